From an optimization exercise on the open Yosys and OpenROAD flow, aimed at small area and a short achievable clock period; shortcuts taken in it are not production practice.
Where RTL was checked, it was by simulation tests only, not by an equivalence proof against the original.
The runs stand in the order in which they began. Some may have run side by side, so a run need not build on the results above it, and the first need not be the original design.
Not every run is shown, and edits may drop behaviour that the tests do not exercise.
For run 1, only the layout was checked, not whether the RTL still works.
No activity file was given, so power comes from the tool's default toggle rates.

==> flow/design.v <==
module fs_lzc #(
    parameter W  = 32,
    parameter LW = 6
) (
    input  [W-1:0]  d,
    output [LW-1:0] n
);
    wire [63:0] v0 = {d, {(64 - W){1'b1}}};
    wire        z5 = ~(|v0[63:32]);
    wire [63:0] v1 = z5 ? {v0[31:0], 32'd0} : v0;
    wire        z4 = ~(|v1[63:48]);
    wire [63:0] v2 = z4 ? {v1[47:0], 16'd0} : v1;
    wire        z3 = ~(|v2[63:56]);
    wire [63:0] v3 = z3 ? {v2[55:0], 8'd0} : v2;
    wire        z2 = ~(|v3[63:60]);
    wire [63:0] v4 = z2 ? {v3[59:0], 4'd0} : v3;
    wire        z1 = ~(|v4[63:62]);
    wire [63:0] v5 = z1 ? {v4[61:0], 2'd0} : v4;
    wire        z0 = ~v5[63];
    wire [5:0]  cnt = {z5, z4, z3, z2, z1, z0};
    assign n = cnt[LW-1:0];
endmodule
module fs_fma (
    input  [31:0] x,
    input  [31:0] y,
    input  [31:0] z,
    output [31:0] r
);
    wire        sx = x[31];
    wire        sy = y[31];
    wire        sz = z[31];
    wire [7:0]  ex = x[30:23];
    wire [7:0]  ey = y[30:23];
    wire [7:0]  ez = z[30:23];
    wire x_nan  = (&ex) &  (|x[22:0]);
    wire y_nan  = (&ey) &  (|y[22:0]);
    wire z_nan  = (&ez) &  (|z[22:0]);
    wire x_inf  = (&ex) & ~(|x[22:0]);
    wire y_inf  = (&ey) & ~(|y[22:0]);
    wire z_inf  = (&ez) & ~(|z[22:0]);
    wire x_zero = ~(|x[30:0]);
    wire y_zero = ~(|y[30:0]);
    wire z_zero = ~(|z[30:0]);
    wire [23:0] mx = {|ex, x[22:0]};
    wire [23:0] my = {|ey, y[22:0]};
    wire [23:0] mz = {|ez, z[22:0]};
    wire signed [11:0] Ex = (|ex) ? {4'd0, ex} : 12'sd1;
    wire signed [11:0] Ey = (|ey) ? {4'd0, ey} : 12'sd1;
    wire signed [11:0] Ez = (|ez) ? {4'd0, ez} : 12'sd1;
    wire sp     = sx ^ sy;
    wire p_zero = x_zero | y_zero;
    wire p_inf  = x_inf | y_inf;
    wire is_nan = x_nan | y_nan | z_nan
                | (x_inf & y_zero) | (y_inf & x_zero)
                | (p_inf & z_inf & (sp != sz));
    wire is_inf = p_inf | z_inf;
    wire inf_s  = p_inf ? sp : sz;
    wire [47:0] P = mx * my;
    wire [5:0]  lzP;
    fs_lzc #(.W(48), .LW(6)) u_lzp (.d(P), .n(lzP));
    wire [47:0] Pn = P << lzP;
    wire signed [11:0] EPm = Ex + Ey - 12'sd253 - $signed({6'd0, lzP});
    wire [4:0]  lzZ;
    fs_lzc #(.W(24), .LW(5)) u_lzz (.d(mz), .n(lzZ));
    wire [47:0] Zn = {mz << lzZ, 24'd0};
    wire signed [11:0] EZm = Ez - 12'sd127 - $signed({7'd0, lzZ});
    wire p_gt  = (EPm > EZm) | ((EPm == EZm) & (Pn >= Zn));
    wire p_big = z_zero | (~p_zero & p_gt);
    wire [47:0]        Mb = p_big ? Pn  : Zn;
    wire [47:0]        Ms = p_big ? (z_zero ? 48'd0 : Zn) : (p_zero ? 48'd0 : Pn);
    wire signed [11:0] Eb = p_big ? EPm : EZm;
    wire signed [11:0] Es = p_big ? EZm : EPm;
    wire               sb = p_big ? sp  : sz;
    wire               eff_sub = sp ^ sz;
    wire signed [11:0] diff = Eb - Es;
    wire [5:0]   dsat  = (diff > 12'sd51) ? 6'd51 : diff[5:0];
    wire [101:0] al    = {Ms, 3'b000, 51'd0} >> dsat;
    wire [50:0]  al_hi = al[101:51];
    wire         al_st = |al[50:0];
    wire [50:0]  al_sm = {al_hi[50:1], al_hi[0] | al_st};
    wire [50:0]  al_bg   = {Mb, 3'b000};
    wire [51:0] S = eff_sub ? ({1'b0, al_bg} - {1'b0, al_sm})
                            : ({1'b0, al_bg} + {1'b0, al_sm});
    wire [5:0]  lzS;
    fs_lzc #(.W(52), .LW(6)) u_lzs (.d(S), .n(lzS));
    wire [51:0] N  = S << lzS;
    wire signed [11:0] Er = Eb + 12'sd1 - $signed({6'd0, lzS});
    wire               tiny   = Er < -12'sd126;
    wire signed [11:0] dsh    = -12'sd126 - Er;
    wire [5:0]         rsh    = ~tiny ? 6'd0 : ((dsh > 12'sd52) ? 6'd52 : dsh[5:0]);
    wire signed [11:0] biased = tiny ? 12'sd0 : (Er + 12'sd127);
    wire [103:0] dn    = {N, 52'd0} >> rsh;
    wire [51:0]  Nr    = dn[103:52];
    wire         st2   = |dn[51:0];
    wire [23:0]  m24   = Nr[51:28];
    wire         g     = Nr[27];
    wire         st    = (|Nr[26:0]) | st2;
    wire         inc   = g & (st | m24[0]);
    wire         ovf   = biased > 12'sd254;
    wire [30:0]  pk  = {biased[7:0], m24[22:0]};
    wire [30:0]  rounded = pk + {30'd0, inc};
    wire sum_zero  = (S == 52'd0);
    wire both_zero = p_zero & z_zero;
    assign r = is_nan    ? 32'h7FC0_0000 :
               is_inf    ? {inf_s, 31'h7F80_0000} :
               both_zero ? {sp & sz, 31'd0} :
               sum_zero  ? 32'd0 :
               ovf       ? {sb, 31'h7F80_0000} :
                           {sb, rounded};
endmodule
module fs_cvt (
    input  [2:0]  minor,
    input  [31:0] a,
    output [31:0] r
);
    wire        i_neg = (minor == 3'd0) & a[31];
    wire [31:0] i_mag = i_neg ? (~a + 32'd1) : a;
    wire [5:0]  i_lz;
    fs_lzc #(.W(32), .LW(6)) u_lz (.d(i_mag), .n(i_lz));
    wire [31:0] i_n   = i_mag << i_lz;
    wire [7:0]  i_exp = 8'd158 - {2'b00, i_lz};
    wire        i_g   = i_n[7];
    wire        i_st  = |i_n[6:0];
    wire        i_inc = i_g & (i_st | i_n[8]);
    wire [30:0] i_rnd = {i_exp, i_n[30:8]} + {30'd0, i_inc};
    wire [31:0] to_f  = (i_mag == 32'd0) ? 32'd0 : {i_neg, i_rnd};
    wire        f_s    = a[31];
    wire [7:0]  f_e    = a[30:23];
    wire        f_nan  = (&f_e) & (|a[22:0]);
    wire        f_inf  = (&f_e) & ~(|a[22:0]);
    wire [23:0] f_m    = {|f_e, a[22:0]};
    wire        trunc  = minor[0];           
    wire        to_sgn = (minor == 3'd2) | (minor == 3'd3);
    wire        left   = f_e >= 8'd150;
    wire [7:0]  lsh    = f_e - 8'd150;
    wire        big    = left & (lsh > 8'd9);           
    wire [33:0] l_val  = {10'd0, f_m} << lsh[3:0];
    wire [7:0]  rsh    = 8'd150 - f_e;
    wire [4:0]  rsh_c  = (rsh > 8'd25) ? 5'd25 : rsh[4:0];
    wire [48:0] r_full = {f_m, 25'd0} >> rsh_c;
    wire [23:0] r_int  = r_full[48:25];
    wire        r_g    = r_full[24];
    wire        r_st   = |r_full[23:0];
    wire        r_inc  = ~trunc & r_g & (r_st | r_int[0]);
    wire [33:0] r_val  = {10'd0, r_int} + {33'd0, r_inc};
    wire [33:0] mag    = left ? l_val : r_val;
    reg [31:0] to_i;
    always @* begin
        if (f_nan) begin
            to_i = 32'd0;
        end else if (to_sgn) begin
            if (f_s)
                to_i = (f_inf | big | (mag > 34'h0_8000_0000)) ? 32'h8000_0000
                                                               : (~mag[31:0] + 32'd1);
            else
                to_i = (f_inf | big | (mag > 34'h0_7FFF_FFFF)) ? 32'h7FFF_FFFF
                                                               : mag[31:0];
        end else begin
            if (f_s)
                to_i = 32'd0;
            else
                to_i = (f_inf | big | (mag > 34'h0_FFFF_FFFF)) ? 32'hFFFF_FFFF
                                                               : mag[31:0];
        end
    end
    assign r = (minor <= 3'd1) ? to_f : to_i;
endmodule
module fs_misc (
    input  [4:0]  op,
    input  [31:0] a,
    input  [31:0] b,
    output [31:0] r
);
    wire a_nan  = (&a[30:23]) & (|a[22:0]);
    wire b_nan  = (&b[30:23]) & (|b[22:0]);
    wire a_zero = ~(|a[30:0]);
    wire b_zero = ~(|b[30:0]);
    wire [31:0] ka = a[31] ? ~a : {1'b1, a[30:0]};
    wire [31:0] kb = b[31] ? ~b : {1'b1, b[30:0]};
    wire        a_lt_b = ka < kb;
    wire [31:0] fmin = (a_nan & b_nan) ? 32'h7FC0_0000 :
                       a_nan ? b : b_nan ? a :
                       ((ka <= kb) ? a : b);
    wire [31:0] fmax = (a_nan & b_nan) ? 32'h7FC0_0000 :
                       a_nan ? b : b_nan ? a :
                       ((ka >= kb) ? a : b);
    wire [7:0]  e = a[30:23];
    reg  [9:0]  cls;
    always @* begin
        cls = 10'd0;
        if (&e) begin
            if (|a[22:0]) cls[a[22] ? 9 : 8] = 1'b1;
            else          cls[a[31] ? 0 : 7] = 1'b1;
        end else if (e == 8'd0) begin
            if (|a[22:0]) cls[a[31] ? 2 : 5] = 1'b1;
            else          cls[a[31] ? 3 : 4] = 1'b1;
        end else begin
            cls[a[31] ? 1 : 6] = 1'b1;
        end
    end
    wire un = a_nan | b_nan;
    wire eq = ~un & ((a_zero & b_zero) | (a == b));
    wire lt = ~un & ~eq & a_lt_b;
    wire gt = ~un & ~eq & ~a_lt_b;
    reg  pd;
    always @* begin
        case (op[2:0])
            3'd0:    pd = eq;
            3'd1:    pd = lt;
            3'd2:    pd = lt | eq;
            3'd3:    pd = gt;
            3'd4:    pd = gt | eq;
            3'd5:    pd = un;
            default: pd = ~eq;
        endcase
    end
    reg [31:0] res;
    always @* begin
        if (op[4]) begin
            res = {31'd0, pd};
        end else begin
            case (op[3:0])
                4'd5:    res = fmin;
                4'd6:    res = fmax;
                4'd7:    res = {1'b0, a[30:0]};
                4'd8:    res = {~a[31], a[30:0]};
                default: res = {22'd0, cls};
            endcase
        end
    end
    assign r = res;
endmodule
module ksc_fslot (
    input             clk,
    input             rst,
    input             in_valid,
    input      [4:0]  op,
    input      [31:0] a,
    input      [31:0] b,
    input      [31:0] c,
    output reg        out_valid,
    output reg [31:0] res
);
    reg        v1;
    reg [4:0]  op1;
    reg [31:0] a1, b1, c1;
    always @(posedge clk) begin
        if (rst) v1 <= 1'b0;
        else     v1 <= in_valid;
        op1 <= op;
        a1  <= a;
        b1  <= b;
        c1  <= c;
    end
    localparam [31:0] ONE  = 32'h3F80_0000;
    localparam [31:0] NEG0 = 32'h8000_0000;
    reg [31:0] fx, fy, fz;
    always @* begin
        case (op1[3:0])
            4'd0:    begin fx = a1;                fy = ONE; fz = b1;                end
            4'd1:    begin fx = a1;                fy = ONE; fz = {~b1[31], b1[30:0]}; end
            4'd2:    begin fx = a1;                fy = b1;  fz = NEG0;              end
            4'd10:   begin fx = {~a1[31], a1[30:0]}; fy = b1;  fz = c1;                end
            default: begin fx = a1;                fy = b1;  fz = c1;                end
        endcase
    end
    wire [31:0] r_fma, r_cvt, r_misc;
    fs_fma  u_fma  (.x(fx), .y(fy), .z(fz), .r(r_fma));
    fs_cvt  u_cvt  (.minor(op1[2:0]), .a(a1), .r(r_cvt));
    fs_misc u_misc (.op(op1), .a(a1), .b(b1), .r(r_misc));
    wire use_fma = ~op1[4] & ((op1[3:0] <= 4'd2) | (op1[3:0] == 4'd9) | (op1[3:0] == 4'd10));
    wire use_cvt = op1[4] & op1[3];
    wire [31:0] r_sel = use_cvt ? r_cvt : use_fma ? r_fma : r_misc;
    always @(posedge clk) begin
        if (rst) out_valid <= 1'b0;
        else     out_valid <= v1;
        res <= r_sel;
    end
endmodule
==> flow/run.sh <==
#!/bin/bash
# synth_recipe.tcl (not shown) runs the flow's synth.tcl, then flattens the netlist and writes it again
# the make line also repeats each setting of config.mk as NAME=value (left out here)
make -C /OpenROAD-flow-scripts/flow DESIGN_CONFIG=/design/flow/config.mk WORK_HOME=/design/flow/orfs CLKGATE_MAP_FILE= SYNTH_SCRIPT=/design/flow/synth_recipe.tcl finish
==> flow/config.mk <==
export PLATFORM = sky130hd
export DESIGN_NAME = ksc_fslot
export DESIGN_NICKNAME = ksc_fslot
export VERILOG_FILES = /design/flow/design.v
export SDC_FILE = /design/flow/constraint.sdc
export NUM_CORES = 4
export LEC_CHECK = 0
export CAP_MARGIN = 20
export CORE_MARGIN = 2
export CORE_UTILIZATION = 40
export PLACE_DENSITY = 0.6
export SLEW_MARGIN = 20
==> flow/constraint.sdc <==
create_clock -name core_clock -period 36.0 [get_ports {clk}]
set_input_delay 7.2000 -clock core_clock [delete_from_list [all_inputs] [get_ports {clk}]]
set_output_delay 7.2000 -clock core_clock [all_outputs]
set_load 0.01 [all_outputs]
==> impl_results.md, run 1 <==
* Run status: timing/DRC/antenna clean
* CTS Sinks at 135
* CORE AREA at 0.158 sq mm
* Antenna cell count at 0
* Number of hold-repair buffers added at the cts stage at 0
* Die area at 0.162 sq mm
* Asr flop ratio synth at 0%
* Distinct cell type count after synthesis at approximately 130
* Slew at the pin with the worst max-slew slack at roughly 1.2 ns
* Final layout net count at just under 10000
* Sequential area share after synthesis at under 10%
* Max Cap Viol at 0
* Most common library cells after synthesis: inv_1 (779), nor2_1 (775), nand2_1 (709)
* Clock root buffer: clkbuf_16
* Required time worst endpoint at 36.42 ns
* Dominant cells by area after synthesis: fa_1 (15%), ha_1 (8.1%), mux2i_1 (5.2%)
* Type of the worst setup path: flop to flop
* Site Rows at 146
* Count of pins over their slew limit at 0
* Number of global-route vias before repair at a little under 70000
* Met1 layer usage reported by global route at 49.7%
* Detail Route Antenna Nets at 0
* Relative max-transition margin at 20.1%
* Critical path data arrival time at between 30 and 40 ns
* Slowest cell on the critical path: mux2i_1
* Remaining global-route overflow at 0
* Max Clock Freq at between 0.02 and 0.03 GHz
* DRC violations left at 0
* Vert. Die Dim at ~400 um
* Proportion of layout cells with a drive suffix above 1 at between 10% and 20%
* Area after DPL at between 0.06 and 0.07 sq mm
* Yosys top cell area share at 15.4%
* Count of buffers inserted at the top-level ports at 136
* Number of enable-type register cells in the synthesized netlist at 0
* TritonCTS clock tree: done
* Final std cell area, no fill at 0.0706 sq mm
* Synth Instances at ~8900
* First-pass GRT wire length at 467000 um
* Mean cell area of the mapped netlist at approximately 7 sq um
* Number of filler cells placed in the layout at about 16000
* Initial antenna violation count at 10
* Yosys warnings at 3
* Top fanout value on the critical path at 76
* Synth-to-Final Area Change at 10.8%
* GR Util All Layers at 37.6%
* Final worst clock skew at 0.0328 ns
* Critical Path Most Common Cell: buf_4
* Sort of element at the end of the critical path: flop
* Routability congestion estimate from global placement at 1.05
* Total standard cell area after synthesis at 0.0637 sq mm
* Top-level port count at 137
* Number of hold violations in the final report at 0
* Worst stage delay on the critical path at 0.61 ns
* Clock input transition at the sequential cells of the worst setup and hold paths at roughly 0.090 ns
* Width of the die at 403 um
* Net count after synthesis at 9954
* Cell type with the largest total area after synthesis: fa_1
* Ys flop type: dfxtp_1
* Share of the clock period used by the worst path after layout at 96.0%
* Pre-antenna DRT Iters at 6
* Min Clock Period, post-route at 34.55 ns
* GR peak layer: met2
* DRT Wirelength at 317000 um
* Met3 usage at 8.93%
* Startpoint class of the critical path: flop
* Number of synthesized register bits at ~140
* HPWL after detailed placement at 253000 um
* Number of failing setup endpoints in the final timing report at 0
* CTS H-tree lvls at 4
* Longest Clk Path Bufs at 2
* Worst-skew pair later-pin latency at between 0.5 and 0.6 ns
* Most frequent cell after synthesis: inv_1
* Via/cell ratio at 6.59
* Routed WL per cell at ~29 um
* Final TNS setup at 0 ns
* Met2 usage in global routing at 57.6%
* Starting utilization of the core area at 40.3%
* TritonCTS Buffers at 17
* Number of design-rule violations left by the first detailed-router iteration at 8609
* Largest net degree at the start of global routing at ~130
* Via count at 72568
* Worst hold path class: flop to flop
==> cell families after synthesis <==
kind of cell             share of synthesized area [%]
XOR/XNOR                                          4.81
flip-flops                                        4.24
multiplexers                                      7.82
AO/OA/AOI/OAI                                     25.6
buffers and inverters                             9.00
adder cells (fa/ha/maj)                           23.5
AND/OR/NAND/NOR                                   25.0
==> sequential cells by signal, indices dropped and copies added, names as in the netlist <==
register,count
b1,32
a1,32
out_valid,1
v1,1
op1,5
c1,32
res,32
==> through the flow <==
step / setup WS (ns) / instances / hold slack [ns] / util [%]
after global routing: -0.293 / 11013 / 0.466 / 44.6
after CTS: 0.0530 / 10969 / 0.462 / 43.9
after global placement: 0.494 / 10937 / 0.438 / 43.5
after floorplan: 0.0664 / 8949 / 0.414 / -
final: 1.45 / 11013 / 0.456 / 44.6
after detailed placement: 0.285 / 10937 / 0.443 / 43.5
==> cells in the final DEF, fill, tap and decap left out, types with 104 or more instances in the layout <==
cell type,netlist,routed
xnor2_1,236,232
nor2_1,775,761
nand2_1,709,703
a21o_1,106,105
a21oi_1,653,630
o21ai_0,409,395
nor3_1,249,237
and3_1,502,502
a211oi_1,150,144
o22ai_1,107,105
nand3_1,213,210
inv_1,779,778
nor4_1,113,104
mux2i_1,330,329
ha_1,410,400
dfxtp_1,135,126
fa_1,491,484
xor2_1,114,112
buf_4,8,491
clkdlybuf4s50_1,0,136
==> worst paths after layout <==
check	startpoint	end	slack, ns	cells after the start
setup / recovery	op1[3]	res[24]	1.45	158
hold / removal	v1	out_valid	0.46	1
setup reg to reg	op1[3]	res[24]	1.45	158
hold reg to reg	v1	out_valid	0.46	1
==> what timing repair did <==
action                     4_1_cts  5_1_grt
setup endpoints to repair        0       31
setup buffers                    0       38
gates resized for setup          0      193
==> per-layer routing <==
layer,wire [um],share of wire (%)
met4,18100,5.7
met5,46,0.015
met1,128000,40
met3,34000,11
met2,137000,43
==> area by class of cell <==
| class | instances | area [sq um] | share of cell area, % |
|---|---|---|---|
| clock buffer | 18 | 439 | 0.622 |
| clock inverter | 14 | 134 | 0.190 |
| inverter | 794 | 2990 | 4.23 |
| multi-input combinational | 7329 | 56300 | 79.7 |
| sequential | 135 | 2720 | 3.85 |
| tap | 2072 | 2590 | 3.67 |
| timing repair buffer | 651 | 5470 | 7.74 |
==> critical path: cells and delay by family, from the launching register on <==
family / cells / cell delay, ns
xor gates and xnor gates: 4 / 0.66
adders and majority gates: 15 / 5.67
and+or+nand+nor: 38 / 8.58
muxes: 6 / 2.29
AOI/OAI and AO/OA: 72 / 13.16
buffers and inverters: 23 / 3.67
DFF: 1 / 0.34
Power of run 1 is not shown: default switching activity piles up to over one toggle a cycle in this logic, so the estimate is an artifact.
==> run 2, diff against run 1 <==
==> flow/design.v (replaced) <==
module fs_lzc #(
    parameter LW = 7
) (
    input  [(1 << LW) - 1:0] d,
    output [LW-1:0]          n,
    output                   z
);
    generate
        if (LW == 1) begin : leaf
            assign z = ~d[1] & ~d[0];
            assign n = ~d[1];
        end else begin : node
            localparam H = 1 << (LW - 1);
            wire [LW-2:0] nh, nl;
            wire          zh, zl;
            fs_lzc #(.LW(LW - 1)) u_h (.d(d[2*H-1:H]), .n(nh), .z(zh));
            fs_lzc #(.LW(LW - 1)) u_l (.d(d[H-1:0]),   .n(nl), .z(zl));
            assign z = zh & zl;
            assign n = zh ? {1'b1, nl} : {1'b0, nh};
        end
    endgenerate
endmodule
module fs_misc (
    input  [4:0]  op,
    input  [31:0] a,
    input  [31:0] b,
    output [31:0] r
);
    wire a_nan  = (&a[30:23]) & (|a[22:0]);
    wire b_nan  = (&b[30:23]) & (|b[22:0]);
    wire a_zero = ~(|a[30:0]);
    wire b_zero = ~(|b[30:0]);
    wire [31:0] ka = a[31] ? ~a : {1'b1, a[30:0]};
    wire [31:0] kb = b[31] ? ~b : {1'b1, b[30:0]};
    wire        a_lt_b = ka < kb;
    wire        a_eq_b = a == b;
    wire take_a = b_nan | (~a_nan & (op[0] ? (a_lt_b | a_eq_b) : ~a_lt_b));
    wire [31:0] fmm = (a_nan & b_nan) ? 32'h7FC0_0000 : (take_a ? a : b);
    wire [7:0] e   = a[30:23];
    wire       e1  = &e;
    wire       e0  = ~(|e);
    wire       mnz = |a[22:0];
    wire       s   = a[31];
    wire [9:0] cls;
    assign cls[0] = e1 & ~mnz & s;
    assign cls[1] = ~e1 & ~e0 & s;
    assign cls[2] = e0 & mnz & s;
    assign cls[3] = e0 & ~mnz & s;
    assign cls[4] = e0 & ~mnz & ~s;
    assign cls[5] = e0 & mnz & ~s;
    assign cls[6] = ~e1 & ~e0 & ~s;
    assign cls[7] = e1 & ~mnz & ~s;
    assign cls[8] = e1 & mnz & ~a[22];
    assign cls[9] = e1 & mnz & a[22];
    wire un = a_nan | b_nan;
    wire eq = ~un & ((a_zero & b_zero) | a_eq_b);
    wire lt = ~un & ~eq & a_lt_b;
    wire gt = ~un & ~eq & ~a_lt_b;
    reg  pd;
    always @* begin
        case (op[2:0])
            3'd0:    pd = eq;
            3'd1:    pd = lt;
            3'd2:    pd = lt | eq;
            3'd3:    pd = gt;
            3'd4:    pd = gt | eq;
            3'd5:    pd = un;
            default: pd = ~eq;
        endcase
    end
    reg [31:0] res;
    always @* begin
        if (op[4]) begin
            if (op[3])
                res = (op[2] | op[1]) ? 32'd0 : a;            
            else
                res = {31'd0, pd};                            
        end else begin
            case (op[3:0])
                4'd5, 4'd6: res = fmm;
                4'd7:       res = {1'b0, a[30:0]};
                4'd8:       res = {~a[31], a[30:0]};
                default:    res = {22'd0, cls};
            endcase
        end
    end
    assign r = res;
endmodule
module ksc_fslot (
    input             clk,
    input             rst,
    input             in_valid,
    input      [4:0]  op,
    input      [31:0] a,
    input      [31:0] b,
    input      [31:0] c,
    output reg        out_valid,
    output reg [31:0] res
);
    reg        v0;
    reg [4:0]  op0;
    reg [31:0] a0, b0, c0;
    always @(posedge clk) begin
        if (rst) v0 <= 1'b0;
        else     v0 <= in_valid;
        op0 <= op;
        a0  <= a;
        b0  <= b;
        c0  <= c;
    end
    localparam [31:0] ONE  = 32'h3F80_0000;
    localparam [31:0] NEG0 = 32'h8000_0000;
    localparam [31:0] K23  = 32'h4B00_0000;    
    localparam [31:0] M32  = 32'hCF80_0000;    
    wire o_fma = ~op0[4] & ((op0[3:0] <= 4'd2) | (op0[3:0] == 4'd9) | (op0[3:0] == 4'd10));
    wire o_cvt = op0[4] & op0[3];
    wire o_f2i = o_cvt & (op0[2] | op0[1]);
    reg [31:0] x, y, z;
    always @* begin
        if (o_fma) begin
            x = (op0[3:0] == 4'd10) ? {~a0[31], a0[30:0]} : a0;
            y = (op0[3:0] <= 4'd1) ? ONE : b0;
            case (op0[3:0])
                4'd0:    z = b0;
                4'd1:    z = {~b0[31], b0[30:0]};
                4'd2:    z = NEG0;
                default: z = c0;
            endcase
        end else begin
            x = K23;
            y = K23;
            if (o_f2i)                         z = a0;
            else if (o_cvt & ~op0[0] & a0[31]) z = M32;
            else                               z = 32'd0;
        end
    end
    wire [31:0] mres;
    fs_misc u_misc (.op(op0), .a(a0), .b(b0), .r(mres));
    wire        sx = x[31], sy = y[31], sz = z[31];
    wire [7:0]  ex = x[30:23], ey = y[30:23], ez = z[30:23];
    wire x_nan  = (&ex) &  (|x[22:0]);
    wire y_nan  = (&ey) &  (|y[22:0]);
    wire z_nan  = (&ez) &  (|z[22:0]);
    wire x_inf  = (&ex) & ~(|x[22:0]);
    wire y_inf  = (&ey) & ~(|y[22:0]);
    wire z_inf  = (&ez) & ~(|z[22:0]);
    wire x_zero = ~(|x[30:0]);
    wire y_zero = ~(|y[30:0]);
    wire z_zero = ~(|z[30:0]);
    wire [23:0] mx = {|ex, x[22:0]};
    wire [23:0] my = {|ey, y[22:0]};
    wire [23:0] mz = {|ez, z[22:0]};
    wire [7:0]  Ex = {ex[7:1], ex[0] | ~(|ex)};
    wire [7:0]  Ey = {ey[7:1], ey[0] | ~(|ey)};
    wire [7:0]  Ez = {ez[7:1], ez[0] | ~(|ez)};
    wire sp      = sx ^ sy;
    wire p_zero  = x_zero | y_zero;
    wire p_inf   = x_inf | y_inf;
    wire is_nan  = x_nan | y_nan | z_nan | (x_inf & y_zero) | (y_inf & x_zero)
                 | (p_inf & z_inf & (sp != sz));
    wire is_inf  = p_inf | z_inf;
    wire inf_s   = p_inf ? sp : sz;
    wire eff_sub = sp ^ sz;
    wire [47:0] prod = mx * my;
    wire [47:0] P    = o_fma ? prod : {16'd0, mres};
    wire signed [10:0] shr = $signed({3'd0, Ex}) + $signed({3'd0, Ey})
                           - $signed({3'd0, Ez}) - 11'sd100;
    wire        top  = p_zero | shr[10] | (shr == 11'sd0);
    wire [9:0]  shc  = top ? 10'd0 : shr[9:0];
    wire [8:0]  slim = shc[8:0] + {1'b0, Ez};           
    wire [6:0]  sh   = (shc > 10'd77) ? 7'd77 : shc[6:0];
    wire [76:0] afull = {mz, 53'd0} >> sh;
    wire [23:0] smask = (sh > 7'd52) ? ~(24'hFF_FFFF << (sh - 7'd52)) : 24'd0;
    wire        ast   = |(mz & smask);
    wire [76:0] A     = {afull[76:1], ast};
    wire [7:0] fe     = a0[30:23];
    wire       f_nan  = (&fe) & (|a0[22:0]);
    wire       f_s    = a0[31];
    wire       to_sgn = ~op0[2];
    wire       clamp  = f_nan | (to_sgn ? (fe >= 8'd158) : (f_s | (fe >= 8'd159)));
    wire [1:0] ckind  = f_nan ? 2'd0 : to_sgn ? (f_s ? 2'd2 : 2'd3) : (f_s ? 2'd0 : 2'd1);
    reg        v1;
    reg [47:0] P1;
    reg [76:0] A1;
    reg [8:0]  slim1;
    reg        sub1, sp1, nan1, inf1, infs1, bz1, bzs1, raw1, f2i1, trunc1, cl1;
    reg [1:0]  ck1;
    always @(posedge clk) begin
        if (rst) v1 <= 1'b0;
        else     v1 <= v0;
        P1     <= P;
        A1     <= A;
        slim1  <= slim;
        sub1   <= eff_sub;
        sp1    <= sp;
        nan1   <= is_nan;
        inf1   <= is_inf;
        infs1  <= inf_s;
        bz1    <= p_zero & z_zero;
        bzs1   <= sp & sz;
        raw1   <= ~o_fma & ~(o_cvt & ~o_f2i);
        f2i1   <= o_f2i;
        trunc1 <= op0[0];
        cl1    <= o_f2i & clamp;
        ck1    <= ckind;
    end
    wire        finc = ~trunc1 & A1[2] & (A1[3] | A1[1] | A1[0]);
    wire [78:0] bop  = sub1 ? ~{2'b00, A1} : {2'b00, A1};
    wire [78:0] bopf = f2i1 ? {bop[78:3], 3'b111} : bop;
    wire        cin  = f2i1 ? (sub1 ^ finc) : sub1;
    wire [78:0] T    = {28'd0, P1, 3'd0} + bopf + {78'd0, cin};
    wire        neg  = T[78] & ~f2i1;
    wire [77:0] R    = neg ? (~T[77:0] + 78'd1) : T[77:0];
    wire [6:0] lz;
    wire       rz;
    fs_lzc #(.LW(7)) u_lz (.d({R, 50'd0}), .n(lz), .z(rz));
    reg        v2;
    reg [77:0] R2;
    reg [6:0]  lz2;
    reg        rz2;
    reg [8:0]  slim2;
    reg        sb2, nan2, inf2, infs2, bz2, bzs2, raw2, cl2;
    reg [1:0]  ck2;
    always @(posedge clk) begin
        if (rst) v2 <= 1'b0;
        else     v2 <= v1;
        R2    <= R;
        lz2   <= lz;
        rz2   <= rz;
        slim2 <= slim1;
        sb2   <= sp1 ^ neg;
        nan2  <= nan1;
        inf2  <= inf1;
        infs2 <= infs1;
        bz2   <= bz1;
        bzs2  <= bzs1;
        raw2  <= raw1;
        cl2   <= cl1;
        ck2   <= ck1;
    end
    wire        hid  = {2'b00, lz2} <= slim2;            
    wire [6:0]  s    = hid ? lz2 : slim2[6:0];
    wire [77:0] N    = R2 << s;
    wire [52:0] msk  = {53{1'b1}} >> s;
    wire        st   = |(R2[52:0] & msk);
    wire [22:0] man  = N[76:54];
    wire        g    = N[53];
    wire [9:0]  e1   = {1'b0, slim2} + 10'd1 - {3'd0, lz2};    
    wire        ovf  = hid & (e1 >= 10'd255);
    wire        rinc = g & (st | man[0]);
    wire [30:0] pk   = {hid ? e1[7:0] : 8'd0, man} + {30'd0, rinc};
    wire [31:0] fres = nan2 ? 32'h7FC0_0000 :
                       inf2 ? {infs2, 31'h7F80_0000} :
                       rz2  ? {bz2 & bzs2, 31'd0} :
                       ovf  ? {sb2, 31'h7F80_0000} :
                              {sb2, pk};
    reg  [31:0] kval;
    always @* begin
        case (ck2)
            2'd0: kval = 32'h0000_0000;
            2'd1: kval = 32'hFFFF_FFFF;
            2'd2: kval = 32'h8000_0000;
            default: kval = 32'h7FFF_FFFF;
        endcase
    end
    wire [31:0] rres = cl2 ? kval : R2[34:3];
    always @(posedge clk) begin
        if (rst) out_valid <= 1'b0;
        else     out_valid <= v2;
        res <= raw2 ? rres : fres;
    end
endmodule
==> run 2 against run 1 <==
  * Design area down 19%
  * Critical path type unchanged
  * Wire length down 30%
  * Synthesized cell count down 26%
  * Still clean
  * Worst setup slack better by 24 ns
==> impl_results.md, run 2 <==
* Synth-to-Final Area Change at 8.92%
* Clock root buffer: clkbuf_16
* Final worst clock skew at 0.0423 ns (+0.00949 ns)
* Asr flop ratio synth at 0% (unchanged)
* Routed WL per cell at 26.8 um (-6.8%)
* TritonCTS Buffers at 47 (+30)
* Top-level port count at 137 (unchanged)
* Count of instances resized after the clock tree is built at 0 (unchanged)
* Slowest cell on the critical path: and2_1
* Yosys top cell area share at 18.8% (+3.4 points)
* Top Metal Used: met5
* TritonCTS clock tree: done
* Amount of wire on met2 after detailed routing at 95100 um (-30%)
* Type of the worst setup path: flop to flop
* Sequential area share after synthesis at 14.8% (+11 points)
* Highest-count cells in the layout ignoring fill and taps: nand2_1 (746), inv_1 (625), fa_1 (493)
* Routability congestion estimate from global placement at 1.05 (+0.19%)
* Via/cell ratio at 6.22 (-5.6%)
* Area after DPL at 0.0554 sq mm (-19%)
* Detail Route Antenna Nets at 0 (unchanged)
* Longest Clk Path Bufs at 3 (+1)
* Total Power at 4.27 mW
* Yosys warnings at 2 (-1)
* CTS Sinks at 388 (+190%)
* Peak supply drop at 0.0668 mV
* Width of the die at 366 um (-9.2%)
* Max Clock Freq at 0.0954 GHz (+230%)
* Most common library cells after synthesis: nand2_1 (746), inv_1 (625), fa_1 (493)
* Initial antenna violation count at 10 (unchanged)
* CTS H-tree lvls at 2 (-2)
* Min Clock Period, post-route at 10.48 ns (-24.06 ns)
* Remaining global-route overflow at 0 (unchanged)
* Startpoint class of the critical path: flop
* Setup bufs post-CTS at 0 (unchanged)
* Run status: timing/DRC/antenna clean
* Number of global-route vias before repair at 49864 (-28%)
* Ys flop type: dfxtp_1
* GR Util All Layers at 32.2% (-5.4 points)
* Site Rows at 132 (-9.6%)
* Number of design-rule violations left by the first detailed-router iteration at 6038 (-30%)
* Synth Instances at 6593 (-26%)
* Max Cap Viol at 0 (unchanged)
* Clock input transition at the sequential cells of the worst setup and hold paths at 0.06 ns (-0.03 ns)
* CORE AREA at 0.130 sq mm (-18%)
* Final TNS setup at 0 ns (unchanged)
* Most frequent cell after synthesis: nand2_1
* Worst-skew pair later-pin latency at 0.65 ns (+0.13 ns)
* Worst stage delay on the critical path at 0.88 ns (+0.27 ns)
* Dominant cells by area after synthesis: fa_1 (19%), dfxtp_1 (15%), ha_1 (7.2%)
* Proportion of layout cells with a drive suffix above 1 at 5.82% (-5.1 points)
* First-pass GRT wire length at 330000 um (-29%)
* Critical path data arrival time at 10.98 ns (-23.98 ns)
* Slew at the pin with the worst max-slew slack at 1.17 ns (-0.0227 ns)
* Number of hold violations in the final report at 0 (unchanged)
* Number of failing setup endpoints in the final timing report at 0 (unchanged)
* Relative max-transition margin at 19.7% (-0.40 points)
* Number of synthesized register bits at 388 (+190%)
* Count of pins over their slew limit at 0 (unchanged)
* Distinct cell type count after synthesis at 103 (-18%)
* Final layout net count at 7353 (-26%)
* Most common cell after layout, fill and taps aside: nand2_1
* Number of filler cells placed in the layout at 13148 (-20%)
* Total leakage power at 25.4 nW
* Via count at 51235 (-29%)
* Vert. Die Dim at 366 um (-9.2%)
* Flop-to-flop setup slack at 25.52 ns (+24.06 ns)
* DRT Wirelength at 221000 um (-30%)
* Number of hold-repair buffers added at the cts stage at 0 (unchanged)
* Power density over the cells at approximately 75 mW/mm^2
* Critical Path Most Common Cell: fa_1
* Number of enable-type register cells in the synthesized netlist at 0 (unchanged)
* Sort of element at the end of the critical path: flop
* Mean cell area of the mapped netlist at 7.95 sq um (+12%)
* Cell type with the largest total area after synthesis: fa_1
* Largest net degree at the start of global routing at 129 (-3.0%)
* Worst hold path class: flop to flop
* Final std cell area, no fill at 0.0571 sq mm (-19%)
* Starting utilization of the core area at 40.4% (+0.085 points)
* Unrepaired setup endpoints after global routing: false
* Net count after synthesis at 7492 (-25%)
* Required time worst endpoint at 36.50 ns (+0.08 ns)
* HPWL after detailed placement at 170000 um (-33%)
* Total length of routed met3 wires at 21400 um (-37%)
* Biggest regs: A1 (77), R2 (77), P1 (48)
* DRC violations left at 0 (unchanged)
* Top fanout value on the critical path at 68 (-11%)
* Met1 Routed Length at 93500 um (-27%)
* Die area at 0.134 sq mm (-18%)
* Count of buffers inserted at the top-level ports at 136 (unchanged)
* Pre-antenna DRT Iters at 8 (+2)
* Share of the clock period used by the worst path after layout at 29.1% (-67 points)
* Total standard cell area after synthesis at 0.0524 sq mm (-18%)
## run 2: worst max-delay path, delay by kind of cell, from the launching register on
family                   cells  cell delay (ns)
adder cells (fa/ha/maj)      8             3.63
XOR/XNOR                     1             0.14
buffers and inverters        4             0.68
flip-flops                   1             0.71
AO/OA/AOI/OAI               11             2.86
AND/OR/NAND/NOR              9             2.30
## run 2: layout make-up
type / instances / area (sq um) / share of cell area [%]
Tap cell: 1742 / 2180 / 3.82
Timing Repair Buffer: 272 / 2390 / 4.20
Clock buffer: 60 / 1340 / 2.34
Inverter: 629 / 2360 / 4.14
Multi-Input combinational cell: 5116 / 40700 / 71.3
Sequential cell: 388 / 7780 / 13.6
Clock inverter: 27 / 319 / 0.559
Antenna cell: 6 / 15.0 / 0.0263
## run 2: routing by layer
layer	track usage (%)	up-vias
met4	13.5	4
li1	-	22646
met2	49.4	2779
met5	0	-
met1	44.2	25238
met3	5.89	568
## run 2: per-stage QoR
| step | instances | utilization, % | setup WS (ns) | hold WS [ns] |
|---|---|---|---|---|
| 4_1_cts | 8234 | 43.9 | 25.67 | 0.328 |
| 6_report | 8240 | 44.0 | 25.52 | 0.324 |
| 3_5_place_dp | 8147 | 42.7 | 25.75 | 0.313 |
| 2_1_floorplan | 6593 | - | 26.97 | 0.310 |
| 3_3_place_gp | 8147 | 42.7 | 25.64 | 0.313 |
| 5_1_grt | 8234 | 43.9 | 24.90 | 0.329 |
## run 2: path summary, 6_finish.rpt
kind | start | end | cells past startpoint
min reg2reg | slim1[7] | slim2[7] | 0
max reg2reg | op0[0] | P1[45] | 33
max | op0[0] | P1[45] | 33
min | slim1[7] | slim2[7] | 0
## run 2: where the power goes
part / total [mW] / internal, mW / switching (mW)
Combinational: 3.03 / 1.02 / 2.00
Sequential: 0.729 / 0.548 / 0.181
Clock: 0.516 / 0.296 / 0.220
Total: 4.27 / 1.87 / 2.40
## run 2: logic make-up (layout without fill, tap and decap cells)
kind of cell	count (synthesis)	count (layout)	share of synthesized area [%]
other cells	0	6	0
buf+inv	1089	988	7.90
compound gates	1479	1479	19.3
simple gates	2196	2196	20.3
fa+ha+maj	796	796	26.1
mux	270	270	5.31
flops	388	388	14.8
xor+xnor	375	375	6.32
--- run 3: outline of the changes from run 2 ---
flow/design.v: 272 -> 2799 lines; modules unchanged: 2
  fs_fma: new, 1910 lines, shown in part
  fs_cvt: new, 617 lines
  ksc_fslot: edited, 184 -> 184 lines
==> module fs_fma as of run 3, first 64 of 1910 lines <==
module fs_fma (
    input  [23:0] x,
    input  [23:0] y,
    output [47:0] r
);
    wire pp1 = x[0] & y[0];
    wire pp2 = x[0] & y[1];
    wire pp3 = x[1] & y[0];
    wire pp4 = x[0] & y[2];
    wire pp5 = x[1] & y[1];
    wire pp6 = x[2] & y[0];
    wire pp7 = x[0] & y[3];
    wire pp8 = x[1] & y[2];
    wire pp9 = x[2] & y[1];
    wire pp10 = x[3] & y[0];
    wire pp11 = x[0] & y[4];
    wire pp12 = x[1] & y[3];
    wire pp13 = x[2] & y[2];
    wire pp14 = x[3] & y[1];
    wire pp15 = x[4] & y[0];
    wire pp16 = x[0] & y[5];
    wire pp17 = x[1] & y[4];
    wire pp18 = x[2] & y[3];
    wire pp19 = x[3] & y[2];
    wire pp20 = x[4] & y[1];
    wire pp21 = x[5] & y[0];
    wire pp22 = x[0] & y[6];
    wire pp23 = x[1] & y[5];
    wire pp24 = x[2] & y[4];
    wire pp25 = x[3] & y[3];
    wire pp26 = x[4] & y[2];
    wire pp27 = x[5] & y[1];
    wire pp28 = x[6] & y[0];
    wire pp29 = x[0] & y[7];
    wire pp30 = x[1] & y[6];
    wire pp31 = x[2] & y[5];
    wire pp32 = x[3] & y[4];
    wire pp33 = x[4] & y[3];
    wire pp34 = x[5] & y[2];
    wire pp35 = x[6] & y[1];
    wire pp36 = x[7] & y[0];
    wire pp37 = x[0] & y[8];
    wire pp38 = x[1] & y[7];
    wire pp39 = x[2] & y[6];
    wire pp40 = x[3] & y[5];
    wire pp41 = x[4] & y[4];
    wire pp42 = x[5] & y[3];
    wire pp43 = x[6] & y[2];
    wire pp44 = x[7] & y[1];
    wire pp45 = x[8] & y[0];
    wire pp46 = x[0] & y[9];
    wire pp47 = x[1] & y[8];
    wire pp48 = x[2] & y[7];
    wire pp49 = x[3] & y[6];
    wire pp50 = x[4] & y[5];
    wire pp51 = x[5] & y[4];
    wire pp52 = x[6] & y[3];
    wire pp53 = x[7] & y[2];
    wire pp54 = x[8] & y[1];
    wire pp55 = x[9] & y[0];
    wire pp56 = x[0] & y[10];
    wire pp57 = x[1] & y[9];
    wire pp58 = x[2] & y[8];
    wire pp59 = x[3] & y[7];
==> module fs_cvt as of run 3 <==
module fs_cvt (
    input  [78:0] x,
    input  [78:0] y,
    output [78:0] s0,
    output [78:0] s1,
    output co
);
    wire gg1 = x[0] & y[0];
    wire gg2 = x[1] & y[1];
    wire gg3 = x[2] & y[2];
    wire gg4 = x[3] & y[3];
    wire gg5 = x[4] & y[4];
    wire gg6 = x[5] & y[5];
    wire gg7 = x[6] & y[6];
    wire gg8 = x[7] & y[7];
    wire gg9 = x[8] & y[8];
    wire gg10 = x[9] & y[9];
    wire gg11 = x[10] & y[10];
    wire gg12 = x[11] & y[11];
    wire gg13 = x[12] & y[12];
    wire gg14 = x[13] & y[13];
    wire gg15 = x[14] & y[14];
    wire gg16 = x[15] & y[15];
    wire gg17 = x[16] & y[16];
    wire gg18 = x[17] & y[17];
    wire gg19 = x[18] & y[18];
    wire gg20 = x[19] & y[19];
    wire gg21 = x[20] & y[20];
    wire gg22 = x[21] & y[21];
    wire gg23 = x[22] & y[22];
    wire gg24 = x[23] & y[23];
    wire gg25 = x[24] & y[24];
    wire gg26 = x[25] & y[25];
    wire gg27 = x[26] & y[26];
    wire gg28 = x[27] & y[27];
    wire gg29 = x[28] & y[28];
    wire gg30 = x[29] & y[29];
    wire gg31 = x[30] & y[30];
    wire gg32 = x[31] & y[31];
    wire gg33 = x[32] & y[32];
    wire gg34 = x[33] & y[33];
    wire gg35 = x[34] & y[34];
    wire gg36 = x[35] & y[35];
    wire gg37 = x[36] & y[36];
    wire gg38 = x[37] & y[37];
    wire gg39 = x[38] & y[38];
    wire gg40 = x[39] & y[39];
    wire gg41 = x[40] & y[40];
    wire gg42 = x[41] & y[41];
    wire gg43 = x[42] & y[42];
    wire gg44 = x[43] & y[43];
    wire gg45 = x[44] & y[44];
    wire gg46 = x[45] & y[45];
    wire gg47 = x[46] & y[46];
    wire gg48 = x[47] & y[47];
    wire gg49 = x[48] & y[48];
    wire gg50 = x[49] & y[49];
    wire gg51 = x[50] & y[50];
    wire gg52 = x[51] & y[51];
    wire gg53 = x[52] & y[52];
    wire gg54 = x[53] & y[53];
    wire gg55 = x[54] & y[54];
    wire gg56 = x[55] & y[55];
    wire gg57 = x[56] & y[56];
    wire gg58 = x[57] & y[57];
    wire gg59 = x[58] & y[58];
    wire gg60 = x[59] & y[59];
    wire gg61 = x[60] & y[60];
    wire gg62 = x[61] & y[61];
    wire gg63 = x[62] & y[62];
    wire gg64 = x[63] & y[63];
    wire gg65 = x[64] & y[64];
    wire gg66 = x[65] & y[65];
    wire gg67 = x[66] & y[66];
    wire gg68 = x[67] & y[67];
    wire gg69 = x[68] & y[68];
    wire gg70 = x[69] & y[69];
    wire gg71 = x[70] & y[70];
    wire gg72 = x[71] & y[71];
    wire gg73 = x[72] & y[72];
    wire gg74 = x[73] & y[73];
    wire gg75 = x[74] & y[74];
    wire gg76 = x[75] & y[75];
    wire gg77 = x[76] & y[76];
    wire gg78 = x[77] & y[77];
    wire gg79 = x[78] & y[78];
    wire hh80 = x[0] ^ y[0];
    wire hh81 = x[1] ^ y[1];
    wire hh82 = x[2] ^ y[2];
    wire hh83 = x[3] ^ y[3];
    wire hh84 = x[4] ^ y[4];
    wire hh85 = x[5] ^ y[5];
    wire hh86 = x[6] ^ y[6];
    wire hh87 = x[7] ^ y[7];
    wire hh88 = x[8] ^ y[8];
    wire hh89 = x[9] ^ y[9];
    wire hh90 = x[10] ^ y[10];
    wire hh91 = x[11] ^ y[11];
    wire hh92 = x[12] ^ y[12];
    wire hh93 = x[13] ^ y[13];
    wire hh94 = x[14] ^ y[14];
    wire hh95 = x[15] ^ y[15];
    wire hh96 = x[16] ^ y[16];
    wire hh97 = x[17] ^ y[17];
    wire hh98 = x[18] ^ y[18];
    wire hh99 = x[19] ^ y[19];
    wire hh100 = x[20] ^ y[20];
    wire hh101 = x[21] ^ y[21];
    wire hh102 = x[22] ^ y[22];
    wire hh103 = x[23] ^ y[23];
    wire hh104 = x[24] ^ y[24];
    wire hh105 = x[25] ^ y[25];
    wire hh106 = x[26] ^ y[26];
    wire hh107 = x[27] ^ y[27];
    wire hh108 = x[28] ^ y[28];
    wire hh109 = x[29] ^ y[29];
    wire hh110 = x[30] ^ y[30];
    wire hh111 = x[31] ^ y[31];
    wire hh112 = x[32] ^ y[32];
    wire hh113 = x[33] ^ y[33];
    wire hh114 = x[34] ^ y[34];
    wire hh115 = x[35] ^ y[35];
    wire hh116 = x[36] ^ y[36];
    wire hh117 = x[37] ^ y[37];
    wire hh118 = x[38] ^ y[38];
    wire hh119 = x[39] ^ y[39];
    wire hh120 = x[40] ^ y[40];
    wire hh121 = x[41] ^ y[41];
    wire hh122 = x[42] ^ y[42];
    wire hh123 = x[43] ^ y[43];
    wire hh124 = x[44] ^ y[44];
    wire hh125 = x[45] ^ y[45];
    wire hh126 = x[46] ^ y[46];
    wire hh127 = x[47] ^ y[47];
    wire hh128 = x[48] ^ y[48];
    wire hh129 = x[49] ^ y[49];
    wire hh130 = x[50] ^ y[50];
    wire hh131 = x[51] ^ y[51];
    wire hh132 = x[52] ^ y[52];
    wire hh133 = x[53] ^ y[53];
    wire hh134 = x[54] ^ y[54];
    wire hh135 = x[55] ^ y[55];
    wire hh136 = x[56] ^ y[56];
    wire hh137 = x[57] ^ y[57];
    wire hh138 = x[58] ^ y[58];
    wire hh139 = x[59] ^ y[59];
    wire hh140 = x[60] ^ y[60];
    wire hh141 = x[61] ^ y[61];
    wire hh142 = x[62] ^ y[62];
    wire hh143 = x[63] ^ y[63];
    wire hh144 = x[64] ^ y[64];
    wire hh145 = x[65] ^ y[65];
    wire hh146 = x[66] ^ y[66];
    wire hh147 = x[67] ^ y[67];
    wire hh148 = x[68] ^ y[68];
    wire hh149 = x[69] ^ y[69];
    wire hh150 = x[70] ^ y[70];
    wire hh151 = x[71] ^ y[71];
    wire hh152 = x[72] ^ y[72];
    wire hh153 = x[73] ^ y[73];
    wire hh154 = x[74] ^ y[74];
    wire hh155 = x[75] ^ y[75];
    wire hh156 = x[76] ^ y[76];
    wire hh157 = x[77] ^ y[77];
    wire hh158 = x[78] ^ y[78];
    wire g159 = gg2 | (hh81 & gg1);
    wire p160 = hh81 & hh80;
    wire g161 = gg4 | (hh83 & gg3);
    wire p162 = hh83 & hh82;
    wire g163 = gg6 | (hh85 & gg5);
    wire p164 = hh85 & hh84;
    wire g165 = gg8 | (hh87 & gg7);
    wire p166 = hh87 & hh86;
    wire g167 = gg10 | (hh89 & gg9);
    wire p168 = hh89 & hh88;
    wire g169 = gg12 | (hh91 & gg11);
    wire p170 = hh91 & hh90;
    wire g171 = gg14 | (hh93 & gg13);
    wire p172 = hh93 & hh92;
    wire g173 = gg16 | (hh95 & gg15);
    wire p174 = hh95 & hh94;
    wire g175 = gg18 | (hh97 & gg17);
    wire p176 = hh97 & hh96;
    wire g177 = gg20 | (hh99 & gg19);
    wire p178 = hh99 & hh98;
    wire g179 = gg22 | (hh101 & gg21);
    wire p180 = hh101 & hh100;
    wire g181 = gg24 | (hh103 & gg23);
    wire p182 = hh103 & hh102;
    wire g183 = gg26 | (hh105 & gg25);
    wire p184 = hh105 & hh104;
    wire g185 = gg28 | (hh107 & gg27);
    wire p186 = hh107 & hh106;
    wire g187 = gg30 | (hh109 & gg29);
    wire p188 = hh109 & hh108;
    wire g189 = gg32 | (hh111 & gg31);
    wire p190 = hh111 & hh110;
    wire g191 = gg34 | (hh113 & gg33);
    wire p192 = hh113 & hh112;
    wire g193 = gg36 | (hh115 & gg35);
    wire p194 = hh115 & hh114;
    wire g195 = gg38 | (hh117 & gg37);
    wire p196 = hh117 & hh116;
    wire g197 = gg40 | (hh119 & gg39);
    wire p198 = hh119 & hh118;
    wire g199 = gg42 | (hh121 & gg41);
    wire p200 = hh121 & hh120;
    wire g201 = gg44 | (hh123 & gg43);
    wire p202 = hh123 & hh122;
    wire g203 = gg46 | (hh125 & gg45);
    wire p204 = hh125 & hh124;
    wire g205 = gg48 | (hh127 & gg47);
    wire p206 = hh127 & hh126;
    wire g207 = gg50 | (hh129 & gg49);
    wire p208 = hh129 & hh128;
    wire g209 = gg52 | (hh131 & gg51);
    wire p210 = hh131 & hh130;
    wire g211 = gg54 | (hh133 & gg53);
    wire p212 = hh133 & hh132;
    wire g213 = gg56 | (hh135 & gg55);
    wire p214 = hh135 & hh134;
    wire g215 = gg58 | (hh137 & gg57);
    wire p216 = hh137 & hh136;
    wire g217 = gg60 | (hh139 & gg59);
    wire p218 = hh139 & hh138;
    wire g219 = gg62 | (hh141 & gg61);
    wire p220 = hh141 & hh140;
    wire g221 = gg64 | (hh143 & gg63);
    wire p222 = hh143 & hh142;
    wire g223 = gg66 | (hh145 & gg65);
    wire p224 = hh145 & hh144;
    wire g225 = gg68 | (hh147 & gg67);
    wire p226 = hh147 & hh146;
    wire g227 = gg70 | (hh149 & gg69);
    wire p228 = hh149 & hh148;
    wire g229 = gg72 | (hh151 & gg71);
    wire p230 = hh151 & hh150;
    wire g231 = gg74 | (hh153 & gg73);
    wire p232 = hh153 & hh152;
    wire g233 = gg76 | (hh155 & gg75);
    wire p234 = hh155 & hh154;
    wire g235 = gg78 | (hh157 & gg77);
    wire p236 = hh157 & hh156;
    wire g237 = g161 | (p162 & g159);
    wire p238 = p162 & p160;
    wire g239 = g165 | (p166 & g163);
    wire p240 = p166 & p164;
    wire g241 = g169 | (p170 & g167);
    wire p242 = p170 & p168;
    wire g243 = g173 | (p174 & g171);
    wire p244 = p174 & p172;
    wire g245 = g177 | (p178 & g175);
    wire p246 = p178 & p176;
    wire g247 = g181 | (p182 & g179);
    wire p248 = p182 & p180;
    wire g249 = g185 | (p186 & g183);
    wire p250 = p186 & p184;
    wire g251 = g189 | (p190 & g187);
    wire p252 = p190 & p188;
    wire g253 = g193 | (p194 & g191);
    wire p254 = p194 & p192;
    wire g255 = g197 | (p198 & g195);
    wire p256 = p198 & p196;
    wire g257 = g201 | (p202 & g199);
    wire p258 = p202 & p200;
    wire g259 = g205 | (p206 & g203);
    wire p260 = p206 & p204;
    wire g261 = g209 | (p210 & g207);
    wire p262 = p210 & p208;
    wire g263 = g213 | (p214 & g211);
    wire p264 = p214 & p212;
    wire g265 = g217 | (p218 & g215);
    wire p266 = p218 & p216;
    wire g267 = g221 | (p222 & g219);
    wire p268 = p222 & p220;
    wire g269 = g225 | (p226 & g223);
    wire p270 = p226 & p224;
    wire g271 = g229 | (p230 & g227);
    wire p272 = p230 & p228;
    wire g273 = g233 | (p234 & g231);
    wire p274 = p234 & p232;
    wire g275 = g239 | (p240 & g237);
    wire p276 = p240 & p238;
    wire g277 = g243 | (p244 & g241);
    wire p278 = p244 & p242;
    wire g279 = g247 | (p248 & g245);
    wire p280 = p248 & p246;
    wire g281 = g251 | (p252 & g249);
    wire p282 = p252 & p250;
    wire g283 = g255 | (p256 & g253);
    wire p284 = p256 & p254;
    wire g285 = g259 | (p260 & g257);
    wire p286 = p260 & p258;
    wire g287 = g263 | (p264 & g261);
    wire p288 = p264 & p262;
    wire g289 = g267 | (p268 & g265);
    wire p290 = p268 & p266;
    wire g291 = g271 | (p272 & g269);
    wire p292 = p272 & p270;
    wire g293 = g277 | (p278 & g275);
    wire p294 = p278 & p276;
    wire g295 = g281 | (p282 & g279);
    wire p296 = p282 & p280;
    wire g297 = g285 | (p286 & g283);
    wire p298 = p286 & p284;
    wire g299 = g289 | (p290 & g287);
    wire p300 = p290 & p288;
    wire g301 = g295 | (p296 & g293);
    wire p302 = p296 & p294;
    wire g303 = g299 | (p300 & g297);
    wire p304 = p300 & p298;
    wire g305 = g303 | (p304 & g301);
    wire p306 = p304 & p302;
    wire g307 = g297 | (p298 & g301);
    wire p308 = p298 & p302;
    wire g309 = g279 | (p280 & g293);
    wire p310 = p280 & p294;
    wire g311 = g283 | (p284 & g301);
    wire p312 = p284 & p302;
    wire g313 = g287 | (p288 & g307);
    wire p314 = p288 & p308;
    wire g315 = g291 | (p292 & g305);
    wire p316 = p292 & p306;
    wire g317 = g241 | (p242 & g275);
    wire p318 = p242 & p276;
    wire g319 = g245 | (p246 & g293);
    wire p320 = p246 & p294;
    wire g321 = g249 | (p250 & g309);
    wire p322 = p250 & p310;
    wire g323 = g253 | (p254 & g301);
    wire p324 = p254 & p302;
    wire g325 = g257 | (p258 & g311);
    wire p326 = p258 & p312;
    wire g327 = g261 | (p262 & g307);
    wire p328 = p262 & p308;
    wire g329 = g265 | (p266 & g313);
    wire p330 = p266 & p314;
    wire g331 = g269 | (p270 & g305);
    wire p332 = p270 & p306;
    wire g333 = g273 | (p274 & g315);
    wire p334 = p274 & p316;
    wire g335 = g163 | (p164 & g237);
    wire p336 = p164 & p238;
    wire g337 = g167 | (p168 & g275);
    wire p338 = p168 & p276;
    wire g339 = g171 | (p172 & g317);
    wire p340 = p172 & p318;
    wire g341 = g175 | (p176 & g293);
    wire p342 = p176 & p294;
    wire g343 = g179 | (p180 & g319);
    wire p344 = p180 & p320;
    wire g345 = g183 | (p184 & g309);
    wire p346 = p184 & p310;
    wire g347 = g187 | (p188 & g321);
    wire p348 = p188 & p322;
    wire g349 = g191 | (p192 & g301);
    wire p350 = p192 & p302;
    wire g351 = g195 | (p196 & g323);
    wire p352 = p196 & p324;
    wire g353 = g199 | (p200 & g311);
    wire p354 = p200 & p312;
    wire g355 = g203 | (p204 & g325);
    wire p356 = p204 & p326;
    wire g357 = g207 | (p208 & g307);
    wire p358 = p208 & p308;
    wire g359 = g211 | (p212 & g327);
    wire p360 = p212 & p328;
    wire g361 = g215 | (p216 & g313);
    wire p362 = p216 & p314;
    wire g363 = g219 | (p220 & g329);
    wire p364 = p220 & p330;
    wire g365 = g223 | (p224 & g305);
    wire p366 = p224 & p306;
    wire g367 = g227 | (p228 & g331);
    wire p368 = p228 & p332;
    wire g369 = g231 | (p232 & g315);
    wire p370 = p232 & p316;
    wire g371 = g235 | (p236 & g333);
    wire p372 = p236 & p334;
    wire g373 = gg3 | (hh82 & g159);
    wire p374 = hh82 & p160;
    wire g375 = gg5 | (hh84 & g237);
    wire p376 = hh84 & p238;
    wire g377 = gg7 | (hh86 & g335);
    wire p378 = hh86 & p336;
    wire g379 = gg9 | (hh88 & g275);
    wire p380 = hh88 & p276;
    wire g381 = gg11 | (hh90 & g337);
    wire p382 = hh90 & p338;
    wire g383 = gg13 | (hh92 & g317);
    wire p384 = hh92 & p318;
    wire g385 = gg15 | (hh94 & g339);
    wire p386 = hh94 & p340;
    wire g387 = gg17 | (hh96 & g293);
    wire p388 = hh96 & p294;
    wire g389 = gg19 | (hh98 & g341);
    wire p390 = hh98 & p342;
    wire g391 = gg21 | (hh100 & g319);
    wire p392 = hh100 & p320;
    wire g393 = gg23 | (hh102 & g343);
    wire p394 = hh102 & p344;
    wire g395 = gg25 | (hh104 & g309);
    wire p396 = hh104 & p310;
    wire g397 = gg27 | (hh106 & g345);
    wire p398 = hh106 & p346;
    wire g399 = gg29 | (hh108 & g321);
    wire p400 = hh108 & p322;
    wire g401 = gg31 | (hh110 & g347);
    wire p402 = hh110 & p348;
    wire g403 = gg33 | (hh112 & g301);
    wire p404 = hh112 & p302;
    wire g405 = gg35 | (hh114 & g349);
    wire p406 = hh114 & p350;
    wire g407 = gg37 | (hh116 & g323);
    wire p408 = hh116 & p324;
    wire g409 = gg39 | (hh118 & g351);
    wire p410 = hh118 & p352;
    wire g411 = gg41 | (hh120 & g311);
    wire p412 = hh120 & p312;
    wire g413 = gg43 | (hh122 & g353);
    wire p414 = hh122 & p354;
    wire g415 = gg45 | (hh124 & g325);
    wire p416 = hh124 & p326;
    wire g417 = gg47 | (hh126 & g355);
    wire p418 = hh126 & p356;
    wire g419 = gg49 | (hh128 & g307);
    wire p420 = hh128 & p308;
    wire g421 = gg51 | (hh130 & g357);
    wire p422 = hh130 & p358;
    wire g423 = gg53 | (hh132 & g327);
    wire p424 = hh132 & p328;
    wire g425 = gg55 | (hh134 & g359);
    wire p426 = hh134 & p360;
    wire g427 = gg57 | (hh136 & g313);
    wire p428 = hh136 & p314;
    wire g429 = gg59 | (hh138 & g361);
    wire p430 = hh138 & p362;
    wire g431 = gg61 | (hh140 & g329);
    wire p432 = hh140 & p330;
    wire g433 = gg63 | (hh142 & g363);
    wire p434 = hh142 & p364;
    wire g435 = gg65 | (hh144 & g305);
    wire p436 = hh144 & p306;
    wire g437 = gg67 | (hh146 & g365);
    wire p438 = hh146 & p366;
    wire g439 = gg69 | (hh148 & g331);
    wire p440 = hh148 & p332;
    wire g441 = gg71 | (hh150 & g367);
    wire p442 = hh150 & p368;
    wire g443 = gg73 | (hh152 & g315);
    wire p444 = hh152 & p316;
    wire g445 = gg75 | (hh154 & g369);
    wire p446 = hh154 & p370;
    wire g447 = gg77 | (hh156 & g333);
    wire p448 = hh156 & p334;
    wire g449 = gg79 | (hh158 & g371);
    wire p450 = hh158 & p372;
    assign s0[0] = hh80;
    assign s1[0] = ~hh80;
    assign s0[1] = hh81 ^ gg1;
    assign s1[1] = hh81 ^ (gg1 | hh80);
    assign s0[2] = hh82 ^ g159;
    assign s1[2] = hh82 ^ (g159 | p160);
    assign s0[3] = hh83 ^ g373;
    assign s1[3] = hh83 ^ (g373 | p374);
    assign s0[4] = hh84 ^ g237;
    assign s1[4] = hh84 ^ (g237 | p238);
    assign s0[5] = hh85 ^ g375;
    assign s1[5] = hh85 ^ (g375 | p376);
    assign s0[6] = hh86 ^ g335;
    assign s1[6] = hh86 ^ (g335 | p336);
    assign s0[7] = hh87 ^ g377;
    assign s1[7] = hh87 ^ (g377 | p378);
    assign s0[8] = hh88 ^ g275;
    assign s1[8] = hh88 ^ (g275 | p276);
    assign s0[9] = hh89 ^ g379;
    assign s1[9] = hh89 ^ (g379 | p380);
    assign s0[10] = hh90 ^ g337;
    assign s1[10] = hh90 ^ (g337 | p338);
    assign s0[11] = hh91 ^ g381;
    assign s1[11] = hh91 ^ (g381 | p382);
    assign s0[12] = hh92 ^ g317;
    assign s1[12] = hh92 ^ (g317 | p318);
    assign s0[13] = hh93 ^ g383;
    assign s1[13] = hh93 ^ (g383 | p384);
    assign s0[14] = hh94 ^ g339;
    assign s1[14] = hh94 ^ (g339 | p340);
    assign s0[15] = hh95 ^ g385;
    assign s1[15] = hh95 ^ (g385 | p386);
    assign s0[16] = hh96 ^ g293;
    assign s1[16] = hh96 ^ (g293 | p294);
    assign s0[17] = hh97 ^ g387;
    assign s1[17] = hh97 ^ (g387 | p388);
    assign s0[18] = hh98 ^ g341;
    assign s1[18] = hh98 ^ (g341 | p342);
    assign s0[19] = hh99 ^ g389;
    assign s1[19] = hh99 ^ (g389 | p390);
    assign s0[20] = hh100 ^ g319;
    assign s1[20] = hh100 ^ (g319 | p320);
    assign s0[21] = hh101 ^ g391;
    assign s1[21] = hh101 ^ (g391 | p392);
    assign s0[22] = hh102 ^ g343;
    assign s1[22] = hh102 ^ (g343 | p344);
    assign s0[23] = hh103 ^ g393;
    assign s1[23] = hh103 ^ (g393 | p394);
    assign s0[24] = hh104 ^ g309;
    assign s1[24] = hh104 ^ (g309 | p310);
    assign s0[25] = hh105 ^ g395;
    assign s1[25] = hh105 ^ (g395 | p396);
    assign s0[26] = hh106 ^ g345;
    assign s1[26] = hh106 ^ (g345 | p346);
    assign s0[27] = hh107 ^ g397;
    assign s1[27] = hh107 ^ (g397 | p398);
    assign s0[28] = hh108 ^ g321;
    assign s1[28] = hh108 ^ (g321 | p322);
    assign s0[29] = hh109 ^ g399;
    assign s1[29] = hh109 ^ (g399 | p400);
    assign s0[30] = hh110 ^ g347;
    assign s1[30] = hh110 ^ (g347 | p348);
    assign s0[31] = hh111 ^ g401;
    assign s1[31] = hh111 ^ (g401 | p402);
    assign s0[32] = hh112 ^ g301;
    assign s1[32] = hh112 ^ (g301 | p302);
    assign s0[33] = hh113 ^ g403;
    assign s1[33] = hh113 ^ (g403 | p404);
    assign s0[34] = hh114 ^ g349;
    assign s1[34] = hh114 ^ (g349 | p350);
    assign s0[35] = hh115 ^ g405;
    assign s1[35] = hh115 ^ (g405 | p406);
    assign s0[36] = hh116 ^ g323;
    assign s1[36] = hh116 ^ (g323 | p324);
    assign s0[37] = hh117 ^ g407;
    assign s1[37] = hh117 ^ (g407 | p408);
    assign s0[38] = hh118 ^ g351;
    assign s1[38] = hh118 ^ (g351 | p352);
    assign s0[39] = hh119 ^ g409;
    assign s1[39] = hh119 ^ (g409 | p410);
    assign s0[40] = hh120 ^ g311;
    assign s1[40] = hh120 ^ (g311 | p312);
    assign s0[41] = hh121 ^ g411;
    assign s1[41] = hh121 ^ (g411 | p412);
    assign s0[42] = hh122 ^ g353;
    assign s1[42] = hh122 ^ (g353 | p354);
    assign s0[43] = hh123 ^ g413;
    assign s1[43] = hh123 ^ (g413 | p414);
    assign s0[44] = hh124 ^ g325;
    assign s1[44] = hh124 ^ (g325 | p326);
    assign s0[45] = hh125 ^ g415;
    assign s1[45] = hh125 ^ (g415 | p416);
    assign s0[46] = hh126 ^ g355;
    assign s1[46] = hh126 ^ (g355 | p356);
    assign s0[47] = hh127 ^ g417;
    assign s1[47] = hh127 ^ (g417 | p418);
    assign s0[48] = hh128 ^ g307;
    assign s1[48] = hh128 ^ (g307 | p308);
    assign s0[49] = hh129 ^ g419;
    assign s1[49] = hh129 ^ (g419 | p420);
    assign s0[50] = hh130 ^ g357;
    assign s1[50] = hh130 ^ (g357 | p358);
    assign s0[51] = hh131 ^ g421;
    assign s1[51] = hh131 ^ (g421 | p422);
    assign s0[52] = hh132 ^ g327;
    assign s1[52] = hh132 ^ (g327 | p328);
    assign s0[53] = hh133 ^ g423;
    assign s1[53] = hh133 ^ (g423 | p424);
    assign s0[54] = hh134 ^ g359;
    assign s1[54] = hh134 ^ (g359 | p360);
    assign s0[55] = hh135 ^ g425;
    assign s1[55] = hh135 ^ (g425 | p426);
    assign s0[56] = hh136 ^ g313;
    assign s1[56] = hh136 ^ (g313 | p314);
    assign s0[57] = hh137 ^ g427;
    assign s1[57] = hh137 ^ (g427 | p428);
    assign s0[58] = hh138 ^ g361;
    assign s1[58] = hh138 ^ (g361 | p362);
    assign s0[59] = hh139 ^ g429;
    assign s1[59] = hh139 ^ (g429 | p430);
    assign s0[60] = hh140 ^ g329;
    assign s1[60] = hh140 ^ (g329 | p330);
    assign s0[61] = hh141 ^ g431;
    assign s1[61] = hh141 ^ (g431 | p432);
    assign s0[62] = hh142 ^ g363;
    assign s1[62] = hh142 ^ (g363 | p364);
    assign s0[63] = hh143 ^ g433;
    assign s1[63] = hh143 ^ (g433 | p434);
    assign s0[64] = hh144 ^ g305;
    assign s1[64] = hh144 ^ (g305 | p306);
    assign s0[65] = hh145 ^ g435;
    assign s1[65] = hh145 ^ (g435 | p436);
    assign s0[66] = hh146 ^ g365;
    assign s1[66] = hh146 ^ (g365 | p366);
    assign s0[67] = hh147 ^ g437;
    assign s1[67] = hh147 ^ (g437 | p438);
    assign s0[68] = hh148 ^ g331;
    assign s1[68] = hh148 ^ (g331 | p332);
    assign s0[69] = hh149 ^ g439;
    assign s1[69] = hh149 ^ (g439 | p440);
    assign s0[70] = hh150 ^ g367;
    assign s1[70] = hh150 ^ (g367 | p368);
    assign s0[71] = hh151 ^ g441;
    assign s1[71] = hh151 ^ (g441 | p442);
    assign s0[72] = hh152 ^ g315;
    assign s1[72] = hh152 ^ (g315 | p316);
    assign s0[73] = hh153 ^ g443;
    assign s1[73] = hh153 ^ (g443 | p444);
    assign s0[74] = hh154 ^ g369;
    assign s1[74] = hh154 ^ (g369 | p370);
    assign s0[75] = hh155 ^ g445;
    assign s1[75] = hh155 ^ (g445 | p446);
    assign s0[76] = hh156 ^ g333;
    assign s1[76] = hh156 ^ (g333 | p334);
    assign s0[77] = hh157 ^ g447;
    assign s1[77] = hh157 ^ (g447 | p448);
    assign s0[78] = hh158 ^ g371;
    assign s1[78] = hh158 ^ (g371 | p372);
    assign co = g449;
endmodule
==> module ksc_fslot as of run 3 <==
module ksc_fslot (
    input             clk,
    input             rst,
    input             in_valid,
    input      [4:0]  op,
    input      [31:0] a,
    input      [31:0] b,
    input      [31:0] c,
    output reg        out_valid,
    output reg [31:0] res
);
    localparam [31:0] ONE  = 32'h3F80_0000;
    localparam [31:0] NEG0 = 32'h8000_0000;
    localparam [31:0] M32  = 32'hCF80_0000;    
    wire i_fma  = ~op[4] & ((op[3:0] <= 4'd2) | (op[3:0] == 4'd9) | (op[3:0] == 4'd10));
    wire i_cvt  = op[4] & op[3];
    wire i_f2i  = i_cvt & (op[2] | op[1]);
    wire i_i2f  = i_cvt & ~op[2] & ~op[1];
    wire i_addb = ~op[4] & ~op[3] & ~op[2] & ~op[1];               
    wire i_mulb = ~op[4] & ((op[3:0] == 4'd2) | (op[3:0] == 4'd9) | (op[3:0] == 4'd10));
    wire i_is1  = i_addb & op[0];
    wire i_is2  = ~op[4] & ~op[3] & ~op[2] & op[1];                
    wire i_selb = ~op[3] & ~i_is2;
    wire i_selc = ~op[4] & op[3];
    wire i_m32  = i_i2f & ~op[0] & a[31];
    wire [31:0] yi = ({32{i_mulb}} & b) | ({32{i_addb}} & ONE);
    wire [31:0] zi = ({32{i_selb}} & {b[31] ^ i_is1, b[30:0]})
                   | ({32{i_selc}} & c)
                   | ({32{i_f2i}}  & a)
                   | ({32{i_m32}}  & M32)
                   | {i_is2, 31'd0};
    reg        v0, fma0, f2i0, i2f0;
    reg [4:0]  op0;
    reg [31:0] x0, y0, z0;
    always @(posedge clk) begin
        if (rst) v0 <= 1'b0;
        else     v0 <= in_valid;
        op0  <= op;
        fma0 <= i_fma;
        f2i0 <= i_f2i;
        i2f0 <= i_i2f;
        x0   <= {a[31] ^ (~op[4] & (op[3:0] == 4'd10)), a[30:0]};
        y0   <= yi;
        z0   <= zi;
    end
    wire [31:0] mres;
    fs_misc u_misc (.op(op0), .a(x0), .b(z0), .r(mres));
    wire [31:0] V = fma0 ? 32'd0 : mres;
    wire        sx = x0[31], sy = y0[31], sz = z0[31];
    wire [7:0]  ex = x0[30:23], ey = y0[30:23], ez = z0[30:23];
    wire x_nan  = (&ex) &  (|x0[22:0]);
    wire y_nan  = (&ey) &  (|y0[22:0]);
    wire z_nan  = (&ez) &  (|z0[22:0]);
    wire x_inf  = (&ex) & ~(|x0[22:0]);
    wire y_inf  = (&ey) & ~(|y0[22:0]);
    wire z_inf  = (&ez) & ~(|z0[22:0]);
    wire x_zero = ~(|x0[30:0]);
    wire y_zero = ~(|y0[30:0]);
    wire z_zero = ~(|z0[30:0]);
    wire [23:0] mx = {|ex, x0[22:0]};
    wire [23:0] my = {|ey, y0[22:0]};
    wire [23:0] mz = {|ez, z0[22:0]};
    wire [7:0]  Ex = {ex[7:1], ex[0] | ~(|ex)};
    wire [7:0]  Ey = {ey[7:1], ey[0] | ~(|ey)};
    wire [7:0]  Ez = {ez[7:1], ez[0] | ~(|ez)};
    wire sp      = fma0 & (sx ^ sy);
    wire p_zero  = x_zero | y_zero;
    wire p_inf   = x_inf | y_inf;
    wire is_nan  = x_nan | y_nan | z_nan | (x_inf & y_zero) | (y_inf & x_zero)
                 | (p_inf & z_inf & (sp != sz));
    wire is_inf  = p_inf | z_inf;
    wire inf_s   = p_inf ? sp : sz;
    wire eff_sub = fma0 ? (sp ^ sz) : (sz & (f2i0 | i2f0));
    wire [47:0] prod;
    fs_fma u_mul (.x(mx), .y(my), .r(prod));
    wire [47:0] P = prod | {16'd0, V};
    wire [9:0]  exy  = fma0 ? ({2'd0, Ex} + {2'd0, Ey}) :
                       (f2i0 | i2f0) ? 10'd300 : 10'd1023;
    wire signed [10:0] shr = $signed({1'b0, exy}) - $signed({3'd0, Ez}) - 11'sd100;
    wire        top  = (fma0 & p_zero) | shr[10];
    wire [9:0]  shc  = top ? 10'd0 : shr[9:0];
    wire [8:0]  slim = shc[8:0] + {1'b0, Ez};           
    wire [6:0]  sh   = shc[6:0] | {7{|shc[9:7]}};       
    wire [76:0] afull = {mz, 53'd0} >> sh;
    wire [23:0] smask = (sh > 7'd52) ? ~(24'hFF_FFFF << (sh - 7'd52)) : 24'd0;
    wire        ast   = |(mz & smask);
    wire [76:0] A     = {afull[76:1], ast};
    wire       f_nan  = z_nan;
    wire       to_sgn = ~op0[2];
    wire       clamp  = f_nan | (to_sgn ? (ez >= 8'd158) : (sz | (ez >= 8'd159)));
    wire [1:0] ckind  = f_nan ? 2'd0 : to_sgn ? (sz ? 2'd2 : 2'd3) : (sz ? 2'd0 : 2'd1);
    reg        v1;
    reg [47:0] P1;
    reg [76:0] A1;
    reg [8:0]  slim1;
    reg        sub1, sp1, nan1, inf1, infs1, bz1, bzs1, raw1, f2i1, trunc1, cl1;
    reg [1:0]  ck1;
    always @(posedge clk) begin
        if (rst) v1 <= 1'b0;
        else     v1 <= v0;
        P1     <= P;
        A1     <= A;
        slim1  <= slim;
        sub1   <= eff_sub;
        sp1    <= sp;
        nan1   <= fma0 & is_nan;
        inf1   <= fma0 & is_inf;
        infs1  <= inf_s;
        bz1    <= fma0 & p_zero & z_zero;
        bzs1   <= sp & sz;
        raw1   <= ~fma0 & ~i2f0;
        f2i1   <= f2i0;
        trunc1 <= op0[0];
        cl1    <= f2i0 & clamp;
        ck1    <= ckind;
    end
    wire        finc = ~trunc1 & A1[2] & (A1[3] | A1[1] | A1[0]);
    wire [78:0] bop  = sub1 ? ~{2'b00, A1} : {2'b00, A1};
    wire [78:0] bopf = f2i1 ? {bop[78:3], 3'b111} : bop;
    wire [78:0] s0, s1;
    wire        co;
    fs_cvt u_add (.x({28'd0, P1, 3'd0}), .y(bopf), .s0(s0), .s1(s1), .co(co));
    wire        use1 = f2i1 ? (sub1 ^ finc) : (sub1 & co);
    wire        neg  = ~f2i1 & sub1 & ~co;
    wire [77:0] R    = (use1 ? s1[77:0] : s0[77:0]) ^ {78{neg}};
    wire [6:0] lz;
    wire       rz;
    fs_lzc #(.LW(7)) u_lz (.d({R, 50'd0}), .n(lz), .z(rz));
    reg        v2;
    reg [77:0] R2;
    reg [6:0]  lz2;
    reg        rz2;
    reg [8:0]  slim2;
    reg        sb2, nan2, inf2, infs2, bz2, bzs2, raw2, cl2;
    reg [1:0]  ck2;
    always @(posedge clk) begin
        if (rst) v2 <= 1'b0;
        else     v2 <= v1;
        R2    <= R;
        lz2   <= lz;
        rz2   <= rz;
        slim2 <= slim1;
        sb2   <= sp1 ^ neg;
        nan2  <= nan1;
        inf2  <= inf1;
        infs2 <= infs1;
        bz2   <= bz1;
        bzs2  <= bzs1;
        raw2  <= raw1;
        cl2   <= cl1;
        ck2   <= ck1;
    end
    wire        hid  = {2'b00, lz2} <= slim2;            
    wire [6:0]  s    = hid ? lz2 : slim2[6:0];
    wire [77:0] N    = R2 << s;
    wire [52:0] msk  = {53{1'b1}} >> s;
    wire        st   = |(R2[52:0] & msk);
    wire [22:0] man  = N[76:54];
    wire        g    = N[53];
    wire [9:0]  e1   = {1'b0, slim2} + 10'd1 - {3'd0, lz2};    
    wire        ovf  = hid & (e1 >= 10'd255);
    wire        rinc = g & (st | man[0]);
    wire [30:0] pk   = {hid ? e1[7:0] : 8'd0, man} + {30'd0, rinc};
    wire [31:0] fres = nan2 ? 32'h7FC0_0000 :
                       inf2 ? {infs2, 31'h7F80_0000} :
                       rz2  ? {bz2 & bzs2, 31'd0} :
                       ovf  ? {sb2, 31'h7F80_0000} :
                              {sb2, pk};
    reg  [31:0] kval;
    always @* begin
        case (ck2)
            2'd0:    kval = 32'h0000_0000;
            2'd1:    kval = 32'hFFFF_FFFF;
            2'd2:    kval = 32'h8000_0000;
            default: kval = 32'h7FFF_FFFF;
        endcase
    end
    wire [31:0] rres = cl2 ? kval : R2[34:3];
    always @(posedge clk) begin
        if (rst) out_valid <= 1'b0;
        else     out_valid <= v2;
        res <= raw2 ? rres : fres;
    end
endmodule
==> run 3 against run 2 <==
  * Sequential power shrank 9.2%
  * Fmax grew 18%
  * Clock power rose by 2%
  * Hold slack worse by 0.0011 ns
  * Global-route usage shrank 3.4 points
  * Design area down 8.8%
  * Clock-buffer cell count is the same
  * Sequential cell count rose by 3
  * Clock skew rose by 0.029 ns
  * Critical path type unchanged
  * Critical endpoint is now P1[46]
  * Largest cell class unchanged
  * Largest power group unchanged
==> impl_results.md, run 3 <==
* Initial antenna violation count at 4 (-6)
* Number of synthesized register bits at 391 (+0.77%)
* Top fanout value on the critical path at 19 (-72%)
* Clock input transition at the sequential cells of the worst setup and hold paths at 0.06 ns (about the same)
* Final core utilization at 44.0% (+0.061 points)
* GR Util All Layers at 28.8% (-3.4 points)
* CTS Sinks at 391 (+0.77%)
* Net count after synthesis at 6548 (-13%)
* TritonCTS clock tree: done
* CORE AREA at 0.118 sq mm (-8.9%)
* Die area at 0.122 sq mm (-8.8%)
* Highest-count cells in the layout ignoring fill and taps: inv_1 (667), fa_1 (510), nand2_1 (498)
* Final layout net count at 6453 (-12%)
* Most frequent cell after synthesis: inv_1
* Number of hold violations in the final report at 0 (unchanged)
* Synth Instances at 5724 (-13%)
* Pre-antenna DRT Iters at 9 (+1)
* Yosys top cell area share at 21.4% (+2.6 points)
* Max Cap Viol at 0 (unchanged)
* Critical path data arrival time at 9.47 ns (-1.51 ns)
* Top-level port count at 137 (unchanged)
* Count of pins over their slew limit at 0 (unchanged)
* Startpoint class of the critical path: flop
* Width of the die at 349 um (-4.5%)
* Routed WL per cell at 24.6 um (-8.3%)
* Largest net degree at the start of global routing at 84 (-35%)
* Critical Path Most Common Cell: fa_1
* Final worst clock skew at 0.0712 ns (+0.0289 ns)
* Max Clock Freq at 0.112 GHz (+18%)
* Total leakage power at 22.2 nW (-13%)
* Asr flop ratio synth at 0% (unchanged)
* Ys flop type: dfxtp_1
* Worst-skew pair later-pin latency at 0.67 ns (+0.02 ns)
* Detail Route Antenna Nets at 0 (unchanged)
* Site Rows at 126 (-4.5%)
* Slowest cell on the critical path: o41ai_1
* Count of instances resized after the clock tree is built at 0 (unchanged)
* Vert. Die Dim at 349 um (-4.5%)
* Post-place setup slack at 26.92 ns (+1.17 ns)
* Unrepaired setup endpoints after global routing: false
* Relative max-transition margin at 19.2% (-0.49 points)
* Type of the worst setup path: flop to flop
* Remaining global-route overflow at 0 (unchanged)
* Number of global-route vias before repair at 42363 (-15%)
* Peak supply drop at 0.0502 mV (-25%)
* Proportion of layout cells with a drive suffix above 1 at 5.81% (-0.016 points)
* Slew at the pin with the worst max-slew slack at 1.19 ns (+0.0142 ns)
* Total standard cell area after synthesis at 0.0477 sq mm (-8.9%)
* Number of enable-type register cells in the synthesized netlist at 0 (unchanged)
* Yosys warnings at 2 (unchanged)
* Total Power at 3.53 mW (-17%)
* Clock root buffer: clkbuf_16
* Sequential area share after synthesis at 16.4% (+1.6 points)
* Sort of element at the end of the critical path: flop
* First-pass GRT wire length at 268000 um (-19%)
* Run status: timing/DRC/antenna clean
* Count of buffers inserted at the top-level ports at 136 (unchanged)
* Setup bufs post-CTS at 0 (unchanged)
* Longest Clk Path Bufs at 3 (unchanged)
* Min Clock Period, post-route at 8.91 ns (-1.57 ns)
* Via count at 42794 (-16%)
* Routability congestion estimate from global placement at 1.00 (-4.6%)
* DRC violations left at 0 (unchanged)
* Final TNS setup at 0 ns (unchanged)
* Share of the clock period used by the worst path after layout at 24.7% (-4.4 points)
* Number of hold-repair buffers added at the cts stage at 0 (unchanged)
* Via/cell ratio at 5.94 (-4.5%)
* Dominant cells by area after synthesis: fa_1 (21%), dfxtp_1 (16%), and2_1 (5.9%)
* Most common cell after layout, fill and taps aside: inv_1
* Power density over the cells at 67.8 mW/mm^2 (-9.5%)
* Cell type with the largest total area after synthesis: fa_1
* Synth-to-Final Area Change at 9.04%
* Setup slack of the critical path after layout at 27.09 ns (+1.57 ns)
* HPWL after detailed placement at 132000 um (-22%)
* Worst hold path class: flop to flop
* Most common library cells after synthesis: inv_1 (667), fa_1 (510), nand2_1 (498)
* TritonCTS Buffers at 46 (-2.1%)
* DRT Wirelength at 177000 um (-20%)
* Biggest regs: A1 (77), R2 (77), P1 (48)
* Number of design-rule violations left by the first detailed-router iteration at 4688 (-22%)
* Worst stage delay on the critical path at 0.75 ns (-0.13 ns)
* Number of failing setup endpoints in the final timing report at 0 (unchanged)
* Distinct cell type count after synthesis at 116 (+13%)
* CTS H-tree lvls at 2 (unchanged)
* Starting utilization of the core area at 40.4% (about the same)
* Required time worst endpoint at 36.56 ns (+0.06 ns)
* Mean cell area of the mapped netlist at 8.34 sq um (+4.9%)
run 3: cell count changes in the layout (fill, tap and decap cells not counted), sizes merged, moves of 76 or more:
cell	before	now
nand3	204	120
a21oi	319	243
and2	84	448
nand2	746	500
ha	302	210
nor2	441	306
and3	223	33
run 3: final cells by class:
| cell class | count | area (sq um) |
|---|---|---|
| diodes | 2 | 5.00 |
| inverters | 671 | 2520 |
| multi-input cells | 4285 | 35900 |
| fillers | 11676 | 66200 |
| flip-flops and latches | 391 | 7840 |
| well taps | 1536 | 1920 |
| clock buffers | 60 | 1310 |
| clock inverters | 25 | 403 |
| repair buffers | 234 | 2100 |
run 3: where the power goes:
group | internal, mW | total (mW) | leakage (nW) | switching [mW]
clock | 0.312 | 0.524 | 0.829 | 0.211
combinational | 0.829 | 2.34 | 18.1 | 1.51
sequential | 0.540 | 0.662 | 3.25 | 0.122
run 3: critical path: cells and delay by family, from the launching register on:
kind,cells,cell delay (ns)
adders and majority gates,9,4.19
AOI/OAI and AO/OA,12,2.81
and+or+nand+nor,3,0.54
buffers and inverters,5,0.64
DFF,1,0.64
run 3: cell families (layout without fill, tap and decap cells):
family	after synthesis	after routing	share of synthesized area, %
AOI/OAI and AO/OA	1200	1200	17.5
xor gates and xnor gates	359	359	6.59
adders and majority gates	720	720	26.9
buffers and inverters	1048	990	8.57
DFF	391	391	16.4
muxes	199	199	4.48
other	0	2	0
and+or+nand+nor	1807	1807	19.6
run 3: worst paths after layout:
path	start	endpoint	slack (ns)	depth (start not counted)
max reg2reg	x0[5]	P1[46]	27.09	29
min	slim1[7]	slim2[7]	0.32	0
max	x0[5]	P1[46]	27.09	29
min reg2reg	slim1[7]	slim2[7]	0.32	0
run 3: routing by layer:
metal | part of all wire (%) | track usage [%] | vias to the layer above
li1 | - | - | 19189
met1 | 40 | 36.4 | 21122
met2 | 47 | 47.7 | 2003
met3 | 7.6 | 4.40 | 480
met4 | 5.8 | 14.7 | 0
met5 | 0 | 0 | -
run 3: through the flow:
step,instances,hold slack [ns],cell area (sq um)
6_report,7204,0.323,52000
5_1_grt,7202,0.330,52000
4_1_cts,7202,0.324,52000
3_5_place_dp,7117,0.312,50300
3_3_place_gp,7117,0.311,50300
2_1_floorplan,5724,0.310,47700
==> run 4: too many edits to list; what changed since run 3 <==
flow/design.v: 2799 -> 2761 lines; modules unchanged: 1
  fs_fma: edited, 1910 -> 1911 lines, shown in part
  fs_cvt: edited, 617 -> 538 lines
  fs_misc: edited, 66 -> 67 lines
  fs_lzc_cmp: new, 34 lines
  ksc_fslot: edited, 184 -> 189 lines
==> module fs_fma as of run 4, first 58 of 1911 lines <==
module fs_fma (
    input  [23:0] x,
    input  [23:0] y,
    output [47:0] r
);
    wire pp1 = ~(x[0] & y[0]);
    wire pp2 = ~(x[0] & y[1]);
    wire pp3 = ~(x[1] & y[0]);
    wire pp4 = ~(x[0] & y[2]);
    wire pp5 = ~(x[1] & y[1]);
    wire pp6 = ~(x[2] & y[0]);
    wire pp7 = ~(x[0] & y[3]);
    wire pp8 = ~(x[1] & y[2]);
    wire pp9 = ~(x[2] & y[1]);
    wire pp10 = ~(x[3] & y[0]);
    wire pp11 = ~(x[0] & y[4]);
    wire pp12 = ~(x[1] & y[3]);
    wire pp13 = ~(x[2] & y[2]);
    wire pp14 = ~(x[3] & y[1]);
    wire pp15 = ~(x[4] & y[0]);
    wire pp16 = ~(x[0] & y[5]);
    wire pp17 = ~(x[1] & y[4]);
    wire pp18 = ~(x[2] & y[3]);
    wire pp19 = ~(x[3] & y[2]);
    wire pp20 = ~(x[4] & y[1]);
    wire pp21 = ~(x[5] & y[0]);
    wire pp22 = ~(x[0] & y[6]);
    wire pp23 = ~(x[1] & y[5]);
    wire pp24 = ~(x[2] & y[4]);
    wire pp25 = ~(x[3] & y[3]);
    wire pp26 = ~(x[4] & y[2]);
    wire pp27 = ~(x[5] & y[1]);
    wire pp28 = ~(x[6] & y[0]);
    wire pp29 = ~(x[0] & y[7]);
    wire pp30 = ~(x[1] & y[6]);
    wire pp31 = ~(x[2] & y[5]);
    wire pp32 = ~(x[3] & y[4]);
    wire pp33 = ~(x[4] & y[3]);
    wire pp34 = ~(x[5] & y[2]);
    wire pp35 = ~(x[6] & y[1]);
    wire pp36 = ~(x[7] & y[0]);
    wire pp37 = ~(x[0] & y[8]);
    wire pp38 = ~(x[1] & y[7]);
    wire pp39 = ~(x[2] & y[6]);
    wire pp40 = ~(x[3] & y[5]);
    wire pp41 = ~(x[4] & y[4]);
    wire pp42 = ~(x[5] & y[3]);
    wire pp43 = ~(x[6] & y[2]);
    wire pp44 = ~(x[7] & y[1]);
    wire pp45 = ~(x[8] & y[0]);
    wire pp46 = ~(x[0] & y[9]);
    wire pp47 = ~(x[1] & y[8]);
    wire pp48 = ~(x[2] & y[7]);
    wire pp49 = ~(x[3] & y[6]);
    wire pp50 = ~(x[4] & y[5]);
    wire pp51 = ~(x[5] & y[4]);
    wire pp52 = ~(x[6] & y[3]);
    wire pp53 = ~(x[7] & y[2]);
==> module fs_cvt, changes in run 4 <==
@@ -2,7 +2,8 @@
     input  [78:0] x,
     input  [78:0] y,
-    output [78:0] s0,
-    output [78:0] s1,
-    output co
+    input         u,
+    input         v,
+    output [77:0] r,
+    output        co
 );
     wire gg1 = x[0] & y[0];
@@ -456,162 +457,82 @@
     wire g449 = gg79 | (hh158 & g371);
     wire p450 = hh158 & p372;
-    assign s0[0] = hh80;
-    assign s1[0] = ~hh80;
-    assign s0[1] = hh81 ^ gg1;
-    assign s1[1] = hh81 ^ (gg1 | hh80);
-    assign s0[2] = hh82 ^ g159;
-    assign s1[2] = hh82 ^ (g159 | p160);
-    assign s0[3] = hh83 ^ g373;
-    assign s1[3] = hh83 ^ (g373 | p374);
-    assign s0[4] = hh84 ^ g237;
-    assign s1[4] = hh84 ^ (g237 | p238);
-    assign s0[5] = hh85 ^ g375;
-    assign s1[5] = hh85 ^ (g375 | p376);
-    assign s0[6] = hh86 ^ g335;
-    assign s1[6] = hh86 ^ (g335 | p336);
-    assign s0[7] = hh87 ^ g377;
-    assign s1[7] = hh87 ^ (g377 | p378);
-    assign s0[8] = hh88 ^ g275;
-    assign s1[8] = hh88 ^ (g275 | p276);
-    assign s0[9] = hh89 ^ g379;
-    assign s1[9] = hh89 ^ (g379 | p380);
-    assign s0[10] = hh90 ^ g337;
-    assign s1[10] = hh90 ^ (g337 | p338);
-    assign s0[11] = hh91 ^ g381;
-    assign s1[11] = hh91 ^ (g381 | p382);
-    assign s0[12] = hh92 ^ g317;
-    assign s1[12] = hh92 ^ (g317 | p318);
-    assign s0[13] = hh93 ^ g383;
-    assign s1[13] = hh93 ^ (g383 | p384);
-    assign s0[14] = hh94 ^ g339;
-    assign s1[14] = hh94 ^ (g339 | p340);
-    assign s0[15] = hh95 ^ g385;
-    assign s1[15] = hh95 ^ (g385 | p386);
-    assign s0[16] = hh96 ^ g293;
-    assign s1[16] = hh96 ^ (g293 | p294);
-    assign s0[17] = hh97 ^ g387;
-    assign s1[17] = hh97 ^ (g387 | p388);
-    assign s0[18] = hh98 ^ g341;
-    assign s1[18] = hh98 ^ (g341 | p342);
-    assign s0[19] = hh99 ^ g389;
-    assign s1[19] = hh99 ^ (g389 | p390);
-    assign s0[20] = hh100 ^ g319;
-    assign s1[20] = hh100 ^ (g319 | p320);
-    assign s0[21] = hh101 ^ g391;
-    assign s1[21] = hh101 ^ (g391 | p392);
-    assign s0[22] = hh102 ^ g343;
-    assign s1[22] = hh102 ^ (g343 | p344);
-    assign s0[23] = hh103 ^ g393;
-    assign s1[23] = hh103 ^ (g393 | p394);
-    assign s0[24] = hh104 ^ g309;
-    assign s1[24] = hh104 ^ (g309 | p310);
-    assign s0[25] = hh105 ^ g395;
-    assign s1[25] = hh105 ^ (g395 | p396);
-    assign s0[26] = hh106 ^ g345;
-    assign s1[26] = hh106 ^ (g345 | p346);
-    assign s0[27] = hh107 ^ g397;
-    assign s1[27] = hh107 ^ (g397 | p398);
-    assign s0[28] = hh108 ^ g321;
-    assign s1[28] = hh108 ^ (g321 | p322);
-    assign s0[29] = hh109 ^ g399;
-    assign s1[29] = hh109 ^ (g399 | p400);
-    assign s0[30] = hh110 ^ g347;
-    assign s1[30] = hh110 ^ (g347 | p348);
-    assign s0[31] = hh111 ^ g401;
-    assign s1[31] = hh111 ^ (g401 | p402);
-    assign s0[32] = hh112 ^ g301;
-    assign s1[32] = hh112 ^ (g301 | p302);
-    assign s0[33] = hh113 ^ g403;
-    assign s1[33] = hh113 ^ (g403 | p404);
-    assign s0[34] = hh114 ^ g349;
-    assign s1[34] = hh114 ^ (g349 | p350);
-    assign s0[35] = hh115 ^ g405;
-    assign s1[35] = hh115 ^ (g405 | p406);
-    assign s0[36] = hh116 ^ g323;
-    assign s1[36] = hh116 ^ (g323 | p324);
-    assign s0[37] = hh117 ^ g407;
-    assign s1[37] = hh117 ^ (g407 | p408);
-    assign s0[38] = hh118 ^ g351;
-    assign s1[38] = hh118 ^ (g351 | p352);
-    assign s0[39] = hh119 ^ g409;
-    assign s1[39] = hh119 ^ (g409 | p410);
-    assign s0[40] = hh120 ^ g311;
-    assign s1[40] = hh120 ^ (g311 | p312);
-    assign s0[41] = hh121 ^ g411;
-    assign s1[41] = hh121 ^ (g411 | p412);
-    assign s0[42] = hh122 ^ g353;
-    assign s1[42] = hh122 ^ (g353 | p354);
-    assign s0[43] = hh123 ^ g413;
-    assign s1[43] = hh123 ^ (g413 | p414);
-    assign s0[44] = hh124 ^ g325;
-    assign s1[44] = hh124 ^ (g325 | p326);
-    assign s0[45] = hh125 ^ g415;
-    assign s1[45] = hh125 ^ (g415 | p416);
-    assign s0[46] = hh126 ^ g355;
-    assign s1[46] = hh126 ^ (g355 | p356);
-    assign s0[47] = hh127 ^ g417;
-    assign s1[47] = hh127 ^ (g417 | p418);
-    assign s0[48] = hh128 ^ g307;
-    assign s1[48] = hh128 ^ (g307 | p308);
-    assign s0[49] = hh129 ^ g419;
-    assign s1[49] = hh129 ^ (g419 | p420);
-    assign s0[50] = hh130 ^ g357;
-    assign s1[50] = hh130 ^ (g357 | p358);
-    assign s0[51] = hh131 ^ g421;
-    assign s1[51] = hh131 ^ (g421 | p422);
-    assign s0[52] = hh132 ^ g327;
-    assign s1[52] = hh132 ^ (g327 | p328);
-    assign s0[53] = hh133 ^ g423;
-    assign s1[53] = hh133 ^ (g423 | p424);
-    assign s0[54] = hh134 ^ g359;
-    assign s1[54] = hh134 ^ (g359 | p360);
-    assign s0[55] = hh135 ^ g425;
-    assign s1[55] = hh135 ^ (g425 | p426);
-    assign s0[56] = hh136 ^ g313;
-    assign s1[56] = hh136 ^ (g313 | p314);
-    assign s0[57] = hh137 ^ g427;
-    assign s1[57] = hh137 ^ (g427 | p428);
-    assign s0[58] = hh138 ^ g361;
-    assign s1[58] = hh138 ^ (g361 | p362);
-    assign s0[59] = hh139 ^ g429;
-    assign s1[59] = hh139 ^ (g429 | p430);
-    assign s0[60] = hh140 ^ g329;
-    assign s1[60] = hh140 ^ (g329 | p330);
-    assign s0[61] = hh141 ^ g431;
-    assign s1[61] = hh141 ^ (g431 | p432);
-    assign s0[62] = hh142 ^ g363;
-    assign s1[62] = hh142 ^ (g363 | p364);
-    assign s0[63] = hh143 ^ g433;
-    assign s1[63] = hh143 ^ (g433 | p434);
-    assign s0[64] = hh144 ^ g305;
-    assign s1[64] = hh144 ^ (g305 | p306);
-    assign s0[65] = hh145 ^ g435;
-    assign s1[65] = hh145 ^ (g435 | p436);
-    assign s0[66] = hh146 ^ g365;
-    assign s1[66] = hh146 ^ (g365 | p366);
-    assign s0[67] = hh147 ^ g437;
-    assign s1[67] = hh147 ^ (g437 | p438);
-    assign s0[68] = hh148 ^ g331;
-    assign s1[68] = hh148 ^ (g331 | p332);
-    assign s0[69] = hh149 ^ g439;
-    assign s1[69] = hh149 ^ (g439 | p440);
-    assign s0[70] = hh150 ^ g367;
-    assign s1[70] = hh150 ^ (g367 | p368);
-    assign s0[71] = hh151 ^ g441;
-    assign s1[71] = hh151 ^ (g441 | p442);
-    assign s0[72] = hh152 ^ g315;
-    assign s1[72] = hh152 ^ (g315 | p316);
-    assign s0[73] = hh153 ^ g443;
-    assign s1[73] = hh153 ^ (g443 | p444);
-    assign s0[74] = hh154 ^ g369;
-    assign s1[74] = hh154 ^ (g369 | p370);
-    assign s0[75] = hh155 ^ g445;
-    assign s1[75] = hh155 ^ (g445 | p446);
-    assign s0[76] = hh156 ^ g333;
-    assign s1[76] = hh156 ^ (g333 | p334);
-    assign s0[77] = hh157 ^ g447;
-    assign s1[77] = hh157 ^ (g447 | p448);
-    assign s0[78] = hh158 ^ g371;
-    assign s1[78] = hh158 ^ (g371 | p372);
+    assign r[0] = hh80 ^ u ^ v;
+    assign r[1] = hh81 ^ v ^ (gg1 | (u & hh80));
+    assign r[2] = hh82 ^ v ^ (g159 | (u & p160));
+    assign r[3] = hh83 ^ v ^ (g373 | (u & p374));
+    assign r[4] = hh84 ^ v ^ (g237 | (u & p238));
+    assign r[5] = hh85 ^ v ^ (g375 | (u & p376));
+    assign r[6] = hh86 ^ v ^ (g335 | (u & p336));
+    assign r[7] = hh87 ^ v ^ (g377 | (u & p378));
+    assign r[8] = hh88 ^ v ^ (g275 | (u & p276));
+    assign r[9] = hh89 ^ v ^ (g379 | (u & p380));
+    assign r[10] = hh90 ^ v ^ (g337 | (u & p338));
+    assign r[11] = hh91 ^ v ^ (g381 | (u & p382));
+    assign r[12] = hh92 ^ v ^ (g317 | (u & p318));
+    assign r[13] = hh93 ^ v ^ (g383 | (u & p384));
+    assign r[14] = hh94 ^ v ^ (g339 | (u & p340));
+    assign r[15] = hh95 ^ v ^ (g385 | (u & p386));
+    assign r[16] = hh96 ^ v ^ (g293 | (u & p294));
+    assign r[17] = hh97 ^ v ^ (g387 | (u & p388));
+    assign r[18] = hh98 ^ v ^ (g341 | (u & p342));
+    assign r[19] = hh99 ^ v ^ (g389 | (u & p390));
+    assign r[20] = hh100 ^ v ^ (g319 | (u & p320));
+    assign r[21] = hh101 ^ v ^ (g391 | (u & p392));
+    assign r[22] = hh102 ^ v ^ (g343 | (u & p344));
+    assign r[23] = hh103 ^ v ^ (g393 | (u & p394));
+    assign r[24] = hh104 ^ v ^ (g309 | (u & p310));
+    assign r[25] = hh105 ^ v ^ (g395 | (u & p396));
+    assign r[26] = hh106 ^ v ^ (g345 | (u & p346));
+    assign r[27] = hh107 ^ v ^ (g397 | (u & p398));
+    assign r[28] = hh108 ^ v ^ (g321 | (u & p322));
+    assign r[29] = hh109 ^ v ^ (g399 | (u & p400));
+    assign r[30] = hh110 ^ v ^ (g347 | (u & p348));
+    assign r[31] = hh111 ^ v ^ (g401 | (u & p402));
+    assign r[32] = hh112 ^ v ^ (g301 | (u & p302));
+    assign r[33] = hh113 ^ v ^ (g403 | (u & p404));
+    assign r[34] = hh114 ^ v ^ (g349 | (u & p350));
+    assign r[35] = hh115 ^ v ^ (g405 | (u & p406));
+    assign r[36] = hh116 ^ v ^ (g323 | (u & p324));
+    assign r[37] = hh117 ^ v ^ (g407 | (u & p408));
+    assign r[38] = hh118 ^ v ^ (g351 | (u & p352));
+    assign r[39] = hh119 ^ v ^ (g409 | (u & p410));
+    assign r[40] = hh120 ^ v ^ (g311 | (u & p312));
+    assign r[41] = hh121 ^ v ^ (g411 | (u & p412));
+    assign r[42] = hh122 ^ v ^ (g353 | (u & p354));
+    assign r[43] = hh123 ^ v ^ (g413 | (u & p414));
+    assign r[44] = hh124 ^ v ^ (g325 | (u & p326));
+    assign r[45] = hh125 ^ v ^ (g415 | (u & p416));
+    assign r[46] = hh126 ^ v ^ (g355 | (u & p356));
+    assign r[47] = hh127 ^ v ^ (g417 | (u & p418));
+    assign r[48] = hh128 ^ v ^ (g307 | (u & p308));
+    assign r[49] = hh129 ^ v ^ (g419 | (u & p420));
+    assign r[50] = hh130 ^ v ^ (g357 | (u & p358));
+    assign r[51] = hh131 ^ v ^ (g421 | (u & p422));
+    assign r[52] = hh132 ^ v ^ (g327 | (u & p328));
+    assign r[53] = hh133 ^ v ^ (g423 | (u & p424));
+    assign r[54] = hh134 ^ v ^ (g359 | (u & p360));
+    assign r[55] = hh135 ^ v ^ (g425 | (u & p426));
+    assign r[56] = hh136 ^ v ^ (g313 | (u & p314));
+    assign r[57] = hh137 ^ v ^ (g427 | (u & p428));
+    assign r[58] = hh138 ^ v ^ (g361 | (u & p362));
+    assign r[59] = hh139 ^ v ^ (g429 | (u & p430));
+    assign r[60] = hh140 ^ v ^ (g329 | (u & p330));
+    assign r[61] = hh141 ^ v ^ (g431 | (u & p432));
+    assign r[62] = hh142 ^ v ^ (g363 | (u & p364));
+    assign r[63] = hh143 ^ v ^ (g433 | (u & p434));
+    assign r[64] = hh144 ^ v ^ (g305 | (u & p306));
+    assign r[65] = hh145 ^ v ^ (g435 | (u & p436));
+    assign r[66] = hh146 ^ v ^ (g365 | (u & p366));
+    assign r[67] = hh147 ^ v ^ (g437 | (u & p438));
+    assign r[68] = hh148 ^ v ^ (g331 | (u & p332));
+    assign r[69] = hh149 ^ v ^ (g439 | (u & p440));
+    assign r[70] = hh150 ^ v ^ (g367 | (u & p368));
+    assign r[71] = hh151 ^ v ^ (g441 | (u & p442));
+    assign r[72] = hh152 ^ v ^ (g315 | (u & p316));
+    assign r[73] = hh153 ^ v ^ (g443 | (u & p444));
+    assign r[74] = hh154 ^ v ^ (g369 | (u & p370));
+    assign r[75] = hh155 ^ v ^ (g445 | (u & p446));
+    assign r[76] = hh156 ^ v ^ (g333 | (u & p334));
+    assign r[77] = hh157 ^ v ^ (g447 | (u & p448));
     assign co = g449;
 endmodule
==> module fs_misc, changes in run 4 <==
@@ -9,8 +9,9 @@
     wire a_zero = ~(|a[30:0]);
     wire b_zero = ~(|b[30:0]);
-    wire [31:0] ka = a[31] ? ~a : {1'b1, a[30:0]};
-    wire [31:0] kb = b[31] ? ~b : {1'b1, b[30:0]};
-    wire        a_lt_b = ka < kb;
-    wire        a_eq_b = a == b;
+    wire lt_m, eq_m;
+    fs_lzc_cmp u_cmp (.a({1'b0, a[30:0]}), .b({1'b0, b[30:0]}), .lt(lt_m), .eq(eq_m));
+    wire sa = a[31], sb = b[31];
+    wire a_lt_b = (sa & ~sb) | (~sa & ~sb & lt_m) | (sa & sb & ~lt_m & ~eq_m);
+    wire a_eq_b = (sa == sb) & eq_m;
     wire take_a = b_nan | (~a_nan & (op[0] ? (a_lt_b | a_eq_b) : ~a_lt_b));
     wire [31:0] fmm = (a_nan & b_nan) ? 32'h7FC0_0000 : (take_a ? a : b);
==> module fs_lzc_cmp as of run 4 <==
module fs_lzc_cmp (
    input  [31:0] a,
    input  [31:0] b,
    output        lt,
    output        eq
);
    wire [31:0] l0 = ~a & b;
    wire [31:0] e0 = ~(a ^ b);
    wire [15:0] l1, e1;
    wire [7:0]  l2, e2;
    wire [3:0]  l3, e3;
    wire [1:0]  l4, e4;
    genvar i;
    generate
        for (i = 0; i < 16; i = i + 1) begin : g1
            assign l1[i] = l0[2*i+1] | (e0[2*i+1] & l0[2*i]);
            assign e1[i] = e0[2*i+1] & e0[2*i];
        end
        for (i = 0; i < 8; i = i + 1) begin : g2
            assign l2[i] = l1[2*i+1] | (e1[2*i+1] & l1[2*i]);
            assign e2[i] = e1[2*i+1] & e1[2*i];
        end
        for (i = 0; i < 4; i = i + 1) begin : g3
            assign l3[i] = l2[2*i+1] | (e2[2*i+1] & l2[2*i]);
            assign e3[i] = e2[2*i+1] & e2[2*i];
        end
        for (i = 0; i < 2; i = i + 1) begin : g4
            assign l4[i] = l3[2*i+1] | (e3[2*i+1] & l3[2*i]);
            assign e4[i] = e3[2*i+1] & e3[2*i];
        end
    endgenerate
    assign lt = l4[1] | (e4[1] & l4[0]);
    assign eq = e4[1] & e4[0];
endmodule
==> module ksc_fslot, changes in run 4 <==
@@ -118,10 +118,9 @@
     wire [78:0] bop  = sub1 ? ~{2'b00, A1} : {2'b00, A1};
     wire [78:0] bopf = f2i1 ? {bop[78:3], 3'b111} : bop;
-    wire [78:0] s0, s1;
-    wire        co;
-    fs_cvt u_add (.x({28'd0, P1, 3'd0}), .y(bopf), .s0(s0), .s1(s1), .co(co));
-    wire        use1 = f2i1 ? (sub1 ^ finc) : (sub1 & co);
-    wire        neg  = ~f2i1 & sub1 & ~co;
-    wire [77:0] R    = (use1 ? s1[77:0] : s0[77:0]) ^ {78{neg}};
+    wire        co, use1, neg;
+    wire [77:0] R;
+    fs_cvt u_add (.x({28'd0, P1, 3'd0}), .y(bopf), .u(use1), .v(neg), .r(R), .co(co));
+    assign use1 = f2i1 ? (sub1 ^ finc) : (sub1 & co);
+    assign neg  = ~f2i1 & sub1 & ~co;
     wire [6:0] lz;
     wire       rz;
@@ -153,5 +152,11 @@
     wire        hid  = {2'b00, lz2} <= slim2;            
     wire [6:0]  s    = hid ? lz2 : slim2[6:0];
-    wire [77:0] N    = R2 << s;
+    wire [77:0] n6   = s[6] ? {R2[13:0], 64'd0} : R2;
+    wire [77:0] n5   = s[5] ? {n6[45:0], 32'd0} : n6;
+    wire [77:0] n4   = s[4] ? {n5[61:0], 16'd0} : n5;
+    wire [77:0] n3   = s[3] ? {n4[69:0],  8'd0} : n4;
+    wire [77:0] n2   = s[2] ? {n3[73:0],  4'd0} : n3;
+    wire [77:0] n1   = s[1] ? {n2[75:0],  2'd0} : n2;
+    wire [77:0] N    = s[0] ? {n1[76:0],  1'd0} : n1;
     wire [52:0] msk  = {53{1'b1}} >> s;
     wire        st   = |(R2[52:0] & msk);
==> run 4 against run 3 <==
  * Register-to-register slack better by 0.03 ns
  * Via count shrank 2.0%
  * Worst setup slack better by 0.028 ns
  * Wire length is 3.9% higher
  * Total power down 6.7%
  * Global-route usage increased by 2.3 points
  * Sequential power up 6.2%
  * Clock power down 4.4%
  * Synthesized cell count shrank 6.1%
  * Critical path depth fell by 4
==> impl_results.md, run 4 <==
* Starting utilization of the core area at 40.3% (-0.12 points)
* Startpoint class of the critical path: flop
* Yosys warnings at 2 (unchanged)
* HPWL after detailed placement at 141000 um (+6.9%)
* Total leakage power at 22.6 nW (+1.8%)
* Largest net degree at the start of global routing at 78 (-7.1%)
* Routability congestion estimate from global placement at 1.06 (+5.7%)
* Sort of element at the end of the critical path: flop
* Required time worst endpoint at 36.58 ns (+0.02 ns)
* Dominant cells by area after synthesis: fa_1 (22%), dfxtp_1 (17%), and2_1 (6.8%)
* Final TNS setup at 0 ns (unchanged)
* Source of the worst register-to-register timing path: x0[8]
* Mean cell area of the mapped netlist at 8.55 sq um (+2.5%)
* Site Rows at 124 (-1.6%)
* Via/cell ratio at 6.08 (+2.3%)
* TritonCTS clock tree: done
* Worst-skew pair later-pin latency at 0.64 ns (-0.03 ns)
* Area after DPL at 0.0488 sq mm (-3.0%)
* Ys flop type: dfxtp_1
* Detail Route Antenna Nets at 0 (unchanged)
* Proportion of power drawn by combinational gates at 63.4% (-3.0 points)
* Via count at 41951 (-2.0%)
* Count of buffers inserted at the top-level ports at 136 (unchanged)
* Proportion of layout cells with a drive suffix above 1 at 6.21% (+0.40 points)
* Slew at the pin with the worst max-slew slack at 1.26 ns (+0.0752 ns)
* Number of failing setup endpoints in the final timing report at 0 (unchanged)
* Clock root buffer: clkbuf_16
* Number of enable-type register cells in the synthesized netlist at 0 (unchanged)
* Switching power total at 1.73 mW (-6.5%)
* Max Cap Viol at 0 (unchanged)
* Number of synthesized register bits at 391 (unchanged)
* CTS Sinks at 391 (unchanged)
* Cell class contributing the biggest share of worst-path delay: adder cells
* Run status: timing/DRC/antenna clean
* Unrepaired setup endpoints after global routing: false
* Initial antenna violation count at 20 (+16)
* Critical Path Most Common Cell: fa_1
* Final worst clock skew at 0.0575 ns (-0.0137 ns)
* First-pass GRT wire length at 274000 um (+2.3%)
* Most common cell after layout, fill and taps aside: inv_1
* CTS H-tree lvls at 2 (unchanged)
* Setup bufs post-CTS at 0 (unchanged)
* Highest-count cells in the layout ignoring fill and taps: inv_1 (598), fa_1 (510), and2_1 (498)
* Min-Delay Startpoint: slim1[4]
* Peak supply drop at 0.0408 mV (-19%)
* Cell type with the largest total area after synthesis: fa_1
* Sequential share of power at 21.4% (+2.6 points)
* Total standard cell area after synthesis at 0.0460 sq mm (-3.7%)
* Final std cells w/o fill at 6901 (-4.2%)
* Synth Instances at 5375 (-6.1%)
* Count of pins over their slew limit at 0 (unchanged)
* DRC violations left at 0 (unchanged)
* CORE AREA at 0.114 sq mm (-3.4%)
* Power density over the cells at 65.3 mW/mm^2 (-3.7%)
* Count of instances resized after the clock tree is built at 0 (unchanged)
* Net count after synthesis at 6201 (-5.3%)
* Vert. Die Dim at 343 um (-1.9%)
* Biggest regs: A1 (77), R2 (77), P1 (48)
* Remaining global-route overflow at 0 (unchanged)
* Number of global-route vias before repair at 41517 (-2.0%)
* Yosys top cell area share at 22.2% (+0.83 points)
* Most frequent cell after synthesis: inv_1
* TritonCTS Buffers at 45 (-2.2%)
* Fraction of power spent switching nets at 52.4% (+0.090 points)
* Critical path data arrival time at 9.46 ns (about the same)
* Number of filler cells placed in the layout at 11385 (-2.5%)
* Beginning of the critical path: x0[8]
* Final std cell area, no fill at 0.0504 sq mm (-3.1%)
* Die area at 0.118 sq mm (-3.7%)
* Top-level port count at 137 (unchanged)
* Relative max-transition margin at 15.1% (-4.2 points)
* Share of the clock period used by the worst path after layout at 24.7% (-0.079 points)
* Cell Int Power at 1.57 mW (-6.9%)
* Top fanout value on the critical path at 15 (-4)
* Dpl cells at 6808 (-4.3%)
* Clock input transition at the sequential cells of the worst setup and hold paths at 0.06 ns (about the same)
* Number of hold violations in the final report at 0 (unchanged)
* Number of hold-repair buffers added at the cts stage at 0 (unchanged)
* Routed WL per cell at 26.7 um (+8.5%)
* Final layout net count at 6169 (-4.4%)
* Flop-to-flop setup slack at 27.12 ns (+0.03 ns)
* Sequential area share after synthesis at 17.0% (+0.63 points)
* Power share of the clock group at 15.2% (+0.4 points)
* Distinct cell type count after synthesis at 115 (-0.86%)
* Pre-antenna DRT Iters at 6 (-3)
* Synth-to-Final Area Change at 9.72%
* CP Buf/Inv Count at 4 (-1)
* Worst hold path class: flop to flop
* Number of design-rule violations left by the first detailed-router iteration at 4006 (-15%)
* Final core utilization at 44.2% (+0.14 points)
* Worst stage delay on the critical path at 0.84 ns (+0.09 ns)
* Most common library cells after synthesis: inv_1 (598), fa_1 (510), and2_1 (498)
* GR Util All Layers at 31.1% (+2.3 points)
* Slowest cell on the critical path: dfxtp_1
* Type of the worst setup path: flop to flop
* Max Clock Freq at 0.113 GHz (+0.32%)
* DRT Wirelength at 184000 um (+3.9%)
* Min Clock Period, post-route at 8.88 ns (-0.0283 ns)
* Asr flop ratio synth at 0% (unchanged)
* Width of the die at 343 um (-1.9%)
* Longest Clk Path Bufs at 3 (unchanged)
## run 4: cell count changes after synthesis, sizes merged, moves of 34 or more
cell	previous run	this run
a22oi	63	29
and2	448	499
clkbuf	280	233
inv	668	598
mux2i	157	106
nand2	500	399
nor2	306	245
xnor2	236	182
xor2	123	89
## run 4: path summary, 6_finish.rpt
check,to,depth (start not counted)
max,P1[46],25
min,slim2[4],0
max reg2reg,P1[46],25
min reg2reg,slim2[4],0
## run 4: kinds of logic after synthesis
family	Yosys count	share of synthesized area (%)
AND/OR/NAND/NOR	1749	20.5
AO/OA/AOI/OAI	1182	18.1
buffers and inverters	917	7.77
adder cells (fa/ha/maj)	723	28.0
flip-flops	391	17.0
XOR/XNOR	271	5.16
multiplexers	142	3.35
## run 4: cell type report
class                   count  area (sq um)  share of cell area [%]
multi-input cells        4067         34700                    68.8
flip-flops and latches    391          7840                    15.5
inverters                 599          2250                    4.46
repair buffers            239          2130                    4.23
well taps                1512          1890                    3.75
clock buffers              56          1240                    2.45
clock inverters            28           373                   0.739
diodes                      9          22.5                  0.0447
## run 4: layer usage
metal | vias to the layer above | global-route usage, % | routed length, um
li1 | 18497 | - | -
met1 | 20663 | 37.1 | 70200
met2 | 2137 | 50.6 | 84700
met3 | 642 | 6.59 | 15100
met4 | 12 | 20.3 | 14100
met5 | - | 0 | 72
## run 4: metrics by stage
step / total power [mW] / hold WS [ns] / setup WS [ns]
final: 3.29 / 0.323 / 27.12
after CTS: 3.21 / 0.321 / 27.05
after detailed placement: 2.70 / 0.312 / 26.66
after floorplan: 1.96 / 0.310 / 27.48
after global placement: 2.70 / 0.310 / 26.65
after global routing: 3.44 / 0.329 / 26.66
## run 4: power by group through the flow
stage                     Combinational [mW]  Clock, mW  Sequential, mW
after floorplan                         1.36          0           0.601
after global placement                  2.00          0           0.697
after detailed placement                2.00          0           0.695
after CTS                               2.01      0.508           0.686
after global routing                    2.21      0.524           0.702
final                                   2.09      0.501           0.703
## run 4: worst register-to-register path: cells and delay by family, from the launching register on
kind	cells	cell delay, ns
compound gates	9	2.81
buf+inv	4	0.55
flops	1	0.84
simple gates	3	0.52
fa+ha+maj	9	4.12
==> run 5, diff against run 4 <==
--- a/flow/design.v
+++ b/flow/design.v
@@ -24,4 +24,5 @@
     input  [23:0] x,
     input  [23:0] y,
+    input  [31:0] v,
     output [47:0] r
 );
@@ -1755,180 +1756,292 @@
     wire g1728 = 1'b0 | (1'b0 & gg1680);
     wire p1729 = 1'b0 & pp1681;
-    wire g1730 = g1684 | (p1685 & g1682);
-    wire p1731 = p1685 & p1683;
-    wire g1732 = g1688 | (p1689 & g1686);
-    wire p1733 = p1689 & p1687;
-    wire g1734 = g1692 | (p1693 & g1690);
-    wire p1735 = p1693 & p1691;
-    wire g1736 = g1696 | (p1697 & g1694);
-    wire p1737 = p1697 & p1695;
-    wire g1738 = g1700 | (p1701 & g1698);
-    wire p1739 = p1701 & p1699;
-    wire g1740 = g1704 | (p1705 & g1702);
-    wire p1741 = p1705 & p1703;
-    wire g1742 = g1708 | (p1709 & g1706);
-    wire p1743 = p1709 & p1707;
-    wire g1744 = g1712 | (p1713 & g1710);
-    wire p1745 = p1713 & p1711;
-    wire g1746 = g1716 | (p1717 & g1714);
-    wire p1747 = p1717 & p1715;
-    wire g1748 = g1720 | (p1721 & g1718);
-    wire p1749 = p1721 & p1719;
-    wire g1750 = g1724 | (p1725 & g1722);
-    wire p1751 = p1725 & p1723;
-    wire g1752 = g1728 | (p1729 & g1726);
-    wire p1753 = p1729 & p1727;
-    wire g1754 = g1732 | (p1733 & g1730);
-    wire p1755 = p1733 & p1731;
-    wire g1756 = g1736 | (p1737 & g1734);
-    wire p1757 = p1737 & p1735;
-    wire g1758 = g1740 | (p1741 & g1738);
-    wire p1759 = p1741 & p1739;
-    wire g1760 = g1744 | (p1745 & g1742);
-    wire p1761 = p1745 & p1743;
-    wire g1762 = g1748 | (p1749 & g1746);
-    wire p1763 = p1749 & p1747;
-    wire g1764 = g1752 | (p1753 & g1750);
-    wire p1765 = p1753 & p1751;
-    wire g1766 = g1756 | (p1757 & g1754);
-    wire p1767 = p1757 & p1755;
-    wire g1768 = g1760 | (p1761 & g1758);
-    wire p1769 = p1761 & p1759;
-    wire g1770 = g1764 | (p1765 & g1762);
-    wire p1771 = p1765 & p1763;
-    wire g1772 = g1768 | (p1769 & g1766);
-    wire p1773 = p1769 & p1767;
-    wire g1774 = g1770 | (p1771 & g1772);
-    wire p1775 = p1771 & p1773;
-    wire g1776 = g1758 | (p1759 & g1766);
-    wire p1777 = p1759 & p1767;
-    wire g1778 = g1762 | (p1763 & g1772);
-    wire p1779 = p1763 & p1773;
-    wire g1780 = g1734 | (p1735 & g1754);
-    wire p1781 = p1735 & p1755;
-    wire g1782 = g1738 | (p1739 & g1766);
-    wire p1783 = p1739 & p1767;
-    wire g1784 = g1742 | (p1743 & g1776);
-    wire p1785 = p1743 & p1777;
-    wire g1786 = g1746 | (p1747 & g1772);
-    wire p1787 = p1747 & p1773;
-    wire g1788 = g1750 | (p1751 & g1778);
-    wire p1789 = p1751 & p1779;
-    wire g1790 = g1686 | (p1687 & g1730);
-    wire p1791 = p1687 & p1731;
-    wire g1792 = g1690 | (p1691 & g1754);
-    wire p1793 = p1691 & p1755;
-    wire g1794 = g1694 | (p1695 & g1780);
-    wire p1795 = p1695 & p1781;
-    wire g1796 = g1698 | (p1699 & g1766);
-    wire p1797 = p1699 & p1767;
-    wire g1798 = g1702 | (p1703 & g1782);
-    wire p1799 = p1703 & p1783;
-    wire g1800 = g1706 | (p1707 & g1776);
-    wire p1801 = p1707 & p1777;
-    wire g1802 = g1710 | (p1711 & g1784);
-    wire p1803 = p1711 & p1785;
-    wire g1804 = g1714 | (p1715 & g1772);
-    wire p1805 = p1715 & p1773;
-    wire g1806 = g1718 | (p1719 & g1786);
-    wire p1807 = p1719 & p1787;
-    wire g1808 = g1722 | (p1723 & g1778);
-    wire p1809 = p1723 & p1779;
-    wire g1810 = g1726 | (p1727 & g1788);
-    wire p1811 = p1727 & p1789;
-    wire g1812 = gg1592 | (pp1593 & g1682);
-    wire p1813 = pp1593 & p1683;
-    wire g1814 = gg1596 | (pp1597 & g1730);
-    wire p1815 = pp1597 & p1731;
-    wire g1816 = gg1600 | (pp1601 & g1790);
-    wire p1817 = pp1601 & p1791;
-    wire g1818 = gg1604 | (pp1605 & g1754);
-    wire p1819 = pp1605 & p1755;
-    wire g1820 = gg1608 | (pp1609 & g1792);
-    wire p1821 = pp1609 & p1793;
-    wire g1822 = gg1612 | (pp1613 & g1780);
-    wire p1823 = pp1613 & p1781;
-    wire g1824 = gg1616 | (pp1617 & g1794);
-    wire p1825 = pp1617 & p1795;
-    wire g1826 = gg1620 | (pp1621 & g1766);
-    wire p1827 = pp1621 & p1767;
-    wire g1828 = gg1624 | (pp1625 & g1796);
-    wire p1829 = pp1625 & p1797;
-    wire g1830 = gg1628 | (pp1629 & g1782);
-    wire p1831 = pp1629 & p1783;
-    wire g1832 = gg1632 | (pp1633 & g1798);
-    wire p1833 = pp1633 & p1799;
-    wire g1834 = gg1636 | (pp1637 & g1776);
-    wire p1835 = pp1637 & p1777;
-    wire g1836 = gg1640 | (pp1641 & g1800);
-    wire p1837 = pp1641 & p1801;
-    wire g1838 = gg1644 | (pp1645 & g1784);
-    wire p1839 = pp1645 & p1785;
-    wire g1840 = gg1648 | (pp1649 & g1802);
-    wire p1841 = pp1649 & p1803;
-    wire g1842 = gg1652 | (pp1653 & g1772);
-    wire p1843 = pp1653 & p1773;
-    wire g1844 = gg1656 | (pp1657 & g1804);
-    wire p1845 = pp1657 & p1805;
-    wire g1846 = gg1660 | (pp1661 & g1786);
-    wire p1847 = pp1661 & p1787;
-    wire g1848 = gg1664 | (pp1665 & g1806);
-    wire p1849 = pp1665 & p1807;
-    wire g1850 = gg1668 | (pp1669 & g1778);
-    wire p1851 = pp1669 & p1779;
-    wire g1852 = gg1672 | (pp1673 & g1808);
-    wire p1853 = pp1673 & p1809;
-    wire g1854 = gg1676 | (pp1677 & g1788);
-    wire p1855 = pp1677 & p1789;
-    wire g1856 = gg1680 | (pp1681 & g1810);
-    wire p1857 = pp1681 & p1811;
-    assign r[0] = pp1589;
-    assign r[1] = pp1591 ^ 1'b0;
-    assign r[2] = pp1593 ^ g1682;
-    assign r[3] = pp1595 ^ g1812;
-    assign r[4] = pp1597 ^ g1730;
-    assign r[5] = pp1599 ^ g1814;
-    assign r[6] = pp1601 ^ g1790;
-    assign r[7] = pp1603 ^ g1816;
-    assign r[8] = pp1605 ^ g1754;
-    assign r[9] = pp1607 ^ g1818;
-    assign r[10] = pp1609 ^ g1792;
-    assign r[11] = pp1611 ^ g1820;
-    assign r[12] = pp1613 ^ g1780;
-    assign r[13] = pp1615 ^ g1822;
-    assign r[14] = pp1617 ^ g1794;
-    assign r[15] = pp1619 ^ g1824;
-    assign r[16] = pp1621 ^ g1766;
-    assign r[17] = pp1623 ^ g1826;
-    assign r[18] = pp1625 ^ g1796;
-    assign r[19] = pp1627 ^ g1828;
-    assign r[20] = pp1629 ^ g1782;
-    assign r[21] = pp1631 ^ g1830;
-    assign r[22] = pp1633 ^ g1798;
-    assign r[23] = pp1635 ^ g1832;
-    assign r[24] = pp1637 ^ g1776;
-    assign r[25] = pp1639 ^ g1834;
-    assign r[26] = pp1641 ^ g1800;
-    assign r[27] = pp1643 ^ g1836;
-    assign r[28] = pp1645 ^ g1784;
-    assign r[29] = pp1647 ^ g1838;
-    assign r[30] = pp1649 ^ g1802;
-    assign r[31] = pp1651 ^ g1840;
-    assign r[32] = pp1653 ^ g1772;
-    assign r[33] = pp1655 ^ g1842;
-    assign r[34] = pp1657 ^ g1804;
-    assign r[35] = pp1659 ^ g1844;
-    assign r[36] = pp1661 ^ g1786;
-    assign r[37] = pp1663 ^ g1846;
-    assign r[38] = pp1665 ^ g1806;
-    assign r[39] = pp1667 ^ g1848;
-    assign r[40] = pp1669 ^ g1778;
-    assign r[41] = pp1671 ^ g1850;
-    assign r[42] = pp1673 ^ g1808;
-    assign r[43] = pp1675 ^ g1852;
-    assign r[44] = pp1677 ^ g1788;
-    assign r[45] = pp1679 ^ g1854;
-    assign r[46] = pp1681 ^ g1810;
-    assign r[47] = 1'b0 ^ g1856;
+    wire g1730 = gg1592 | (pp1593 & g1682);
+    wire p1731 = pp1593 & p1683;
+    wire g1732 = g1684 | (p1685 & g1682);
+    wire p1733 = p1685 & p1683;
+    wire g1734 = gg1600 | (pp1601 & g1686);
+    wire p1735 = pp1601 & p1687;
+    wire g1736 = g1688 | (p1689 & g1686);
+    wire p1737 = p1689 & p1687;
+    wire g1738 = gg1608 | (pp1609 & g1690);
+    wire p1739 = pp1609 & p1691;
+    wire g1740 = g1692 | (p1693 & g1690);
+    wire p1741 = p1693 & p1691;
+    wire g1742 = gg1616 | (pp1617 & g1694);
+    wire p1743 = pp1617 & p1695;
+    wire g1744 = g1696 | (p1697 & g1694);
+    wire p1745 = p1697 & p1695;
+    wire g1746 = gg1624 | (pp1625 & g1698);
+    wire p1747 = pp1625 & p1699;
+    wire g1748 = g1700 | (p1701 & g1698);
+    wire p1749 = p1701 & p1699;
+    wire g1750 = gg1632 | (pp1633 & g1702);
+    wire p1751 = pp1633 & p1703;
+    wire g1752 = g1704 | (p1705 & g1702);
+    wire p1753 = p1705 & p1703;
+    wire g1754 = gg1640 | (pp1641 & g1706);
+    wire p1755 = pp1641 & p1707;
+    wire g1756 = g1708 | (p1709 & g1706);
+    wire p1757 = p1709 & p1707;
+    wire g1758 = gg1648 | (pp1649 & g1710);
+    wire p1759 = pp1649 & p1711;
+    wire g1760 = g1712 | (p1713 & g1710);
+    wire p1761 = p1713 & p1711;
+    wire g1762 = gg1656 | (pp1657 & g1714);
+    wire p1763 = pp1657 & p1715;
+    wire g1764 = g1716 | (p1717 & g1714);
+    wire p1765 = p1717 & p1715;
+    wire g1766 = gg1664 | (pp1665 & g1718);
+    wire p1767 = pp1665 & p1719;
+    wire g1768 = g1720 | (p1721 & g1718);
+    wire p1769 = p1721 & p1719;
+    wire g1770 = gg1672 | (pp1673 & g1722);
+    wire p1771 = pp1673 & p1723;
+    wire g1772 = g1724 | (p1725 & g1722);
+    wire p1773 = p1725 & p1723;
+    wire g1774 = gg1680 | (pp1681 & g1726);
+    wire p1775 = pp1681 & p1727;
+    wire g1776 = g1728 | (p1729 & g1726);
+    wire p1777 = p1729 & p1727;
+    wire g1778 = gg1596 | (pp1597 & g1732);
+    wire p1779 = pp1597 & p1733;
+    wire g1780 = g1686 | (p1687 & g1732);
+    wire p1781 = p1687 & p1733;
+    wire g1782 = g1734 | (p1735 & g1732);
+    wire p1783 = p1735 & p1733;
+    wire g1784 = g1736 | (p1737 & g1732);
+    wire p1785 = p1737 & p1733;
+    wire g1786 = gg1612 | (pp1613 & g1740);
+    wire p1787 = pp1613 & p1741;
+    wire g1788 = g1694 | (p1695 & g1740);
+    wire p1789 = p1695 & p1741;
+    wire g1790 = g1742 | (p1743 & g1740);
+    wire p1791 = p1743 & p1741;
+    wire g1792 = g1744 | (p1745 & g1740);
+    wire p1793 = p1745 & p1741;
+    wire g1794 = gg1628 | (pp1629 & g1748);
+    wire p1795 = pp1629 & p1749;
+    wire g1796 = g1702 | (p1703 & g1748);
+    wire p1797 = p1703 & p1749;
+    wire g1798 = g1750 | (p1751 & g1748);
+    wire p1799 = p1751 & p1749;
+    wire g1800 = g1752 | (p1753 & g1748);
+    wire p1801 = p1753 & p1749;
+    wire g1802 = gg1644 | (pp1645 & g1756);
+    wire p1803 = pp1645 & p1757;
+    wire g1804 = g1710 | (p1711 & g1756);
+    wire p1805 = p1711 & p1757;
+    wire g1806 = g1758 | (p1759 & g1756);
+    wire p1807 = p1759 & p1757;
+    wire g1808 = g1760 | (p1761 & g1756);
+    wire p1809 = p1761 & p1757;
+    wire g1810 = gg1660 | (pp1661 & g1764);
+    wire p1811 = pp1661 & p1765;
+    wire g1812 = g1718 | (p1719 & g1764);
+    wire p1813 = p1719 & p1765;
+    wire g1814 = g1766 | (p1767 & g1764);
+    wire p1815 = p1767 & p1765;
+    wire g1816 = g1768 | (p1769 & g1764);
+    wire p1817 = p1769 & p1765;
+    wire g1818 = gg1676 | (pp1677 & g1772);
+    wire p1819 = pp1677 & p1773;
+    wire g1820 = g1726 | (p1727 & g1772);
+    wire p1821 = p1727 & p1773;
+    wire g1822 = g1774 | (p1775 & g1772);
+    wire p1823 = p1775 & p1773;
+    wire g1824 = g1776 | (p1777 & g1772);
+    wire p1825 = p1777 & p1773;
+    wire g1826 = gg1604 | (pp1605 & g1784);
+    wire p1827 = pp1605 & p1785;
+    wire g1828 = g1690 | (p1691 & g1784);
+    wire p1829 = p1691 & p1785;
+    wire g1830 = g1738 | (p1739 & g1784);
+    wire p1831 = p1739 & p1785;
+    wire g1832 = g1740 | (p1741 & g1784);
+    wire p1833 = p1741 & p1785;
+    wire g1834 = g1786 | (p1787 & g1784);
+    wire p1835 = p1787 & p1785;
+    wire g1836 = g1788 | (p1789 & g1784);
+    wire p1837 = p1789 & p1785;
+    wire g1838 = g1790 | (p1791 & g1784);
+    wire p1839 = p1791 & p1785;
+    wire g1840 = g1792 | (p1793 & g1784);
+    wire p1841 = p1793 & p1785;
+    wire g1842 = gg1636 | (pp1637 & g1800);
+    wire p1843 = pp1637 & p1801;
+    wire g1844 = g1706 | (p1707 & g1800);
+    wire p1845 = p1707 & p1801;
+    wire g1846 = g1754 | (p1755 & g1800);
+    wire p1847 = p1755 & p1801;
+    wire g1848 = g1756 | (p1757 & g1800);
+    wire p1849 = p1757 & p1801;
+    wire g1850 = g1802 | (p1803 & g1800);
+    wire p1851 = p1803 & p1801;
+    wire g1852 = g1804 | (p1805 & g1800);
+    wire p1853 = p1805 & p1801;
+    wire g1854 = g1806 | (p1807 & g1800);
+    wire p1855 = p1807 & p1801;
+    wire g1856 = g1808 | (p1809 & g1800);
+    wire p1857 = p1809 & p1801;
+    wire g1858 = gg1668 | (pp1669 & g1816);
+    wire p1859 = pp1669 & p1817;
+    wire g1860 = g1722 | (p1723 & g1816);
+    wire p1861 = p1723 & p1817;
+    wire g1862 = g1770 | (p1771 & g1816);
+    wire p1863 = p1771 & p1817;
+    wire g1864 = g1772 | (p1773 & g1816);
+    wire p1865 = p1773 & p1817;
+    wire g1866 = g1818 | (p1819 & g1816);
+    wire p1867 = p1819 & p1817;
+    wire g1868 = g1820 | (p1821 & g1816);
+    wire p1869 = p1821 & p1817;
+    wire g1870 = g1822 | (p1823 & g1816);
+    wire p1871 = p1823 & p1817;
+    wire g1872 = g1824 | (p1825 & g1816);
+    wire p1873 = p1825 & p1817;
+    wire g1874 = gg1620 | (pp1621 & g1840);
+    wire p1875 = pp1621 & p1841;
+    wire g1876 = g1698 | (p1699 & g1840);
+    wire p1877 = p1699 & p1841;
+    wire g1878 = g1746 | (p1747 & g1840);
+    wire p1879 = p1747 & p1841;
+    wire g1880 = g1748 | (p1749 & g1840);
+    wire p1881 = p1749 & p1841;
+    wire g1882 = g1794 | (p1795 & g1840);
+    wire p1883 = p1795 & p1841;
+    wire g1884 = g1796 | (p1797 & g1840);
+    wire p1885 = p1797 & p1841;
+    wire g1886 = g1798 | (p1799 & g1840);
+    wire p1887 = p1799 & p1841;
+    wire g1888 = g1800 | (p1801 & g1840);
+    wire p1889 = p1801 & p1841;
+    wire g1890 = g1842 | (p1843 & g1840);
+    wire p1891 = p1843 & p1841;
+    wire g1892 = g1844 | (p1845 & g1840);
+    wire p1893 = p1845 & p1841;
+    wire g1894 = g1846 | (p1847 & g1840);
+    wire p1895 = p1847 & p1841;
+    wire g1896 = g1848 | (p1849 & g1840);
+    wire p1897 = p1849 & p1841;
+    wire g1898 = g1850 | (p1851 & g1840);
+    wire p1899 = p1851 & p1841;
+    wire g1900 = g1852 | (p1853 & g1840);
+    wire p1901 = p1853 & p1841;
+    wire g1902 = g1854 | (p1855 & g1840);
+    wire p1903 = p1855 & p1841;
+    wire g1904 = g1856 | (p1857 & g1840);
+    wire p1905 = p1857 & p1841;
+    wire g1906 = gg1652 | (pp1653 & g1904);
+    wire p1907 = pp1653 & p1905;
+    wire g1908 = g1714 | (p1715 & g1904);
+    wire p1909 = p1715 & p1905;
+    wire g1910 = g1762 | (p1763 & g1904);
+    wire p1911 = p1763 & p1905;
+    wire g1912 = g1764 | (p1765 & g1904);
+    wire p1913 = p1765 & p1905;
+    wire g1914 = g1810 | (p1811 & g1904);
+    wire p1915 = p1811 & p1905;
+    wire g1916 = g1812 | (p1813 & g1904);
+    wire p1917 = p1813 & p1905;
+    wire g1918 = g1814 | (p1815 & g1904);
+    wire p1919 = p1815 & p1905;
+    wire g1920 = g1816 | (p1817 & g1904);
+    wire p1921 = p1817 & p1905;
+    wire g1922 = g1858 | (p1859 & g1904);
+    wire p1923 = p1859 & p1905;
+    wire g1924 = g1860 | (p1861 & g1904);
+    wire p1925 = p1861 & p1905;
+    wire g1926 = g1862 | (p1863 & g1904);
+    wire p1927 = p1863 & p1905;
+    wire g1928 = g1864 | (p1865 & g1904);
+    wire p1929 = p1865 & p1905;
+    wire g1930 = g1866 | (p1867 & g1904);
+    wire p1931 = p1867 & p1905;
+    wire g1932 = g1868 | (p1869 & g1904);
+    wire p1933 = p1869 & p1905;
+    wire g1934 = g1870 | (p1871 & g1904);
+    wire p1935 = p1871 & p1905;
+    wire g1936 = g1872 | (p1873 & g1904);
+    wire p1937 = p1873 & p1905;
+    wire pv1938 = pp1589 | v[0];
+    wire pv1939 = pp1591 | v[1];
+    wire pv1940 = pp1593 | v[2];
+    wire pv1941 = pp1595 | v[3];
+    wire pv1942 = pp1597 | v[4];
+    wire pv1943 = pp1599 | v[5];
+    wire pv1944 = pp1601 | v[6];
+    wire pv1945 = pp1603 | v[7];
+    wire pv1946 = pp1605 | v[8];
+    wire pv1947 = pp1607 | v[9];
+    wire pv1948 = pp1609 | v[10];
+    wire pv1949 = pp1611 | v[11];
+    wire pv1950 = pp1613 | v[12];
+    wire pv1951 = pp1615 | v[13];
+    wire pv1952 = pp1617 | v[14];
+    wire pv1953 = pp1619 | v[15];
+    wire pv1954 = pp1621 | v[16];
+    wire pv1955 = pp1623 | v[17];
+    wire pv1956 = pp1625 | v[18];
+    wire pv1957 = pp1627 | v[19];
+    wire pv1958 = pp1629 | v[20];
+    wire pv1959 = pp1631 | v[21];
+    wire pv1960 = pp1633 | v[22];
+    wire pv1961 = pp1635 | v[23];
+    wire pv1962 = pp1637 | v[24];
+    wire pv1963 = pp1639 | v[25];
+    wire pv1964 = pp1641 | v[26];
+    wire pv1965 = pp1643 | v[27];
+    wire pv1966 = pp1645 | v[28];
+    wire pv1967 = pp1647 | v[29];
+    wire pv1968 = pp1649 | v[30];
+    wire pv1969 = pp1651 | v[31];
+    assign r[0] = pv1938;
+    assign r[1] = pv1939 ^ 1'b0;
+    assign r[2] = pv1940 ^ g1682;
+    assign r[3] = pv1941 ^ g1730;
+    assign r[4] = pv1942 ^ g1732;
+    assign r[5] = pv1943 ^ g1778;
+    assign r[6] = pv1944 ^ g1780;
+    assign r[7] = pv1945 ^ g1782;
+    assign r[8] = pv1946 ^ g1784;
+    assign r[9] = pv1947 ^ g1826;
+    assign r[10] = pv1948 ^ g1828;
+    assign r[11] = pv1949 ^ g1830;
+    assign r[12] = pv1950 ^ g1832;
+    assign r[13] = pv1951 ^ g1834;
+    assign r[14] = pv1952 ^ g1836;
+    assign r[15] = pv1953 ^ g1838;
+    assign r[16] = pv1954 ^ g1840;
+    assign r[17] = pv1955 ^ g1874;
+    assign r[18] = pv1956 ^ g1876;
+    assign r[19] = pv1957 ^ g1878;
+    assign r[20] = pv1958 ^ g1880;
+    assign r[21] = pv1959 ^ g1882;
+    assign r[22] = pv1960 ^ g1884;
+    assign r[23] = pv1961 ^ g1886;
+    assign r[24] = pv1962 ^ g1888;
+    assign r[25] = pv1963 ^ g1890;
+    assign r[26] = pv1964 ^ g1892;
+    assign r[27] = pv1965 ^ g1894;
+    assign r[28] = pv1966 ^ g1896;
+    assign r[29] = pv1967 ^ g1898;
+    assign r[30] = pv1968 ^ g1900;
+    assign r[31] = pv1969 ^ g1902;
+    assign r[32] = pp1653 ^ g1904;
+    assign r[33] = pp1655 ^ g1906;
+    assign r[34] = pp1657 ^ g1908;
+    assign r[35] = pp1659 ^ g1910;
+    assign r[36] = pp1661 ^ g1912;
+    assign r[37] = pp1663 ^ g1914;
+    assign r[38] = pp1665 ^ g1916;
+    assign r[39] = pp1667 ^ g1918;
+    assign r[40] = pp1669 ^ g1920;
+    assign r[41] = pp1671 ^ g1922;
+    assign r[42] = pp1673 ^ g1924;
+    assign r[43] = pp1675 ^ g1926;
+    assign r[44] = pp1677 ^ g1928;
+    assign r[45] = pp1679 ^ g1930;
+    assign r[46] = pp1681 ^ g1932;
+    assign r[47] = 1'b0 ^ g1934;
 endmodule
 module fs_cvt (
@@ -2644,18 +2757,31 @@
     wire inf_s   = p_inf ? sp : sz;
     wire eff_sub = fma0 ? (sp ^ sz) : (sz & (f2i0 | i2f0));
-    wire [47:0] prod;
-    fs_fma u_mul (.x(mx), .y(my), .r(prod));
-    wire [47:0] P = prod | {16'd0, V};
+    wire [47:0] P;
+    fs_fma u_mul (.x(mx), .y(my), .v(V), .r(P));
     wire [9:0]  exy  = fma0 ? ({2'd0, Ex} + {2'd0, Ey}) :
                        (f2i0 | i2f0) ? 10'd300 : 10'd1023;
     wire signed [10:0] shr = $signed({1'b0, exy}) - $signed({3'd0, Ez}) - 11'sd100;
-    wire        top  = (fma0 & p_zero) | shr[10];
+    wire        top  = (fma0 & p_zero) | shr[10];       
+    wire        far  = |shr[9:7];                       
     wire [9:0]  shc  = top ? 10'd0 : shr[9:0];
     wire [8:0]  slim = shc[8:0] + {1'b0, Ez};           
-    wire [6:0]  sh   = shc[6:0] | {7{|shc[9:7]}};       
-    wire [76:0] afull = {mz, 53'd0} >> sh;
-    wire [23:0] smask = (sh > 7'd52) ? ~(24'hFF_FFFF << (sh - 7'd52)) : 24'd0;
-    wire        ast   = |(mz & smask);
-    wire [76:0] A     = {afull[76:1], ast};
+    wire [6:0]  sh   = shr[6:0];
+    wire [76:0] a0s  = {mz, 53'd0};
+    wire [76:0] a1s  = sh[0] ? {1'd0,  a0s[76:1]}  : a0s;
+    wire [76:0] a2s  = sh[1] ? {2'd0,  a1s[76:2]}  : a1s;
+    wire [76:0] a3s  = sh[2] ? {4'd0,  a2s[76:4]}  : a2s;
+    wire [76:0] a4s  = sh[3] ? {8'd0,  a3s[76:8]}  : a3s;
+    wire [76:0] a5s  = sh[4] ? {16'd0, a4s[76:16]} : a4s;
+    wire [76:0] a6s  = sh[5] ? {32'd0, a5s[76:32]} : a5s;
+    wire [76:0] a7s  = sh[6] ? {64'd0, a6s[76:64]} : a6s;
+    wire [23:0] smask;
+    genvar gj;
+    generate
+        for (gj = 0; gj < 24; gj = gj + 1) begin : gsm
+            assign smask[gj] = sh >= 7'd53 + gj;
+        end
+    endgenerate
+    wire        ast  = top ? 1'b0 : far ? (|mz) : (|(mz & smask));
+    wire [76:0] A    = top ? {mz, 53'd0} : far ? {76'd0, ast} : {a7s[76:1], ast};
     wire       f_nan  = z_nan;
     wire       to_sgn = ~op0[2];
==> flow/flow/run.sh (new file) <==
#!/bin/bash
# The standard layout, with buf_2 cells as the port buffers instead of the
# default delay-cell buffers (faster and smaller); everything else as
# standard.sh does it. make's full output goes to standard.log.
set -euo pipefail
export BUFFER_PORTS_ARGS="-buffer_cell sky130_fd_sc_hd__buf_2"
bash standard.sh > standard.log 2>&1
==> flow/standard.sh (new file) <==
#!/bin/bash
# synth_recipe.tcl (not shown) runs the flow's synth.tcl, then flattens the netlist and writes it again
# the make line also repeats each setting of config.mk as NAME=value (left out here)
make -C /OpenROAD-flow-scripts/flow DESIGN_CONFIG=/design/flow/config.mk WORK_HOME=/design/flow/orfs CLKGATE_MAP_FILE= SYNTH_SCRIPT=/design/flow/synth_recipe.tcl "${@:-finish}"
removed: flow/run.sh
==> run 5 against run 4 <==
  * Highest routed layer unchanged
  * First-iteration DRC count is 19% higher
  * Critical endpoint is now P1[45]
  * Global-route usage is 0.96 points lower
  * Fmax is 6.9% higher
  * Design area fell by 2.0%
  * Wire length shrank 3.2%
  * Via count decreased by 1.3%
==> impl_results.md, run 5 <==
* Yosys top cell area share at 21.4% (-0.77 points)
* Sequential area share after synthesis at 17.1% (+0.11 points)
* Required time worst endpoint at 36.54 ns (-0.04 ns)
* Most frequent cell after synthesis: inv_1
* Flip-flop and latch area at 0.00783 sq mm (about the same)
* Sort of element at the end of the critical path: flop
* CTS H-tree lvls at 2 (unchanged)
* Startpoint class of the critical path: flop
* Pre-antenna DRT Iters at 6 (unchanged)
* Remaining global-route overflow at 0 (unchanged)
* Number of design-rule violations left by the first detailed-router iteration at 4777 (+19%)
* Vert. Die Dim at 342 um (-0.33%)
* DRC violations left at 0 (unchanged)
* Number of enable-type register cells in the synthesized netlist at 0 (unchanged)
* Beginning of the critical path: y0[24]
* Most common library cells after synthesis: inv_1 (567), and2_1 (506), fa_1 (489)
* Net count after synthesis at 6174 (-0.44%)
* Number of synthesized register bits at 391 (unchanged)
* Unrepaired setup endpoints after global routing: false
* Max Cap Viol at 0 (unchanged)
* Synth Instances at 5372 (-0.056%)
* Number of global-route vias before repair at 40435 (-2.6%)
* Max Clock Freq at 0.120 GHz (+6.9%)
* Detail Route Antenna Nets at 0 (unchanged)
* Endpoint of the lowest-slack register-to-register path: P1[45]
* Largest net degree at the start of global routing at 74 (-5.1%)
* First-pass GRT wire length at 265000 um (-3.2%)
* Final core utilization at 43.8% (-0.35 points)
* Clock input transition at the sequential cells of the worst setup and hold paths at 0.06 ns (about the same)
* Count of instances resized after the clock tree is built at 0 (unchanged)
* Synth-to-Final Area Change at 8.26%
* Distinct cell type count after synthesis at 118 (+2.6%)
* Total area of multi-input combinational cells at 0.0345 sq mm (-0.54%)
* Power density over the cells at 64.4 mW/mm^2 (-1.4%)
* Highest-count cells in the layout ignoring fill and taps: inv_1 (567), and2_1 (506), fa_1 (489)
* Final TNS setup at 0 ns (unchanged)
* Initial antenna violation count at 25 (+25%)
* Total leakage power at 22.3 nW (-1.2%)
* TritonCTS Buffers at 46 (+2.2%)
* Number of failing setup endpoints in the final timing report at 0 (unchanged)
* Top-level port count at 137 (unchanged)
* Relative max-transition margin at 22.6% (+7.6 points)
* Via count at 41410 (-1.3%)
* Run status: timing/DRC/antenna clean
* Longest Clk Path Bufs at 3 (unchanged)
* Slew at the pin with the worst max-slew slack at 1.15 ns (-0.115 ns)
* Most common cell after layout, fill and taps aside: inv_1
* Routability congestion estimate from global placement at 1.05 (-1.1%)
* Clock root buffer: clkbuf_16
* Number of hold-repair buffers added at the cts stage at 0 (unchanged)
* Share of the clock period used by the worst path after layout at 23.1% (-1.6 points)
* Number of cells on the worst reg-to-reg path at 31 (+24%)
* Count of pins over their slew limit at 0 (unchanged)
* Min-Delay Startpoint: bzs1
* Sink of the worst hold path: bzs2
* Die area at 0.117 sq mm (-0.66%)
* HPWL after detailed placement at 135000 um (-4.3%)
* DRT Wirelength at 178000 um (-3.2%)
* Proportion of layout cells with a drive suffix above 1 at 8.87% (+2.7 points)
* Number of filler cells placed in the layout at 11233 (-1.3%)
* Count of buffers inserted at the top-level ports at 136 (unchanged)
* Total Power at 3.18 mW (-3.4%)
* Min Clock Period, post-route at 8.30 ns (-0.577 ns)
* Peak supply drop at 0.0459 mV (+13%)
* Cell type with the largest total area after synthesis: fa_1
* CTS Sinks at 391 (unchanged)
* Routed WL per cell at 25.9 um (-3.1%)
* Type of the worst setup path: flop to flop
* Starting utilization of the core area at 40.5% (+0.22 points)
* Flop-to-flop setup slack at 27.70 ns (+0.58 ns)
* Source of the worst register-to-register timing path: y0[24]
* Final worst clock skew at 0.0230 ns (-0.0345 ns)
* Width of the die at 342 um (-0.33%)
* Critical path data arrival time at 8.84 ns (-0.62 ns)
* Biggest regs: A1 (77), R2 (77), P1 (48)
* Slowest cell on the critical path: fa_1
* Hold path depth at 0 (unchanged)
* GR Util All Layers at 30.1% (-0.96 points)
* Worst stage delay on the critical path at 0.56 ns (-0.28 ns)
* Worst hold path class: flop to flop
* Setup bufs post-CTS at 0 (unchanged)
* Mean cell area of the mapped netlist at 8.50 sq um (-0.61%)
* Asr flop ratio synth at 0% (unchanged)
* Number of hold violations in the final report at 0 (unchanged)
* TritonCTS clock tree: done
* Site Rows at 123 (-0.81%)
* Dominant cells by area after synthesis: fa_1 (21%), dfxtp_1 (17%), and2_1 (6.9%)
* Final layout net count at 6147 (-0.36%)
* Top fanout value on the critical path at 21 (+6)
* Via/cell ratio at 6.01 (-1.2%)
* CORE AREA at 0.113 sq mm (-1.2%)
* Ys flop type: dfxtp_1
* Total standard cell area after synthesis at 0.0457 sq mm (-0.66%)
* Yosys warnings at 2 (unchanged)
* Worst-skew pair later-pin latency at 0.63 ns (about the same)
[run 5: cell count changes after synthesis, moves of 19 or more]
cell	before	now
a21o_1	96	73
nor2_1	242	321
a22oi_1	29	54
o21ai_0	188	207
a21oi_1	245	280
a221o_1	38	7
inv_1	598	567
fa_1	510	489
nand2_1	399	363
nand4_1	73	54
[run 5: stage by stage]
stage	instances	area, sq um	setup slack [ns]	hold WS [ns]
after floorplan	5372	45700	27.64	0.310
after global placement	6797	47900	27.22	0.310
after detailed placement	6797	47900	27.15	0.312
after CTS	6880	49400	27.66	0.322
after global routing	6880	49400	27.29	0.331
final	6894	49400	27.70	0.324
[run 5: area by class of cell]
type	instances	area share, %
multi-input cells	4088	69.8
flip-flops and latches	391	15.8
inverters	569	4.32
well taps	1500	3.80
repair buffers	249	3.09
clock buffers	60	2.56
clock inverters	23	0.524
diodes	14	0.0709
[run 5: cell families (layout without fill, tap and decap cells)]
logic type	after synthesis	after routing	synth area share (%)
AO/OA/AOI/OAI	1209	1209	18.3
XOR/XNOR	295	295	5.66
adder cells (fa/ha/maj)	700	700	27.2
other	0	14	0
flip-flops	391	391	17.1
multiplexers	142	142	3.73
AND/OR/NAND/NOR	1742	1742	20.2
buffers and inverters	893	901	7.69
[run 5: critical path, delay by kind of cell (launching register included)]
| kind | cells | cell delay [ns] |
|---|---|---|
| adder cells (fa/ha/maj) | 8 | 3.78 |
| AO/OA/AOI/OAI | 13 | 2.89 |
| buffers and inverters | 8 | 0.73 |
| flip-flops | 1 | 0.36 |
| AND/OR/NAND/NOR | 1 | 0.34 |
| XOR/XNOR | 1 | 0.14 |
[run 5: where the power goes]
group	total [mW]	internal, mW	switching (mW)	leakage (nW)
Combinational	2.00	0.700	1.30	18.3
Clock	0.487	0.278	0.209	0.741
Sequential	0.695	0.536	0.159	3.24
[run 5: per-layer routing]
layer,wire (um),up-vias,part of all wire (%),global-route usage [%]
li1,-,18324,-,-
met1,71900,20418,40,38.9
met2,79700,2098,45,47.3
met3,14700,552,8.3,5.63
met4,11700,18,6.6,17.0
met5,178,-,0.10,0
[run 5: worst max path at each step]
stage               endpoint  slack [ns]
floorplan               fma0       27.64
global placement      z0[12]       27.22
detailed placement     z0[6]       27.15
CTS                  res[30]       27.66
global route          P1[45]       27.29
finish                P1[45]       27.70
==> run 6, diff against run 5 <==
==> flow/flow/run.sh (replaced) <==
#!/bin/bash
# The standard layout with two changes:
#  - buf_2 cells as the port buffers instead of the default delay-cell
#    buffers (faster and smaller);
#  - after the standard synthesis, flow/polarity.py removes inverters next to
#    the full adders (a full adder of complemented inputs gives complemented
#    outputs), then the standard flow goes on from that netlist.
# Each step's full output goes to its own log in this folder.
set -euo pipefail
export BUFFER_PORTS_ARGS="-buffer_cell sky130_fd_sc_hd__buf_2"
R="$PWD/orfs/results/sky130hd/ksc_fslot/base"
bash standard.sh "$R/1_2_yosys.v" > standard_synth.log 2>&1
cp "$R/1_2_yosys.v" "$R/1_2_yosys.standard.v"
python3 flow/polarity.py "$R/1_2_yosys.standard.v" "$R/1_2_yosys.v" > polarity.log 2>&1
bash standard.sh > standard.log 2>&1
==> flow/flow/polarity.py (new file) <==
#!/usr/bin/env python3
"""Inverter clean-up around full adders in a synthesized netlist.

A full adder is self-dual: FA(~a, ~b, ~c) = (~sum, ~cout). Yosys's
extract_fa leaves an inverter next to most fa_1 cells. This pass chooses,
for each fa_1 cell, whether it computes on true or complemented signals
so that fewer inverters are needed, then rebuilds the inv_1 cells: each
signal that some pin needs complemented gets one inverter, or its driver
is swapped for its complemented twin (and2 <-> nand2, ...) when no pin
needs the signal itself. Registers, ports and all other cells are kept.
The logic function is unchanged.

Usage: polarity.py IN.v OUT.v
"""
import re, sys, collections

PFX = 'sky130_fd_sc_hd__'
PAIRS = [('and2_1', 'nand2_1'), ('or2_1', 'nor2_1'), ('and3_1', 'nand3_1'), ('or3_1', 'nor3_1'),
         ('and4_1', 'nand4_1'), ('or4_1', 'nor4_1'), ('xor2_1', 'xnor2_1'),
         ('a21o_1', 'a21oi_1'), ('o21a_1', 'o21ai_1'), ('a22o_1', 'a22oi_1'), ('o22a_1', 'o22ai_1'),
         ('a211o_1', 'a211oi_1'), ('o211a_1', 'o211ai_1'), ('a31o_1', 'a31oi_1'),
         ('o31a_1', 'o31ai_1'), ('mux2_1', 'mux2i_1')]
TWIN = {}
for p, q in PAIRS:
    TWIN[p] = q; TWIN[q] = p
INVERTING = {q for p, q in PAIRS}          # output pin Y; the others use X
AREA = {'inv_1': 3.7536, 'and2_1': 6.256, 'nand2_1': 3.7536, 'or2_1': 6.256, 'nor2_1': 3.7536,
        'and3_1': 6.256, 'nand3_1': 5.0048, 'or3_1': 6.256, 'nor3_1': 5.0048,
        'and4_1': 8.7584, 'nand4_1': 6.256, 'or4_1': 7.5072, 'nor4_1': 6.256,
        'xor2_1': 8.7584, 'xnor2_1': 8.7584, 'a21o_1': 7.5072, 'a21oi_1': 5.0048,
        'o21a_1': 7.5072, 'o21ai_1': 5.0048, 'a22o_1': 8.7584, 'a22oi_1': 7.5072,
        'o22a_1': 8.7584, 'o22ai_1': 6.256, 'a211o_1': 8.7584, 'a211oi_1': 7.5072,
        'o211a_1': 8.7584, 'o211ai_1': 7.5072, 'a31o_1': 8.7584, 'a31oi_1': 6.256,
        'o31a_1': 8.7584, 'o31ai_1': 7.5072, 'mux2_1': 11.2608, 'mux2i_1': 10.0096}
OUTP = {'X', 'Y', 'Q', 'Q_N', 'SUM', 'COUT', 'HI', 'LO'}


def main(src, dst):
    txt = open(src).read()
    cell_re = re.compile(r'^  (' + PFX + r'\w+) (\S+)\s+\((.*?)\n  \);\n', re.S | re.M)
    cells = []
    for m in cell_re.finditer(txt):
        pins = [(p, n.strip()) for p, n in re.findall(r'\.(\w+)\(([^()]*?)\)', m.group(3))]
        cells.append([m.group(1)[len(PFX):], m.group(2), pins, m.start(), m.end()])
    for i in range(len(cells) - 1):
        assert cells[i][4] == cells[i + 1][3], 'cells not contiguous'
    first, last = cells[0][3], cells[-1][4]
    header, trailer = txt[:first], txt[last:]
    outports = set()
    for m in re.finditer(r'^\s*output\s+(\[(\d+):(\d+)\]\s*)?(\S+?)\s*;', header, re.M):
        nm = m.group(4)
        if m.group(1):
            hi, lo = int(m.group(2)), int(m.group(3))
            for i in range(min(hi, lo), max(hi, lo) + 1):
                outports.add(f'{nm}[{i}]')
        else:
            outports.add(nm)

    inv_src = {}                     # inverter output net -> input net
    for c in cells:
        if c[0] == 'inv_1':
            d = dict(c[2])
            inv_src[d['Y']] = d['A']
    def base(n):
        pol = 0
        while n in inv_src and n not in outports:
            n = inv_src[n]; pol ^= 1
        return n, pol

    drivers = {}
    for i, c in enumerate(cells):
        if c[0] == 'inv_1':
            continue
        for p, n in c[2]:
            if p in OUTP:
                drivers[n] = i
    uses = collections.defaultdict(list)   # signal -> [(cell idx or -1 for port, polarity)]
    for i, c in enumerate(cells):
        if c[0] == 'inv_1':
            continue
        for p, n in c[2]:
            if p not in OUTP:
                s, pol = base(n)
                uses[s].append((i, pol))
    kept_inv = []                      # inverters that drive output ports stay as they are
    for c in cells:
        if c[0] == 'inv_1':
            y = dict(c[2])['Y']
            if y in outports:
                s, pol = base(dict(c[2])['A'])
                uses[s].append((-1, pol ^ 1))
                kept_inv.append(c)
    fa = [i for i, c in enumerate(cells) if c[0] == 'fa_1']
    fixed = set()
    for i in fa:
        for p, n in cells[i][2]:
            if p in OUTP and n in outports:
                fixed.add(i)
    flip = [0] * len(cells)

    def wants(s):
        d = drivers.get(s)
        src = flip[d] if d is not None else 0
        return {pol ^ (flip[i] if i >= 0 else 0) ^ src for i, pol in uses[s]}

    def swappable(s):
        d = drivers.get(s)
        return d is not None and cells[d][0] in TWIN and s not in outports

    def cost(s):
        w = wants(s)
        if 1 not in w:
            return 0.0
        if w == {1} and swappable(s):
            t = cells[drivers[s]][0]
            return AREA[TWIN[t]] - AREA[t]
        return AREA['inv_1']

    fa_sigs = {i: {base(n)[0] for p, n in cells[i][2]} for i in fa}
    cur = {s: cost(s) for s in uses}
    for _ in range(30):
        changed = False
        for i in fa:
            if i in fixed:
                continue
            before = sum(cur.get(s, 0.0) for s in fa_sigs[i])
            flip[i] ^= 1
            after = {s: cost(s) for s in fa_sigs[i] if s in uses}
            if sum(after.values()) < before - 1e-9:
                cur.update(after); changed = True
            else:
                flip[i] ^= 1
        if not changed:
            break

    # physical nets
    newnet_id = [0]
    def fresh(tag):
        newnet_id[0] += 1
        return f'_pol{tag}{newnet_id[0]}_'
    swapped = {s for s in uses if wants(s) == {1} and swappable(s)}
    rename = {}                        # signal -> net now carrying ~signal at its driver
    for i in fa:
        if flip[i]:
            for p, n in cells[i][2]:
                if p in OUTP:
                    rename[n] = fresh('n')
    for s in swapped:
        rename[s] = fresh('s')
    inv_of = {}
    extra = []
    def comp(net):
        if net not in inv_of:
            inv_of[net] = fresh('i')
            extra.append(('inv_1', fresh('c'), [('A', net), ('Y', inv_of[net])]))
        return inv_of[net]
    def phys(s, pol):
        if s in rename:                # driver gives ~s on rename[s]
            return rename[s] if pol else comp(rename[s])
        return comp(s) if pol else s

    out = []
    swapped_drv = {drivers[s] for s in swapped}
    for i, c in enumerate(cells):
        typ, name, pins = c[0], c[1], c[2]
        if typ == 'inv_1':
            continue
        f = flip[i]
        newpins = []
        for p, n in pins:
            if p in OUTP:
                newpins.append((p, rename.get(n, n) if (f or i in swapped_drv) else n))
            else:
                s, pol = base(n)
                newpins.append((p, phys(s, pol ^ f)))
        if i in swapped_drv:
            t2 = TWIN[typ]
            op = 'Y' if t2 in INVERTING else 'X'
            newpins = [((op if p in ('X', 'Y') else p), n) for p, n in newpins]
            typ = t2
        out.append((typ, name, newpins))
    for c in kept_inv:
        s, pol = base(dict(c[2])['A'])
        out.append(('inv_1', c[1], [('A', phys(s, pol)), ('Y', dict(c[2])['Y'])]))
    out.extend(extra)
    decl = set()
    for typ, name, pins in out:
        for p, n in pins:
            if n.startswith('_pol'):
                decl.add(n)
    body = ''.join(f'  wire {n};\n' for n in sorted(decl))
    def net(n):
        return n + ' ' if n.startswith('\\') else n
    for typ, name, pins in out:
        body += f'  {PFX}{typ} {name} (\n' + ',\n'.join(f'    .{p}({net(n)})' for p, n in pins) + '\n  );\n'
    open(dst, 'w').write(header + body + trailer)
    n_old = sum(1 for c in cells if c[0] == 'inv_1')
    n_new = sum(1 for o in out if o[0] == 'inv_1')
    print(f'polarity: {len(fa)} fa_1, {sum(flip)} flipped, {len(swapped)} drivers swapped, '
          f'inv_1 {n_old} -> {n_new}')


if __name__ == '__main__':
    main(sys.argv[1], sys.argv[2])
==> run 6 against run 5 <==
  * Synthesized cell count is 4.9% lower
  * Area after synthesis is 3.5% lower
  * Clock skew is 0.019 ns higher
  * Critical endpoint is now res[16]
  * Sequential power is 2% lower
  * Highest routed layer unchanged
  * Hold slack better by 0.0014 ns
  * Global-route usage is 0.48 points lower
  * Die area is 3.4% lower
  * Worst setup slack better by 0.0067 ns
  * Wire length is 5.5% lower
  * Sequential share of layout area is 0.46 points higher
==> impl_results.md, run 6 <==
* Top fanout value on the critical path at 1 (-95%)
* Top-level port count at 137 (unchanged)
* Total leakage power at 19.8 nW (-11%)
* Yosys warnings at 2 (unchanged)
* Final layout net count at 5892 (-4.1%)
* Detail Route Antenna Nets at 0 (unchanged)
* Initial antenna violation count at 8 (-68%)
* Count of instances resized after the clock tree is built at 0 (unchanged)
* Site Rows at 121 (-1.6%)
* Proportion of layout cells with a drive suffix above 1 at 9.65% (+0.78 points)
* Die area at 0.113 sq mm (-3.4%)
* Net count after synthesis at 5910 (-4.3%)
* Number of filler cells placed in the layout at 10799 (-3.9%)
* Synth-to-Final Area Change at 8.97%
* Routed WL per cell at 25.7 um (-0.48%)
* Beginning of the critical path: res[16]
* Largest net degree at the start of global routing at 73 (-1.4%)
* Final std cells w/o fill at 6546 (-5.0%)
* GR peak layer: met2
* Worst hold path class: flop to flop
* Relative max-transition margin at 24.7% (+2.1 points)
* Type of the worst setup path: flop to output pin
* Startpoint class of the critical path: flop
* Starting utilization of the core area at 40.4% (-0.046 points)
* GR Util All Layers at 29.6% (-0.48 points)
* Number of cells on the worst reg-to-reg path at 24 (-23%)
* Cells along the critical path: buf_2
* Number of failing setup endpoints in the final timing report at 0 (unchanged)
* CTS H-tree lvls at 2 (unchanged)
* Total standard cell area after synthesis at 0.0441 sq mm (-3.5%)
* Endpoint of the lowest-slack register-to-register path: P1[45]
* TritonCTS Buffers at 48 (+4.3%)
* Number of design-rule violations left by the first detailed-router iteration at 3862 (-19%)
* Final TNS setup at 0 ns (unchanged)
* Max Cap Viol at 0 (unchanged)
* Longest Clk Path Bufs at 3 (unchanged)
* CORE AREA at 0.109 sq mm (-3.4%)
* CTS Sinks at 391 (unchanged)
* Met3 usage at 5.48% (-0.15 points)
* Clock input transition at the sequential cells of the worst setup and hold paths at 0.06 ns (about the same)
* Via/cell ratio at 6.12 (+1.8%)
* Mean cell area of the mapped netlist at 8.63 sq um (+1.5%)
* Sort of element at the end of the critical path: output pin
* Vert. Die Dim at 336 um (-1.7%)
* Met1 layer usage reported by global route at 37.0% (-1.9 points)
* Count of pins over their slew limit at 0 (unchanged)
* Total Power at 3.20 mW (+0.72%)
* Width of the die at 336 um (-1.7%)
* Total area of multi-input combinational cells at 0.0339 sq mm (-1.7%)
* Slowest cell on the critical path: dfxtp_1
* Clock root buffer: clkbuf_16
* Pre-antenna DRT Iters at 8 (+2)
* Source of the worst register-to-register timing path: y0[22]
* Share of the clock period used by the worst path after layout at 23.0% (about the same)
* Remaining global-route overflow at 0 (unchanged)
* First-pass GRT wire length at 255000 um (-4.0%)
* Number of global-route vias before repair at 40251 (-0.46%)
* Via count at 40037 (-3.3%)
* Peak supply drop at 0.0591 mV (+29%)
* HPWL after detailed placement at 127000 um (-6.1%)
* Run status: timing/DRC/antenna clean
* Power density over the cells at 66.7 mW/mm^2 (+3.7%)
* Number of hold-repair buffers added at the cts stage at 0 (unchanged)
* Cell class contributing the biggest share of worst-path delay: flip-flops
* Most common cell after layout, fill and taps aside: nand2_1
* Synth Instances at 5108 (-4.9%)
* Sink of the worst hold path: cl2
* TritonCTS clock tree: done
* Dpl cells at 6453 (-5.1%)
* Number of hold violations in the final report at 0 (unchanged)
* Min-Delay Startpoint: cl1
* Highest-count cells in the layout ignoring fill and taps: nand2_1 (615), fa_1 (489), dfxtp_1 (390)
* Met2 usage in global routing at 48.4% (+1.1 points)
* DRT Wirelength at 168000 um (-5.5%)
* Setup bufs post-CTS at 0 (unchanged)
* Unrepaired setup endpoints after global routing: false
* Final worst clock skew at 0.0420 ns (+0.0190 ns)
* Min Clock Period, post-route at 8.30 ns (-0.00670 ns)
* Flop-to-flop setup slack at 27.77 ns (+0.07 ns)
* Worst stage delay on the critical path at 0.32 ns (-0.24 ns)
* Flip-flop and latch area at 0.00783 sq mm (about the same)
* DRC violations left at 0 (unchanged)
* Max Clock Freq at 0.121 GHz (about the same)
* Routability congestion estimate from global placement at 1.00 (-4.6%)
* Critical path data arrival time at 1.10 ns (-7.74 ns)
* Worst-skew pair later-pin latency at 0.68 ns (+0.05 ns)
* Biggest regs: A1 (77), R2 (77), P1 (48)
* Count of buffers inserted at the top-level ports at 136 (unchanged)
* Hold path depth at 0 (unchanged)
* CP Buf/Inv Count at 1 (-7)
* Required time worst endpoint at 28.80 ns (-7.74 ns)
* Slew at the pin with the worst max-slew slack at 1.13 ns (-0.0205 ns)
run 6: final cells by class:
class | instances | area share, %
timing repair buffer | 256 | 3.32
inverter | 305 | 2.38
antenna | 2 | 0.0104
clock inverter | 37 | 1.08
clock buffer | 53 | 2.63
multi-input combinational | 4088 | 70.6
tap | 1414 | 3.68
sequential | 391 | 16.3
run 6: metrics by stage:
step                instance area (sq um)  worst slack, ns  hold WS [ns]  util [%]
floorplan                           44100            27.64         0.310         -
global placement                    46200            27.16         0.312      42.4
detailed placement                  46200            27.12         0.312      42.4
CTS                                 48000            27.66         0.323      44.0
global route                        48000            27.36         0.331      44.0
finish                              48000            27.70         0.325      44.1
run 6: where the power goes:
group,internal (mW),switching (mW)
sequential,0.536,0.144
combinational,0.702,1.28
clock,0.318,0.227
total,1.56,1.65
run 6: layer usage:
metal | part of all wire (%) | vias to the layer above | routed length (um)
met5 | 0.025 | - | 42
met4 | 6.1 | 6 | 10300
met3 | 8.6 | 525 | 14500
met2 | 46 | 2077 | 77900
met1 | 39 | 19639 | 65800
li1 | - | 17790 | -
run 6: worst max-delay path by stage:
stage	end	cells past startpoint	slack, ns
2_1_floorplan	fma0	3	27.64
3_3_place_gp	z0[19]	6	27.16
3_5_place_dp	z0[10]	6	27.12
4_1_cts	res[16]	1	27.66
5_1_grt	P1[46]	24	27.36
6_report	res[16]	1	27.70
==> run 7, diff against run 6 <==
--- a/flow/config.mk
+++ b/flow/config.mk
@@ -9,4 +9,6 @@
 export CORE_MARGIN = 2
 export CORE_UTILIZATION = 40
+export CTS_CLUSTER_DIAMETER = 150
+export CTS_CLUSTER_SIZE = 20
 export PLACE_DENSITY = 0.6
 export SLEW_MARGIN = 20
==> run 7 against run 6 <==
  * Synthesized cell count unchanged
  * First-iteration DRC count is 2.6% higher
  * Highest routed layer unchanged
  * Worst setup slack got worse by 0.012 ns
  * Utilization decreased by 0.97 points
  * Die area unchanged
  * Via count down 0.82%
  * Total power shrank 7.6%
  * Combinational power about the same
  * Design area decreased by 2.2%
  * Sequential cell count is the same
  * Sequential power shrank 0.7%
  * Final cell count shrank 0.93%
==> impl_results.md, run 7 <==
* Min Clock Period, post-route at 8.31 ns (+0.0123 ns)
* CP Buf/Inv Count at 1 (unchanged)
* Number of global-route vias before repair at 39452 (-2.0%)
* Longest Clk Path Bufs at 3 (unchanged)
* Met3 usage at 4.37% (-1.1 points)
* Largest net degree at the start of global routing at 74 (+1.4%)
* Width of the die at 336 um (unchanged)
* Number of failing setup endpoints in the final timing report at 0 (unchanged)
* Slowest cell on the critical path: dfxtp_1
* Peak supply drop at 0.0404 mV (-32%)
* GR Util All Layers at 29.2% (-0.49 points)
* Number of design-rule violations left by the first detailed-router iteration at 3963 (+2.6%)
* Detail Route Antenna Nets at 0 (unchanged)
* Type of the worst setup path: flop to output pin
* Routed WL per cell at 25.7 um (-0.19%)
* Vert. Die Dim at 336 um (unchanged)
* TritonCTS Buffers at 25 (-48%)
* Starting utilization of the core area at 40.4% (unchanged)
* HPWL after detailed placement at 126000 um (-0.52%)
* Final core utilization at 43.1% (-0.97 points)
* Final layout net count at 5864 (-0.48%)
* Highest-count cells in the layout ignoring fill and taps: nand2_1 (615), fa_1 (489), dfxtp_1 (390)
* Cells along the critical path: buf_2
* Max Clock Freq at 0.120 GHz (-0.15%)
* Required time worst endpoint at 28.80 ns (about the same)
* Net count after synthesis at 5910 (unchanged)
* Final TNS setup at 0 ns (unchanged)
* Top fanout value on the critical path at 1 (unchanged)
* Number of hold violations in the final report at 0 (unchanged)
* Worst stage delay on the critical path at 0.31 ns (about the same)
* TritonCTS clock tree: done
* Mean cell area of the mapped netlist at 8.63 sq um (unchanged)
* Max Cap Viol at 0 (unchanged)
* Number of filler cells placed in the layout at 10947 (+1.4%)
* CORE AREA at 0.109 sq mm (unchanged)
* Initial antenna violation count at 5 (-3)
* Pre-antenna DRT Iters at 6 (-2)
* CTS H-tree lvls at 1 (-1)
* Share of the clock period used by the worst path after layout at 23.1% (+0.034 points)
* DRC violations left at 0 (unchanged)
* Total area of multi-input combinational cells at 0.0339 sq mm (about the same)
* Count of buffers inserted at the top-level ports at 136 (unchanged)
* Number of hold-repair buffers added at the cts stage at 0 (unchanged)
* First-pass GRT wire length at 251000 um (-1.6%)
* Flip-flop and latch area at 0.00783 sq mm (unchanged)
* Slew at the pin with the worst max-slew slack at 1.19 ns (+0.0577 ns)
* Synth-to-Final Area Change at 6.57%
* Worst hold path class: flop to flop
* Met2 usage in global routing at 47.9% (-0.50 points)
* Worst-skew pair later-pin latency at 0.64 ns (-0.04 ns)
* CTS Sinks at 391 (unchanged)
* Run status: timing/DRC/antenna clean
* Relative max-transition margin at 20.8% (-3.9 points)
* GR peak layer: met2
* Setup bufs post-CTS at 0 (unchanged)
* Total leakage power at 19.3 nW (-2.6%)
* Clock root buffer: clkbuf_16
* Top-level port count at 137 (unchanged)
* Most common cell after layout, fill and taps aside: nand2_1
* Remaining global-route overflow at 0 (unchanged)
* Unrepaired setup endpoints after global routing: false
* Routability congestion estimate from global placement at 1.01 (+0.98%)
* Synth Instances at 5108 (unchanged)
* Site Rows at 121 (unchanged)
* Count of pins over their slew limit at 0 (unchanged)
* Biggest regs: A1 (77), R2 (77), P1 (48)
* Total standard cell area after synthesis at 0.0441 sq mm (unchanged)
* Final worst clock skew at 0.0377 ns (-0.00430 ns)
* Via count at 39709 (-0.82%)
* Critical path data arrival time at 1.11 ns (about the same)
* Via/cell ratio at 6.12 (+0.11%)
* Proportion of layout cells with a drive suffix above 1 at 8.53% (-1.1 points)
* Startpoint class of the critical path: flop
* Met1 layer usage reported by global route at 36.6% (-0.46 points)
* Power density over the cells at 63.1 mW/mm^2 (-5.5%)
* Clock input transition at the sequential cells of the worst setup and hold paths at 0.08 ns (+0.02 ns)
* Die area at 0.113 sq mm (unchanged)
* Yosys warnings at 2 (unchanged)
* Cell class contributing the biggest share of worst-path delay: flip-flops
* Count of instances resized after the clock tree is built at 0 (unchanged)
* Sort of element at the end of the critical path: output pin
* DRT Wirelength at 167000 um (-1.1%)
run 7: cell types whose count changed in the layout (fill, tap and decap cells not counted), sizes merged:
cell      change
inv           -5
bufinv        -6
clkbuf       -27
diode         +2
clkinvlp      -6
clkinv       -14
buf           -5
run 7: per-stage QoR:
stage | setup slack, ns | hold WS [ns] | instances | total power [mW] | instance area (sq um)
2_1_floorplan | 27.64 | 0.310 | 5108 | 1.99 | 44100
3_3_place_gp | 27.17 | 0.313 | 6448 | 2.60 | 46200
3_5_place_dp | 27.10 | 0.312 | 6448 | 2.60 | 46200
4_1_cts | 27.65 | 0.332 | 6480 | 2.92 | 46900
5_1_grt | 27.39 | 0.338 | 6481 | 3.14 | 47000
6_report | 27.69 | 0.329 | 6485 | 2.96 | 47000
run 7: cell type report:
cell class,instances,share of cell area (%)
Clock inverter,6,0.274
Timing Repair Buffer,251,3.31
Multi-Input combinational cell,4088,72.2
Tap cell,1414,3.77
Sequential cell,391,16.7
Inverter,305,2.44
Clock buffer,26,1.34
Antenna cell,4,0.0213
run 7: path summary, 6_finish.rpt:
path	start	end	slack, ns	cells after the start
max	res[7]	res[7]	27.69	1
min	nan1	nan2	0.33	0
max reg2reg	y0[21]	P1[45]	27.70	26
min reg2reg	nan1	nan2	0.33	0
run 7: layer usage:
metal / vias to the layer above / share of wire [%]
met1: 19570 / 40
li1: 17689 / -
met3: 514 / 7.6
met2: 1932 / 46
met5: - / 0.017
met4: 4 / 6.8
run 7: report_power, final:
part | switching [mW] | internal, mW
clock network | 0.175 | 0.143
logic | 1.27 | 0.701
registers | 0.140 | 0.535
==> run 8, diff against run 7 <==
--- a/flow/flow/polarity.py
+++ b/flow/flow/polarity.py
@@ -13,5 +13,7 @@
 Usage: polarity.py IN.v OUT.v
 """
-import re, sys, collections
+import re, sys, collections, random
+
+RESTARTS = 200
 
 PFX = 'sky130_fd_sc_hd__'
@@ -118,19 +120,36 @@
 
     fa_sigs = {i: {base(n)[0] for p, n in cells[i][2]} for i in fa}
-    cur = {s: cost(s) for s in uses}
-    for _ in range(30):
-        changed = False
+    def greedy():
+        cur = {s: cost(s) for s in uses}
+        for _ in range(30):
+            changed = False
+            for i in order:
+                if i in fixed:
+                    continue
+                before = sum(cur.get(s, 0.0) for s in fa_sigs[i])
+                flip[i] ^= 1
+                after = {s: cost(s) for s in fa_sigs[i] if s in uses}
+                if sum(after.values()) < before - 1e-9:
+                    cur.update(after); changed = True
+                else:
+                    flip[i] ^= 1
+            if not changed:
+                break
+        return sum(cur.values())
+
+    # greedy descent from several starting points (fixed seed: reproducible)
+    rng = random.Random(1)
+    order = list(fa)
+    best, best_flip = greedy(), list(flip)
+    for trial in range(RESTARTS):
+        rng.shuffle(order)
+        flip = list(best_flip)
         for i in fa:
-            if i in fixed:
-                continue
-            before = sum(cur.get(s, 0.0) for s in fa_sigs[i])
-            flip[i] ^= 1
-            after = {s: cost(s) for s in fa_sigs[i] if s in uses}
-            if sum(after.values()) < before - 1e-9:
-                cur.update(after); changed = True
-            else:
+            if i not in fixed and rng.random() < 0.3:
                 flip[i] ^= 1
-        if not changed:
-            break
+        c = greedy()
+        if c < best - 1e-9:
+            best, best_flip = c, list(flip)
+    flip = best_flip
 
     # physical nets
==> run 8 against run 7 <==
  * Die area decreased by 0.91%
  * First-iteration DRC count grew 16%
  * Critical path depth did not move
  * Total power increased by 0.49%
  * Final cell count shrank 0.57%
  * Largest power group unchanged
  * Highest routed layer unchanged
==> impl_results.md, run 8 <==
* Run status: timing/DRC/antenna clean
* Count of buffers inserted at the top-level ports at 136 (unchanged)
* Max Cap Viol at 0 (unchanged)
* Power density over the cells at 64.3 mW/mm^2 (+1.9%)
* Slowest cell on the critical path: dfxtp_1
* Total standard cell area after synthesis at 0.0437 sq mm (-0.93%)
* Net count after synthesis at 5894 (-0.27%)
* Starting utilization of the core area at 40.2% (-0.21 points)
* CTS H-tree lvls at 1 (unchanged)
* Routability congestion estimate from global placement at 1.05 (+3.4%)
* HPWL after detailed placement at 131000 um (+3.5%)
* Number of filler cells placed in the layout at 10824 (-1.1%)
* Synth-to-Final Area Change at 6.06%
* Via/cell ratio at 6.27 (+2.4%)
* Count of instances resized after the clock tree is built at 0 (unchanged)
* Final worst clock skew at 0.0555 ns (+0.0178 ns)
* Sort of element at the end of the critical path: output pin
* Startpoint class of the critical path: flop
* Relative max-transition margin at 26.3% (+5.5 points)
* Slew at the pin with the worst max-slew slack at 1.10 ns (-0.0831 ns)
* TritonCTS Buffers at 24 (-4.0%)
* Highest-count cells in the layout ignoring fill and taps: nand2_1 (762), fa_1 (489), dfxtp_1 (383)
* Initial antenna violation count at 16 (+11)
* Synth Instances at 5092 (-0.31%)
* Max Clock Freq at 0.120 GHz (+0.12%)
* Number of global-route vias before repair at 39543 (+0.23%)
* Cell class contributing the biggest share of worst-path delay: flip-flops
* Type of the worst setup path: flop to output pin
* Die area at 0.112 sq mm (-0.91%)
* Critical path data arrival time at 1.10 ns (about the same)
* Final layout net count at 5827 (-0.63%)
* Peak supply drop at 0.0532 mV (+32%)
* Site Rows at 121 (unchanged)
* Largest net degree at the start of global routing at 73 (-1.4%)
* TritonCTS clock tree: done
* Unrepaired setup endpoints after global routing: false
* Worst-skew pair later-pin latency at 0.64 ns (about the same)
* Number of hold violations in the final report at 0 (unchanged)
* Post-place setup slack at 27.17 ns (+0.0683 ns)
* Number of hold-repair buffers added at the cts stage at 0 (unchanged)
* Top-level port count at 137 (unchanged)
* First-pass GRT wire length at 258000 um (+2.8%)
* Routed WL per cell at 26.7 um (+4.0%)
* Longest Clk Path Bufs at 3 (unchanged)
* Mean cell area of the mapped netlist at 8.57 sq um (-0.61%)
* Share of the clock period used by the worst path after layout at 23.1% (-0.027 points)
* GR Util All Layers at 30.4% (+1.3 points)
* Clock root buffer: clkbuf_16
* Cells along the critical path: buf_2
* Final std cell area, no fill at 0.0463 sq mm (-1.4%)
* Total leakage power at 16.6 nW (-14%)
* Required time worst endpoint at 28.80 ns (about the same)
* Remaining global-route overflow at 0 (unchanged)
* Worst stage delay on the critical path at 0.34 ns (+0.03 ns)
* Top fanout value on the critical path at 1 (unchanged)
* Most common cell after layout, fill and taps aside: nand2_1
* Min Clock Period, post-route at 8.30 ns (-0.00980 ns)
* Vert. Die Dim at 334 um (-0.46%)
* Worst hold path class: flop to flop
* Yosys warnings at 2 (unchanged)
* Final TNS setup at 0 ns (unchanged)
* Width of the die at 334 um (-0.46%)
* Detail Route Antenna Nets at 0 (unchanged)
* DRT Wirelength at 172000 um (+3.4%)
* Minimum hold slack at 0.331 ns (+0.00203 ns)
* Proportion of layout cells with a drive suffix above 1 at 8.29% (-0.24 points)
* Count of pins over their slew limit at 0 (unchanged)
* CORE AREA at 0.109 sq mm (-0.42%)
* CP Buf/Inv Count at 1 (unchanged)
* Biggest regs: A1 (77), R2 (77), P1 (48)
* Pre-antenna DRT Iters at 7 (+1)
* Number of failing setup endpoints in the final timing report at 0 (unchanged)
* Clock input transition at the sequential cells of the worst setup and hold paths at 0.09 ns (about the same)
* Area after DPL at 0.0456 sq mm (-1.2%)
* Via count at 40419 (+1.8%)
* Setup bufs post-CTS at 0 (unchanged)
* Number of design-rule violations left by the first detailed-router iteration at 4595 (+16%)
* DRC violations left at 0 (unchanged)
* Setup slack of the critical path after layout at 27.70 ns (+0.00980 ns)
* CTS Sinks at 391 (unchanged)
-- run 8: cell types whose count changed in the layout (fill, tap and decap cells not counted), moves of 2 or more --
cell       delta
a21o_1        +8
inv_12        -2
a21oi_1       -8
and2_1      -147
buf_4        -19
dfxtp_1       -7
dfxtp_2       +7
inv_1        -16
nand2_1     +147
bufinv_16     -2
-- run 8: path summary, 6_finish.rpt --
| path | start | end | slack [ns] | depth (start not counted) |
|---|---|---|---|---|
| worst max register to register | y0[24] | P1[45] | 27.72 | 26 |
| worst min-delay path | ck1[0] | ck2[0] | 0.33 | 0 |
| worst max-delay path | res[30] | res[30] | 27.70 | 1 |
| worst min register to register | ck1[0] | ck2[0] | 0.33 | 0 |
-- run 8: through the flow --
stage | std cells | utilization, % | total power, mW
floorplan | 5092 | - | 1.99
global placement | 6413 | 42.0 | 2.63
detailed placement | 6413 | 42.0 | 2.63
CTS | 6444 | 42.6 | 2.92
global route | 6444 | 42.6 | 3.14
finish | 6448 | 42.7 | 2.98
-- run 8: area by class of cell --
class | count | area [sq um] | share of cell area (%)
Multi-Input combinational cell | 4088 | 33500 | 72.4
Sequential cell | 391 | 7840 | 16.9
Tap cell | 1414 | 1770 | 3.82
Clock buffer | 26 | 608 | 1.31
Timing Repair Buffer | 231 | 1390 | 3.01
Inverter | 289 | 1080 | 2.34
Clock inverter | 5 | 55.1 | 0.119
Antenna cell | 4 | 10.0 | 0.0216
-- run 8: layer usage --
layer	vias to the layer above	track usage (%)	part of all wire [%]
met5	-	0	0.045
met4	10	16.4	6.7
met3	557	4.75	8.9
met2	2334	47.9	44
met1	19892	40.2	40
li1	17626	-	-
-- run 8: power by group --
part	internal, mW	switching, mW	total (mW)	leakage, nW
sequential	0.535	0.162	0.696	3.24
combinational	0.701	1.29	1.99	13.0
clock	0.122	0.166	0.288	0.324
total	1.36	1.62	2.98	16.6
==> run 9, diff against run 8 <==
--- a/flow/flow/polarity.py
+++ b/flow/flow/polarity.py
@@ -16,4 +16,5 @@
 
 RESTARTS = 200
+HA_SPLIT = True   # half adders may take complemented inputs (xor2/xnor2 + nor2/nor2b)
 
 PFX = 'sky130_fd_sc_hd__'
@@ -70,4 +71,7 @@
         return n, pol
 
+    def ha_ok(c):
+        return all(not n.startswith("1'") for p, n in c[2])
+
     drivers = {}
     for i, c in enumerate(cells):
@@ -79,5 +83,5 @@
     uses = collections.defaultdict(list)   # signal -> [(cell idx or -1 for port, polarity)]
     for i, c in enumerate(cells):
-        if c[0] == 'inv_1':
+        if c[0] == 'inv_1' or (HA_SPLIT and c[0] == 'ha_1' and ha_ok(c)):
             continue
         for p, n in c[2]:
@@ -114,7 +118,11 @@
         if 1 not in w:
             return 0.0
-        if w == {1} and swappable(s):
+        if swappable(s):
             t = cells[drivers[s]][0]
-            return AREA[TWIN[t]] - AREA[t]
+            delta = AREA[TWIN[t]] - AREA[t]
+            if w == {1}:
+                return delta
+            if delta < 0:                 # swap, and invert back for the others
+                return AREA['inv_1'] + delta
         return AREA['inv_1']
 
@@ -158,5 +166,11 @@
         newnet_id[0] += 1
         return f'_pol{tag}{newnet_id[0]}_'
-    swapped = {s for s in uses if wants(s) == {1} and swappable(s)}
+    def swap_it(s):
+        if not swappable(s):
+            return False
+        w = wants(s)
+        t = cells[drivers[s]][0]
+        return w == {1} or (w == {0, 1} and AREA[TWIN[t]] < AREA[t])
+    swapped = {s for s in uses if swap_it(s)}
     rename = {}                        # signal -> net now carrying ~signal at its driver
     for i in fa:
@@ -184,4 +198,20 @@
         typ, name, pins = c[0], c[1], c[2]
         if typ == 'inv_1':
+            continue
+        if HA_SPLIT and typ == 'ha_1' and ha_ok(c):
+            d = dict(pins)
+            (sa, pa), (sb, pb) = base(d['A']), base(d['B'])
+            fa_ = pa ^ (1 if sa in rename else 0)     # 1: the complement is free
+            fb_ = pb ^ (1 if sb in rename else 0)
+            na, nb = phys(sa, pa ^ fa_), phys(sb, pb ^ fb_)
+            if fa_ == 0 and fb_ == 0:
+                out.append(('ha_1', name, [('A', na), ('B', nb), ('COUT', d['COUT']), ('SUM', d['SUM'])]))
+            elif fa_ == 1 and fb_ == 1:
+                out.append(('xor2_1', fresh('h'), [('A', na), ('B', nb), ('X', d['SUM'])]))
+                out.append(('nor2_1', fresh('h'), [('A', na), ('B', nb), ('Y', d['COUT'])]))
+            else:
+                ncomp, ntrue = (na, nb) if fa_ else (nb, na)
+                out.append(('xnor2_1', fresh('h'), [('A', ncomp), ('B', ntrue), ('Y', d['SUM'])]))
+                out.append(('nor2b_1', fresh('h'), [('A', ncomp), ('B_N', ntrue), ('Y', d['COUT'])]))
             continue
         f = flip[i]
==> run 9 against run 8 <==
  * Total power shrank 0.25%
  * Via count shrank 0.60%
  * Hold slack is essentially flat
  * Highest routed layer unchanged
  * First-iteration DRC count grew 2.7%
  * Final cell count is essentially flat
  * Die area shrank 0.69%
  * Critical endpoint is now res[25]
  * Fmax shrank 0.75%
  * Largest cell class unchanged
  * Critical path type unchanged
  * Sequential share of layout area grew 0.098 points
==> impl_results.md, run 9 <==
* Run status: timing/DRC/antenna clean
* Top fanout value on the critical path at 1 (unchanged)
* Die area at 0.111 sq mm (-0.69%)
* CP Buf/Inv Count at 1 (unchanged)
* Starting utilization of the core area at 40.4% (+0.16 points)
* Width of the die at 333 um (-0.35%)
* TritonCTS Buffers at 23 (-4.2%)
* Detail Route Antenna Nets at 0 (unchanged)
* CTS H-tree lvls at 1 (unchanged)
* Type of the worst setup path: flop to output pin
* Biggest regs: A1 (77), R2 (77), P1 (48)
* Total leakage power at 15.1 nW (-9.0%)
* Relative max-transition margin at 21.0% (-5.4 points)
* Longest Clk Path Bufs at 3 (unchanged)
* Sink of the worst hold path: inf2
* Peak supply drop at 0.0365 mV (-31%)
* Dpl cells at 6411 (-0.031%)
* Sequential share of power at 23.6% (+0.2 points)
* Clock root buffer: clkbuf_16
* Min-Delay Startpoint: inf1
* Largest net degree at the start of global routing at 78 (+6.8%)
* Via count at 40177 (-0.60%)
* Count of pins over their slew limit at 0 (unchanged)
* Final TNS setup at 0 ns (unchanged)
* Top-level port count at 137 (unchanged)
* Cell Int Power at 1.35 mW (-0.61%)
* Remaining global-route overflow at 0 (unchanged)
* Routability congestion estimate from global placement at 1.04 (-0.99%)
* Number of cells on the worst reg-to-reg path at 23 (-12%)
* Synth Instances at 5094 (+0.039%)
* Max Cap Viol at 0 (unchanged)
* Routed WL per cell at 26.4 um (-1.3%)
* CTS Sinks at 391 (unchanged)
* Startpoint class of the critical path: flop
* Flop-to-flop setup slack at 27.76 ns (+0.04 ns)
* Most common cell after layout, fill and taps aside: nand2_1
* Via/cell ratio at 6.23 (-0.58%)
* Worst stage delay on the critical path at 0.33 ns (about the same)
* Total length of routed met3 wires at 15500 um (+0.73%)
* Min Clock Period, post-route at 8.36 ns (+0.0625 ns)
* Net count after synthesis at 5790 (-1.8%)
* Cell class contributing the biggest share of worst-path delay: flip-flops
* Endpoint of the lowest-slack register-to-register path: P1[45]
* Number of hold-repair buffers added at the cts stage at 0 (unchanged)
* Power share of the clock group at 9.4% (-0.3 points)
* Switching power total at 1.62 mW (about the same)
* CORE AREA at 0.107 sq mm (-1.1%)
* Highest-count cells in the layout ignoring fill and taps: nand2_1 (774), fa_1 (489), dfxtp_1 (385)
* Worst hold path class: flop to flop
* Site Rows at 120 (-0.83%)
* Worst-skew pair later-pin latency at 0.64 ns (about the same)
* Count of instances resized after the clock tree is built at 0 (unchanged)
* Slowest cell on the critical path: dfxtp_1
* Number of filler cells placed in the layout at 10677 (-1.4%)
* Initial antenna violation count at 13 (-3)
* Final std cells w/o fill at 6447 (-0.016%)
* Power density over the cells at 64.5 mW/mm^2 (+0.36%)
* Source of the worst register-to-register timing path: y0[24]
* Clock input transition at the sequential cells of the worst setup and hold paths at 0.10 ns (about the same)
* HPWL after detailed placement at 128000 um (-2.1%)
* Unrepaired setup endpoints after global routing: false
* Vert. Die Dim at 333 um (-0.35%)
* Critical path data arrival time at 1.16 ns (+0.06 ns)
* Share of the clock period used by the worst path after layout at 23.2% (+0.17 points)
* Top Metal Used: met5
* Synth-to-Final Area Change at 6.15% (about the same)
* Required time worst endpoint at 28.80 ns (about the same)
* Number of design-rule violations left by the first detailed-router iteration at 4721 (+2.7%)
* Final worst clock skew at 0.0414 ns (-0.0142 ns)
* Hold path depth at 0 (unchanged)
* DRC violations left at 0 (unchanged)
* Setup bufs post-CTS at 0 (unchanged)
* Proportion of layout cells with a drive suffix above 1 at 8.36% (+0.073 points)
* TritonCTS clock tree: done
* Count of buffers inserted at the top-level ports at 136 (unchanged)
* Total standard cell area after synthesis at 0.0434 sq mm (-0.70%)
* Proportion of power drawn by combinational gates at 67.0% (about the same)
* Amount of wire on met2 after detailed routing at 76300 um (+0.43%)
* Final layout net count at 5729 (-1.7%)
* Met1 Routed Length at 67100 um (-3.4%)
* Cell count along the critical path at 1 (unchanged)
* Max Clock Freq at 0.120 GHz (-0.75%)
* Cells along the critical path: buf_2
* Number of global-route vias before repair at 39506 (-0.094%)
* Number of hold violations in the final report at 0 (unchanged)
* Fraction of power spent switching nets at 54.5% (+0.16 points)
* First-pass GRT wire length at 255000 um (-1.3%)
* Sort of element at the end of the critical path: output pin
* Yosys warnings at 2 (unchanged)
* Slew at the pin with the worst max-slew slack at 1.17 ns (+0.0707 ns)
* Number of failing setup endpoints in the final timing report at 0 (unchanged)
* DRT Wirelength at 170000 um (-1.3%)
* Mean cell area of the mapped netlist at 8.51 sq um (-0.74%)
* GR Util All Layers at 30.0% (-0.43 points)
* Pre-antenna DRT Iters at 7 (unchanged)
run 9: layout make-up:
cell class / count / area [sq um] / share of cell area (%)
Antenna cell: 10 / 25.0 / 0.0544
Clock buffer: 24 / 579 / 1.26
Clock inverter: 2 / 31.3 / 0.0680
Inverter: 192 / 721 / 1.57
Multi-Input combinational cell: 4187 / 33600 / 73.1
Sequential cell: 391 / 7840 / 17.0
Tap cell: 1403 / 1760 / 3.81
Timing Repair Buffer: 238 / 1450 / 3.14
run 9: routing by layer:
layer / global-route usage (%) / up-vias
met1: 38.5 / 19689
met2: 47.9 / 2269
met5: 0 / -
met3: 5.41 / 566
li1: - / 17647
met4: 16.4 / 6
run 9: per-stage QoR:
stage,instance area [sq um],setup slack [ns],power (mW),hold WS (ns),utilization [%]
5_1_grt,46000,27.53,3.13,0.335,42.9
2_1_floorplan,43400,27.64,2.00,0.310,-
3_3_place_gp,45400,27.22,2.63,0.310,42.3
6_report,46000,27.64,2.97,0.331,42.9
3_5_place_dp,45400,27.16,2.63,0.312,42.3
4_1_cts,46000,27.65,2.91,0.331,42.8
run 9: worst max-delay path by stage:
stage            start       to  slack [ns]
2_1_floorplan    op[4]     fma0       27.64
3_3_place_gp     op[2]   z0[20]       27.22
3_5_place_dp     op[2]   z0[20]       27.16
4_1_cts        res[25]  res[25]       27.65
5_1_grt         y0[24]   P1[45]       27.53
6_report       res[25]  res[25]       27.64
run 9: power by group through the flow:
| stage | clock, mW | combinational, mW | sequential (mW) |
|---|---|---|---|
| final | 0.280 | 1.99 | 0.700 |
| after global routing | 0.297 | 2.13 | 0.701 |
| after CTS | 0.287 | 1.94 | 0.691 |
| after detailed placement | 0 | 1.93 | 0.702 |
| after global placement | 0 | 1.92 | 0.703 |
| after floorplan | 0 | 1.40 | 0.608 |
==> run 10, diff against run 9 <==
--- a/flow/design.v
+++ b/flow/design.v
@@ -2792,6 +2792,7 @@
     reg [76:0] A1;
     reg [8:0]  slim1;
-    reg        sub1, sp1, nan1, inf1, infs1, bz1, bzs1, raw1, f2i1, trunc1, cl1;
-    reg [1:0]  ck1;
+    reg        sub1, sp1, zn1, f2i1, trunc1;
+    reg [1:0]  spc1;
+    reg [2:0]  kd1;
     always @(posedge clk) begin
         if (rst) v1 <= 1'b0;
@@ -2802,14 +2803,9 @@
         sub1   <= eff_sub;
         sp1    <= sp;
-        nan1   <= fma0 & is_nan;
-        inf1   <= fma0 & is_inf;
-        infs1  <= inf_s;
-        bz1    <= fma0 & p_zero & z_zero;
-        bzs1   <= sp & sz;
-        raw1   <= ~fma0 & ~i2f0;
+        spc1   <= ~fma0 ? 2'b00 : is_nan ? 2'b01 : is_inf ? {1'b1, inf_s} : 2'b00;
+        zn1    <= fma0 & p_zero & z_zero & sp & sz;
         f2i1   <= f2i0;
         trunc1 <= op0[0];
-        cl1    <= f2i0 & clamp;
-        ck1    <= ckind;
+        kd1    <= (fma0 | i2f0) ? 3'b000 : (f2i0 & clamp) ? {1'b1, ckind} : 3'b001;
     end
     wire        finc = ~trunc1 & A1[2] & (A1[3] | A1[1] | A1[0]);
@@ -2829,6 +2825,7 @@
     reg        rz2;
     reg [8:0]  slim2;
-    reg        sb2, nan2, inf2, infs2, bz2, bzs2, raw2, cl2;
-    reg [1:0]  ck2;
+    reg        sb2, zn2;
+    reg [1:0]  spc2;
+    reg [2:0]  kd2;
     always @(posedge clk) begin
         if (rst) v2 <= 1'b0;
@@ -2839,12 +2836,7 @@
         slim2 <= slim1;
         sb2   <= sp1 ^ neg;
-        nan2  <= nan1;
-        inf2  <= inf1;
-        infs2 <= infs1;
-        bz2   <= bz1;
-        bzs2  <= bzs1;
-        raw2  <= raw1;
-        cl2   <= cl1;
-        ck2   <= ck1;
+        spc2  <= spc1;
+        zn2   <= zn1;
+        kd2   <= kd1;
     end
     wire        hid  = {2'b00, lz2} <= slim2;            
@@ -2865,12 +2857,12 @@
     wire        rinc = g & (st | man[0]);
     wire [30:0] pk   = {hid ? e1[7:0] : 8'd0, man} + {30'd0, rinc};
-    wire [31:0] fres = nan2 ? 32'h7FC0_0000 :
-                       inf2 ? {infs2, 31'h7F80_0000} :
-                       rz2  ? {bz2 & bzs2, 31'd0} :
+    wire [31:0] fres = spc2[1] ? {spc2[0], 31'h7F80_0000} :
+                       spc2[0] ? 32'h7FC0_0000 :
+                       rz2     ? {zn2, 31'd0} :
                        ovf  ? {sb2, 31'h7F80_0000} :
                               {sb2, pk};
     reg  [31:0] kval;
     always @* begin
-        case (ck2)
+        case (kd2[1:0])
             2'd0:    kval = 32'h0000_0000;
             2'd1:    kval = 32'hFFFF_FFFF;
@@ -2879,9 +2871,9 @@
         endcase
     end
-    wire [31:0] rres = cl2 ? kval : R2[34:3];
+    wire [31:0] rres = kd2[2] ? kval : R2[34:3];
     always @(posedge clk) begin
         if (rst) out_valid <= 1'b0;
         else     out_valid <= v2;
-        res <= raw2 ? rres : fres;
+        res <= (kd2 != 3'b000) ? rres : fres;
     end
 endmodule
==> run 10 against run 9 <==
  * Hold slack better by 0.00055 ns
  * Clock power is 2% higher
  * Highest routed layer unchanged
  * Register-to-register slack better by 0.59 ns
  * Utilization hardly changed
  * Worst setup slack worse by 0.12 ns
==> impl_results.md, run 10 <==
* Number of design-rule violations left by the first detailed-router iteration at 4942 (+4.7%)
* Top fanout value on the critical path at 23 (+22)
* GR Util All Layers at 29.8% (-0.24 points)
* Routed WL per cell at 26.1 um (-1.1%)
* Required time worst endpoint at 36.54 ns (+7.74 ns)
* Met1 Routed Length at 67900 um (+1.2%)
* Synth Instances at 5121 (+0.53%)
* Flop-to-flop setup slack at 28.35 ns (+0.59 ns)
* Run status: timing/DRC/antenna clean
* Routability congestion estimate from global placement at 1.05 (+1.9%)
* CP Capture Point: y0[17]
* Pre-antenna DRT Iters at 7 (unchanged)
* Starting utilization of the core area at 40.4% (about the same)
* Critical path data arrival time at 9.02 ns (+7.86 ns)
* Number of failing setup endpoints in the final timing report at 0 (unchanged)
* CORE AREA at 0.107 sq mm (unchanged)
* Setup bufs post-CTS at 0 (unchanged)
* Site Rows at 120 (unchanged)
* Vert. Die Dim at 333 um (about the same)
* Power density over the cells at 64.2 mW/mm^2 (-0.53%)
* Number of global-route vias before repair at 39471 (-0.089%)
* Amount of wire on met2 after detailed routing at 74800 um (-1.9%)
* TritonCTS clock tree: done
* Max Clock Freq at 0.118 GHz (-1.4%)
* Largest net degree at the start of global routing at 56 (-28%)
* Unrepaired setup endpoints after global routing: false
* Share of the clock period used by the worst path after layout at 23.6% (+0.34 points)
* Sort of element at the end of the critical path: flop
* First-pass GRT wire length at 253000 um (-0.72%)
* Number of hold violations in the final report at 0 (unchanged)
* Initial antenna violation count at 4 (-9)
* Longest Clk Path Bufs at 3 (unchanged)
* Min Clock Period, post-route at 8.48 ns (+0.123 ns)
* Worst-skew pair later-pin latency at 0.63 ns (about the same)
* Yosys warnings at 2 (unchanged)
* Final layout net count at 5751 (+0.38%)
* Number of hold-repair buffers added at the cts stage at 0 (unchanged)
* Type of the worst setup path: input pin to flop
* HPWL after detailed placement at 127000 um (-1.1%)
* Max Cap Viol at 0 (unchanged)
* Most common cell after layout, fill and taps aside: nand2_1
* Count of instances resized after the clock tree is built at 0 (unchanged)
* Remaining global-route overflow at 0 (unchanged)
* Total standard cell area after synthesis at 0.0434 sq mm (about the same)
* Top-level port count at 137 (unchanged)
* Count of pins over their slew limit at 0 (unchanged)
* Via count at 40610 (+1.1%)
* Min-Delay Startpoint: zn1
* Final TNS setup at 0 ns (unchanged)
* Worst hold path class: flop to flop
* Peak supply drop at 0.0411 mV (+12%)
* Width of the die at 333 um (about the same)
* CTS H-tree lvls at 1 (unchanged)
* TritonCTS Buffers at 24 (+4.3%)
* Count of buffers inserted at the top-level ports at 136 (unchanged)
* Total leakage power at 15.1 nW (+0.25%)
* DRC violations left at 0 (unchanged)
* Total Power at 2.95 mW (-0.53%)
* Startpoint class of the critical path: input pin
* Via/cell ratio at 6.28 (+0.80%)
* Final worst clock skew at 0.0351 ns (-0.00625 ns)
* Slew at the pin with the worst max-slew slack at 1.21 ns (+0.0416 ns)
* Source of the worst register-to-register timing path: y0[26]
* Clock input transition at the sequential cells of the worst setup and hold paths at 0.08 ns (-0.02 ns)
* Endpoint of the lowest-slack register-to-register path: P1[46]
* Total length of routed met3 wires at 18100 um (+17%)
* Proportion of layout cells with a drive suffix above 1 at 8.52% (+0.15 points)
* Number of cells on the worst reg-to-reg path at 22 (-4.3%)
* Die area at 0.111 sq mm (about the same)
* Relative max-transition margin at 18.3% (-2.7 points)
* Net count after synthesis at 5816 (+0.45%)
* Detail Route Antenna Nets at 0 (unchanged)
* Top Metal Used: met5
* Highest-count cells in the layout ignoring fill and taps: nand2_1 (811), fa_1 (489), dfxtp_1 (383)
* DRT Wirelength at 169000 um (-0.81%)
* Synth-to-Final Area Change at 6.16% (about the same)
* Beginning of the critical path: op[3]
* Clock root buffer: clkbuf_16
* CTS Sinks at 385 (-1.5%)
* Mean cell area of the mapped netlist at 8.47 sq um (-0.53%)
* Biggest regs: A1 (77), R2 (77), P1 (48)
==> run 10: power by group <==
part           leakage, nW  switching [mW]  internal (mW)
clock                0.325           0.163          0.122
sequential            3.19           0.161          0.528
combinational         11.6            1.30          0.678
total                 15.1            1.62           1.33
==> run 10: through the flow <==
stage	area [sq um]	hold WS [ns]	setup slack [ns]	util, %	cells
floorplan	43400	0.310	27.48	-	5121
global placement	45300	0.312	26.96	42.2	6432
detailed placement	45300	0.312	26.94	42.2	6432
CTS	46000	0.334	27.56	42.8	6463
global route	46000	0.339	27.44	42.9	6464
finish	46000	0.332	27.52	42.9	6465
==> run 10: area by class of cell <==
class	count	area [sq um]
fill	10697	61300
multi-input combinational	4187	33600
sequential	385	7710
tap	1403	1760
timing repair buffer	245	1510
inverter	213	800
clock buffer	25	604
clock inverter	6	60.1
antenna	1	2.50
==> run 10: how the worst min path moves through the flow <==
| stage | to | slack, ns | cells past startpoint |
|---|---|---|---|
| 5_1_grt | slim2[7] | 0.34 | 0 |
| 6_report | zn2 | 0.33 | 0 |
| 4_1_cts | zn2 | 0.33 | 0 |
| 3_5_place_dp | kd2[0] | 0.31 | 0 |
| 3_3_place_gp | slim2[4] | 0.31 | 0 |
| 2_1_floorplan | kd2[0] | 0.31 | 0 |
==> run 10: layer usage <==
metal | vias up | global-route usage, %
li1 | 17752 | -
met1 | 19931 | 39.3
met2 | 2464 | 47.1
met3 | 461 | 6.93
met4 | 2 | 11.6
met5 | - | 0
==> run 10: worst max-delay path: stages <==
cell and delay (ns):
buf_2 0.19, nand2_1 0.07, mux2_2 0.27, nor3_2 0.67, buf_4 0.42, and2_1 0.17
==> run 11, diff against run 10 <==
--- a/flow/design.v
+++ b/flow/design.v
@@ -2698,14 +2698,15 @@
     localparam [31:0] NEG0 = 32'h8000_0000;
     localparam [31:0] M32  = 32'hCF80_0000;    
-    wire i_fma  = ~op[4] & ((op[3:0] <= 4'd2) | (op[3:0] == 4'd9) | (op[3:0] == 4'd10));
+    wire i_x10  = op[1] ^ op[0];                                   
+    wire i_fma  = ~op[4] & ((~op[3] & ~op[2]) | (op[3] & i_x10));  
     wire i_cvt  = op[4] & op[3];
     wire i_f2i  = i_cvt & (op[2] | op[1]);
     wire i_i2f  = i_cvt & ~op[2] & ~op[1];
     wire i_addb = ~op[4] & ~op[3] & ~op[2] & ~op[1];               
-    wire i_mulb = ~op[4] & ((op[3:0] == 4'd2) | (op[3:0] == 4'd9) | (op[3:0] == 4'd10));
+    wire i_mulb = ~op[4] & ((~op[3] & ~op[2] & op[1]) | (op[3] & i_x10));    
     wire i_is1  = i_addb & op[0];
     wire i_is2  = ~op[4] & ~op[3] & ~op[2] & op[1];                
-    wire i_selb = ~op[3] & ~i_is2;
-    wire i_selc = ~op[4] & op[3];
+    wire i_selb = ~op[3] & (op[4] | op[2] | ~op[1]);               
+    wire i_selc = ~op[4] & op[3];                                  
     wire i_m32  = i_i2f & ~op[0] & a[31];
     wire [31:0] yi = ({32{i_mulb}} & b) | ({32{i_addb}} & ONE);
==> run 11 against run 10 <==
  * Still clean
  * Clock-buffer cell count is 2 higher
  * Critical path depth decreased by 5
  * Register-to-register slack lost 0.52 ns
  * Synthesized cell count fell by 1.4%
  * Die area shrank 1.7%
  * Global-route usage up 1.4 points
  * Area after synthesis is 1.7% lower
  * Design area down 1.4%
  * Wire length increased by 1.9%
  * Sequential share of layout area increased by 0.26 points
  * Worst setup slack gained 0.24 ns
  * Clock power is 4% higher
==> impl_results.md, run 11 <==
* Startpoint class of the critical path: flop
* Sort of element at the end of the critical path: output pin
* Detail Route Antenna Nets at 0 (unchanged)
* CP Buf/Inv Count at 1 (-1)
* Cells along the critical path: buf_2
* Max Cap Viol at 0 (unchanged)
* Number of hold-repair buffers added at the cts stage at 0 (unchanged)
* Highest-count cells in the layout ignoring fill and taps: nand2_1 (811), fa_1 (489), dfxtp_1 (374)
* Most common cell after layout, fill and taps aside: nand2_1
* CORE AREA at 0.106 sq mm (-1.7%)
* Vert. Die Dim at 330 um (-0.83%)
* Run status: timing/DRC/antenna clean
* Synth Instances at 5048 (-1.4%)
* Final worst clock skew at 0.0512 ns (+0.0161 ns)
* Min Clock Period, post-route at 8.25 ns (-0.238 ns)
* Biggest regs: A1 (77), R2 (77), P1 (48)
* Top-level port count at 137 (unchanged)
* Worst-skew pair later-pin latency at 0.63 ns (about the same)
* DRT Wirelength at 172000 um (+1.9%)
* Initial antenna violation count at 9 (+5)
* Setup bufs post-CTS at 0 (unchanged)
* TritonCTS clock tree: done
* Number of failing setup endpoints in the final timing report at 0 (unchanged)
* Worst hold path class: flop to flop
* Total leakage power at 15.2 nW (+0.12%)
* Share of the clock period used by the worst path after layout at 22.9% (-0.66 points)
* TritonCTS Buffers at 25 (+4.2%)
* Largest net degree at the start of global routing at 61 (+8.9%)
* Final core utilization at 43.0% (+0.11 points)
* Top fanout value on the critical path at 1 (-96%)
* Unrepaired setup endpoints after global routing: false
* Count of pins over their slew limit at 0 (unchanged)
* Count of instances resized after the clock tree is built at 0 (unchanged)
* HPWL after detailed placement at 129000 um (+1.8%)
* Count of buffers inserted at the top-level ports at 136 (unchanged)
* Number of design-rule violations left by the first detailed-router iteration at 4591 (-7.1%)
* DRC violations left at 0 (unchanged)
* Site Rows at 119 (-0.83%)
* Relative max-transition margin at 25.8% (+7.5 points)
* Power density over the cells at 74.9 mW/mm^2 (+17%)
* CTS Sinks at 385 (unchanged)
* Via count at 39695 (-2.3%)
* Cell class contributing the biggest share of worst-path delay: flip-flops
* Final TNS setup at 0 ns (unchanged)
* Width of the die at 330 um (-0.83%)
* Via/cell ratio at 6.21 (-1.1%)
* Type of the worst setup path: flop to output pin
* Mean cell area of the mapped netlist at 8.44 sq um (-0.25%)
* Worst stage delay on the critical path at 0.33 ns (-0.34 ns)
* First-pass GRT wire length at 255000 um (+0.93%)
* Proportion of layout cells with a drive suffix above 1 at 8.28% (-0.23 points)
* Starting utilization of the core area at 40.4% (about the same)
* GR Util All Layers at 31.1% (+1.4 points)
* Clock root buffer: clkbuf_16
* Critical path data arrival time at 1.05 ns (-7.97 ns)
* Remaining global-route overflow at 0 (unchanged)
* Total standard cell area after synthesis at 0.0426 sq mm (-1.7%)
* Number of global-route vias before repair at 39115 (-0.90%)
* Clock input transition at the sequential cells of the worst setup and hold paths at 0.09 ns (about the same)
* Routability congestion estimate from global placement at 1.01 (-4.0%)
* Final layout net count at 5688 (-1.1%)
* Die area at 0.109 sq mm (-1.7%)
* Pre-antenna DRT Iters at 8 (+1)
* Synth-to-Final Area Change at 6.44%
* Max Clock Freq at 0.121 GHz (+2.9%)
* Number of hold violations in the final report at 0 (unchanged)
* Routed WL per cell at 26.9 um (+3.1%)
* Slew at the pin with the worst max-slew slack at 1.08 ns (-0.130 ns)
* Slowest cell on the critical path: dfxtp_1
* Yosys warnings at 2 (unchanged)
* Peak supply drop at 0.0411 mV (about the same)
* CTS H-tree lvls at 1 (unchanged)
* Net count after synthesis at 5743 (-1.3%)
* Longest Clk Path Bufs at 3 (unchanged)
* Required time worst endpoint at 28.80 ns (-7.74 ns)
run 11: layout make-up:
type	instances	area, sq um
inverter	196	736
sequential	385	7720
clock buffer	27	643
fill	10544	60200
clock inverter	6	71.3
tap	1391	1740
multi-input combinational	4154	33100
antenna	1	2.50
timing repair buffer	231	1400
run 11: metal layers:
| metal | up-vias | global-route usage (%) | routed length (um) |
|---|---|---|---|
| met5 | - | 0 | 53 |
| met4 | 8 | 17.5 | 11500 |
| met3 | 577 | 6.28 | 17000 |
| met2 | 2348 | 49.0 | 75900 |
| met1 | 19341 | 39.9 | 67400 |
| li1 | 17421 | - | - |
run 11: metrics by stage:
step	hold slack (ns)	std cells	power, mW	setup WS (ns)	cell area (sq um)
4_1_cts	0.355	6390	3.34	27.70	45400
5_1_grt	0.364	6390	3.59	27.51	45400
2_1_floorplan	0.310	5048	2.25	27.34	42600
3_3_place_gp	0.315	6356	3.03	26.94	44600
6_report	0.355	6391	3.40	27.75	45400
3_5_place_dp	0.336	6357	3.04	27.34	44600
run 11: worst paths after layout:
check	startpoint	end	slack, ns	cells after the start
worst min register to register	zn1	zn2	0.36	0
worst max register to register	x0[1]	P1[46]	27.83	22
worst max-delay path	res[17]	res[17]	27.75	1
worst min-delay path	zn1	zn2	0.36	0
run 11: where the power goes:
part,switching [mW],internal (mW)
registers,0.194,0.545
clock network,0.165,0.130
logic,1.53,0.838
==> run 12, diff against run 11 <==
--- a/flow/design.v
+++ b/flow/design.v
@@ -2819,10 +2819,8 @@
     assign neg  = ~f2i1 & sub1 & ~co;
     wire [6:0] lz;
-    wire       rz;
-    fs_lzc #(.LW(7)) u_lz (.d({R, 50'd0}), .n(lz), .z(rz));
+    fs_lzc #(.LW(7)) u_lz (.d({R, 50'd0}), .n(lz), .z());
     reg        v2;
     reg [77:0] R2;
     reg [6:0]  lz2;
-    reg        rz2;
     reg [8:0]  slim2;
     reg        sb2, zn2;
@@ -2834,5 +2832,4 @@
         R2    <= R;
         lz2   <= lz;
-        rz2   <= rz;
         slim2 <= slim1;
         sb2   <= sp1 ^ neg;
@@ -2841,4 +2838,5 @@
         kd2   <= kd1;
     end
+    wire        rz2  = &lz2[6:4];                        
     wire        hid  = {2'b00, lz2} <= slim2;            
     wire [6:0]  s    = hid ? lz2 : slim2[6:0];
--- a/flow/flow/polarity.py
+++ b/flow/flow/polarity.py
@@ -28,5 +28,5 @@
     TWIN[p] = q; TWIN[q] = p
 INVERTING = {q for p, q in PAIRS}          # output pin Y; the others use X
-AREA = {'inv_1': 3.7536, 'and2_1': 6.256, 'nand2_1': 3.7536, 'or2_1': 6.256, 'nor2_1': 3.7536,
+AREA = {'inv_1': 3.7536, 'ha_1': 12.512, 'and2_1': 6.256, 'nand2_1': 3.7536, 'or2_1': 6.256, 'nor2_1': 3.7536,
         'and3_1': 6.256, 'nand3_1': 5.0048, 'or3_1': 6.256, 'nor3_1': 5.0048,
         'and4_1': 8.7584, 'nand4_1': 6.256, 'or4_1': 7.5072, 'nor4_1': 6.256,
@@ -181,4 +181,38 @@
     for s in swapped:
         rename[s] = fresh('s')
+    # half adders: choose the polarity of each output (xor2/xnor2 for the
+    # sum, one 2-input gate for the carry) when that saves inverters
+    GATE = {(0, 0, 0): ('and2_1', 6.256), (0, 0, 1): ('nand2_1', 3.7536),
+            (1, 1, 0): ('nor2_1', 3.7536), (1, 1, 1): ('or2_1', 6.256),
+            (1, 0, 0): ('nor2b_1', 6.256), (1, 0, 1): ('or2b_1', 7.5072),
+            (0, 1, 0): ('nor2b_1', 6.256), (0, 1, 1): ('or2b_1', 7.5072)}
+    ha_pol = {}
+    if HA_SPLIT:
+        for i, c in enumerate(cells):
+            if c[0] != 'ha_1' or not ha_ok(c):
+                continue
+            d = dict(c[2])
+            (sa, pa), (sb, pb) = base(d['A']), base(d['B'])
+            fa_ = pa ^ (1 if sa in rename else 0)
+            fb_ = pb ^ (1 if sb in rename else 0)
+            ws = wants(d['SUM']) if d['SUM'] in uses else set()
+            wc = wants(d['COUT']) if d['COUT'] in uses else set()
+            best = None
+            for ps in (0, 1):
+                for pc in (0, 1):
+                    if (ps and d['SUM'] in outports) or (pc and d['COUT'] in outports):
+                        continue
+                    if (fa_, fb_, ps, pc) == (0, 0, 0, 0):
+                        area = AREA['ha_1']
+                    else:
+                        area = AREA['xor2_1'] + GATE[(fa_, fb_, pc)][1]
+                    area += AREA['inv_1'] * ((len(ws - {ps}) > 0) + (len(wc - {pc}) > 0))
+                    if best is None or area < best[0] - 1e-9:
+                        best = (area, ps, pc)
+            ha_pol[i] = best[1:]
+            if best[1]:
+                rename[d['SUM']] = fresh('a')
+            if best[2]:
+                rename[d['COUT']] = fresh('b')
     inv_of = {}
     extra = []
@@ -205,13 +239,23 @@
             fb_ = pb ^ (1 if sb in rename else 0)
             na, nb = phys(sa, pa ^ fa_), phys(sb, pb ^ fb_)
-            if fa_ == 0 and fb_ == 0:
-                out.append(('ha_1', name, [('A', na), ('B', nb), ('COUT', d['COUT']), ('SUM', d['SUM'])]))
-            elif fa_ == 1 and fb_ == 1:
-                out.append(('xor2_1', fresh('h'), [('A', na), ('B', nb), ('X', d['SUM'])]))
-                out.append(('nor2_1', fresh('h'), [('A', na), ('B', nb), ('Y', d['COUT'])]))
+            ps, pc = ha_pol[i]
+            osum = rename[d['SUM']] if ps else d['SUM']
+            ocout = rename[d['COUT']] if pc else d['COUT']
+            if (fa_, fb_, ps, pc) == (0, 0, 0, 0):
+                out.append(('ha_1', name, [('A', na), ('B', nb), ('COUT', ocout), ('SUM', osum)]))
+                continue
+            # sum: na ^ nb = a ^ b ^ fa_ ^ fb_, wanted (a ^ b) ^ ps
+            if fa_ ^ fb_ ^ ps:
+                out.append(('xnor2_1', fresh('h'), [('A', na), ('B', nb), ('Y', osum)]))
+            else:
+                out.append(('xor2_1', fresh('h'), [('A', na), ('B', nb), ('X', osum)]))
+            g = GATE[(fa_, fb_, pc)][0]
+            if fa_ == fb_:
+                op_ = 'Y' if g in ('nand2_1', 'nor2_1') else 'X'
+                out.append((g, fresh('h'), [('A', na), ('B', nb), (op_, ocout)]))
             else:
                 ncomp, ntrue = (na, nb) if fa_ else (nb, na)
-                out.append(('xnor2_1', fresh('h'), [('A', ncomp), ('B', ntrue), ('Y', d['SUM'])]))
-                out.append(('nor2b_1', fresh('h'), [('A', ncomp), ('B_N', ntrue), ('Y', d['COUT'])]))
+                op_ = 'Y' if g == 'nor2b_1' else 'X'
+                out.append((g, fresh('h'), [('A', ncomp), ('B_N', ntrue), (op_, ocout)]))
             continue
         f = flip[i]
==> run 12 against run 11 <==
  * Still clean
  * Combinational power barely moved
  * Register-to-register slack about the same
  * Via count down 0.11%
  * Clock skew is 0.0089 ns higher
  * Clock-buffer cell count decreased by 1
  * Fmax shrank 0.53%
  * Sequential power is 3.5% lower
  * Final cell count increased by 0.16%
  * Design area about the same
  * Largest power group unchanged
  * Highest routed layer unchanged
==> impl_results.md, run 12 <==
* DRT Wirelength at 167000 um (-2.8%)
* Die area at 0.109 sq mm (about the same)
* First-pass GRT wire length at 252000 um (-1.3%)
* Dpl cells at 6366 (+0.14%)
* Top-level port count at 137 (unchanged)
* Site Rows at 119 (unchanged)
* Slowest cell on the critical path: dfxtp_1
* Number of hold violations in the final report at 0 (unchanged)
* Min-Delay Startpoint: slim1[4]
* Via count at 39650 (-0.11%)
* Endpoint of the lowest-slack register-to-register path: P1[47]
* Max Cap Viol at 0 (unchanged)
* Slew at the pin with the worst max-slew slack at 1.17 ns (+0.0887 ns)
* Sink of the worst hold path: slim2[4]
* Clock input transition at the sequential cells of the worst setup and hold paths at 0.09 ns (about the same)
* Yosys warnings at 2 (unchanged)
* Mean cell area of the mapped netlist at 8.43 sq um (-0.23%)
* Required time worst endpoint at 28.80 ns (about the same)
* Number of hold-repair buffers added at the cts stage at 0 (unchanged)
* Biggest regs: A1 (77), R2 (77), P1 (48)
* TritonCTS clock tree: done
* Longest Clk Path Bufs at 3 (unchanged)
* Total leakage power at 15.2 nW (+0.13%)
* Detail Route Antenna Nets at 0 (unchanged)
* Final layout net count at 5672 (-0.28%)
* Routability congestion estimate from global placement at 1.02 (+0.46%)
* Share of the clock period used by the worst path after layout at 23.0% (+0.12 points)
* Critical path data arrival time at 1.09 ns (+0.04 ns)
* Setup bufs post-CTS at 0 (unchanged)
* Number of filler cells placed in the layout at 10591 (+0.45%)
* DRC violations left at 0 (unchanged)
* Remaining global-route overflow at 0 (unchanged)
* Number of global-route vias before repair at 39107 (-0.020%)
* CTS H-tree lvls at 1 (unchanged)
* Initial antenna violation count at 4 (-5)
* Worst hold path class: flop to flop
* Hold path depth at 0 (unchanged)
* Vert. Die Dim at 331 um (about the same)
* Count of buffers inserted at the top-level ports at 136 (unchanged)
* Met1 layer usage reported by global route at 40.7% (+0.82 points)
* Type of the worst setup path: flop to output pin
* Top fanout value on the critical path at 1 (unchanged)
* Width of the die at 331 um (about the same)
* Max Clock Freq at 0.121 GHz (-0.53%)
* Source of the worst register-to-register timing path: x0[3]
* Run status: timing/DRC/antenna clean
* Cells along the critical path: buf_2
* Final worst clock skew at 0.0601 ns (+0.00891 ns)
* Startpoint class of the critical path: flop
* GR peak layer: met2
* Met3 usage at 5.66% (-0.62 points)
* Number of design-rule violations left by the first detailed-router iteration at 4887 (+6.4%)
* Peak supply drop at 0.0605 mV (+47%)
* Number of failing setup endpoints in the final timing report at 0 (unchanged)
* Clock root buffer: clkbuf_16
* Cell class contributing the biggest share of worst-path delay: flip-flops
* Total Power at 3.38 mW (-0.67%)
* Largest net degree at the start of global routing at 68 (+11%)
* Worst-skew pair later-pin latency at 0.67 ns (+0.04 ns)
* Total standard cell area after synthesis at 0.0426 sq mm (about the same)
* Worst stage delay on the critical path at 0.30 ns (-0.03 ns)
* Min Clock Period, post-route at 8.29 ns (+0.0437 ns)
* Power density over the cells at 74.5 mW/mm^2 (-0.64%)
* Most common cell after layout, fill and taps aside: nand2_1
* Count of instances resized after the clock tree is built at 0 (unchanged)
* Net count after synthesis at 5731 (-0.21%)
* Synth-to-Final Area Change at 6.38% (about the same)
* Flop-to-flop setup slack at 27.84 ns (about the same)
* Unrepaired setup endpoints after global routing: false
* Number of cells on the worst reg-to-reg path at 22 (unchanged)
* Routed WL per cell at 26.1 um (-2.9%)
* Count of pins over their slew limit at 0 (unchanged)
* Pre-antenna DRT Iters at 7 (-1)
* Starting utilization of the core area at 40.4% (about the same)
* Synth Instances at 5061 (+0.26%)
* Met2 usage in global routing at 48.1% (-0.95 points)
* CTS Sinks at 384 (-0.26%)
* Relative max-transition margin at 21.8% (-4.0 points)
* TritonCTS Buffers at 25 (unchanged)
* CORE AREA at 0.106 sq mm (unchanged)
* Final TNS setup at 0 ns (unchanged)
* GR Util All Layers at 30.4% (-0.73 points)
* Proportion of layout cells with a drive suffix above 1 at 8.19% (-0.095 points)
* Final std cells w/o fill at 6401 (+0.16%)
* Highest-count cells in the layout ignoring fill and taps: nand2_1 (849), fa_1 (489), dfxtp_1 (375)
* HPWL after detailed placement at 125000 um (-2.9%)
* CP Buf/Inv Count at 1 (unchanged)
* Sort of element at the end of the critical path: output pin
* Via/cell ratio at 6.19 (-0.27%)
## run 12: how the worst max path moves through the flow
stage,cells past startpoint,from,end,slack (ns)
CTS,1,res[31],res[31],27.67
global placement,6,op[2],y0[12],27.31
detailed placement,6,op[1],y0[9],27.26
floorplan,6,op[3],z0[31],27.34
global route,22,x0[3],P1[47],27.47
finish,1,res[25],res[25],27.71
## run 12: layer usage
metal  wire [um]  vias up
li1            -    17487
met1       69100    19674
met2       74300     2099
met3       15800      388
met4        7930        2
met5          13        -
## run 12: power breakdown
group	switching [mW]	internal (mW)	leakage, nW	total [mW]
Sequential	0.169	0.544	3.19	0.713
Clock	0.173	0.129	0.348	0.303
Combinational	1.55	0.814	11.6	2.36
Total	1.89	1.49	15.2	3.38
## run 12: cell type report
class	count	area, sq um	area share [%]
multi-input cells	4209	33200	73.2
flip-flops and latches	384	7700	17.0
well taps	1391	1740	3.84
repair buffers	236	1430	3.16
clock buffers	26	629	1.39
inverters	146	548	1.21
clock inverters	7	85.1	0.188
diodes	2	5.00	0.0110
## run 12: stage by stage
stage	utilization, %	area, sq um	setup slack, ns	hold WS (ns)
6_report	43.0	45400	27.71	0.321
3_5_place_dp	42.3	44600	27.26	0.312
3_3_place_gp	42.3	44600	27.31	0.310
5_1_grt	43.0	45400	27.47	0.338
2_1_floorplan	-	42600	27.34	0.310
4_1_cts	43.0	45400	27.67	0.321
## run 12: worst reg2reg max path: cells and delay by family (launching register included)
family | cells | cell delay (ns)
adder cells (fa/ha/maj) | 7 | 3.52
AO/OA/AOI/OAI | 10 | 3.03
AND/OR/NAND/NOR | 3 | 0.47
buffers and inverters | 1 | 0.46
flip-flops | 1 | 0.32
XOR/XNOR | 1 | 0.27
==> run 13, diff against run 12 <==
--- a/flow/design.v
+++ b/flow/design.v
@@ -2811,11 +2811,12 @@
     end
     wire        finc = ~trunc1 & A1[2] & (A1[3] | A1[1] | A1[0]);
-    wire [78:0] bop  = sub1 ? ~{2'b00, A1} : {2'b00, A1};
-    wire [78:0] bopf = f2i1 ? {bop[78:3], 3'b111} : bop;
-    wire        co, use1, neg;
+    wire [78:0] xw   = {28'd0, P1, 3'd0} ^ {79{sub1}};
+    wire [78:0] aw   = f2i1 ? {2'b00, A1[76:3], {3{~sub1}}} : {2'b00, A1};
+    wire        co, use1, inv, neg;
     wire [77:0] R;
-    fs_cvt u_add (.x({28'd0, P1, 3'd0}), .y(bopf), .u(use1), .v(neg), .r(R), .co(co));
-    assign use1 = f2i1 ? (sub1 ^ finc) : (sub1 & co);
-    assign neg  = ~f2i1 & sub1 & ~co;
+    fs_cvt u_add (.x(aw), .y(xw), .u(use1), .v(inv), .r(R), .co(co));
+    assign use1 = f2i1 ? finc : (sub1 & co);
+    assign inv  = f2i1 ? sub1 : (sub1 & ~co);
+    assign neg  = ~f2i1 & sub1 & co;
     wire [6:0] lz;
     fs_lzc #(.LW(7)) u_lz (.d({R, 50'd0}), .n(lz), .z());
==> run 13 against run 12 <==
  * Still clean
  * Fmax up 0.95%
  * Non-clock buffer count down 5
  * First-iteration DRC count decreased by 13%
  * Register-to-register slack improved by 0.36 ns
  * Sequential share of layout area down 0.099 points
  * Utilization shrank 0.29 points
  * Sequential power increased by 5.3%
  * Via count is 1.2% lower
  * Area after synthesis is 1.0% higher
  * Total power shrank 6.3%
  * Clock skew shrank 0.032 ns
  * Highest routed layer unchanged
==> impl_results.md, run 13 <==
* Clock input transition at the sequential cells of the worst setup and hold paths at 0.08 ns (about the same)
* Number of design-rule violations left by the first detailed-router iteration at 4232 (-13%)
* Mean cell area of the mapped netlist at 8.53 sq um (+1.2%)
* Share of the clock period used by the worst path after layout at 22.8% (-0.22 points)
* Area after DPL at 0.0450 sq mm (+0.80%)
* Number of cells on the worst reg-to-reg path at 22 (unchanged)
* Net count after synthesis at 5753 (+0.38%)
* Yosys warnings at 2 (unchanged)
* Final core utilization at 42.7% (-0.29 points)
* Run status: timing/DRC/antenna clean
* Startpoint class of the critical path: flop
* Power share of the clock group at 8.5% (-0.5 points)
* TritonCTS clock tree: done
* Setup bufs post-CTS at 0 (unchanged)
* Final std cells w/o fill at 6402 (+0.016%)
* Switching power total at 1.68 mW (-11%)
* HPWL after detailed placement at 120000 um (-4.4%)
* Final worst clock skew at 0.0285 ns (-0.0316 ns)
* Top fanout value on the critical path at 1 (unchanged)
* Unrepaired setup endpoints after global routing: false
* TritonCTS Buffers at 23 (-8.0%)
* Width of the die at 332 um (+0.49%)
* Final std cell area, no fill at 0.0456 sq mm (+0.58%)
* Count of buffers inserted at the top-level ports at 136 (unchanged)
* GR Util All Layers at 27.8% (-2.6 points)
* Via/cell ratio at 6.12 (-1.2%)
* Slowest cell on the critical path: dfxtp_1
* Top-level port count at 137 (unchanged)
* CTS Sinks at 384 (unchanged)
* Number of hold violations in the final report at 0 (unchanged)
* Slew at the pin with the worst max-slew slack at 1.09 ns (-0.0787 ns)
* Largest net degree at the start of global routing at 68 (unchanged)
* DRT Wirelength at 158000 um (-5.3%)
* Synth Instances at 5051 (-0.20%)
* Biggest regs: A1 (77), R2 (77), P1 (48)
* Fraction of power spent switching nets at 53.2% (-2.8 points)
* Final layout net count at 5696 (+0.42%)
* Dpl cells at 6371 (+0.079%)
* Count of instances resized after the clock tree is built at 0 (unchanged)
* Power density over the cells at 69.4 mW/mm^2 (-6.8%)
* Flop-to-flop setup slack at 28.20 ns (+0.36 ns)
* Sort of element at the end of the critical path: output pin
* Cell Int Power at 1.48 mW (-0.38%)
* Most common cell after layout, fill and taps aside: nand2_1
* Critical path data arrival time at 1.01 ns (-0.08 ns)
* Proportion of layout cells with a drive suffix above 1 at 8.43% (+0.24 points)
* Hold path depth at 0 (unchanged)
* Routed WL per cell at 24.7 um (-5.3%)
* Max Clock Freq at 0.122 GHz (+0.95%)
* Proportion of power drawn by combinational gates at 67.7% (-2.2 points)
* Via count at 39166 (-1.2%)
* Number of failing setup endpoints in the final timing report at 0 (unchanged)
* Post-place setup slack at 27.39 ns (+0.131 ns)
* Cell count along the critical path at 1 (unchanged)
* Cells along the critical path: buf_2
* Longest Clk Path Bufs at 3 (unchanged)
* Detail Route Antenna Nets at 0 (unchanged)
* Clock root buffer: clkbuf_16
* Total leakage power at 15.0 nW (-1.0%)
* CTS H-tree lvls at 1 (unchanged)
* Remaining global-route overflow at 0 (unchanged)
* Site Rows at 120 (+0.84%)
* Final TNS setup at 0 ns (unchanged)
* Total standard cell area after synthesis at 0.0431 sq mm (+1.0%)
* Sink of the worst hold path: slim2[1]
* CORE AREA at 0.107 sq mm (+1.3%)
* Highest-count cells in the layout ignoring fill and taps: nand2_1 (845), fa_1 (490), dfxtp_1 (375)
* Cell class contributing the biggest share of worst-path delay: flip-flops
* First-pass GRT wire length at 239000 um (-5.2%)
* Required time worst endpoint at 28.80 ns (about the same)
* Starting utilization of the core area at 40.3% (-0.11 points)
* Source of the worst register-to-register timing path: y0[25]
* Min-Delay Startpoint: slim1[1]
* Number of global-route vias before repair at 38383 (-1.9%)
* Count of pins over their slew limit at 0 (unchanged)
* Pre-antenna DRT Iters at 8 (+1)
* Worst hold path class: flop to flop
* DRC violations left at 0 (unchanged)
* Synth-to-Final Area Change at 5.94%
* Routability congestion estimate from global placement at 0.982 (-3.4%)
* Sequential share of power at 23.7% (+2.6 points)
* Peak supply drop at 0.0458 mV (-24%)
* Max Cap Viol at 0 (unchanged)
* Type of the worst setup path: flop to output pin
* Endpoint of the lowest-slack register-to-register path: P1[45]
* Die area at 0.110 sq mm (+0.99%)
* Number of hold-repair buffers added at the cts stage at 0 (unchanged)
* Initial antenna violation count at 5 (+1)
* Relative max-transition margin at 26.2% (+4.5 points)
* CP Buf/Inv Count at 1 (unchanged)
* Worst-skew pair later-pin latency at 0.59 ns (-0.08 ns)
* Min Clock Period, post-route at 8.21 ns (-0.0781 ns)
* Setup slack of the critical path after layout at 27.79 ns (+0.0781 ns)
* Worst stage delay on the critical path at 0.32 ns (+0.02 ns)
* Vert. Die Dim at 332 um (+0.49%)
run 13: cell count changes in the layout (fill, tap and decap cells not counted), moves of 9 or more:
cell and change:
mux2i_1 -37, nor3_1 +34, ha_1 +31, nor2_1 -31, xnor2_1 +30, a22oi_1 -20
a21oi_1 -19, nor4_1 -15, nor2b_1 +13, a21o_1 -12, mux4_2 +11, and3_1 +9
o22a_1 +9, o22ai_1 -9
run 13: layer usage:
layer / part of all wire, % / track usage [%] / wire, um / vias up
met4: 6.6 / 15.9 / 10500 / 2
met2: 45 / 45.3 / 71900 / 2085
met5: 0.0082 / 0 / 13 / -
met3: 8.4 / 4.29 / 13300 / 508
li1: - / - / - / 17482
met1: 40 / 35.1 / 62500 / 19089
run 13: worst max-delay path by stage:
stage | startpoint | endpoint | slack (ns)
after floorplan | op[3] | z0[31] | 27.34
after global routing | res[7] | res[7] | 27.73
after global placement | op[2] | z0[14] | 27.40
after detailed placement | op[2] | z0[15] | 27.39
after CTS | res[10] | res[10] | 27.75
final | res[19] | res[19] | 27.79
run 13: area by class of cell:
cell class	count	area [sq um]
clock inverters	2	21.3
flip-flops and latches	384	7700
multi-input cells	4213	33600
diodes	3	7.51
repair buffers	231	1390
inverters	141	529
fillers	10799	61300
clock buffers	25	593
well taps	1403	1760
run 13: per-stage QoR:
step                      power (mW)  hold slack (ns)
after floorplan                 2.20            0.310
after global placement          2.84            0.312
after detailed placement        2.86            0.313
after CTS                       3.13            0.323
after global routing            3.38            0.328
final                           3.17            0.331
run 13: power by group through the flow:
stage / combinational (mW) / clock (mW) / sequential, mW
6_report: 2.14 / 0.270 / 0.751
5_1_grt: 2.34 / 0.293 / 0.752
4_1_cts: 2.11 / 0.278 / 0.742
3_5_place_dp: 2.10 / 0 / 0.752
3_3_place_gp: 2.08 / 0 / 0.753
2_1_floorplan: 1.57 / 0 / 0.635
==> run 14, diff against run 13 <==
--- a/flow/design.v
+++ b/flow/design.v
@@ -2762,9 +2762,9 @@
     wire [9:0]  exy  = fma0 ? ({2'd0, Ex} + {2'd0, Ey}) :
                        (f2i0 | i2f0) ? 10'd300 : 10'd1023;
-    wire signed [10:0] shr = $signed({1'b0, exy}) - $signed({3'd0, Ez}) - 11'sd100;
+    wire signed [10:0] exl = $signed({1'b0, exy}) - 11'sd100;
+    wire signed [10:0] shr = exl - $signed({3'd0, Ez});
     wire        top  = (fma0 & p_zero) | shr[10];       
     wire        far  = |shr[9:7];                       
-    wire [9:0]  shc  = top ? 10'd0 : shr[9:0];
-    wire [8:0]  slim = shc[8:0] + {1'b0, Ez};           
+    wire [8:0]  slim = top ? {1'b0, Ez} : exl[8:0];
     wire [6:0]  sh   = shr[6:0];
     wire [76:0] a0s  = {mz, 53'd0};
@@ -2811,12 +2811,11 @@
     end
     wire        finc = ~trunc1 & A1[2] & (A1[3] | A1[1] | A1[0]);
-    wire [78:0] xw   = {28'd0, P1, 3'd0} ^ {79{sub1}};
-    wire [78:0] aw   = f2i1 ? {2'b00, A1[76:3], {3{~sub1}}} : {2'b00, A1};
-    wire        co, use1, inv, neg;
+    wire [78:0] bop  = sub1 ? ~{2'b00, A1} : {2'b00, A1};
+    wire [78:0] bopf = f2i1 ? {bop[78:3], 3'b111} : bop;
+    wire        co, use1, neg;
     wire [77:0] R;
-    fs_cvt u_add (.x(aw), .y(xw), .u(use1), .v(inv), .r(R), .co(co));
-    assign use1 = f2i1 ? finc : (sub1 & co);
-    assign inv  = f2i1 ? sub1 : (sub1 & ~co);
-    assign neg  = ~f2i1 & sub1 & co;
+    fs_cvt u_add (.x({28'd0, P1, 3'd0}), .y(bopf), .u(use1), .v(neg), .r(R), .co(co));
+    assign use1 = f2i1 ? (sub1 ^ finc) : (sub1 & co);
+    assign neg  = ~f2i1 & sub1 & ~co;
     wire [6:0] lz;
     fs_lzc #(.LW(7)) u_lz (.d({R, 50'd0}), .n(lz), .z());
@@ -2840,5 +2839,6 @@
     end
     wire        rz2  = &lz2[6:4];                        
-    wire        hid  = {2'b00, lz2} <= slim2;            
+    wire [9:0]  dl   = {1'b0, slim2} - {3'd0, lz2};
+    wire        hid  = ~dl[9];                           
     wire [6:0]  s    = hid ? lz2 : slim2[6:0];
     wire [77:0] n6   = s[6] ? {R2[13:0], 64'd0} : R2;
@@ -2853,5 +2853,5 @@
     wire [22:0] man  = N[76:54];
     wire        g    = N[53];
-    wire [9:0]  e1   = {1'b0, slim2} + 10'd1 - {3'd0, lz2};    
+    wire [9:0]  e1   = dl + 10'd1;                       
     wire        ovf  = hid & (e1 >= 10'd255);
     wire        rinc = g & (st | man[0]);
==> run 14 against run 13 <==
  * Hold slack gained 0.00059 ns
  * Sequential cell count is the same
  * Clock skew grew 0.0062 ns
  * Critical path depth is the same
  * Fmax shrank 0.74%
  * Sequential power shrank 4.0%
  * Non-clock buffer count grew 21
  * Clock power grew 11%
  * Wire length grew 8.1%
  * Via count grew 2.7%
  * Clock-buffer cell count grew 2
==> impl_results.md, run 14 <==
* Cell count along the critical path at 1 (unchanged)
* Cell Int Power at 1.50 mW (+1.6%)
* CORE AREA at 0.105 sq mm (-1.5%)
* Worst-skew pair later-pin latency at 0.62 ns (+0.03 ns)
* Cells along the critical path: buf_2
* Share of the clock period used by the worst path after layout at 23.0% (+0.17 points)
* Startpoint class of the critical path: flop
* Top Metal Used: met5
* Setup slack of the critical path after layout at 27.73 ns (-0.0615 ns)
* Total Power at 3.41 mW (+7.8%)
* Peak supply drop at 0.0567 mV (+24%)
* Final std cell area, no fill at 0.0453 sq mm (-0.66%)
* Clock root buffer: clkbuf_16
* TritonCTS clock tree: done
* Beginning of the critical path: out_valid
* Setup bufs post-CTS at 0 (unchanged)
* Synth-to-Final Area Change at 6.65%
* Flip-flop and latch area at 0.00770 sq mm (about the same)
* Cell class contributing the biggest share of worst-path delay: flip-flops
* Min Clock Period, post-route at 8.27 ns (+0.0615 ns)
* Run status: timing/DRC/antenna clean
* Critical path data arrival time at 1.07 ns (+0.06 ns)
* Starting utilization of the core area at 40.4% (+0.084 points)
* Fraction of power spent switching nets at 55.9% (+2.7 points)
* Number of failing setup endpoints in the final timing report at 0 (unchanged)
* Minimum hold slack at 0.332 ns (+0.000593 ns)
* Met1 Routed Length at 68300 um (+9.2%)
* CTS H-tree lvls at 1 (unchanged)
* Slew at the pin with the worst max-slew slack at 1.10 ns (+0.00824 ns)
* Total leakage power at 14.9 nW (-1.0%)
* Sequential share of power at 21.1% (-2.6 points)
* Sort of element at the end of the critical path: output pin
* Most common cell after layout, fill and taps aside: nand2_1
* DRT Wirelength at 171000 um (+8.1%)
* Worst stage delay on the critical path at 0.33 ns (about the same)
* Worst hold path class: flop to flop
* Vert. Die Dim at 330 um (-0.66%)
* Longest Clk Path Bufs at 3 (unchanged)
* Min-Delay Startpoint: spc1[0]
* Number of hold-repair buffers added at the cts stage at 0 (unchanged)
* Unrepaired setup endpoints after global routing: false
* Routed WL per cell at 26.5 um (+7.2%)
* Total area of multi-input combinational cells at 0.0331 sq mm (-1.6%)
* Detail Route Antenna Nets at 0 (unchanged)
* DRC violations left at 0 (unchanged)
* Via/cell ratio at 6.23 (+1.9%)
* TritonCTS Buffers at 24 (+4.3%)
* Source of the worst register-to-register timing path: x0[2]
* Post-place setup slack at 27.19 ns (-0.207 ns)
* Final TNS setup at 0 ns (unchanged)
* Proportion of power drawn by combinational gates at 70.1% (+2.4 points)
* Pre-antenna DRT Iters at 6 (-2)
* HPWL after detailed placement at 129000 um (+8.2%)
* Mean cell area of the mapped netlist at 8.33 sq um (-2.3%)
* Switching power total at 1.91 mW (+13%)
* Via count at 40241 (+2.7%)
* Final layout net count at 5709 (+0.23%)
* Final core utilization at 43.1% (+0.38 points)
* Count of buffers inserted at the top-level ports at 136 (unchanged)
* Width of the die at 330 um (-0.66%)
* Total length of routed met3 wires at 14500 um (+9.0%)
* Type of the worst setup path: flop to output pin
* Power share of the clock group at 8.8% (+0.3 points)
* Relative max-transition margin at 26.3% (+0.048 points)
* Number of global-route vias before repair at 39486 (+2.9%)
* Amount of wire on met2 after detailed routing at 77800 um (+8.2%)
* Number of cells on the worst reg-to-reg path at 22 (unchanged)
* Top fanout value on the critical path at 1 (unchanged)
* Hold path depth at 0 (unchanged)
* Highest-count cells in the layout ignoring fill and taps: nand2_1 (826), fa_1 (486), dfxtp_1 (379)
* Number of filler cells placed in the layout at 10462 (-3.1%)
* Max Cap Viol at 0 (unchanged)
* Number of design-rule violations left by the first detailed-router iteration at 4383 (+3.6%)
* Site Rows at 119 (-0.83%)
* Count of instances resized after the clock tree is built at 0 (unchanged)
* Max Clock Freq at 0.121 GHz (-0.74%)
* Proportion of layout cells with a drive suffix above 1 at 8.12% (-0.30 points)
* Power density over the cells at 75.3 mW/mm^2 (+8.6%)
* Net count after synthesis at 5754 (+0.017%)
* Biggest regs: A1 (77), R2 (77), P1 (48)
* Die area at 0.109 sq mm (-1.3%)
* Required time worst endpoint at 28.80 ns (about the same)
* Remaining global-route overflow at 0 (unchanged)
* Largest net degree at the start of global routing at 68 (unchanged)
* CP Buf/Inv Count at 1 (unchanged)
* Total standard cell area after synthesis at 0.0425 sq mm (-1.3%)
* Area after DPL at 0.0446 sq mm (-0.92%)
* Dpl cells at 6420 (+0.77%)
* Clock input transition at the sequential cells of the worst setup and hold paths at 0.09 ns (about the same)
* Slowest cell on the critical path: dfxtp_1
* Final std cells w/o fill at 6456 (+0.84%)
* First-pass GRT wire length at 256000 um (+7.4%)
* Yosys warnings at 2 (unchanged)
* Routability congestion estimate from global placement at 1.02 (+4.2%)
* CTS Sinks at 384 (unchanged)
* GR Util All Layers at 31.2% (+3.3 points)
* Synth Instances at 5100 (+0.97%)
* Number of hold violations in the final report at 0 (unchanged)
* Count of pins over their slew limit at 0 (unchanged)
* Initial antenna violation count at 7 (+2)
* Top-level port count at 137 (unchanged)
* Final worst clock skew at 0.0347 ns (+0.00622 ns)
[run 14: cell count changes in the layout (fill, tap and decap cells not counted), sizes merged, moves of 20 or more]
cell	previous run	this run
nand3	96	147
ha	108	63
buf	230	252
nand2	850	830
o21ai	231	258
nor2b	105	83
xnor2	293	264
[run 14: layout make-up]
type                    instances  area share, %
clock buffers                  27           1.42
clock inverters                 3          0.138
multi-input cells            4252           73.0
diodes                          6         0.0331
well taps                    1391           3.84
flip-flops and latches        384           17.0
repair buffers                252           3.42
inverters                     141           1.17
[run 14: power groups by stage]
stage / Clock, mW / Combinational [mW] / Sequential [mW]
detailed placement: 0 / 2.34 / 0.721
global placement: 0 / 2.34 / 0.722
global route: 0.320 / 2.57 / 0.721
finish: 0.299 / 2.39 / 0.721
CTS: 0.307 / 2.35 / 0.711
floorplan: 0 / 1.64 / 0.615
[run 14: final timing paths]
path,end,slack [ns]
max,out_valid,27.73
min,spc2[0],0.33
max reg2reg,P1[47],28.14
min reg2reg,spc2[0],0.33
[run 14: routing by layer]
layer | track usage (%) | vias to the layer above
li1 | - | 17751
met3 | 4.75 | 549
met4 | 16.2 | 4
met5 | 0 | -
met1 | 40.5 | 19682
met2 | 50.2 | 2255

## port drivers added, routing unchanged
The flow's constraints put no driver on any port. The routed layouts listed below were extracted and timed again, unchanged, in two steps. Step 1 sets driving cells, clkbuf_16 on the clock port and buf_2 on the other inputs (assumed; they add their load-dependent delay and slew). Step 2 also shifts input and output timing later by t, the mid clock arrival at the registers, as if the neighbouring blocks saw the same clock. a / b / c = ideal / step 1 / step 2; a / b = the first two.
run | t (ns) | slack for setup (ns) | hold slack, ns | clock arrival spread, ns | worst data-port slew with drivers (ns)
run 1 | 0.556 | 1.455 / 1.455 / 1.455 | 0.456 / 0.456 / 0.456 | 0.033 / 0.033 | 0.06
run 2 | 0.704 | 25.519 / 25.519 / 25.519 | 0.324 / 0.324 / 0.324 | 0.043 / 0.043 | 0.13
run 3 | 0.712 | 27.091 / 27.091 / 26.850 | 0.323 / 0.323 / 0.323 | 0.071 / 0.072 | 0.06
run 4 | 0.675 | 27.119 / 27.119 / 26.644 | 0.323 / 0.323 / 0.323 | 0.057 / 0.057 | 0.18
run 5 | 0.686 | 27.696 / 27.648 / 26.988 | 0.324 / 0.324 / 0.324 | 0.023 / 0.023 | 0.20
run 6 | 0.738 | 27.703 / 27.626 / 27.153 | 0.325 / 0.325 / 0.325 | 0.042 / 0.042 | 0.05
run 7 | 0.702 | 27.691 / 27.614 / 27.087 | 0.329 / 0.329 / 0.329 | 0.037 / 0.038 | 0.04
run 8 | 0.689 | 27.701 / 27.628 / 27.003 | 0.331 / 0.331 / 0.331 | 0.056 / 0.056 | 0.16
run 9 | 0.690 | 27.638 / 27.562 / 27.136 | 0.331 / 0.331 / 0.331 | 0.041 / 0.042 | 0.21
run 10 | 0.684 | 27.515 / 27.562 / 26.877 | 0.332 / 0.332 / 0.332 | 0.037 / 0.037 | 0.09
run 11 | 0.675 | 27.753 / 27.682 / 27.370 | 0.355 / 0.355 / 0.355 | 0.054 / 0.054 | 0.04
run 12 | 0.702 | 27.709 / 27.637 / 27.271 | 0.321 / 0.321 / 0.321 | 0.073 / 0.073 | 0.07
run 13 | 0.639 | 27.787 / 27.728 / 27.328 | 0.331 / 0.331 / 0.331 | 0.029 / 0.028 | 0.04
run 14 | 0.676 | 27.726 / 27.657 / 27.187 | 0.332 / 0.332 / 0.332 | 0.035 / 0.035 | 0.04
After both steps setup and hold are still met in every run listed. The setup slack of run 5, which loses most, moves by -0.048 ns with the drivers and by -0.708 ns with both steps.
